This design comes from an exercise in tuning for small area, a short achievable clock period and few clock cycles on the open sky130 flow, not from production work.
At most, simulation tests tie the RTL to the original design; equivalence was not proved.
The runs stand in the order in which they began. Some may have run side by side, so a run need not build on the results above it, and the first need not be the original design.
Some runs may be left out. An edit can pass the tests and still lose a function that they never use.
The RTL of run 10 was laid out without a check of its function.
Power figures rest on the tool's default switching activity, not on a simulated workload.

File: flow/config.mk
export PLATFORM = sky130hd
export DESIGN_NAME = lc_fpu
export DESIGN_NICKNAME = lc_fpu
export VERILOG_FILES = /design/flow/design.v
export SDC_FILE = /design/flow/constraint.sdc
export NUM_CORES = 4
export LEC_CHECK = 0
export CAP_MARGIN = 20
export CORE_MARGIN = 2
export CORE_UTILIZATION = 40
export SLEW_MARGIN = 20
File: flow/constraint.sdc
create_clock -name core_clock -period 20.0 [get_ports {clk}]
set_input_delay 4.0000 -clock core_clock [delete_from_list [all_inputs] [get_ports {clk}]]
set_output_delay 4.0000 -clock core_clock [all_outputs]
set_load 0.01 [all_outputs]
File: flow/design.v
module lc_fpu (
    input  wire        clk,
    input  wire        rst,
    input  wire        start,
    input  wire [3:0]  op,
    input  wire [31:0] a,
    input  wire [31:0] b,
    output reg         done,
    output reg  [31:0] result,
    output reg         flag
);
    localparam OP_FADD = 4'h0, OP_FSUB = 4'h1, OP_FMUL = 4'h2, OP_FDIV = 4'h3,
               OP_FABS = 4'h4, OP_ITOF = 4'h5, OP_FTOI = 4'h6,
               OP_FEQ  = 4'hB, OP_FLT  = 4'hC, OP_FLE  = 4'hD;
    localparam [31:0] QNAN = 32'h7FC0_0000;
    localparam S_IDLE = 2'd0, S_CALC = 2'd1, S_DIV = 2'd2, S_DIVR = 2'd3;
    reg [1:0]  state;
    reg [3:0]  op_r;
    reg [31:0] a_r;
    reg [31:0] b_r;
    wire        sa = a_r[31];
    wire [7:0]  ea = a_r[30:23];
    wire [22:0] fa = a_r[22:0];
    wire        sb_raw = b_r[31];
    wire [7:0]  eb = b_r[30:23];
    wire [22:0] fb = b_r[22:0];
    wire a_nan  = (ea == 8'hFF) && (fa != 23'd0);
    wire b_nan  = (eb == 8'hFF) && (fb != 23'd0);
    wire a_inf  = (ea == 8'hFF) && (fa == 23'd0);
    wire b_inf  = (eb == 8'hFF) && (fb == 23'd0);
    wire a_zero = (ea == 8'h00);           
    wire b_zero = (eb == 8'h00);
    wire [23:0] ma = {1'b1, fa};
    wire [23:0] mb = {1'b1, fb};
    function [31:0] round_pack(input s, input signed [11:0] e, input [23:0] m,
                               input g, input st);
        reg [24:0] mr;
        reg signed [11:0] er;
        begin
            mr = {1'b0, m} + ((g && (st || m[0])) ? 25'd1 : 25'd0);
            er = e;
            if (mr[24]) begin
                mr = mr >> 1;
                er = er + 12'sd1;
            end
            if (er >= 12'sd255)
                round_pack = {s, 8'hFF, 23'd0};
            else if (er <= 12'sd0)
                round_pack = {s, 31'd0};
            else
                round_pack = {s, er[7:0], mr[22:0]};
        end
    endfunction
    wire        sb = (op_r == OP_FSUB) ? ~sb_raw : sb_raw;
    wire        a_big   = {ea, fa} >= {eb, fb};
    wire        s_big   = a_big ? sa : sb;
    wire        s_small = a_big ? sb : sa;
    wire [7:0]  e_big   = a_big ? ea : eb;
    wire [7:0]  e_small = a_big ? eb : ea;
    wire [23:0] m_big   = a_big ? ma : mb;
    wire [23:0] m_small = a_big ? mb : ma;
    wire [7:0]  ediff   = e_big - e_small;
    reg  [26:0] small_sh;
    integer k;
    always @(*) begin
        small_sh = {m_small, 3'b000};
        if (ediff >= 8'd27) begin
            small_sh = {26'd0, 1'b1};
        end else begin
            for (k = 0; k < 27; k = k + 1)
                if (k < ediff)
                    small_sh = {1'b0, small_sh[26:2], small_sh[1] | small_sh[0]};
        end
    end
    wire        eff_sub = s_big ^ s_small;
    wire [27:0] sum = eff_sub ? {1'b0, m_big, 3'b000} - {1'b0, small_sh}
                              : {1'b0, m_big, 3'b000} + {1'b0, small_sh};
    reg [4:0] lz;
    integer j;
    always @(*) begin
        lz = 5'd27;
        for (j = 0; j < 27; j = j + 1)
            if (sum[j]) lz = 5'd26 - j[4:0];
    end
    reg [31:0] add_res;
    reg [26:0] norm;
    reg signed [11:0] add_e;
    always @(*) begin
        norm  = 27'd0;
        add_e = 12'sd0;
        if (a_nan || b_nan || (a_inf && b_inf && (sa != sb)))
            add_res = QNAN;
        else if (a_inf)
            add_res = {sa, 8'hFF, 23'd0};
        else if (b_inf)
            add_res = {sb, 8'hFF, 23'd0};
        else if (a_zero && b_zero)
            add_res = {sa & sb, 31'd0};
        else if (b_zero)
            add_res = {sa, ea, fa};
        else if (a_zero)
            add_res = {sb, eb, fb};
        else if (sum == 28'd0)
            add_res = 32'd0;
        else begin
            if (sum[27]) begin
                norm  = {sum[27:2], sum[1] | sum[0]};
                add_e = {4'd0, e_big} + 12'sd1;
            end else begin
                norm  = sum[26:0] << lz;
                add_e = {4'd0, e_big} - {7'd0, lz};
            end
            add_res = round_pack(s_big, add_e, norm[26:3], norm[2], norm[1] | norm[0]);
        end
    end
    wire [47:0] prod = ma * mb;
    wire        s_mul = sa ^ sb_raw;
    reg  [31:0] mul_res;
    always @(*) begin
        if (a_nan || b_nan || (a_inf && b_zero) || (a_zero && b_inf))
            mul_res = QNAN;
        else if (a_inf || b_inf)
            mul_res = {s_mul, 8'hFF, 23'd0};
        else if (a_zero || b_zero)
            mul_res = {s_mul, 31'd0};
        else if (prod[47])
            mul_res = round_pack(s_mul, $signed({4'd0, ea}) + $signed({4'd0, eb}) - 12'sd126,
                                 prod[47:24], prod[23], |prod[22:0]);
        else
            mul_res = round_pack(s_mul, $signed({4'd0, ea}) + $signed({4'd0, eb}) - 12'sd127,
                                 prod[46:23], prod[22], |prod[21:0]);
    end
    reg [24:0] dv_rem;
    reg [25:0] dv_q;
    reg [4:0]  dv_cnt;
    wire       dv_ge = dv_rem >= {1'b0, mb};
    wire [31:0] div_special =
        (a_nan || b_nan || (a_inf && b_inf) || (a_zero && b_zero)) ? QNAN :
        (a_inf || b_zero) ? {s_mul, 8'hFF, 23'd0} :
        {s_mul, 31'd0};
    wire div_is_special = a_nan || b_nan || a_inf || b_inf || a_zero || b_zero;
    wire [31:0] div_res = dv_q[25]
        ? round_pack(s_mul, $signed({4'd0, ea}) - $signed({4'd0, eb}) + 12'sd127,
                     dv_q[25:2], dv_q[1], dv_q[0] | (dv_rem != 25'd0))
        : round_pack(s_mul, $signed({4'd0, ea}) - $signed({4'd0, eb}) + 12'sd126,
                     dv_q[24:1], dv_q[0], dv_rem != 25'd0);
    wire [31:0] ia  = a_r;
    wire [31:0] imag = ia[31] ? -ia : ia;
    reg  [4:0]  ilz;
    integer n;
    always @(*) begin
        ilz = 5'd0;
        for (n = 0; n < 32; n = n + 1)
            if (imag[n]) ilz = 5'd31 - n[4:0];
    end
    wire [31:0] inorm = imag << ilz;
    wire [31:0] itof_res = (ia == 32'd0) ? 32'd0 :
        round_pack(ia[31], 12'sd158 - {7'd0, ilz}, inorm[31:8], inorm[7], |inorm[6:0]);
    wire [7:0]  ftoi_sh = ea - 8'd127;             
    wire [54:0] ftoi_big = {31'd0, ma} << ftoi_sh[4:0];
    wire [31:0] ftoi_mag = ftoi_big[54:23];
    wire [31:0] ftoi_res =
        a_nan ? 32'd0 :
        (a_inf || ea >= 8'd158) ? (sa ? 32'h8000_0000 : 32'h7FFF_FFFF) :
        (ea < 8'd127) ? 32'd0 :
        (sa ? -ftoi_mag : ftoi_mag);
    wire [31:0] fabs_res = a_nan ? QNAN : a_zero ? 32'd0 : {1'b0, ea, fa};
    wire [31:0] ka = a_zero ? 32'd0 : (sa ? -{1'b0, ea, fa} : {1'b0, ea, fa});
    wire [31:0] kb = b_zero ? 32'd0 : (sb_raw ? -{1'b0, eb, fb} : {1'b0, eb, fb});
    wire        unord = a_nan || b_nan;
    wire        c_eq = !unord && (ka == kb);
    wire        c_lt = !unord && ($signed(ka) < $signed(kb));
    always @(posedge clk) begin
        if (rst) begin
            state  <= S_IDLE;
            done   <= 1'b0;
            result <= 32'd0;
            flag   <= 1'b0;
            op_r   <= 4'd0;
            a_r    <= 32'd0;
            b_r    <= 32'd0;
        end else begin
            done <= 1'b0;
            case (state)
                S_IDLE: begin
                    if (start) begin
                        op_r  <= op;
                        a_r   <= a;
                        b_r   <= b;
                        state <= S_CALC;
                    end
                end
                S_CALC: begin
                    state <= S_IDLE;
                    done  <= 1'b1;
                    flag  <= 1'b0;
                    case (op_r)
                        OP_FADD, OP_FSUB: result <= add_res;
                        OP_FMUL: result <= mul_res;
                        OP_FABS: result <= fabs_res;
                        OP_ITOF: result <= itof_res;
                        OP_FTOI: result <= ftoi_res;
                        OP_FEQ: begin result <= 32'd0; flag <= c_eq; end
                        OP_FLT: begin result <= 32'd0; flag <= c_lt; end
                        OP_FLE: begin result <= 32'd0; flag <= c_lt || c_eq; end
                        OP_FDIV: begin
                            if (div_is_special) begin
                                result <= div_special;
                            end else begin
                                dv_rem <= {1'b0, ma};
                                dv_q   <= 26'd0;
                                dv_cnt <= 5'd26;
                                done   <= 1'b0;
                                state  <= S_DIV;
                            end
                        end
                        default: result <= 32'd0;
                    endcase
                end
                S_DIV: begin
                    dv_q   <= {dv_q[24:0], dv_ge};
                    dv_rem <= (dv_ge ? dv_rem - {1'b0, mb} : dv_rem) << 1;
                    dv_cnt <= dv_cnt - 5'd1;
                    if (dv_cnt == 5'd1)
                        state <= S_DIVR;
                end
                S_DIVR: begin
                    result <= div_res;
                    done   <= 1'b1;
                    state  <= S_IDLE;
                end
                default: state <= S_IDLE;
            endcase
        end
    end
endmodule
File: flow/run.sh
#!/bin/bash
# synth_recipe.tcl (not shown) runs the flow's synth.tcl, then flattens the netlist and writes it again
# the make line also repeats each setting of config.mk as NAME=value (left out here)
make -C /OpenROAD-flow-scripts/flow DESIGN_CONFIG=/design/flow/config.mk WORK_HOME=/design/flow/orfs CLKGATE_MAP_FILE= SYNTH_SCRIPT=/design/flow/synth_recipe.tcl finish
==> results.toml, run 1 <==
[global_routing]
grt_pass1_vias = 54400
grt_max_degree = 83
grt_pass1_wl_mm = 362
track_usage_pct = 35.4
overflow = 0
antenna_found_initial = 14

[timing]
hold_slack_ns = 0.503
rsz0062_at_grt = "no"
finalCriticalPeriod_ns = 18.31
finalMaxSlewViolations = 0
clock.fmax_mhz = 54.6
period_share_pct = 91.6
finClkSkew_ns = 0.0267
hold_viol = 0
fin_ws_ns = 1.69
tightest_slew_ns = 1.25
relSlewSlack_pct = 14.4
tns_ns = 0
setup_viol = 0

[die]
die-height_um = 368
core-area_mm2 = 0.131
fp.dieArea_mm2 = 0.135
chipWidth_um = 368
ios = 105
initial_utilization_pct = 40.3
row_count = 133

[final_layout]
multiInputGateArea_mm2 = 0.0449
fill_cells = 13700
drive_above_1_share_pct = 5.58
area_delta_synth_final_pct = 6.16
design_area_mm2 = 0.0562
seq_area_mm2 = 0.00379
nets = 8073
final_util_pct = 42.7

[setup_path]
crit_family = "compound AO/OA/AOI/OAI gates"
start_kind = "flop"
r2r-start = "b_r[21]$_SDFFE_PP0P_"
path_buf_inv = 6
cp_slowest_cell = "nor2_1"
crit_top_cell = "a21oi_1"
end_kind = "flop"
rr_endpoint = "result[19]$_SDFFE_PP0P_"
worst-setup-path-type = "reg2reg"
rr_worst_depth = 78
cp.arrival_ns = 18.75
cp_slowest_stage_delay_ns = 0.70
cp_max_fo = 25
ff2ff_setup_slack_ns = 1.69
cp_num_cells = 78
endpoint = "result[19]$_SDFFE_PP0P_"
required_ns = 20.43
cp-startpoint = "b_r[21]$_SDFFE_PP0P_"

[logic_synthesis]
synthAdderAreaFrac_pct = 27.4
async_flop_share_pct = 0
syn_avg_cell_area_um2 = 7.22
seq_area_frac_synth_pct = 7.11
synthSimpleGateAreaFrac_pct = 25.0
ys.flop_type = "dfxtp_1"
synth_seq_cells = 160
ys_warn_count = 1
ys_top_cells_by_area = "fa_1 (18%), ha_1 (8.9%), nand2_1 (7.3%), a21oi_1 (5.1%), nor2_1 (4.4%)"
muxShareOfSynthArea_pct = 3.82
synthDistinctLibCells = 131
synth_comb_area_leader = "adder cells"
synth_edf_count = 56
synth_xor_area_share_pct = 5.74
yosysTopAreaCell = "fa_1"
synthesis.nets = 8260
netlist_instances = 7324
synth_compound_area_share_pct = 22.7
netlist_area_mm2 = 0.0529
synth_top_area_share_pct = 18.4

[clock_network]
post_cts_buffers = 0
htreeDepth = 4
cts_resized = 0
clkSlewWorstSetupHoldPaths_ns = 0.07
cts_buffer_depth = 2
clock_latency_ns = 0.55
numCtsBuffers = 17
cts_tree = "built"
hold_buffers = 0
cts.sinks = 160
root_buffer = "clkbuf_16"

[detailed_routing]
routed.top_layer = "met5"
drtIter0Drc = 7894
route.detailed.drc = 0
routed-wl-met3_mm = 26.3
viasPerCell = 6.41
finalWirelength_mm = 246
wl_met2_mm = 105
dr.pass1.iters = 8
routedWlPerCell_um = 27.6
final_antenna_net_count = 0
routed-via-count = 57100
drt-met1-wl_mm = 99.0

[power_and_ir_drop]
p_leak_nw = 24.3
p_per_area_mw_per_mm2 = 108
vdd_drop_max_mv = 0.0787

[job]
maxCapViolations = 0

[place]
preCtsSetupSlack_ns = 2.29
routabilityCongestion = 1.10
numPortBuffers = 104
hpwl_mm = 189
dpl_cell_area_mm2 = 0.0556

[outcome]
status = "complete, no violations"

[worst_hold_path]
hold_class = "reg2reg"
## state kept, by name (all words and copies together) (netlist names), named ones only
| register | cells |
|---|---|
| result | 32 |
| a_r | 32 |
| b_r | 32 |
| done | 1 |
| flag | 1 |
| dv_q | 26 |
| dv_cnt | 5 |
| state | 1 |
| op_r | 4 |
| dv_rem | 25 |
## cell families (layout without fill, tap and decap cells)
group,Yosys count,after routing
AOI/OAI and AO/OA,1863,1863
xor gates and xnor gates,347,347
adders and majority gates,865,865
buffers and inverters,1114,940
DFF,160,160
muxes,178,178
other,0,3
and+or+nand+nor,2797,2797
## layout by cell type, fill, tap and decap left out, types with 137 or more instances in the layout
cell,Yosys,layout
nor3_1,147,145
inv_1,619,619
xnor2_1,209,207
and2_1,250,249
ha_1,378,377
nor2_1,624,622
o21ai_0,396,389
fa_1,487,487
buf_4,14,172
xor2_1,138,137
nand3_1,209,209
nand2_1,1027,1025
a21oi_1,540,539
## how the worst min path moves through the flow
| stage | from | end | slack (ns) | cells past startpoint |
|---|---|---|---|---|
| after CTS | flop | flop | 0.51 | 2 |
| after global placement | flop | flop | 0.49 | 2 |
| final | flop | flop | 0.50 | 2 |
| after floorplan | flop | flop | 0.47 | 2 |
| after global routing | flop | flop | 0.54 | 2 |
| after detailed placement | flop | flop | 0.50 | 2 |
## Yosys cell counts, drive strengths merged (17+ instances only)
| master | instances |
|---|---|
| a2111oi | 24 |
| a211o | 18 |
| a211oi | 78 |
| a21boi | 20 |
| a21o | 110 |
| a21oi | 544 |
| a221oi | 41 |
| a22oi | 45 |
| a31oi | 83 |
| and2 | 252 |
| and3 | 64 |
| buf | 107 |
| clkbuf | 374 |
| dfxtp | 104 |
| edfxtp | 56 |
| fa | 487 |
| ha | 378 |
| inv | 625 |
| mux2 | 30 |
| mux2i | 133 |
| nand2 | 1030 |
| nand2b | 66 |
| nand3 | 209 |
| nand3b | 20 |
| nand4 | 82 |
| nor2 | 634 |
| nor2b | 64 |
| nor3 | 151 |
| nor4 | 56 |
| o211ai | 61 |
| o21a | 38 |
| o21ai | 427 |
| o21bai | 28 |
| o221ai | 20 |
| o22ai | 76 |
| o31ai | 54 |
| o41ai | 17 |
| or2 | 28 |
| or3 | 52 |
| or4 | 23 |
| xnor2 | 209 |
| xor2 | 138 |
## final cells by class
class	instances	area share, %
Multi-Input combinational cell	6050	80.0
Inverter	633	4.23
Antenna cell	3	0.0134
Timing Repair Buffer	275	4.13
Clock buffer	20	0.833
Clock inverter	12	0.174
Tap cell	1755	3.91
Sequential cell	160	6.75
## through the flow
step | cells | power, mW
2_1_floorplan | 7324 | 3.86
6_report | 8908 | 6.09
3_5_place_dp | 8873 | 5.52
4_1_cts | 8905 | 5.90
5_1_grt | 8905 | 6.43
3_3_place_gp | 8873 | 5.55
## worst min-delay path: cells and delay by family, from the launching register on
kind / cells / cell delay, ns
AOI/OAI and AO/OA: 1 / 0.05
and+or+nand+nor: 1 / 0.06
DFF: 1 / 0.34
## power breakdown
group / total, mW / leakage (nW) / internal, mW / switching [mW]
sequential: 0.414 / 1.38 / 0.368 / 0.0452
combinational: 5.32 / 22.6 / 1.67 / 3.65
clock: 0.356 / 0.275 / 0.172 / 0.184
## layer usage
| metal | vias up | track usage, % |
|---|---|---|
| met5 | - | 0 |
| met4 | 8 | 18.8 |
| met3 | 749 | 7.99 |
| met2 | 3422 | 53.9 |
| met1 | 27900 | 46.7 |
| li1 | 25000 | - |
Testbench counts, summed over its fixed seeds: cycles 112,098.
==> run 2: changes to the inputs <==
==> flow/design.v (replaced) <==
module lc_fpu (
    input  wire        clk,
    input  wire        rst,
    input  wire        start,
    input  wire [3:0]  op,
    input  wire [31:0] a,
    input  wire [31:0] b,
    output reg         done,
    output wire [31:0] result,
    output wire        flag
);
    localparam OP_FADD = 4'h0, OP_FSUB = 4'h1, OP_FMUL = 4'h2, OP_FDIV = 4'h3,
               OP_FABS = 4'h4, OP_ITOF = 4'h5, OP_FTOI = 4'h6,
               OP_FEQ  = 4'hB, OP_FLT  = 4'hC, OP_FLE  = 4'hD;
    localparam [31:0] QNAN = 32'h7FC0_0000;
    localparam integer DIV_K = 4;                  
    localparam integer DIV_N = 24 / DIV_K;         
    reg         busy;                  
    reg  [2:0]  cnt;
    reg  [31:0] m_r;                   
    reg  signed [9:0] e_r;             
    reg         s_r;                   
    reg         raw_r;                 
    reg         flag_r;
    reg  [22:0] d_r;                   
    reg  [23:0] q_r;                   
    wire        sa = a[31];
    wire [7:0]  ea = a[30:23];
    wire [22:0] fa = a[22:0];
    wire        sbr = b[31];
    wire [7:0]  eb = b[30:23];
    wire [22:0] fb = b[22:0];
    wire a_emax = (ea == 8'hFF);
    wire b_emax = (eb == 8'hFF);
    wire a_fz   = (fa == 23'd0);
    wire b_fz   = (fb == 23'd0);
    wire a_nan  = a_emax && !a_fz;
    wire b_nan  = b_emax && !b_fz;
    wire a_inf  = a_emax && a_fz;
    wire b_inf  = b_emax && b_fz;
    wire a_zero = (ea == 8'h00);           
    wire b_zero = (eb == 8'h00);
    wire [23:0] ma = {1'b1, fa};
    wire [23:0] mb = {1'b1, fb};
    wire op_add  = (op == OP_FADD) || (op == OP_FSUB);
    wire op_mul  = (op == OP_FMUL);
    wire op_div  = (op == OP_FDIV);
    wire op_itof = (op == OP_ITOF);
    wire op_ftoi = (op == OP_FTOI);
    wire op_abs  = (op == OP_FABS);
    wire        sb = sbr ^ (op == OP_FSUB);
    wire        a_big   = {ea, fa} >= {eb, fb};
    wire        s_big   = a_big ? sa : sb;
    wire [7:0]  e_big   = a_big ? ea : eb;
    wire [7:0]  ediff   = a_big ? (ea - eb) : (eb - ea);
    wire [23:0] za = a_zero ? 24'd0 : ma;
    wire [23:0] zb = b_zero ? 24'd0 : mb;
    wire [23:0] m_big   = a_big ? za : zb;
    wire [23:0] m_small = a_big ? zb : za;
    wire        both_zero = a_zero && b_zero;
    wire [53:0] al_full = {m_small, 3'b000, 27'd0} >> ediff[4:0];
    wire        al_far  = (ediff[7:5] != 3'd0);
    wire [26:0] small_sh = al_far ? {26'd0, (m_small != 24'd0)}
                                  : {al_full[53:28], al_full[27] | (al_full[26:0] != 27'd0)};
    wire        eff_sub = sa ^ sb;
    wire [27:0] sum = eff_sub ? {1'b0, m_big, 3'b000} - {1'b0, small_sh}
                              : {1'b0, m_big, 3'b000} + {1'b0, small_sh};
    wire add_nan = a_nan || b_nan || (a_inf && b_inf && eff_sub);
    wire add_inf = a_inf || b_inf;
    wire add_inf_s = a_inf ? sa : sb;
    wire [47:0] prod = ma * mb;
    wire        s_mul = sa ^ sbr;
    wire mul_nan = a_nan || b_nan || (a_inf && b_zero) || (a_zero && b_inf);
    wire mul_inf = a_inf || b_inf;
    wire mul_zero = a_zero || b_zero;
    wire signed [9:0] mul_e = $signed({2'b00, ea}) + $signed({2'b00, eb}) - 10'sd126;
    wire        div_lt = fa < fb;
    wire [24:0] div_x  = div_lt ? {ma, 1'b0} : {1'b0, ma};
    wire [24:0] div_r1 = {div_x[23:0] - mb[23:0], 1'b0};
    wire div_nan  = a_nan || b_nan || (a_inf && b_inf) || (a_zero && b_zero);
    wire div_inf  = a_inf || b_zero;
    wire div_zero = a_zero || b_inf;
    wire div_special = a_nan || b_nan || a_inf || b_inf || a_zero || b_zero;
    wire signed [9:0] div_e = $signed({2'b00, ea}) - $signed({2'b00, eb}) + 10'sd127
                              - {9'd0, div_lt};
    wire [31:0] imag = a[31] ? -a : a;
    wire [7:0]  ftoi_sh = 8'd158 - ea;
    wire [31:0] ftoi_mag = {ma, 8'd0} >> ftoi_sh[4:0];
    wire [31:0] ftoi_res =
        a_nan ? 32'd0 :
        (a_inf || ea >= 8'd158) ? (sa ? 32'h8000_0000 : 32'h7FFF_FFFF) :
        (ea < 8'd127) ? 32'd0 :
        (sa ? -ftoi_mag : ftoi_mag);
    wire [31:0] fabs_res = a_nan ? QNAN : a_zero ? 32'd0 : {1'b0, ea, fa};
    wire [30:0] ka = a_zero ? 31'd0 : a[30:0];
    wire [30:0] kb = b_zero ? 31'd0 : b[30:0];
    wire        unord = a_nan || b_nan;
    wire        k_eq = (ka == kb);
    wire        k_lt = (ka < kb);
    wire        kz   = (ka == 31'd0) && (kb == 31'd0);
    wire        c_eq = !unord && k_eq && ((sa == sbr) || kz);
    wire        c_lt = !unord && (( sa && !sbr) ? !kz :
                                  (!sa && !sbr) ? k_lt :
                                  ( sa &&  sbr) ? (!k_lt && !k_eq) : 1'b0);
    wire        cmp_flag = (op == OP_FEQ) ? c_eq :
                           (op == OP_FLT) ? c_lt : (c_lt || c_eq);
    reg  [31:0] m_in;
    reg  signed [9:0] e_in;
    reg         s_in;
    reg         raw_in;
    always @(*) begin
        m_in   = 32'd0;
        e_in   = 10'sd0;
        s_in   = 1'b0;
        raw_in = 1'b1;
        if (op_add) begin
            if (add_nan)        m_in = QNAN;
            else if (add_inf)   m_in = {add_inf_s, 8'hFF, 23'd0};
            else if (both_zero) m_in = {sa & sb, 31'd0};
            else begin
                raw_in = 1'b0;
                m_in   = {sum, 4'd0};
                e_in   = $signed({2'b00, e_big}) + 10'sd1;
                s_in   = s_big;
            end
        end else if (op_mul) begin
            if (mul_nan)        m_in = QNAN;
            else if (mul_inf)   m_in = {s_mul, 8'hFF, 23'd0};
            else if (mul_zero)  m_in = {s_mul, 31'd0};
            else begin
                raw_in = 1'b0;
                m_in   = {prod[47:22], prod[21:0] != 22'd0, 5'd0};
                e_in   = mul_e;
                s_in   = s_mul;
            end
        end else if (op_div) begin
            if (div_nan)        m_in = QNAN;
            else if (div_inf)   m_in = {s_mul, 8'hFF, 23'd0};
            else if (div_zero)  m_in = {s_mul, 31'd0};
            else begin
                raw_in = 1'b0;
                m_in   = {7'd0, div_r1};
                e_in   = div_e;
                s_in   = s_mul;
            end
        end else if (op_itof) begin
            raw_in = 1'b0;
            m_in   = imag;
            e_in   = 10'sd158;
            s_in   = a[31];
        end else if (op_ftoi) begin
            m_in   = ftoi_res;
        end else if (op_abs) begin
            m_in   = fabs_res;
        end
    end
    wire [24:0] dv_r [0:DIV_K];
    wire [DIV_K-1:0] dv_q;
    assign dv_r[0] = m_r[24:0];
    genvar gi;
    generate
        for (gi = 0; gi < DIV_K; gi = gi + 1) begin : g_div
            wire [25:0] t = {1'b0, dv_r[gi]} - {2'b01, d_r};
            assign dv_q[DIV_K-1-gi] = !t[25];
            assign dv_r[gi+1] = t[25] ? {dv_r[gi][23:0], 1'b0} : {t[23:0], 1'b0};
        end
    endgenerate
    wire [23:0] q_all = {q_r[23-DIV_K:0], dv_q};
    wire        dv_st = (dv_r[DIV_K] != 25'd0);
    wire        last  = (cnt == DIV_N - 1);
    always @(posedge clk) begin
        if (rst) begin
            busy <= 1'b0;
            done <= 1'b0;
            cnt  <= 3'd0;
        end else if (busy) begin
            cnt  <= cnt + 3'd1;
            done <= last;
            busy <= !last;
        end else begin
            cnt  <= 3'd0;
            done <= start && !(op_div && !div_special);
            busy <= start && op_div && !div_special;
        end
    end
    always @(posedge clk) begin
        if (busy) begin
            q_r <= {q_r[23-DIV_K:0], dv_q};
            if (last)
                m_r <= {1'b1, q_all, dv_st, 6'd0};
            else
                m_r <= {7'd0, dv_r[DIV_K]};
        end else begin
            m_r    <= m_in;
            e_r    <= e_in;
            s_r    <= s_in;
            raw_r  <= raw_in;
            flag_r <= cmp_flag;
            d_r    <= fb;
        end
    end
    reg [4:0] lz;
    integer j;
    always @(*) begin
        lz = 5'd31;
        for (j = 0; j < 32; j = j + 1)
            if (m_r[j]) lz = 5'd31 - j[4:0];
    end
    wire [31:0] nrm  = m_r << lz;
    wire [23:0] mant = nrm[31:8];
    wire        rg   = nrm[7];
    wire        rst_b = (nrm[6:0] != 7'd0);
    wire [24:0] mr   = {1'b0, mant} + {24'd0, rg && (rst_b || mant[0])};
    wire signed [10:0] er = $signed({e_r[9], e_r}) - $signed({6'd0, lz}) + $signed({10'd0, mr[24]});
    wire        mz   = (m_r == 32'd0);
    wire [31:0] pk_res =
        mz ? 32'd0 :
        (er >= 11'sd255) ? {s_r, 8'hFF, 23'd0} :
        (er <= 11'sd0) ? {s_r, 31'd0} :
        {s_r, er[7:0], mr[22:0]};
    assign result = raw_r ? m_r : pk_res;
    assign flag   = flag_r;
endmodule
--- a/flow/config.mk
+++ b/flow/config.mk
@@ -5,6 +5,7 @@
 export SDC_FILE = /design/flow/constraint.sdc
 export NUM_CORES = 4
 export LEC_CHECK = 0
+export ABC_AREA = 1
 export CAP_MARGIN = 20
 export CORE_MARGIN = 2
 export CORE_UTILIZATION = 40
==> run 2 against run 1 <==
Net effect: non-clock buffer count down 78; utilization decreased by 0.13 points; sequential cell count is 67 lower; global-route usage down 5.2 points; critical path depth down 16; first-iteration DRC count is 44% lower; design area decreased by 16%; die area is 16% lower; fmax grew 38%; sequential share of layout area fell by 1.6 points; final cell count fell by 7.0%.
==> results.toml, run 2 <==
[outcome]
status = "complete, no violations"

[timing]
relSlewSlack_pct = 26.7
finalCriticalPeriod_ns = 13.25
finClkSkew_ns = 0.0173
rsz0062_at_grt = "no"
finalMaxSlewViolations = 0
hold_viol = 0
clock.fmax_mhz = 75.5
tightest_slew_ns = 1.09
tns_ns = 0
fin_ws_ns = 6.75
period_share_pct = 66.2
setup_viol = 0

[setup_path]
start_kind = "flop"
ff2ff_setup_slack_ns = 7.23
r2r-start = "d_r[2]$_DFFE_PN_"
cp_slowest_stage_delay_ns = 0.51
worst-setup-path-type = "reg2out"
required_ns = 16.00
cp-startpoint = "m_r[4]$_DFF_P_"
end_kind = "output pin"
crit_top_cell = "nand2_1"
cp.arrival_ns = 9.25
rr_endpoint = "m_r[6]$_DFF_P_"
endpoint = "result[11]"
rr_worst_depth = 80
cp_max_fo = 40
cp_slowest_cell = "clkinv_1"

[logic_synthesis]
ys.flop_type = "edfxtp_1"
syn_avg_cell_area_um2 = 6.48
synth_seq_cells = 93
seq_area_frac_synth_pct = 5.45
synthDistinctLibCells = 80
muxShareOfSynthArea_pct = 0.0900
netlist_instances = 6863
synth_compound_area_share_pct = 14.5
synth_edf_count = 56
netlist_area_mm2 = 0.0445
synth.most_common_cell = "nand2_1"
ys_top_cells_by_count = "nand2_1 (1795), inv_1 (1353), fa_1 (491)"
synthSimpleGateAreaFrac_pct = 26.4
ys_warn_count = 1
async_flop_share_pct = 0
yosysTopAreaCell = "fa_1"
synthAdderAreaFrac_pct = 35.5
synth_comb_area_leader = "adder cells"
synth_top_area_share_pct = 22.1
ys_top_cells_by_area = "fa_1 (22%), nand2_1 (15%), ha_1 (13%), inv_1 (11%), nand3_1 (4.8%)"
synthesis.nets = 7902
synth_xor_area_share_pct = 3.43

[detailed_routing]
viasPerCell = 5.50
drtIter0Drc = 4391
route.detailed.drc = 0
finalWirelength_mm = 173
routed-via-count = 45500
dr.pass1.iters = 6
final_antenna_net_count = 0
routedWlPerCell_um = 20.9

[place]
routabilityCongestion = 1.05
preCtsSetupSlack_ns = 6.75
placedCellCount = 8262
numPortBuffers = 104
hpwl_mm = 137

[die]
chipWidth_um = 337
ios = 105
row_count = 122
initial_utilization_pct = 40.2
core-area_mm2 = 0.111
fp.dieArea_mm2 = 0.114
die-height_um = 337

[global_routing]
antenna_found_initial = 6
track_usage_pct = 30.2
grt_pass1_vias = 44000
grt_pass1_wl_mm = 264
grt_max_degree = 108
overflow = 0

[worst_hold_path]
hold_class = "reg2reg"

[clock_network]
post_cts_buffers = 0
root_buffer = "clkbuf_16"
cts.sinks = 93
clock_latency_ns = 0.38
cts_resized = 0
numCtsBuffers = 9
cts_buffer_depth = 2
htreeDepth = 3
hold_buffers = 0
clkSlewWorstSetupHoldPaths_ns = 0.08
cts_tree = "built"

[job]
maxCapViolations = 0

[final_layout]
top_regs = "m_r (32), d_r (23), q_r (20)"
area_delta_synth_final_pct = 5.89
final_common_cell = "nand2_1"
nets = 7824
largest_reg_flops = 32
drive_above_1_share_pct = 3.37
stdcell_count = 8280
top_register = "m_r"
final_cell_mix = "nand2_1 (1795), inv_1 (1352), fa_1 (491)"
[run 2: cell count changes after synthesis, moves of 81 or more]
cell / change
xnor2_1: -145
and2_1: -249
inv_1: +734
mux2i_1: -128
nand2_1: +768
ha_1: +99
nor3_1: -81
a21oi_1: -167
nand3_1: +215
nor2_1: -225
a21o_1: -100
clkbuf_1: -201
[run 2: worst max-delay path: cells and delay by family, from the launching register on]
family	cells	cell delay, ns
and+or+nand+nor	44	4.76
buffers and inverters	7	1.44
adders and majority gates	4	1.14
AOI/OAI and AO/OA	7	1.01
DFF	1	0.46
[run 2: per-layer routing]
layer  vias up  GRT usage (%)  routed length (um)
met5         -              0                  41
met3       379           4.15               13800
met4         6           11.5                7660
met2      1983           50.1               78900
li1      21500              -                   -
met1     21700           39.9               72700
[run 2: cell families (layout without fill, tap and decap cells)]
family / Yosys count / count (layout)
DFF: 93 / 93
muxes: 4 / 4
other: 0 / 2
buffers and inverters: 1666 / 1593
adders and majority gates: 968 / 968
AOI/OAI and AO/OA: 1126 / 1126
xor gates and xnor gates: 171 / 171
and+or+nand+nor: 2835 / 2835
[run 2: worst min path at each step]
stage                 startpoint               to  cells past startpoint
2_1_floorplan  q_r[16]$_DFFE_PP_  m_r[27]$_DFF_P_                      2
3_3_place_gp   q_r[17]$_DFFE_PP_  m_r[28]$_DFF_P_                      2
3_5_place_dp   q_r[17]$_DFFE_PP_  m_r[28]$_DFF_P_                      2
4_1_cts        q_r[17]$_DFFE_PP_  m_r[28]$_DFF_P_                      2
5_1_grt        q_r[17]$_DFFE_PP_  m_r[28]$_DFF_P_                      2
6_report       q_r[17]$_DFFE_PP_  m_r[28]$_DFF_P_                      2
[run 2: area by class of cell]
| class | count | area (um^2) |
|---|---|---|
| clock inverter | 6 | 56.3 |
| tap | 1488 | 1860 |
| timing repair buffer | 197 | 1720 |
| clock buffer | 10 | 230 |
| fill | 12000 | 63400 |
| sequential | 93 | 2420 |
| multi-input combinational | 5104 | 35600 |
| antenna | 2 | 5.00 |
| inverter | 1380 | 5190 |
[run 2: per-stage QoR]
| step | util, % | hold slack (ns) | area, um^2 |
|---|---|---|---|
| detailed placement | 42.3 | 0.430 | 46800 |
| global route | 42.6 | 0.456 | 47100 |
| finish | 42.6 | 0.450 | 47100 |
| floorplan | - | 0.419 | 44500 |
| CTS | 42.6 | 0.449 | 47100 |
| global placement | 42.3 | 0.430 | 46800 |
Testbench counts for the RTL of run 2, summed over its fixed seeds: cycles 38,244.
Power of run 2 is not shown: the default activity estimate is doubtful for this run.
==> run 3: changes to the inputs <==
--- a/flow/design.v
+++ b/flow/design.v
@@ -23,7 +23,8 @@
     reg         raw_r;                 
     reg         flag_r;
     reg  [22:0] d_r;                   
-    reg  [23:0] q_r;                   
+    reg  [25:0] q_r;                   
+    reg         mul_r;                 
     wire        sa = a[31];
     wire [7:0]  ea = a[30:23];
     wire [22:0] fa = a[22:0];
@@ -63,12 +64,25 @@
     wire [26:0] small_sh = al_far ? {26'd0, (m_small != 24'd0)}
                                   : {al_full[53:28], al_full[27] | (al_full[26:0] != 27'd0)};
     wire        eff_sub = sa ^ sb;
-    wire [27:0] sum = eff_sub ? {1'b0, m_big, 3'b000} - {1'b0, small_sh}
-                              : {1'b0, m_big, 3'b000} + {1'b0, small_sh};
+    wire [27:0] sum = {1'b0, m_big, 3'b000} + ({1'b0, small_sh} ^ {28{eff_sub}})
+                      + {27'd0, eff_sub};
     wire add_nan = a_nan || b_nan || (a_inf && b_inf && eff_sub);
     wire add_inf = a_inf || b_inf;
     wire add_inf_s = a_inf ? sa : sb;
-    wire [47:0] prod = ma * mb;
+    function [22:0] bitrev23(input [22:0] v);
+        integer t;
+        begin
+            for (t = 0; t < 23; t = t + 1)
+                bitrev23[t] = v[22 - t];
+        end
+    endfunction
+    wire [47:0] pcs_s, pcs_c;
+    lc_fpu_mul_cs u_mul (.x(ma), .y(mb), .s(pcs_s), .c(pcs_c));
+    wire [22:0] plo = {1'b0, pcs_s[21:0]} + {1'b0, pcs_c[21:0]};
+    wire [4:0]  tza, tzb;
+    lc_fpu_lzc32 u_tza (.x({bitrev23(fa), 9'h1FF}), .n(tza));
+    lc_fpu_lzc32 u_tzb (.x({bitrev23(fb), 9'h1FF}), .n(tzb));
+    wire        mul_st = ({1'b0, tza} + {1'b0, tzb}) < 6'd22;
     wire        s_mul = sa ^ sbr;
     wire mul_nan = a_nan || b_nan || (a_inf && b_zero) || (a_zero && b_inf);
     wire mul_inf = a_inf || b_inf;
@@ -76,7 +90,7 @@
     wire signed [9:0] mul_e = $signed({2'b00, ea}) + $signed({2'b00, eb}) - 10'sd126;
     wire        div_lt = fa < fb;
     wire [24:0] div_x  = div_lt ? {ma, 1'b0} : {1'b0, ma};
-    wire [24:0] div_r1 = {div_x[23:0] - mb[23:0], 1'b0};
+    wire [23:0] div_r1 = div_x[23:0] - mb[23:0];
     wire div_nan  = a_nan || b_nan || (a_inf && b_inf) || (a_zero && b_zero);
     wire div_inf  = a_inf || b_zero;
     wire div_zero = a_zero || b_inf;
@@ -129,7 +143,7 @@
             else if (mul_zero)  m_in = {s_mul, 31'd0};
             else begin
                 raw_in = 1'b0;
-                m_in   = {prod[47:22], prod[21:0] != 22'd0, 5'd0};
+                m_in   = {pcs_s[47:22], mul_st, plo[22], 4'd0};
                 e_in   = mul_e;
                 s_in   = s_mul;
             end
@@ -139,7 +153,7 @@
             else if (div_zero)  m_in = {s_mul, 31'd0};
             else begin
                 raw_in = 1'b0;
-                m_in   = {7'd0, div_r1};
+                m_in   = {8'd0, div_r1};
                 e_in   = div_e;
                 s_in   = s_mul;
             end
@@ -154,19 +168,21 @@
             m_in   = fabs_res;
         end
     end
-    wire [24:0] dv_r [0:DIV_K];
+    wire [23:0] dv_d = {1'b1, d_r};
+    wire [23:0] dv_r [0:DIV_K];
     wire [DIV_K-1:0] dv_q;
-    assign dv_r[0] = m_r[24:0];
+    assign dv_r[0] = m_r[23:0];
     genvar gi;
     generate
         for (gi = 0; gi < DIV_K; gi = gi + 1) begin : g_div
-            wire [25:0] t = {1'b0, dv_r[gi]} - {2'b01, d_r};
+            wire [24:0] r2 = {dv_r[gi], 1'b0};
+            wire [25:0] t  = {1'b0, r2} - {2'b00, dv_d};
             assign dv_q[DIV_K-1-gi] = !t[25];
-            assign dv_r[gi+1] = t[25] ? {dv_r[gi][23:0], 1'b0} : {t[23:0], 1'b0};
+            assign dv_r[gi+1] = t[25] ? r2[23:0] : t[23:0];
         end
     endgenerate
     wire [23:0] q_all = {q_r[23-DIV_K:0], dv_q};
-    wire        dv_st = (dv_r[DIV_K] != 25'd0);
+    wire        dv_st = (dv_r[DIV_K] != 24'd0);
     wire        last  = (cnt == DIV_N - 1);
     always @(posedge clk) begin
         if (rst) begin
@@ -185,11 +201,11 @@
     end
     always @(posedge clk) begin
         if (busy) begin
-            q_r <= {q_r[23-DIV_K:0], dv_q};
+            q_r <= {q_r[25-DIV_K:0], dv_q};
             if (last)
                 m_r <= {1'b1, q_all, dv_st, 6'd0};
             else
-                m_r <= {7'd0, dv_r[DIV_K]};
+                m_r <= {8'd0, dv_r[DIV_K]};
         end else begin
             m_r    <= m_in;
             e_r    <= e_in;
@@ -197,27 +213,1132 @@
             raw_r  <= raw_in;
             flag_r <= cmp_flag;
             d_r    <= fb;
+            q_r    <= pcs_c[47:22];
+            mul_r  <= op_mul;
         end
     end
-    reg [4:0] lz;
-    integer j;
-    always @(*) begin
-        lz = 5'd31;
-        for (j = 0; j < 32; j = j + 1)
-            if (m_r[j]) lz = 5'd31 - j[4:0];
-    end
+    function [31:0] round_pack(input s, input signed [9:0] e, input [23:0] m,
+                               input g, input st);
+        reg [24:0] mr;
+        reg signed [10:0] er;
+        begin
+            mr = {1'b0, m} + {24'd0, g && (st || m[0])};
+            er = $signed({e[9], e}) + $signed({10'd0, mr[24]});
+            if (er >= 11'sd255)
+                round_pack = {s, 8'hFF, 23'd0};
+            else if (er <= 11'sd0)
+                round_pack = {s, 31'd0};
+            else
+                round_pack = {s, er[7:0], mr[22:0]};
+        end
+    endfunction
+    wire [4:0] lz;
+    lc_fpu_lzc32 u_lzc (.x(m_r), .n(lz));
     wire [31:0] nrm  = m_r << lz;
     wire [23:0] mant = nrm[31:8];
     wire        rg   = nrm[7];
     wire        rst_b = (nrm[6:0] != 7'd0);
-    wire [24:0] mr   = {1'b0, mant} + {24'd0, rg && (rst_b || mant[0])};
-    wire signed [10:0] er = $signed({e_r[9], e_r}) - $signed({6'd0, lz}) + $signed({10'd0, mr[24]});
     wire        mz   = (m_r == 32'd0);
-    wire [31:0] pk_res =
-        mz ? 32'd0 :
-        (er >= 11'sd255) ? {s_r, 8'hFF, 23'd0} :
-        (er <= 11'sd0) ? {s_r, 31'd0} :
-        {s_r, er[7:0], mr[22:0]};
-    assign result = raw_r ? m_r : pk_res;
+    wire signed [9:0] eg = e_r - $signed({5'd0, lz});
+    wire [31:0] gen_res = mz ? 32'd0 : round_pack(s_r, eg, mant, rg, rst_b);
+    wire [25:0] pm = m_r[31:6] + q_r + {25'd0, m_r[4]};
+    wire [23:0] mant_m = pm[25] ? pm[25:2] : pm[24:1];
+    wire        g_m    = pm[25] ? pm[1] : pm[0];
+    wire        st_m   = (pm[25] & pm[0]) | m_r[5];
+    wire signed [9:0] em = e_r - {9'd0, !pm[25]};
+    wire [31:0] mul_res = round_pack(s_r, em, mant_m, g_m, st_m);
+    assign result = raw_r ? m_r : mul_r ? mul_res : gen_res;
     assign flag   = flag_r;
 endmodule
+module lc_fpu_lzc32 (
+    input  wire [31:0] x,
+    output wire [4:0]  n
+);
+    wire [15:0] v1;
+    wire [15:0] p1;
+    wire [7:0]  v2;
+    wire [15:0] p2;
+    wire [3:0]  v3;
+    wire [11:0] p3;
+    wire [1:0]  v4;
+    wire [7:0]  p4;
+    genvar i;
+    generate
+        for (i = 0; i < 16; i = i + 1) begin : l1
+            assign v1[i] = x[2*i+1] | x[2*i];
+            assign p1[i] = !x[2*i+1];
+        end
+        for (i = 0; i < 8; i = i + 1) begin : l2
+            assign v2[i] = v1[2*i+1] | v1[2*i];
+            assign p2[2*i+1:2*i] = v1[2*i+1] ? {1'b0, p1[2*i+1]} : {1'b1, p1[2*i]};
+        end
+        for (i = 0; i < 4; i = i + 1) begin : l3
+            assign v3[i] = v2[2*i+1] | v2[2*i];
+            assign p3[3*i+2:3*i] = v2[2*i+1] ? {1'b0, p2[4*i+3:4*i+2]} : {1'b1, p2[4*i+1:4*i]};
+        end
+        for (i = 0; i < 2; i = i + 1) begin : l4
+            assign v4[i] = v3[2*i+1] | v3[2*i];
+            assign p4[4*i+3:4*i] = v3[2*i+1] ? {1'b0, p3[6*i+5:6*i+3]} : {1'b1, p3[6*i+2:6*i]};
+        end
+    endgenerate
+    assign n = v4[1] ? {1'b0, p4[7:4]} : {1'b1, p4[3:0]};
+endmodule
+module lc_fpu_mul_cs (
+    input  wire [23:0] x,
+    input  wire [23:0] y,
+    output wire [47:0] s,
+    output wire [47:0] c
+);
+    wire b0_neg = y[1];
+    wire b0_one = y[0] ^ 1'b0;
+    wire b0_two = (y[1] & !y[0] & !1'b0) | (!y[1] & y[0] & 1'b0);
+    wire b0_p0 = ((b0_one & x[0]) | (b0_two & 1'b0)) ^ b0_neg;
+    wire b0_p1 = ((b0_one & x[1]) | (b0_two & x[0])) ^ b0_neg;
+    wire b0_p2 = ((b0_one & x[2]) | (b0_two & x[1])) ^ b0_neg;
+    wire b0_p3 = ((b0_one & x[3]) | (b0_two & x[2])) ^ b0_neg;
+    wire b0_p4 = ((b0_one & x[4]) | (b0_two & x[3])) ^ b0_neg;
+    wire b0_p5 = ((b0_one & x[5]) | (b0_two & x[4])) ^ b0_neg;
+    wire b0_p6 = ((b0_one & x[6]) | (b0_two & x[5])) ^ b0_neg;
+    wire b0_p7 = ((b0_one & x[7]) | (b0_two & x[6])) ^ b0_neg;
+    wire b0_p8 = ((b0_one & x[8]) | (b0_two & x[7])) ^ b0_neg;
+    wire b0_p9 = ((b0_one & x[9]) | (b0_two & x[8])) ^ b0_neg;
+    wire b0_p10 = ((b0_one & x[10]) | (b0_two & x[9])) ^ b0_neg;
+    wire b0_p11 = ((b0_one & x[11]) | (b0_two & x[10])) ^ b0_neg;
+    wire b0_p12 = ((b0_one & x[12]) | (b0_two & x[11])) ^ b0_neg;
+    wire b0_p13 = ((b0_one & x[13]) | (b0_two & x[12])) ^ b0_neg;
+    wire b0_p14 = ((b0_one & x[14]) | (b0_two & x[13])) ^ b0_neg;
+    wire b0_p15 = ((b0_one & x[15]) | (b0_two & x[14])) ^ b0_neg;
+    wire b0_p16 = ((b0_one & x[16]) | (b0_two & x[15])) ^ b0_neg;
+    wire b0_p17 = ((b0_one & x[17]) | (b0_two & x[16])) ^ b0_neg;
+    wire b0_p18 = ((b0_one & x[18]) | (b0_two & x[17])) ^ b0_neg;
+    wire b0_p19 = ((b0_one & x[19]) | (b0_two & x[18])) ^ b0_neg;
+    wire b0_p20 = ((b0_one & x[20]) | (b0_two & x[19])) ^ b0_neg;
+    wire b0_p21 = ((b0_one & x[21]) | (b0_two & x[20])) ^ b0_neg;
+    wire b0_p22 = ((b0_one & x[22]) | (b0_two & x[21])) ^ b0_neg;
+    wire b0_p23 = ((b0_one & x[23]) | (b0_two & x[22])) ^ b0_neg;
+    wire b0_p24 = ((b0_one & 1'b0) | (b0_two & x[23])) ^ b0_neg;
+    wire b1_neg = y[3];
+    wire b1_one = y[2] ^ y[1];
+    wire b1_two = (y[3] & !y[2] & !y[1]) | (!y[3] & y[2] & y[1]);
+    wire b1_p0 = ((b1_one & x[0]) | (b1_two & 1'b0)) ^ b1_neg;
+    wire b1_p1 = ((b1_one & x[1]) | (b1_two & x[0])) ^ b1_neg;
+    wire b1_p2 = ((b1_one & x[2]) | (b1_two & x[1])) ^ b1_neg;
+    wire b1_p3 = ((b1_one & x[3]) | (b1_two & x[2])) ^ b1_neg;
+    wire b1_p4 = ((b1_one & x[4]) | (b1_two & x[3])) ^ b1_neg;
+    wire b1_p5 = ((b1_one & x[5]) | (b1_two & x[4])) ^ b1_neg;
+    wire b1_p6 = ((b1_one & x[6]) | (b1_two & x[5])) ^ b1_neg;
+    wire b1_p7 = ((b1_one & x[7]) | (b1_two & x[6])) ^ b1_neg;
+    wire b1_p8 = ((b1_one & x[8]) | (b1_two & x[7])) ^ b1_neg;
+    wire b1_p9 = ((b1_one & x[9]) | (b1_two & x[8])) ^ b1_neg;
+    wire b1_p10 = ((b1_one & x[10]) | (b1_two & x[9])) ^ b1_neg;
+    wire b1_p11 = ((b1_one & x[11]) | (b1_two & x[10])) ^ b1_neg;
+    wire b1_p12 = ((b1_one & x[12]) | (b1_two & x[11])) ^ b1_neg;
+    wire b1_p13 = ((b1_one & x[13]) | (b1_two & x[12])) ^ b1_neg;
+    wire b1_p14 = ((b1_one & x[14]) | (b1_two & x[13])) ^ b1_neg;
+    wire b1_p15 = ((b1_one & x[15]) | (b1_two & x[14])) ^ b1_neg;
+    wire b1_p16 = ((b1_one & x[16]) | (b1_two & x[15])) ^ b1_neg;
+    wire b1_p17 = ((b1_one & x[17]) | (b1_two & x[16])) ^ b1_neg;
+    wire b1_p18 = ((b1_one & x[18]) | (b1_two & x[17])) ^ b1_neg;
+    wire b1_p19 = ((b1_one & x[19]) | (b1_two & x[18])) ^ b1_neg;
+    wire b1_p20 = ((b1_one & x[20]) | (b1_two & x[19])) ^ b1_neg;
+    wire b1_p21 = ((b1_one & x[21]) | (b1_two & x[20])) ^ b1_neg;
+    wire b1_p22 = ((b1_one & x[22]) | (b1_two & x[21])) ^ b1_neg;
+    wire b1_p23 = ((b1_one & x[23]) | (b1_two & x[22])) ^ b1_neg;
+    wire b1_p24 = ((b1_one & 1'b0) | (b1_two & x[23])) ^ b1_neg;
+    wire b2_neg = y[5];
+    wire b2_one = y[4] ^ y[3];
+    wire b2_two = (y[5] & !y[4] & !y[3]) | (!y[5] & y[4] & y[3]);
+    wire b2_p0 = ((b2_one & x[0]) | (b2_two & 1'b0)) ^ b2_neg;
+    wire b2_p1 = ((b2_one & x[1]) | (b2_two & x[0])) ^ b2_neg;
+    wire b2_p2 = ((b2_one & x[2]) | (b2_two & x[1])) ^ b2_neg;
+    wire b2_p3 = ((b2_one & x[3]) | (b2_two & x[2])) ^ b2_neg;
+    wire b2_p4 = ((b2_one & x[4]) | (b2_two & x[3])) ^ b2_neg;
+    wire b2_p5 = ((b2_one & x[5]) | (b2_two & x[4])) ^ b2_neg;
+    wire b2_p6 = ((b2_one & x[6]) | (b2_two & x[5])) ^ b2_neg;
+    wire b2_p7 = ((b2_one & x[7]) | (b2_two & x[6])) ^ b2_neg;
+    wire b2_p8 = ((b2_one & x[8]) | (b2_two & x[7])) ^ b2_neg;
+    wire b2_p9 = ((b2_one & x[9]) | (b2_two & x[8])) ^ b2_neg;
+    wire b2_p10 = ((b2_one & x[10]) | (b2_two & x[9])) ^ b2_neg;
+    wire b2_p11 = ((b2_one & x[11]) | (b2_two & x[10])) ^ b2_neg;
+    wire b2_p12 = ((b2_one & x[12]) | (b2_two & x[11])) ^ b2_neg;
+    wire b2_p13 = ((b2_one & x[13]) | (b2_two & x[12])) ^ b2_neg;
+    wire b2_p14 = ((b2_one & x[14]) | (b2_two & x[13])) ^ b2_neg;
+    wire b2_p15 = ((b2_one & x[15]) | (b2_two & x[14])) ^ b2_neg;
+    wire b2_p16 = ((b2_one & x[16]) | (b2_two & x[15])) ^ b2_neg;
+    wire b2_p17 = ((b2_one & x[17]) | (b2_two & x[16])) ^ b2_neg;
+    wire b2_p18 = ((b2_one & x[18]) | (b2_two & x[17])) ^ b2_neg;
+    wire b2_p19 = ((b2_one & x[19]) | (b2_two & x[18])) ^ b2_neg;
+    wire b2_p20 = ((b2_one & x[20]) | (b2_two & x[19])) ^ b2_neg;
+    wire b2_p21 = ((b2_one & x[21]) | (b2_two & x[20])) ^ b2_neg;
+    wire b2_p22 = ((b2_one & x[22]) | (b2_two & x[21])) ^ b2_neg;
+    wire b2_p23 = ((b2_one & x[23]) | (b2_two & x[22])) ^ b2_neg;
+    wire b2_p24 = ((b2_one & 1'b0) | (b2_two & x[23])) ^ b2_neg;
+    wire b3_neg = y[7];
+    wire b3_one = y[6] ^ y[5];
+    wire b3_two = (y[7] & !y[6] & !y[5]) | (!y[7] & y[6] & y[5]);
+    wire b3_p0 = ((b3_one & x[0]) | (b3_two & 1'b0)) ^ b3_neg;
+    wire b3_p1 = ((b3_one & x[1]) | (b3_two & x[0])) ^ b3_neg;
+    wire b3_p2 = ((b3_one & x[2]) | (b3_two & x[1])) ^ b3_neg;
+    wire b3_p3 = ((b3_one & x[3]) | (b3_two & x[2])) ^ b3_neg;
+    wire b3_p4 = ((b3_one & x[4]) | (b3_two & x[3])) ^ b3_neg;
+    wire b3_p5 = ((b3_one & x[5]) | (b3_two & x[4])) ^ b3_neg;
+    wire b3_p6 = ((b3_one & x[6]) | (b3_two & x[5])) ^ b3_neg;
+    wire b3_p7 = ((b3_one & x[7]) | (b3_two & x[6])) ^ b3_neg;
+    wire b3_p8 = ((b3_one & x[8]) | (b3_two & x[7])) ^ b3_neg;
+    wire b3_p9 = ((b3_one & x[9]) | (b3_two & x[8])) ^ b3_neg;
+    wire b3_p10 = ((b3_one & x[10]) | (b3_two & x[9])) ^ b3_neg;
+    wire b3_p11 = ((b3_one & x[11]) | (b3_two & x[10])) ^ b3_neg;
+    wire b3_p12 = ((b3_one & x[12]) | (b3_two & x[11])) ^ b3_neg;
+    wire b3_p13 = ((b3_one & x[13]) | (b3_two & x[12])) ^ b3_neg;
+    wire b3_p14 = ((b3_one & x[14]) | (b3_two & x[13])) ^ b3_neg;
+    wire b3_p15 = ((b3_one & x[15]) | (b3_two & x[14])) ^ b3_neg;
+    wire b3_p16 = ((b3_one & x[16]) | (b3_two & x[15])) ^ b3_neg;
+    wire b3_p17 = ((b3_one & x[17]) | (b3_two & x[16])) ^ b3_neg;
+    wire b3_p18 = ((b3_one & x[18]) | (b3_two & x[17])) ^ b3_neg;
+    wire b3_p19 = ((b3_one & x[19]) | (b3_two & x[18])) ^ b3_neg;
+    wire b3_p20 = ((b3_one & x[20]) | (b3_two & x[19])) ^ b3_neg;
+    wire b3_p21 = ((b3_one & x[21]) | (b3_two & x[20])) ^ b3_neg;
+    wire b3_p22 = ((b3_one & x[22]) | (b3_two & x[21])) ^ b3_neg;
+    wire b3_p23 = ((b3_one & x[23]) | (b3_two & x[22])) ^ b3_neg;
+    wire b3_p24 = ((b3_one & 1'b0) | (b3_two & x[23])) ^ b3_neg;
+    wire b4_neg = y[9];
+    wire b4_one = y[8] ^ y[7];
+    wire b4_two = (y[9] & !y[8] & !y[7]) | (!y[9] & y[8] & y[7]);
+    wire b4_p0 = ((b4_one & x[0]) | (b4_two & 1'b0)) ^ b4_neg;
+    wire b4_p1 = ((b4_one & x[1]) | (b4_two & x[0])) ^ b4_neg;
+    wire b4_p2 = ((b4_one & x[2]) | (b4_two & x[1])) ^ b4_neg;
+    wire b4_p3 = ((b4_one & x[3]) | (b4_two & x[2])) ^ b4_neg;
+    wire b4_p4 = ((b4_one & x[4]) | (b4_two & x[3])) ^ b4_neg;
+    wire b4_p5 = ((b4_one & x[5]) | (b4_two & x[4])) ^ b4_neg;
+    wire b4_p6 = ((b4_one & x[6]) | (b4_two & x[5])) ^ b4_neg;
+    wire b4_p7 = ((b4_one & x[7]) | (b4_two & x[6])) ^ b4_neg;
+    wire b4_p8 = ((b4_one & x[8]) | (b4_two & x[7])) ^ b4_neg;
+    wire b4_p9 = ((b4_one & x[9]) | (b4_two & x[8])) ^ b4_neg;
+    wire b4_p10 = ((b4_one & x[10]) | (b4_two & x[9])) ^ b4_neg;
+    wire b4_p11 = ((b4_one & x[11]) | (b4_two & x[10])) ^ b4_neg;
+    wire b4_p12 = ((b4_one & x[12]) | (b4_two & x[11])) ^ b4_neg;
+    wire b4_p13 = ((b4_one & x[13]) | (b4_two & x[12])) ^ b4_neg;
+    wire b4_p14 = ((b4_one & x[14]) | (b4_two & x[13])) ^ b4_neg;
+    wire b4_p15 = ((b4_one & x[15]) | (b4_two & x[14])) ^ b4_neg;
+    wire b4_p16 = ((b4_one & x[16]) | (b4_two & x[15])) ^ b4_neg;
+    wire b4_p17 = ((b4_one & x[17]) | (b4_two & x[16])) ^ b4_neg;
+    wire b4_p18 = ((b4_one & x[18]) | (b4_two & x[17])) ^ b4_neg;
+    wire b4_p19 = ((b4_one & x[19]) | (b4_two & x[18])) ^ b4_neg;
+    wire b4_p20 = ((b4_one & x[20]) | (b4_two & x[19])) ^ b4_neg;
+    wire b4_p21 = ((b4_one & x[21]) | (b4_two & x[20])) ^ b4_neg;
+    wire b4_p22 = ((b4_one & x[22]) | (b4_two & x[21])) ^ b4_neg;
+    wire b4_p23 = ((b4_one & x[23]) | (b4_two & x[22])) ^ b4_neg;
+    wire b4_p24 = ((b4_one & 1'b0) | (b4_two & x[23])) ^ b4_neg;
+    wire b5_neg = y[11];
+    wire b5_one = y[10] ^ y[9];
+    wire b5_two = (y[11] & !y[10] & !y[9]) | (!y[11] & y[10] & y[9]);
+    wire b5_p0 = ((b5_one & x[0]) | (b5_two & 1'b0)) ^ b5_neg;
+    wire b5_p1 = ((b5_one & x[1]) | (b5_two & x[0])) ^ b5_neg;
+    wire b5_p2 = ((b5_one & x[2]) | (b5_two & x[1])) ^ b5_neg;
+    wire b5_p3 = ((b5_one & x[3]) | (b5_two & x[2])) ^ b5_neg;
+    wire b5_p4 = ((b5_one & x[4]) | (b5_two & x[3])) ^ b5_neg;
+    wire b5_p5 = ((b5_one & x[5]) | (b5_two & x[4])) ^ b5_neg;
+    wire b5_p6 = ((b5_one & x[6]) | (b5_two & x[5])) ^ b5_neg;
+    wire b5_p7 = ((b5_one & x[7]) | (b5_two & x[6])) ^ b5_neg;
+    wire b5_p8 = ((b5_one & x[8]) | (b5_two & x[7])) ^ b5_neg;
+    wire b5_p9 = ((b5_one & x[9]) | (b5_two & x[8])) ^ b5_neg;
+    wire b5_p10 = ((b5_one & x[10]) | (b5_two & x[9])) ^ b5_neg;
+    wire b5_p11 = ((b5_one & x[11]) | (b5_two & x[10])) ^ b5_neg;
+    wire b5_p12 = ((b5_one & x[12]) | (b5_two & x[11])) ^ b5_neg;
+    wire b5_p13 = ((b5_one & x[13]) | (b5_two & x[12])) ^ b5_neg;
+    wire b5_p14 = ((b5_one & x[14]) | (b5_two & x[13])) ^ b5_neg;
+    wire b5_p15 = ((b5_one & x[15]) | (b5_two & x[14])) ^ b5_neg;
+    wire b5_p16 = ((b5_one & x[16]) | (b5_two & x[15])) ^ b5_neg;
+    wire b5_p17 = ((b5_one & x[17]) | (b5_two & x[16])) ^ b5_neg;
+    wire b5_p18 = ((b5_one & x[18]) | (b5_two & x[17])) ^ b5_neg;
+    wire b5_p19 = ((b5_one & x[19]) | (b5_two & x[18])) ^ b5_neg;
+    wire b5_p20 = ((b5_one & x[20]) | (b5_two & x[19])) ^ b5_neg;
+    wire b5_p21 = ((b5_one & x[21]) | (b5_two & x[20])) ^ b5_neg;
+    wire b5_p22 = ((b5_one & x[22]) | (b5_two & x[21])) ^ b5_neg;
+    wire b5_p23 = ((b5_one & x[23]) | (b5_two & x[22])) ^ b5_neg;
+    wire b5_p24 = ((b5_one & 1'b0) | (b5_two & x[23])) ^ b5_neg;
+    wire b6_neg = y[13];
+    wire b6_one = y[12] ^ y[11];
+    wire b6_two = (y[13] & !y[12] & !y[11]) | (!y[13] & y[12] & y[11]);
+    wire b6_p0 = ((b6_one & x[0]) | (b6_two & 1'b0)) ^ b6_neg;
+    wire b6_p1 = ((b6_one & x[1]) | (b6_two & x[0])) ^ b6_neg;
+    wire b6_p2 = ((b6_one & x[2]) | (b6_two & x[1])) ^ b6_neg;
+    wire b6_p3 = ((b6_one & x[3]) | (b6_two & x[2])) ^ b6_neg;
+    wire b6_p4 = ((b6_one & x[4]) | (b6_two & x[3])) ^ b6_neg;
+    wire b6_p5 = ((b6_one & x[5]) | (b6_two & x[4])) ^ b6_neg;
+    wire b6_p6 = ((b6_one & x[6]) | (b6_two & x[5])) ^ b6_neg;
+    wire b6_p7 = ((b6_one & x[7]) | (b6_two & x[6])) ^ b6_neg;
+    wire b6_p8 = ((b6_one & x[8]) | (b6_two & x[7])) ^ b6_neg;
+    wire b6_p9 = ((b6_one & x[9]) | (b6_two & x[8])) ^ b6_neg;
+    wire b6_p10 = ((b6_one & x[10]) | (b6_two & x[9])) ^ b6_neg;
+    wire b6_p11 = ((b6_one & x[11]) | (b6_two & x[10])) ^ b6_neg;
+    wire b6_p12 = ((b6_one & x[12]) | (b6_two & x[11])) ^ b6_neg;
+    wire b6_p13 = ((b6_one & x[13]) | (b6_two & x[12])) ^ b6_neg;
+    wire b6_p14 = ((b6_one & x[14]) | (b6_two & x[13])) ^ b6_neg;
+    wire b6_p15 = ((b6_one & x[15]) | (b6_two & x[14])) ^ b6_neg;
+    wire b6_p16 = ((b6_one & x[16]) | (b6_two & x[15])) ^ b6_neg;
+    wire b6_p17 = ((b6_one & x[17]) | (b6_two & x[16])) ^ b6_neg;
+    wire b6_p18 = ((b6_one & x[18]) | (b6_two & x[17])) ^ b6_neg;
+    wire b6_p19 = ((b6_one & x[19]) | (b6_two & x[18])) ^ b6_neg;
+    wire b6_p20 = ((b6_one & x[20]) | (b6_two & x[19])) ^ b6_neg;
+    wire b6_p21 = ((b6_one & x[21]) | (b6_two & x[20])) ^ b6_neg;
+    wire b6_p22 = ((b6_one & x[22]) | (b6_two & x[21])) ^ b6_neg;
+    wire b6_p23 = ((b6_one & x[23]) | (b6_two & x[22])) ^ b6_neg;
+    wire b6_p24 = ((b6_one & 1'b0) | (b6_two & x[23])) ^ b6_neg;
+    wire b7_neg = y[15];
+    wire b7_one = y[14] ^ y[13];
+    wire b7_two = (y[15] & !y[14] & !y[13]) | (!y[15] & y[14] & y[13]);
+    wire b7_p0 = ((b7_one & x[0]) | (b7_two & 1'b0)) ^ b7_neg;
+    wire b7_p1 = ((b7_one & x[1]) | (b7_two & x[0])) ^ b7_neg;
+    wire b7_p2 = ((b7_one & x[2]) | (b7_two & x[1])) ^ b7_neg;
+    wire b7_p3 = ((b7_one & x[3]) | (b7_two & x[2])) ^ b7_neg;
+    wire b7_p4 = ((b7_one & x[4]) | (b7_two & x[3])) ^ b7_neg;
+    wire b7_p5 = ((b7_one & x[5]) | (b7_two & x[4])) ^ b7_neg;
+    wire b7_p6 = ((b7_one & x[6]) | (b7_two & x[5])) ^ b7_neg;
+    wire b7_p7 = ((b7_one & x[7]) | (b7_two & x[6])) ^ b7_neg;
+    wire b7_p8 = ((b7_one & x[8]) | (b7_two & x[7])) ^ b7_neg;
+    wire b7_p9 = ((b7_one & x[9]) | (b7_two & x[8])) ^ b7_neg;
+    wire b7_p10 = ((b7_one & x[10]) | (b7_two & x[9])) ^ b7_neg;
+    wire b7_p11 = ((b7_one & x[11]) | (b7_two & x[10])) ^ b7_neg;
+    wire b7_p12 = ((b7_one & x[12]) | (b7_two & x[11])) ^ b7_neg;
+    wire b7_p13 = ((b7_one & x[13]) | (b7_two & x[12])) ^ b7_neg;
+    wire b7_p14 = ((b7_one & x[14]) | (b7_two & x[13])) ^ b7_neg;
+    wire b7_p15 = ((b7_one & x[15]) | (b7_two & x[14])) ^ b7_neg;
+    wire b7_p16 = ((b7_one & x[16]) | (b7_two & x[15])) ^ b7_neg;
+    wire b7_p17 = ((b7_one & x[17]) | (b7_two & x[16])) ^ b7_neg;
+    wire b7_p18 = ((b7_one & x[18]) | (b7_two & x[17])) ^ b7_neg;
+    wire b7_p19 = ((b7_one & x[19]) | (b7_two & x[18])) ^ b7_neg;
+    wire b7_p20 = ((b7_one & x[20]) | (b7_two & x[19])) ^ b7_neg;
+    wire b7_p21 = ((b7_one & x[21]) | (b7_two & x[20])) ^ b7_neg;
+    wire b7_p22 = ((b7_one & x[22]) | (b7_two & x[21])) ^ b7_neg;
+    wire b7_p23 = ((b7_one & x[23]) | (b7_two & x[22])) ^ b7_neg;
+    wire b7_p24 = ((b7_one & 1'b0) | (b7_two & x[23])) ^ b7_neg;
+    wire b8_neg = y[17];
+    wire b8_one = y[16] ^ y[15];
+    wire b8_two = (y[17] & !y[16] & !y[15]) | (!y[17] & y[16] & y[15]);
+    wire b8_p0 = ((b8_one & x[0]) | (b8_two & 1'b0)) ^ b8_neg;
+    wire b8_p1 = ((b8_one & x[1]) | (b8_two & x[0])) ^ b8_neg;
+    wire b8_p2 = ((b8_one & x[2]) | (b8_two & x[1])) ^ b8_neg;
+    wire b8_p3 = ((b8_one & x[3]) | (b8_two & x[2])) ^ b8_neg;
+    wire b8_p4 = ((b8_one & x[4]) | (b8_two & x[3])) ^ b8_neg;
+    wire b8_p5 = ((b8_one & x[5]) | (b8_two & x[4])) ^ b8_neg;
+    wire b8_p6 = ((b8_one & x[6]) | (b8_two & x[5])) ^ b8_neg;
+    wire b8_p7 = ((b8_one & x[7]) | (b8_two & x[6])) ^ b8_neg;
+    wire b8_p8 = ((b8_one & x[8]) | (b8_two & x[7])) ^ b8_neg;
+    wire b8_p9 = ((b8_one & x[9]) | (b8_two & x[8])) ^ b8_neg;
+    wire b8_p10 = ((b8_one & x[10]) | (b8_two & x[9])) ^ b8_neg;
+    wire b8_p11 = ((b8_one & x[11]) | (b8_two & x[10])) ^ b8_neg;
+    wire b8_p12 = ((b8_one & x[12]) | (b8_two & x[11])) ^ b8_neg;
+    wire b8_p13 = ((b8_one & x[13]) | (b8_two & x[12])) ^ b8_neg;
+    wire b8_p14 = ((b8_one & x[14]) | (b8_two & x[13])) ^ b8_neg;
+    wire b8_p15 = ((b8_one & x[15]) | (b8_two & x[14])) ^ b8_neg;
+    wire b8_p16 = ((b8_one & x[16]) | (b8_two & x[15])) ^ b8_neg;
+    wire b8_p17 = ((b8_one & x[17]) | (b8_two & x[16])) ^ b8_neg;
+    wire b8_p18 = ((b8_one & x[18]) | (b8_two & x[17])) ^ b8_neg;
+    wire b8_p19 = ((b8_one & x[19]) | (b8_two & x[18])) ^ b8_neg;
+    wire b8_p20 = ((b8_one & x[20]) | (b8_two & x[19])) ^ b8_neg;
+    wire b8_p21 = ((b8_one & x[21]) | (b8_two & x[20])) ^ b8_neg;
+    wire b8_p22 = ((b8_one & x[22]) | (b8_two & x[21])) ^ b8_neg;
+    wire b8_p23 = ((b8_one & x[23]) | (b8_two & x[22])) ^ b8_neg;
+    wire b8_p24 = ((b8_one & 1'b0) | (b8_two & x[23])) ^ b8_neg;
+    wire b9_neg = y[19];
+    wire b9_one = y[18] ^ y[17];
+    wire b9_two = (y[19] & !y[18] & !y[17]) | (!y[19] & y[18] & y[17]);
+    wire b9_p0 = ((b9_one & x[0]) | (b9_two & 1'b0)) ^ b9_neg;
+    wire b9_p1 = ((b9_one & x[1]) | (b9_two & x[0])) ^ b9_neg;
+    wire b9_p2 = ((b9_one & x[2]) | (b9_two & x[1])) ^ b9_neg;
+    wire b9_p3 = ((b9_one & x[3]) | (b9_two & x[2])) ^ b9_neg;
+    wire b9_p4 = ((b9_one & x[4]) | (b9_two & x[3])) ^ b9_neg;
+    wire b9_p5 = ((b9_one & x[5]) | (b9_two & x[4])) ^ b9_neg;
+    wire b9_p6 = ((b9_one & x[6]) | (b9_two & x[5])) ^ b9_neg;
+    wire b9_p7 = ((b9_one & x[7]) | (b9_two & x[6])) ^ b9_neg;
+    wire b9_p8 = ((b9_one & x[8]) | (b9_two & x[7])) ^ b9_neg;
+    wire b9_p9 = ((b9_one & x[9]) | (b9_two & x[8])) ^ b9_neg;
+    wire b9_p10 = ((b9_one & x[10]) | (b9_two & x[9])) ^ b9_neg;
+    wire b9_p11 = ((b9_one & x[11]) | (b9_two & x[10])) ^ b9_neg;
+    wire b9_p12 = ((b9_one & x[12]) | (b9_two & x[11])) ^ b9_neg;
+    wire b9_p13 = ((b9_one & x[13]) | (b9_two & x[12])) ^ b9_neg;
+    wire b9_p14 = ((b9_one & x[14]) | (b9_two & x[13])) ^ b9_neg;
+    wire b9_p15 = ((b9_one & x[15]) | (b9_two & x[14])) ^ b9_neg;
+    wire b9_p16 = ((b9_one & x[16]) | (b9_two & x[15])) ^ b9_neg;
+    wire b9_p17 = ((b9_one & x[17]) | (b9_two & x[16])) ^ b9_neg;
+    wire b9_p18 = ((b9_one & x[18]) | (b9_two & x[17])) ^ b9_neg;
+    wire b9_p19 = ((b9_one & x[19]) | (b9_two & x[18])) ^ b9_neg;
+    wire b9_p20 = ((b9_one & x[20]) | (b9_two & x[19])) ^ b9_neg;
+    wire b9_p21 = ((b9_one & x[21]) | (b9_two & x[20])) ^ b9_neg;
+    wire b9_p22 = ((b9_one & x[22]) | (b9_two & x[21])) ^ b9_neg;
+    wire b9_p23 = ((b9_one & x[23]) | (b9_two & x[22])) ^ b9_neg;
+    wire b9_p24 = ((b9_one & 1'b0) | (b9_two & x[23])) ^ b9_neg;
+    wire b10_neg = y[21];
+    wire b10_one = y[20] ^ y[19];
+    wire b10_two = (y[21] & !y[20] & !y[19]) | (!y[21] & y[20] & y[19]);
+    wire b10_p0 = ((b10_one & x[0]) | (b10_two & 1'b0)) ^ b10_neg;
+    wire b10_p1 = ((b10_one & x[1]) | (b10_two & x[0])) ^ b10_neg;
+    wire b10_p2 = ((b10_one & x[2]) | (b10_two & x[1])) ^ b10_neg;
+    wire b10_p3 = ((b10_one & x[3]) | (b10_two & x[2])) ^ b10_neg;
+    wire b10_p4 = ((b10_one & x[4]) | (b10_two & x[3])) ^ b10_neg;
+    wire b10_p5 = ((b10_one & x[5]) | (b10_two & x[4])) ^ b10_neg;
+    wire b10_p6 = ((b10_one & x[6]) | (b10_two & x[5])) ^ b10_neg;
+    wire b10_p7 = ((b10_one & x[7]) | (b10_two & x[6])) ^ b10_neg;
+    wire b10_p8 = ((b10_one & x[8]) | (b10_two & x[7])) ^ b10_neg;
+    wire b10_p9 = ((b10_one & x[9]) | (b10_two & x[8])) ^ b10_neg;
+    wire b10_p10 = ((b10_one & x[10]) | (b10_two & x[9])) ^ b10_neg;
+    wire b10_p11 = ((b10_one & x[11]) | (b10_two & x[10])) ^ b10_neg;
+    wire b10_p12 = ((b10_one & x[12]) | (b10_two & x[11])) ^ b10_neg;
+    wire b10_p13 = ((b10_one & x[13]) | (b10_two & x[12])) ^ b10_neg;
+    wire b10_p14 = ((b10_one & x[14]) | (b10_two & x[13])) ^ b10_neg;
+    wire b10_p15 = ((b10_one & x[15]) | (b10_two & x[14])) ^ b10_neg;
+    wire b10_p16 = ((b10_one & x[16]) | (b10_two & x[15])) ^ b10_neg;
+    wire b10_p17 = ((b10_one & x[17]) | (b10_two & x[16])) ^ b10_neg;
+    wire b10_p18 = ((b10_one & x[18]) | (b10_two & x[17])) ^ b10_neg;
+    wire b10_p19 = ((b10_one & x[19]) | (b10_two & x[18])) ^ b10_neg;
+    wire b10_p20 = ((b10_one & x[20]) | (b10_two & x[19])) ^ b10_neg;
+    wire b10_p21 = ((b10_one & x[21]) | (b10_two & x[20])) ^ b10_neg;
+    wire b10_p22 = ((b10_one & x[22]) | (b10_two & x[21])) ^ b10_neg;
+    wire b10_p23 = ((b10_one & x[23]) | (b10_two & x[22])) ^ b10_neg;
+    wire b10_p24 = ((b10_one & 1'b0) | (b10_two & x[23])) ^ b10_neg;
+    wire b11_neg = y[23];
+    wire b11_one = y[22] ^ y[21];
+    wire b11_two = (y[23] & !y[22] & !y[21]) | (!y[23] & y[22] & y[21]);
+    wire b11_p0 = ((b11_one & x[0]) | (b11_two & 1'b0)) ^ b11_neg;
+    wire b11_p1 = ((b11_one & x[1]) | (b11_two & x[0])) ^ b11_neg;
+    wire b11_p2 = ((b11_one & x[2]) | (b11_two & x[1])) ^ b11_neg;
+    wire b11_p3 = ((b11_one & x[3]) | (b11_two & x[2])) ^ b11_neg;
+    wire b11_p4 = ((b11_one & x[4]) | (b11_two & x[3])) ^ b11_neg;
+    wire b11_p5 = ((b11_one & x[5]) | (b11_two & x[4])) ^ b11_neg;
+    wire b11_p6 = ((b11_one & x[6]) | (b11_two & x[5])) ^ b11_neg;
+    wire b11_p7 = ((b11_one & x[7]) | (b11_two & x[6])) ^ b11_neg;
+    wire b11_p8 = ((b11_one & x[8]) | (b11_two & x[7])) ^ b11_neg;
+    wire b11_p9 = ((b11_one & x[9]) | (b11_two & x[8])) ^ b11_neg;
+    wire b11_p10 = ((b11_one & x[10]) | (b11_two & x[9])) ^ b11_neg;
+    wire b11_p11 = ((b11_one & x[11]) | (b11_two & x[10])) ^ b11_neg;
+    wire b11_p12 = ((b11_one & x[12]) | (b11_two & x[11])) ^ b11_neg;
+    wire b11_p13 = ((b11_one & x[13]) | (b11_two & x[12])) ^ b11_neg;
+    wire b11_p14 = ((b11_one & x[14]) | (b11_two & x[13])) ^ b11_neg;
+    wire b11_p15 = ((b11_one & x[15]) | (b11_two & x[14])) ^ b11_neg;
+    wire b11_p16 = ((b11_one & x[16]) | (b11_two & x[15])) ^ b11_neg;
+    wire b11_p17 = ((b11_one & x[17]) | (b11_two & x[16])) ^ b11_neg;
+    wire b11_p18 = ((b11_one & x[18]) | (b11_two & x[17])) ^ b11_neg;
+    wire b11_p19 = ((b11_one & x[19]) | (b11_two & x[18])) ^ b11_neg;
+    wire b11_p20 = ((b11_one & x[20]) | (b11_two & x[19])) ^ b11_neg;
+    wire b11_p21 = ((b11_one & x[21]) | (b11_two & x[20])) ^ b11_neg;
+    wire b11_p22 = ((b11_one & x[22]) | (b11_two & x[21])) ^ b11_neg;
+    wire b11_p23 = ((b11_one & x[23]) | (b11_two & x[22])) ^ b11_neg;
+    wire b11_p24 = ((b11_one & 1'b0) | (b11_two & x[23])) ^ b11_neg;
+    wire b12_neg = 1'b0;
+    wire b12_one = 1'b0 ^ y[23];
+    wire b12_two = (1'b0 & !1'b0 & !y[23]) | (!1'b0 & 1'b0 & y[23]);
+    wire b12_p0 = ((b12_one & x[0]) | (b12_two & 1'b0)) ^ b12_neg;
+    wire b12_p1 = ((b12_one & x[1]) | (b12_two & x[0])) ^ b12_neg;
+    wire b12_p2 = ((b12_one & x[2]) | (b12_two & x[1])) ^ b12_neg;
+    wire b12_p3 = ((b12_one & x[3]) | (b12_two & x[2])) ^ b12_neg;
+    wire b12_p4 = ((b12_one & x[4]) | (b12_two & x[3])) ^ b12_neg;
+    wire b12_p5 = ((b12_one & x[5]) | (b12_two & x[4])) ^ b12_neg;
+    wire b12_p6 = ((b12_one & x[6]) | (b12_two & x[5])) ^ b12_neg;
+    wire b12_p7 = ((b12_one & x[7]) | (b12_two & x[6])) ^ b12_neg;
+    wire b12_p8 = ((b12_one & x[8]) | (b12_two & x[7])) ^ b12_neg;
+    wire b12_p9 = ((b12_one & x[9]) | (b12_two & x[8])) ^ b12_neg;
+    wire b12_p10 = ((b12_one & x[10]) | (b12_two & x[9])) ^ b12_neg;
+    wire b12_p11 = ((b12_one & x[11]) | (b12_two & x[10])) ^ b12_neg;
+    wire b12_p12 = ((b12_one & x[12]) | (b12_two & x[11])) ^ b12_neg;
+    wire b12_p13 = ((b12_one & x[13]) | (b12_two & x[12])) ^ b12_neg;
+    wire b12_p14 = ((b12_one & x[14]) | (b12_two & x[13])) ^ b12_neg;
+    wire b12_p15 = ((b12_one & x[15]) | (b12_two & x[14])) ^ b12_neg;
+    wire b12_p16 = ((b12_one & x[16]) | (b12_two & x[15])) ^ b12_neg;
+    wire b12_p17 = ((b12_one & x[17]) | (b12_two & x[16])) ^ b12_neg;
+    wire b12_p18 = ((b12_one & x[18]) | (b12_two & x[17])) ^ b12_neg;
+    wire b12_p19 = ((b12_one & x[19]) | (b12_two & x[18])) ^ b12_neg;
+    wire b12_p20 = ((b12_one & x[20]) | (b12_two & x[19])) ^ b12_neg;
+    wire b12_p21 = ((b12_one & x[21]) | (b12_two & x[20])) ^ b12_neg;
+    wire b12_p22 = ((b12_one & x[22]) | (b12_two & x[21])) ^ b12_neg;
+    wire b12_p23 = ((b12_one & x[23]) | (b12_two & x[22])) ^ b12_neg;
+    wire b12_p24 = ((b12_one & 1'b0) | (b12_two & x[23])) ^ b12_neg;
+    wire hs0 = b0_p16 ^ b1_p14;
+    wire hc0 = b0_p16 & b1_p14;
+    wire hs1 = b0_p17 ^ b1_p15;
+    wire hc1 = b0_p17 & b1_p15;
+    wire fs0 = b0_p18 ^ b1_p16 ^ b2_p14;
+    wire fc0 = (b0_p18 & b1_p16) | (b0_p18 & b2_p14) | (b1_p16 & b2_p14);
+    wire hs2 = b3_p12 ^ b4_p10;
+    wire hc2 = b3_p12 & b4_p10;
+    wire fs1 = b0_p19 ^ b1_p17 ^ b2_p15;
+    wire fc1 = (b0_p19 & b1_p17) | (b0_p19 & b2_p15) | (b1_p17 & b2_p15);
+    wire hs3 = b3_p13 ^ b4_p11;
+    wire hc3 = b3_p13 & b4_p11;
+    wire fs2 = b0_p20 ^ b1_p18 ^ b2_p16;
+    wire fc2 = (b0_p20 & b1_p18) | (b0_p20 & b2_p16) | (b1_p18 & b2_p16);
+    wire fs3 = b3_p14 ^ b4_p12 ^ b5_p10;
+    wire fc3 = (b3_p14 & b4_p12) | (b3_p14 & b5_p10) | (b4_p12 & b5_p10);
+    wire hs4 = b6_p8 ^ b7_p6;
+    wire hc4 = b6_p8 & b7_p6;
+    wire fs4 = b0_p21 ^ b1_p19 ^ b2_p17;
+    wire fc4 = (b0_p21 & b1_p19) | (b0_p21 & b2_p17) | (b1_p19 & b2_p17);
+    wire fs5 = b3_p15 ^ b4_p13 ^ b5_p11;
+    wire fc5 = (b3_p15 & b4_p13) | (b3_p15 & b5_p11) | (b4_p13 & b5_p11);
+    wire hs5 = b6_p9 ^ b7_p7;
+    wire hc5 = b6_p9 & b7_p7;
+    wire fs6 = b0_p22 ^ b1_p20 ^ b2_p18;
+    wire fc6 = (b0_p22 & b1_p20) | (b0_p22 & b2_p18) | (b1_p20 & b2_p18);
+    wire fs7 = b3_p16 ^ b4_p14 ^ b5_p12;
+    wire fc7 = (b3_p16 & b4_p14) | (b3_p16 & b5_p12) | (b4_p14 & b5_p12);
+    wire fs8 = b6_p10 ^ b7_p8 ^ b8_p6;
+    wire fc8 = (b6_p10 & b7_p8) | (b6_p10 & b8_p6) | (b7_p8 & b8_p6);
+    wire hs6 = b9_p4 ^ b10_p2;
+    wire hc6 = b9_p4 & b10_p2;
+    wire fs9 = b0_p23 ^ b1_p21 ^ b2_p19;
+    wire fc9 = (b0_p23 & b1_p21) | (b0_p23 & b2_p19) | (b1_p21 & b2_p19);
+    wire fs10 = b3_p17 ^ b4_p15 ^ b5_p13;
+    wire fc10 = (b3_p17 & b4_p15) | (b3_p17 & b5_p13) | (b4_p15 & b5_p13);
+    wire fs11 = b6_p11 ^ b7_p9 ^ b8_p7;
+    wire fc11 = (b6_p11 & b7_p9) | (b6_p11 & b8_p7) | (b7_p9 & b8_p7);
+    wire hs7 = b9_p5 ^ b10_p3;
+    wire hc7 = b9_p5 & b10_p3;
+    wire fs12 = b0_p24 ^ b1_p22 ^ b2_p20;
+    wire fc12 = (b0_p24 & b1_p22) | (b0_p24 & b2_p20) | (b1_p22 & b2_p20);
+    wire fs13 = b3_p18 ^ b4_p16 ^ b5_p14;
+    wire fc13 = (b3_p18 & b4_p16) | (b3_p18 & b5_p14) | (b4_p16 & b5_p14);
+    wire fs14 = b6_p12 ^ b7_p10 ^ b8_p8;
+    wire fc14 = (b6_p12 & b7_p10) | (b6_p12 & b8_p8) | (b7_p10 & b8_p8);
+    wire fs15 = b9_p6 ^ b10_p4 ^ b11_p2;
+    wire fc15 = (b9_p6 & b10_p4) | (b9_p6 & b11_p2) | (b10_p4 & b11_p2);
+    wire fs16 = b1_p23 ^ b2_p21 ^ b3_p19;
+    wire fc16 = (b1_p23 & b2_p21) | (b1_p23 & b3_p19) | (b2_p21 & b3_p19);
+    wire fs17 = b4_p17 ^ b5_p15 ^ b6_p13;
+    wire fc17 = (b4_p17 & b5_p15) | (b4_p17 & b6_p13) | (b5_p15 & b6_p13);
+    wire fs18 = b7_p11 ^ b8_p9 ^ b9_p7;
+    wire fc18 = (b7_p11 & b8_p9) | (b7_p11 & b9_p7) | (b8_p9 & b9_p7);
+    wire fs19 = b10_p5 ^ b11_p3 ^ b12_p1;
+    wire fc19 = (b10_p5 & b11_p3) | (b10_p5 & b12_p1) | (b11_p3 & b12_p1);
+    wire fs20 = b1_p24 ^ b2_p22 ^ b3_p20;
+    wire fc20 = (b1_p24 & b2_p22) | (b1_p24 & b3_p20) | (b2_p22 & b3_p20);
+    wire fs21 = b4_p18 ^ b5_p16 ^ b6_p14;
+    wire fc21 = (b4_p18 & b5_p16) | (b4_p18 & b6_p14) | (b5_p16 & b6_p14);
+    wire fs22 = b7_p12 ^ b8_p10 ^ b9_p8;
+    wire fc22 = (b7_p12 & b8_p10) | (b7_p12 & b9_p8) | (b8_p10 & b9_p8);
+    wire fs23 = b10_p6 ^ b11_p4 ^ b12_p2;
+    wire fc23 = (b10_p6 & b11_p4) | (b10_p6 & b12_p2) | (b11_p4 & b12_p2);
+    wire fs24 = !b1_neg ^ b2_p23 ^ b3_p21;
+    wire fc24 = (!b1_neg & b2_p23) | (!b1_neg & b3_p21) | (b2_p23 & b3_p21);
+    wire fs25 = b4_p19 ^ b5_p17 ^ b6_p15;
+    wire fc25 = (b4_p19 & b5_p17) | (b4_p19 & b6_p15) | (b5_p17 & b6_p15);
+    wire fs26 = b7_p13 ^ b8_p11 ^ b9_p9;
+    wire fc26 = (b7_p13 & b8_p11) | (b7_p13 & b9_p9) | (b8_p11 & b9_p9);
+    wire fs27 = b10_p7 ^ b11_p5 ^ b12_p3;
+    wire fc27 = (b10_p7 & b11_p5) | (b10_p7 & b12_p3) | (b11_p5 & b12_p3);
+    wire fs28 = b2_p24 ^ b3_p22 ^ b4_p20;
+    wire fc28 = (b2_p24 & b3_p22) | (b2_p24 & b4_p20) | (b3_p22 & b4_p20);
+    wire fs29 = b5_p18 ^ b6_p16 ^ b7_p14;
+    wire fc29 = (b5_p18 & b6_p16) | (b5_p18 & b7_p14) | (b6_p16 & b7_p14);
+    wire fs30 = b8_p12 ^ b9_p10 ^ b10_p8;
+    wire fc30 = (b8_p12 & b9_p10) | (b8_p12 & b10_p8) | (b9_p10 & b10_p8);
+    wire hs8 = b11_p6 ^ b12_p4;
+    wire hc8 = b11_p6 & b12_p4;
+    wire fs31 = !b2_neg ^ b3_p23 ^ b4_p21;
+    wire fc31 = (!b2_neg & b3_p23) | (!b2_neg & b4_p21) | (b3_p23 & b4_p21);
+    wire fs32 = b5_p19 ^ b6_p17 ^ b7_p15;
+    wire fc32 = (b5_p19 & b6_p17) | (b5_p19 & b7_p15) | (b6_p17 & b7_p15);
+    wire fs33 = b8_p13 ^ b9_p11 ^ b10_p9;
+    wire fc33 = (b8_p13 & b9_p11) | (b8_p13 & b10_p9) | (b9_p11 & b10_p9);
+    wire fs34 = b3_p24 ^ b4_p22 ^ b5_p20;
+    wire fc34 = (b3_p24 & b4_p22) | (b3_p24 & b5_p20) | (b4_p22 & b5_p20);
+    wire fs35 = b6_p18 ^ b7_p16 ^ b8_p14;
+    wire fc35 = (b6_p18 & b7_p16) | (b6_p18 & b8_p14) | (b7_p16 & b8_p14);
+    wire hs9 = b9_p12 ^ b10_p10;
+    wire hc9 = b9_p12 & b10_p10;
+    wire fs36 = !b3_neg ^ b4_p23 ^ b5_p21;
+    wire fc36 = (!b3_neg & b4_p23) | (!b3_neg & b5_p21) | (b4_p23 & b5_p21);
+    wire fs37 = b6_p19 ^ b7_p17 ^ b8_p15;
+    wire fc37 = (b6_p19 & b7_p17) | (b6_p19 & b8_p15) | (b7_p17 & b8_p15);
+    wire fs38 = b4_p24 ^ b5_p22 ^ b6_p20;
+    wire fc38 = (b4_p24 & b5_p22) | (b4_p24 & b6_p20) | (b5_p22 & b6_p20);
+    wire hs10 = b7_p18 ^ b8_p16;
+    wire hc10 = b7_p18 & b8_p16;
+    wire fs39 = !b4_neg ^ b5_p23 ^ b6_p21;
+    wire fc39 = (!b4_neg & b5_p23) | (!b4_neg & b6_p21) | (b5_p23 & b6_p21);
+    wire hs11 = b5_p24 ^ b6_p22;
+    wire hc11 = b5_p24 & b6_p22;
+    wire hs12 = b0_p10 ^ b1_p8;
+    wire hc12 = b0_p10 & b1_p8;
+    wire hs13 = b0_p11 ^ b1_p9;
+    wire hc13 = b0_p11 & b1_p9;
+    wire fs40 = b0_p12 ^ b1_p10 ^ b2_p8;
+    wire fc40 = (b0_p12 & b1_p10) | (b0_p12 & b2_p8) | (b1_p10 & b2_p8);
+    wire hs14 = b3_p6 ^ b4_p4;
+    wire hc14 = b3_p6 & b4_p4;
+    wire fs41 = b0_p13 ^ b1_p11 ^ b2_p9;
+    wire fc41 = (b0_p13 & b1_p11) | (b0_p13 & b2_p9) | (b1_p11 & b2_p9);
+    wire hs15 = b3_p7 ^ b4_p5;
+    wire hc15 = b3_p7 & b4_p5;
+    wire fs42 = b0_p14 ^ b1_p12 ^ b2_p10;
+    wire fc42 = (b0_p14 & b1_p12) | (b0_p14 & b2_p10) | (b1_p12 & b2_p10);
+    wire fs43 = b3_p8 ^ b4_p6 ^ b5_p4;
+    wire fc43 = (b3_p8 & b4_p6) | (b3_p8 & b5_p4) | (b4_p6 & b5_p4);
+    wire hs16 = b6_p2 ^ b7_p0;
+    wire hc16 = b6_p2 & b7_p0;
+    wire fs44 = b0_p15 ^ b1_p13 ^ b2_p11;
+    wire fc44 = (b0_p15 & b1_p13) | (b0_p15 & b2_p11) | (b1_p13 & b2_p11);
+    wire fs45 = b3_p9 ^ b4_p7 ^ b5_p5;
+    wire fc45 = (b3_p9 & b4_p7) | (b3_p9 & b5_p5) | (b4_p7 & b5_p5);
+    wire hs17 = b6_p3 ^ b7_p1;
+    wire hc17 = b6_p3 & b7_p1;
+    wire fs46 = hs0 ^ b2_p12 ^ b3_p10;
+    wire fc46 = (hs0 & b2_p12) | (hs0 & b3_p10) | (b2_p12 & b3_p10);
+    wire fs47 = b4_p8 ^ b5_p6 ^ b6_p4;
+    wire fc47 = (b4_p8 & b5_p6) | (b4_p8 & b6_p4) | (b5_p6 & b6_p4);
+    wire fs48 = b7_p2 ^ b8_p0 ^ b8_neg;
+    wire fc48 = (b7_p2 & b8_p0) | (b7_p2 & b8_neg) | (b8_p0 & b8_neg);
+    wire fs49 = hs1 ^ b2_p13 ^ b3_p11;
+    wire fc49 = (hs1 & b2_p13) | (hs1 & b3_p11) | (b2_p13 & b3_p11);
+    wire fs50 = b4_p9 ^ b5_p7 ^ b6_p5;
+    wire fc50 = (b4_p9 & b5_p7) | (b4_p9 & b6_p5) | (b5_p7 & b6_p5);
+    wire fs51 = b7_p3 ^ b8_p1 ^ hc0;
+    wire fc51 = (b7_p3 & b8_p1) | (b7_p3 & hc0) | (b8_p1 & hc0);
+    wire fs52 = fs0 ^ hs2 ^ b5_p8;
+    wire fc52 = (fs0 & hs2) | (fs0 & b5_p8) | (hs2 & b5_p8);
+    wire fs53 = b6_p6 ^ b7_p4 ^ b8_p2;
+    wire fc53 = (b6_p6 & b7_p4) | (b6_p6 & b8_p2) | (b7_p4 & b8_p2);
+    wire fs54 = b9_p0 ^ b9_neg ^ hc1;
+    wire fc54 = (b9_p0 & b9_neg) | (b9_p0 & hc1) | (b9_neg & hc1);
+    wire fs55 = fs1 ^ hs3 ^ b5_p9;
+    wire fc55 = (fs1 & hs3) | (fs1 & b5_p9) | (hs3 & b5_p9);
+    wire fs56 = b6_p7 ^ b7_p5 ^ b8_p3;
+    wire fc56 = (b6_p7 & b7_p5) | (b6_p7 & b8_p3) | (b7_p5 & b8_p3);
+    wire fs57 = b9_p1 ^ fc0 ^ hc2;
+    wire fc57 = (b9_p1 & fc0) | (b9_p1 & hc2) | (fc0 & hc2);
+    wire fs58 = fs2 ^ fs3 ^ hs4;
+    wire fc58 = (fs2 & fs3) | (fs2 & hs4) | (fs3 & hs4);
+    wire fs59 = b8_p4 ^ b9_p2 ^ b10_p0;
+    wire fc59 = (b8_p4 & b9_p2) | (b8_p4 & b10_p0) | (b9_p2 & b10_p0);
+    wire fs60 = b10_neg ^ fc1 ^ hc3;
+    wire fc60 = (b10_neg & fc1) | (b10_neg & hc3) | (fc1 & hc3);
+    wire fs61 = fs4 ^ fs5 ^ hs5;
+    wire fc61 = (fs4 & fs5) | (fs4 & hs5) | (fs5 & hs5);
+    wire fs62 = b8_p5 ^ b9_p3 ^ b10_p1;
+    wire fc62 = (b8_p5 & b9_p3) | (b8_p5 & b10_p1) | (b9_p3 & b10_p1);
+    wire fs63 = fc2 ^ fc3 ^ hc4;
+    wire fc63 = (fc2 & fc3) | (fc2 & hc4) | (fc3 & hc4);
+    wire fs64 = fs6 ^ fs7 ^ fs8;
+    wire fc64 = (fs6 & fs7) | (fs6 & fs8) | (fs7 & fs8);
+    wire fs65 = hs6 ^ b11_p0 ^ b11_neg;
+    wire fc65 = (hs6 & b11_p0) | (hs6 & b11_neg) | (b11_p0 & b11_neg);
+    wire fs66 = fc4 ^ fc5 ^ hc5;
+    wire fc66 = (fc4 & fc5) | (fc4 & hc5) | (fc5 & hc5);
+    wire fs67 = fs9 ^ fs10 ^ fs11;
+    wire fc67 = (fs9 & fs10) | (fs9 & fs11) | (fs10 & fs11);
+    wire fs68 = hs7 ^ b11_p1 ^ fc6;
+    wire fc68 = (hs7 & b11_p1) | (hs7 & fc6) | (b11_p1 & fc6);
+    wire fs69 = fc7 ^ fc8 ^ hc6;
+    wire fc69 = (fc7 & fc8) | (fc7 & hc6) | (fc8 & hc6);
+    wire fs70 = fs12 ^ fs13 ^ fs14;
+    wire fc70 = (fs12 & fs13) | (fs12 & fs14) | (fs13 & fs14);
+    wire fs71 = fs15 ^ b12_p0 ^ fc9;
+    wire fc71 = (fs15 & b12_p0) | (fs15 & fc9) | (b12_p0 & fc9);
+    wire fs72 = fc10 ^ fc11 ^ hc7;
+    wire fc72 = (fc10 & fc11) | (fc10 & hc7) | (fc11 & hc7);
+    wire fs73 = fs16 ^ fs17 ^ fs18;
+    wire fc73 = (fs16 & fs17) | (fs16 & fs18) | (fs17 & fs18);
+    wire fs74 = fs19 ^ b0_neg ^ fc12;
+    wire fc74 = (fs19 & b0_neg) | (fs19 & fc12) | (b0_neg & fc12);
+    wire fs75 = fc13 ^ fc14 ^ fc15;
+    wire fc75 = (fc13 & fc14) | (fc13 & fc15) | (fc14 & fc15);
+    wire fs76 = fs20 ^ fs21 ^ fs22;
+    wire fc76 = (fs20 & fs21) | (fs20 & fs22) | (fs21 & fs22);
+    wire fs77 = fs23 ^ b0_neg ^ fc16;
+    wire fc77 = (fs23 & b0_neg) | (fs23 & fc16) | (b0_neg & fc16);
+    wire fs78 = fc17 ^ fc18 ^ fc19;
+    wire fc78 = (fc17 & fc18) | (fc17 & fc19) | (fc18 & fc19);
+    wire fs79 = fs24 ^ fs25 ^ fs26;
+    wire fc79 = (fs24 & fs25) | (fs24 & fs26) | (fs25 & fs26);
+    wire fs80 = fs27 ^ !b0_neg ^ fc20;
+    wire fc80 = (fs27 & !b0_neg) | (fs27 & fc20) | (!b0_neg & fc20);
+    wire fs81 = fc21 ^ fc22 ^ fc23;
+    wire fc81 = (fc21 & fc22) | (fc21 & fc23) | (fc22 & fc23);
+    wire fs82 = fs28 ^ fs29 ^ fs30;
+    wire fc82 = (fs28 & fs29) | (fs28 & fs30) | (fs29 & fs30);
+    wire fs83 = hs8 ^ 1'b1 ^ fc24;
+    wire fc83 = (hs8 & 1'b1) | (hs8 & fc24) | (1'b1 & fc24);
+    wire fs84 = fc25 ^ fc26 ^ fc27;
+    wire fc84 = (fc25 & fc26) | (fc25 & fc27) | (fc26 & fc27);
+    wire fs85 = fs31 ^ fs32 ^ fs33;
+    wire fc85 = (fs31 & fs32) | (fs31 & fs33) | (fs32 & fs33);
+    wire fs86 = b11_p7 ^ b12_p5 ^ fc28;
+    wire fc86 = (b11_p7 & b12_p5) | (b11_p7 & fc28) | (b12_p5 & fc28);
+    wire fs87 = fc29 ^ fc30 ^ hc8;
+    wire fc87 = (fc29 & fc30) | (fc29 & hc8) | (fc30 & hc8);
+    wire fs88 = fs34 ^ fs35 ^ hs9;
+    wire fc88 = (fs34 & fs35) | (fs34 & hs9) | (fs35 & hs9);
+    wire fs89 = b11_p8 ^ b12_p6 ^ 1'b1;
+    wire fc89 = (b11_p8 & b12_p6) | (b11_p8 & 1'b1) | (b12_p6 & 1'b1);
+    wire fs90 = fc31 ^ fc32 ^ fc33;
+    wire fc90 = (fc31 & fc32) | (fc31 & fc33) | (fc32 & fc33);
+    wire fs91 = fs36 ^ fs37 ^ b9_p13;
+    wire fc91 = (fs36 & fs37) | (fs36 & b9_p13) | (fs37 & b9_p13);
+    wire fs92 = b10_p11 ^ b11_p9 ^ b12_p7;
+    wire fc92 = (b10_p11 & b11_p9) | (b10_p11 & b12_p7) | (b11_p9 & b12_p7);
+    wire fs93 = fc34 ^ fc35 ^ hc9;
+    wire fc93 = (fc34 & fc35) | (fc34 & hc9) | (fc35 & hc9);
+    wire fs94 = fs38 ^ hs10 ^ b9_p14;
+    wire fc94 = (fs38 & hs10) | (fs38 & b9_p14) | (hs10 & b9_p14);
+    wire fs95 = b10_p12 ^ b11_p10 ^ b12_p8;
+    wire fc95 = (b10_p12 & b11_p10) | (b10_p12 & b12_p8) | (b11_p10 & b12_p8);
+    wire fs96 = 1'b1 ^ fc36 ^ fc37;
+    wire fc96 = (1'b1 & fc36) | (1'b1 & fc37) | (fc36 & fc37);
+    wire fs97 = fs39 ^ b7_p19 ^ b8_p17;
+    wire fc97 = (fs39 & b7_p19) | (fs39 & b8_p17) | (b7_p19 & b8_p17);
+    wire fs98 = b9_p15 ^ b10_p13 ^ b11_p11;
+    wire fc98 = (b9_p15 & b10_p13) | (b9_p15 & b11_p11) | (b10_p13 & b11_p11);
+    wire fs99 = b12_p9 ^ fc38 ^ hc10;
+    wire fc99 = (b12_p9 & fc38) | (b12_p9 & hc10) | (fc38 & hc10);
+    wire fs100 = hs11 ^ b7_p20 ^ b8_p18;
+    wire fc100 = (hs11 & b7_p20) | (hs11 & b8_p18) | (b7_p20 & b8_p18);
+    wire fs101 = b9_p16 ^ b10_p14 ^ b11_p12;
+    wire fc101 = (b9_p16 & b10_p14) | (b9_p16 & b11_p12) | (b10_p14 & b11_p12);
+    wire fs102 = b12_p10 ^ 1'b1 ^ fc39;
+    wire fc102 = (b12_p10 & 1'b1) | (b12_p10 & fc39) | (1'b1 & fc39);
+    wire fs103 = !b5_neg ^ b6_p23 ^ b7_p21;
+    wire fc103 = (!b5_neg & b6_p23) | (!b5_neg & b7_p21) | (b6_p23 & b7_p21);
+    wire fs104 = b8_p19 ^ b9_p17 ^ b10_p15;
+    wire fc104 = (b8_p19 & b9_p17) | (b8_p19 & b10_p15) | (b9_p17 & b10_p15);
+    wire fs105 = b11_p13 ^ b12_p11 ^ hc11;
+    wire fc105 = (b11_p13 & b12_p11) | (b11_p13 & hc11) | (b12_p11 & hc11);
+    wire fs106 = b6_p24 ^ b7_p22 ^ b8_p20;
+    wire fc106 = (b6_p24 & b7_p22) | (b6_p24 & b8_p20) | (b7_p22 & b8_p20);
+    wire fs107 = b9_p18 ^ b10_p16 ^ b11_p14;
+    wire fc107 = (b9_p18 & b10_p16) | (b9_p18 & b11_p14) | (b10_p16 & b11_p14);
+    wire hs18 = b12_p12 ^ 1'b1;
+    wire hc18 = b12_p12 & 1'b1;
+    wire fs108 = !b6_neg ^ b7_p23 ^ b8_p21;
+    wire fc108 = (!b6_neg & b7_p23) | (!b6_neg & b8_p21) | (b7_p23 & b8_p21);
+    wire fs109 = b9_p19 ^ b10_p17 ^ b11_p15;
+    wire fc109 = (b9_p19 & b10_p17) | (b9_p19 & b11_p15) | (b10_p17 & b11_p15);
+    wire fs110 = b7_p24 ^ b8_p22 ^ b9_p20;
+    wire fc110 = (b7_p24 & b8_p22) | (b7_p24 & b9_p20) | (b8_p22 & b9_p20);
+    wire hs19 = b10_p18 ^ b11_p16;
+    wire hc19 = b10_p18 & b11_p16;
+    wire fs111 = !b7_neg ^ b8_p23 ^ b9_p21;
+    wire fc111 = (!b7_neg & b8_p23) | (!b7_neg & b9_p21) | (b8_p23 & b9_p21);
+    wire hs20 = b8_p24 ^ b9_p22;
+    wire hc20 = b8_p24 & b9_p22;
+    wire hs21 = b0_p6 ^ b1_p4;
+    wire hc21 = b0_p6 & b1_p4;
+    wire hs22 = b0_p7 ^ b1_p5;
+    wire hc22 = b0_p7 & b1_p5;
+    wire fs112 = b0_p8 ^ b1_p6 ^ b2_p4;
+    wire fc112 = (b0_p8 & b1_p6) | (b0_p8 & b2_p4) | (b1_p6 & b2_p4);
+    wire hs23 = b3_p2 ^ b4_p0;
+    wire hc23 = b3_p2 & b4_p0;
+    wire fs113 = b0_p9 ^ b1_p7 ^ b2_p5;
+    wire fc113 = (b0_p9 & b1_p7) | (b0_p9 & b2_p5) | (b1_p7 & b2_p5);
+    wire hs24 = b3_p3 ^ b4_p1;
+    wire hc24 = b3_p3 & b4_p1;
+    wire fs114 = hs12 ^ b2_p6 ^ b3_p4;
+    wire fc114 = (hs12 & b2_p6) | (hs12 & b3_p4) | (b2_p6 & b3_p4);
+    wire fs115 = b4_p2 ^ b5_p0 ^ b5_neg;
+    wire fc115 = (b4_p2 & b5_p0) | (b4_p2 & b5_neg) | (b5_p0 & b5_neg);
+    wire fs116 = hs13 ^ b2_p7 ^ b3_p5;
+    wire fc116 = (hs13 & b2_p7) | (hs13 & b3_p5) | (b2_p7 & b3_p5);
+    wire fs117 = b4_p3 ^ b5_p1 ^ hc12;
+    wire fc117 = (b4_p3 & b5_p1) | (b4_p3 & hc12) | (b5_p1 & hc12);
+    wire fs118 = fs40 ^ hs14 ^ b5_p2;
+    wire fc118 = (fs40 & hs14) | (fs40 & b5_p2) | (hs14 & b5_p2);
+    wire fs119 = b6_p0 ^ b6_neg ^ hc13;
+    wire fc119 = (b6_p0 & b6_neg) | (b6_p0 & hc13) | (b6_neg & hc13);
+    wire fs120 = fs41 ^ hs15 ^ b5_p3;
+    wire fc120 = (fs41 & hs15) | (fs41 & b5_p3) | (hs15 & b5_p3);
+    wire fs121 = b6_p1 ^ fc40 ^ hc14;
+    wire fc121 = (b6_p1 & fc40) | (b6_p1 & hc14) | (fc40 & hc14);
+    wire fs122 = fs42 ^ fs43 ^ hs16;
+    wire fc122 = (fs42 & fs43) | (fs42 & hs16) | (fs43 & hs16);
+    wire fs123 = b7_neg ^ fc41 ^ hc15;
+    wire fc123 = (b7_neg & fc41) | (b7_neg & hc15) | (fc41 & hc15);
+    wire fs124 = fs44 ^ fs45 ^ hs17;
+    wire fc124 = (fs44 & fs45) | (fs44 & hs17) | (fs45 & hs17);
+    wire fs125 = fc42 ^ fc43 ^ hc16;
+    wire fc125 = (fc42 & fc43) | (fc42 & hc16) | (fc43 & hc16);
+    wire fs126 = fs46 ^ fs47 ^ fs48;
+    wire fc126 = (fs46 & fs47) | (fs46 & fs48) | (fs47 & fs48);
+    wire fs127 = fc44 ^ fc45 ^ hc17;
+    wire fc127 = (fc44 & fc45) | (fc44 & hc17) | (fc45 & hc17);
+    wire fs128 = fs49 ^ fs50 ^ fs51;
+    wire fc128 = (fs49 & fs50) | (fs49 & fs51) | (fs50 & fs51);
+    wire fs129 = fc46 ^ fc47 ^ fc48;
+    wire fc129 = (fc46 & fc47) | (fc46 & fc48) | (fc47 & fc48);
+    wire fs130 = fs52 ^ fs53 ^ fs54;
+    wire fc130 = (fs52 & fs53) | (fs52 & fs54) | (fs53 & fs54);
+    wire fs131 = fc49 ^ fc50 ^ fc51;
+    wire fc131 = (fc49 & fc50) | (fc49 & fc51) | (fc50 & fc51);
+    wire fs132 = fs55 ^ fs56 ^ fs57;
+    wire fc132 = (fs55 & fs56) | (fs55 & fs57) | (fs56 & fs57);
+    wire fs133 = fc52 ^ fc53 ^ fc54;
+    wire fc133 = (fc52 & fc53) | (fc52 & fc54) | (fc53 & fc54);
+    wire fs134 = fs58 ^ fs59 ^ fs60;
+    wire fc134 = (fs58 & fs59) | (fs58 & fs60) | (fs59 & fs60);
+    wire fs135 = fc55 ^ fc56 ^ fc57;
+    wire fc135 = (fc55 & fc56) | (fc55 & fc57) | (fc56 & fc57);
+    wire fs136 = fs61 ^ fs62 ^ fs63;
+    wire fc136 = (fs61 & fs62) | (fs61 & fs63) | (fs62 & fs63);
+    wire fs137 = fc58 ^ fc59 ^ fc60;
+    wire fc137 = (fc58 & fc59) | (fc58 & fc60) | (fc59 & fc60);
+    wire fs138 = fs64 ^ fs65 ^ fs66;
+    wire fc138 = (fs64 & fs65) | (fs64 & fs66) | (fs65 & fs66);
+    wire fs139 = fc61 ^ fc62 ^ fc63;
+    wire fc139 = (fc61 & fc62) | (fc61 & fc63) | (fc62 & fc63);
+    wire fs140 = fs67 ^ fs68 ^ fs69;
+    wire fc140 = (fs67 & fs68) | (fs67 & fs69) | (fs68 & fs69);
+    wire fs141 = fc64 ^ fc65 ^ fc66;
+    wire fc141 = (fc64 & fc65) | (fc64 & fc66) | (fc65 & fc66);
+    wire fs142 = fs70 ^ fs71 ^ fs72;
+    wire fc142 = (fs70 & fs71) | (fs70 & fs72) | (fs71 & fs72);
+    wire fs143 = fc67 ^ fc68 ^ fc69;
+    wire fc143 = (fc67 & fc68) | (fc67 & fc69) | (fc68 & fc69);
+    wire fs144 = fs73 ^ fs74 ^ fs75;
+    wire fc144 = (fs73 & fs74) | (fs73 & fs75) | (fs74 & fs75);
+    wire fs145 = fc70 ^ fc71 ^ fc72;
+    wire fc145 = (fc70 & fc71) | (fc70 & fc72) | (fc71 & fc72);
+    wire fs146 = fs76 ^ fs77 ^ fs78;
+    wire fc146 = (fs76 & fs77) | (fs76 & fs78) | (fs77 & fs78);
+    wire fs147 = fc73 ^ fc74 ^ fc75;
+    wire fc147 = (fc73 & fc74) | (fc73 & fc75) | (fc74 & fc75);
+    wire fs148 = fs79 ^ fs80 ^ fs81;
+    wire fc148 = (fs79 & fs80) | (fs79 & fs81) | (fs80 & fs81);
+    wire fs149 = fc76 ^ fc77 ^ fc78;
+    wire fc149 = (fc76 & fc77) | (fc76 & fc78) | (fc77 & fc78);
+    wire fs150 = fs82 ^ fs83 ^ fs84;
+    wire fc150 = (fs82 & fs83) | (fs82 & fs84) | (fs83 & fs84);
+    wire fs151 = fc79 ^ fc80 ^ fc81;
+    wire fc151 = (fc79 & fc80) | (fc79 & fc81) | (fc80 & fc81);
+    wire fs152 = fs85 ^ fs86 ^ fs87;
+    wire fc152 = (fs85 & fs86) | (fs85 & fs87) | (fs86 & fs87);
+    wire fs153 = fc82 ^ fc83 ^ fc84;
+    wire fc153 = (fc82 & fc83) | (fc82 & fc84) | (fc83 & fc84);
+    wire fs154 = fs88 ^ fs89 ^ fs90;
+    wire fc154 = (fs88 & fs89) | (fs88 & fs90) | (fs89 & fs90);
+    wire fs155 = fc85 ^ fc86 ^ fc87;
+    wire fc155 = (fc85 & fc86) | (fc85 & fc87) | (fc86 & fc87);
+    wire fs156 = fs91 ^ fs92 ^ fs93;
+    wire fc156 = (fs91 & fs92) | (fs91 & fs93) | (fs92 & fs93);
+    wire fs157 = fc88 ^ fc89 ^ fc90;
+    wire fc157 = (fc88 & fc89) | (fc88 & fc90) | (fc89 & fc90);
+    wire fs158 = fs94 ^ fs95 ^ fs96;
+    wire fc158 = (fs94 & fs95) | (fs94 & fs96) | (fs95 & fs96);
+    wire fs159 = fc91 ^ fc92 ^ fc93;
+    wire fc159 = (fc91 & fc92) | (fc91 & fc93) | (fc92 & fc93);
+    wire fs160 = fs97 ^ fs98 ^ fs99;
+    wire fc160 = (fs97 & fs98) | (fs97 & fs99) | (fs98 & fs99);
+    wire fs161 = fc94 ^ fc95 ^ fc96;
+    wire fc161 = (fc94 & fc95) | (fc94 & fc96) | (fc95 & fc96);
+    wire fs162 = fs100 ^ fs101 ^ fs102;
+    wire fc162 = (fs100 & fs101) | (fs100 & fs102) | (fs101 & fs102);
+    wire fs163 = fc97 ^ fc98 ^ fc99;
+    wire fc163 = (fc97 & fc98) | (fc97 & fc99) | (fc98 & fc99);
+    wire fs164 = fs103 ^ fs104 ^ fs105;
+    wire fc164 = (fs103 & fs104) | (fs103 & fs105) | (fs104 & fs105);
+    wire fs165 = fc100 ^ fc101 ^ fc102;
+    wire fc165 = (fc100 & fc101) | (fc100 & fc102) | (fc101 & fc102);
+    wire fs166 = fs106 ^ fs107 ^ hs18;
+    wire fc166 = (fs106 & fs107) | (fs106 & hs18) | (fs107 & hs18);
+    wire fs167 = fc103 ^ fc104 ^ fc105;
+    wire fc167 = (fc103 & fc104) | (fc103 & fc105) | (fc104 & fc105);
+    wire fs168 = fs108 ^ fs109 ^ b12_p13;
+    wire fc168 = (fs108 & fs109) | (fs108 & b12_p13) | (fs109 & b12_p13);
+    wire fs169 = fc106 ^ fc107 ^ hc18;
+    wire fc169 = (fc106 & fc107) | (fc106 & hc18) | (fc107 & hc18);
+    wire fs170 = fs110 ^ hs19 ^ b12_p14;
+    wire fc170 = (fs110 & hs19) | (fs110 & b12_p14) | (hs19 & b12_p14);
+    wire fs171 = 1'b1 ^ fc108 ^ fc109;
+    wire fc171 = (1'b1 & fc108) | (1'b1 & fc109) | (fc108 & fc109);
+    wire fs172 = fs111 ^ b10_p19 ^ b11_p17;
+    wire fc172 = (fs111 & b10_p19) | (fs111 & b11_p17) | (b10_p19 & b11_p17);
+    wire fs173 = b12_p15 ^ fc110 ^ hc19;
+    wire fc173 = (b12_p15 & fc110) | (b12_p15 & hc19) | (fc110 & hc19);
+    wire fs174 = hs20 ^ b10_p20 ^ b11_p18;
+    wire fc174 = (hs20 & b10_p20) | (hs20 & b11_p18) | (b10_p20 & b11_p18);
+    wire fs175 = b12_p16 ^ 1'b1 ^ fc111;
+    wire fc175 = (b12_p16 & 1'b1) | (b12_p16 & fc111) | (1'b1 & fc111);
+    wire fs176 = !b8_neg ^ b9_p23 ^ b10_p21;
+    wire fc176 = (!b8_neg & b9_p23) | (!b8_neg & b10_p21) | (b9_p23 & b10_p21);
+    wire fs177 = b11_p19 ^ b12_p17 ^ hc20;
+    wire fc177 = (b11_p19 & b12_p17) | (b11_p19 & hc20) | (b12_p17 & hc20);
+    wire fs178 = b9_p24 ^ b10_p22 ^ b11_p20;
+    wire fc178 = (b9_p24 & b10_p22) | (b9_p24 & b11_p20) | (b10_p22 & b11_p20);
+    wire hs25 = b12_p18 ^ 1'b1;
+    wire hc25 = b12_p18 & 1'b1;
+    wire fs179 = !b9_neg ^ b10_p23 ^ b11_p21;
+    wire fc179 = (!b9_neg & b10_p23) | (!b9_neg & b11_p21) | (b10_p23 & b11_p21);
+    wire hs26 = b10_p24 ^ b11_p22;
+    wire hc26 = b10_p24 & b11_p22;
+    wire hs27 = b0_p4 ^ b1_p2;
+    wire hc27 = b0_p4 & b1_p2;
+    wire hs28 = b0_p5 ^ b1_p3;
+    wire hc28 = b0_p5 & b1_p3;
+    wire fs180 = hs21 ^ b2_p2 ^ b3_p0;
+    wire fc180 = (hs21 & b2_p2) | (hs21 & b3_p0) | (b2_p2 & b3_p0);
+    wire fs181 = hs22 ^ b2_p3 ^ b3_p1;
+    wire fc181 = (hs22 & b2_p3) | (hs22 & b3_p1) | (b2_p3 & b3_p1);
+    wire fs182 = fs112 ^ hs23 ^ b4_neg;
+    wire fc182 = (fs112 & hs23) | (fs112 & b4_neg) | (hs23 & b4_neg);
+    wire fs183 = fs113 ^ hs24 ^ fc112;
+    wire fc183 = (fs113 & hs24) | (fs113 & fc112) | (hs24 & fc112);
+    wire fs184 = fs114 ^ fs115 ^ fc113;
+    wire fc184 = (fs114 & fs115) | (fs114 & fc113) | (fs115 & fc113);
+    wire fs185 = fs116 ^ fs117 ^ fc114;
+    wire fc185 = (fs116 & fs117) | (fs116 & fc114) | (fs117 & fc114);
+    wire fs186 = fs118 ^ fs119 ^ fc116;
+    wire fc186 = (fs118 & fs119) | (fs118 & fc116) | (fs119 & fc116);
+    wire fs187 = fs120 ^ fs121 ^ fc118;
+    wire fc187 = (fs120 & fs121) | (fs120 & fc118) | (fs121 & fc118);
+    wire fs188 = fs122 ^ fs123 ^ fc120;
+    wire fc188 = (fs122 & fs123) | (fs122 & fc120) | (fs123 & fc120);
+    wire fs189 = fs124 ^ fs125 ^ fc122;
+    wire fc189 = (fs124 & fs125) | (fs124 & fc122) | (fs125 & fc122);
+    wire fs190 = fs126 ^ fs127 ^ fc124;
+    wire fc190 = (fs126 & fs127) | (fs126 & fc124) | (fs127 & fc124);
+    wire fs191 = fs128 ^ fs129 ^ fc126;
+    wire fc191 = (fs128 & fs129) | (fs128 & fc126) | (fs129 & fc126);
+    wire fs192 = fs130 ^ fs131 ^ fc128;
+    wire fc192 = (fs130 & fs131) | (fs130 & fc128) | (fs131 & fc128);
+    wire fs193 = fs132 ^ fs133 ^ fc130;
+    wire fc193 = (fs132 & fs133) | (fs132 & fc130) | (fs133 & fc130);
+    wire fs194 = fs134 ^ fs135 ^ fc132;
+    wire fc194 = (fs134 & fs135) | (fs134 & fc132) | (fs135 & fc132);
+    wire fs195 = fs136 ^ fs137 ^ fc134;
+    wire fc195 = (fs136 & fs137) | (fs136 & fc134) | (fs137 & fc134);
+    wire fs196 = fs138 ^ fs139 ^ fc136;
+    wire fc196 = (fs138 & fs139) | (fs138 & fc136) | (fs139 & fc136);
+    wire fs197 = fs140 ^ fs141 ^ fc138;
+    wire fc197 = (fs140 & fs141) | (fs140 & fc138) | (fs141 & fc138);
+    wire fs198 = fs142 ^ fs143 ^ fc140;
+    wire fc198 = (fs142 & fs143) | (fs142 & fc140) | (fs143 & fc140);
+    wire fs199 = fs144 ^ fs145 ^ fc142;
+    wire fc199 = (fs144 & fs145) | (fs144 & fc142) | (fs145 & fc142);
+    wire fs200 = fs146 ^ fs147 ^ fc144;
+    wire fc200 = (fs146 & fs147) | (fs146 & fc144) | (fs147 & fc144);
+    wire fs201 = fs148 ^ fs149 ^ fc146;
+    wire fc201 = (fs148 & fs149) | (fs148 & fc146) | (fs149 & fc146);
+    wire fs202 = fs150 ^ fs151 ^ fc148;
+    wire fc202 = (fs150 & fs151) | (fs150 & fc148) | (fs151 & fc148);
+    wire fs203 = fs152 ^ fs153 ^ fc150;
+    wire fc203 = (fs152 & fs153) | (fs152 & fc150) | (fs153 & fc150);
+    wire fs204 = fs154 ^ fs155 ^ fc152;
+    wire fc204 = (fs154 & fs155) | (fs154 & fc152) | (fs155 & fc152);
+    wire fs205 = fs156 ^ fs157 ^ fc154;
+    wire fc205 = (fs156 & fs157) | (fs156 & fc154) | (fs157 & fc154);
+    wire fs206 = fs158 ^ fs159 ^ fc156;
+    wire fc206 = (fs158 & fs159) | (fs158 & fc156) | (fs159 & fc156);
+    wire fs207 = fs160 ^ fs161 ^ fc158;
+    wire fc207 = (fs160 & fs161) | (fs160 & fc158) | (fs161 & fc158);
+    wire fs208 = fs162 ^ fs163 ^ fc160;
+    wire fc208 = (fs162 & fs163) | (fs162 & fc160) | (fs163 & fc160);
+    wire fs209 = fs164 ^ fs165 ^ fc162;
+    wire fc209 = (fs164 & fs165) | (fs164 & fc162) | (fs165 & fc162);
+    wire fs210 = fs166 ^ fs167 ^ fc164;
+    wire fc210 = (fs166 & fs167) | (fs166 & fc164) | (fs167 & fc164);
+    wire fs211 = fs168 ^ fs169 ^ fc166;
+    wire fc211 = (fs168 & fs169) | (fs168 & fc166) | (fs169 & fc166);
+    wire fs212 = fs170 ^ fs171 ^ fc168;
+    wire fc212 = (fs170 & fs171) | (fs170 & fc168) | (fs171 & fc168);
+    wire fs213 = fs172 ^ fs173 ^ fc170;
+    wire fc213 = (fs172 & fs173) | (fs172 & fc170) | (fs173 & fc170);
+    wire fs214 = fs174 ^ fs175 ^ fc172;
+    wire fc214 = (fs174 & fs175) | (fs174 & fc172) | (fs175 & fc172);
+    wire fs215 = fs176 ^ fs177 ^ fc174;
+    wire fc215 = (fs176 & fs177) | (fs176 & fc174) | (fs177 & fc174);
+    wire fs216 = fs178 ^ hs25 ^ fc176;
+    wire fc216 = (fs178 & hs25) | (fs178 & fc176) | (hs25 & fc176);
+    wire fs217 = fs179 ^ b12_p19 ^ fc178;
+    wire fc217 = (fs179 & b12_p19) | (fs179 & fc178) | (b12_p19 & fc178);
+    wire fs218 = hs26 ^ b12_p20 ^ 1'b1;
+    wire fc218 = (hs26 & b12_p20) | (hs26 & 1'b1) | (b12_p20 & 1'b1);
+    wire fs219 = !b10_neg ^ b11_p23 ^ b12_p21;
+    wire fc219 = (!b10_neg & b11_p23) | (!b10_neg & b12_p21) | (b11_p23 & b12_p21);
+    wire hs29 = b11_p24 ^ b12_p22;
+    wire hc29 = b11_p24 & b12_p22;
+    wire hs30 = b0_p2 ^ b1_p0;
+    wire hc30 = b0_p2 & b1_p0;
+    wire hs31 = b0_p3 ^ b1_p1;
+    wire hc31 = b0_p3 & b1_p1;
+    wire fs220 = hs27 ^ b2_p0 ^ b2_neg;
+    wire fc220 = (hs27 & b2_p0) | (hs27 & b2_neg) | (b2_p0 & b2_neg);
+    wire fs221 = hs28 ^ b2_p1 ^ hc27;
+    wire fc221 = (hs28 & b2_p1) | (hs28 & hc27) | (b2_p1 & hc27);
+    wire fs222 = fs180 ^ b3_neg ^ hc28;
+    wire fc222 = (fs180 & b3_neg) | (fs180 & hc28) | (b3_neg & hc28);
+    wire fs223 = fs181 ^ hc21 ^ fc180;
+    wire fc223 = (fs181 & hc21) | (fs181 & fc180) | (hc21 & fc180);
+    wire fs224 = fs182 ^ hc22 ^ fc181;
+    wire fc224 = (fs182 & hc22) | (fs182 & fc181) | (hc22 & fc181);
+    wire fs225 = fs183 ^ hc23 ^ fc182;
+    wire fc225 = (fs183 & hc23) | (fs183 & fc182) | (hc23 & fc182);
+    wire fs226 = fs184 ^ hc24 ^ fc183;
+    wire fc226 = (fs184 & hc24) | (fs184 & fc183) | (hc24 & fc183);
+    wire fs227 = fs185 ^ fc115 ^ fc184;
+    wire fc227 = (fs185 & fc115) | (fs185 & fc184) | (fc115 & fc184);
+    wire fs228 = fs186 ^ fc117 ^ fc185;
+    wire fc228 = (fs186 & fc117) | (fs186 & fc185) | (fc117 & fc185);
+    wire fs229 = fs187 ^ fc119 ^ fc186;
+    wire fc229 = (fs187 & fc119) | (fs187 & fc186) | (fc119 & fc186);
+    wire fs230 = fs188 ^ fc121 ^ fc187;
+    wire fc230 = (fs188 & fc121) | (fs188 & fc187) | (fc121 & fc187);
+    wire fs231 = fs189 ^ fc123 ^ fc188;
+    wire fc231 = (fs189 & fc123) | (fs189 & fc188) | (fc123 & fc188);
+    wire fs232 = fs190 ^ fc125 ^ fc189;
+    wire fc232 = (fs190 & fc125) | (fs190 & fc189) | (fc125 & fc189);
+    wire fs233 = fs191 ^ fc127 ^ fc190;
+    wire fc233 = (fs191 & fc127) | (fs191 & fc190) | (fc127 & fc190);
+    wire fs234 = fs192 ^ fc129 ^ fc191;
+    wire fc234 = (fs192 & fc129) | (fs192 & fc191) | (fc129 & fc191);
+    wire fs235 = fs193 ^ fc131 ^ fc192;
+    wire fc235 = (fs193 & fc131) | (fs193 & fc192) | (fc131 & fc192);
+    wire fs236 = fs194 ^ fc133 ^ fc193;
+    wire fc236 = (fs194 & fc133) | (fs194 & fc193) | (fc133 & fc193);
+    wire fs237 = fs195 ^ fc135 ^ fc194;
+    wire fc237 = (fs195 & fc135) | (fs195 & fc194) | (fc135 & fc194);
+    wire fs238 = fs196 ^ fc137 ^ fc195;
+    wire fc238 = (fs196 & fc137) | (fs196 & fc195) | (fc137 & fc195);
+    wire fs239 = fs197 ^ fc139 ^ fc196;
+    wire fc239 = (fs197 & fc139) | (fs197 & fc196) | (fc139 & fc196);
+    wire fs240 = fs198 ^ fc141 ^ fc197;
+    wire fc240 = (fs198 & fc141) | (fs198 & fc197) | (fc141 & fc197);
+    wire fs241 = fs199 ^ fc143 ^ fc198;
+    wire fc241 = (fs199 & fc143) | (fs199 & fc198) | (fc143 & fc198);
+    wire fs242 = fs200 ^ fc145 ^ fc199;
+    wire fc242 = (fs200 & fc145) | (fs200 & fc199) | (fc145 & fc199);
+    wire fs243 = fs201 ^ fc147 ^ fc200;
+    wire fc243 = (fs201 & fc147) | (fs201 & fc200) | (fc147 & fc200);
+    wire fs244 = fs202 ^ fc149 ^ fc201;
+    wire fc244 = (fs202 & fc149) | (fs202 & fc201) | (fc149 & fc201);
+    wire fs245 = fs203 ^ fc151 ^ fc202;
+    wire fc245 = (fs203 & fc151) | (fs203 & fc202) | (fc151 & fc202);
+    wire fs246 = fs204 ^ fc153 ^ fc203;
+    wire fc246 = (fs204 & fc153) | (fs204 & fc203) | (fc153 & fc203);
+    wire fs247 = fs205 ^ fc155 ^ fc204;
+    wire fc247 = (fs205 & fc155) | (fs205 & fc204) | (fc155 & fc204);
+    wire fs248 = fs206 ^ fc157 ^ fc205;
+    wire fc248 = (fs206 & fc157) | (fs206 & fc205) | (fc157 & fc205);
+    wire fs249 = fs207 ^ fc159 ^ fc206;
+    wire fc249 = (fs207 & fc159) | (fs207 & fc206) | (fc159 & fc206);
+    wire fs250 = fs208 ^ fc161 ^ fc207;
+    wire fc250 = (fs208 & fc161) | (fs208 & fc207) | (fc161 & fc207);
+    wire fs251 = fs209 ^ fc163 ^ fc208;
+    wire fc251 = (fs209 & fc163) | (fs209 & fc208) | (fc163 & fc208);
+    wire fs252 = fs210 ^ fc165 ^ fc209;
+    wire fc252 = (fs210 & fc165) | (fs210 & fc209) | (fc165 & fc209);
+    wire fs253 = fs211 ^ fc167 ^ fc210;
+    wire fc253 = (fs211 & fc167) | (fs211 & fc210) | (fc167 & fc210);
+    wire fs254 = fs212 ^ fc169 ^ fc211;
+    wire fc254 = (fs212 & fc169) | (fs212 & fc211) | (fc169 & fc211);
+    wire fs255 = fs213 ^ fc171 ^ fc212;
+    wire fc255 = (fs213 & fc171) | (fs213 & fc212) | (fc171 & fc212);
+    wire fs256 = fs214 ^ fc173 ^ fc213;
+    wire fc256 = (fs214 & fc173) | (fs214 & fc213) | (fc173 & fc213);
+    wire fs257 = fs215 ^ fc175 ^ fc214;
+    wire fc257 = (fs215 & fc175) | (fs215 & fc214) | (fc175 & fc214);
+    wire fs258 = fs216 ^ fc177 ^ fc215;
+    wire fc258 = (fs216 & fc177) | (fs216 & fc215) | (fc177 & fc215);
+    wire fs259 = fs217 ^ hc25 ^ fc216;
+    wire fc259 = (fs217 & hc25) | (fs217 & fc216) | (hc25 & fc216);
+    wire fs260 = fs218 ^ fc179 ^ fc217;
+    wire fc260 = (fs218 & fc179) | (fs218 & fc217) | (fc179 & fc217);
+    wire fs261 = fs219 ^ hc26 ^ fc218;
+    wire fc261 = (fs219 & hc26) | (fs219 & fc218) | (hc26 & fc218);
+    wire fs262 = hs29 ^ 1'b1 ^ fc219;
+    wire fc262 = (hs29 & 1'b1) | (hs29 & fc219) | (1'b1 & fc219);
+    wire fs263 = !b11_neg ^ b12_p23 ^ hc29;
+    wire fc263 = (!b11_neg & b12_p23) | (!b11_neg & hc29) | (b12_p23 & hc29);
+    assign s[0] = b0_p0;
+    assign c[0] = b0_neg;
+    assign s[1] = b0_p1;
+    assign c[1] = 1'b0;
+    assign s[2] = hs30;
+    assign c[2] = b1_neg;
+    assign s[3] = hs31;
+    assign c[3] = hc30;
+    assign s[4] = fs220;
+    assign c[4] = hc31;
+    assign s[5] = fs221;
+    assign c[5] = fc220;
+    assign s[6] = fs222;
+    assign c[6] = fc221;
+    assign s[7] = fs223;
+    assign c[7] = fc222;
+    assign s[8] = fs224;
+    assign c[8] = fc223;
+    assign s[9] = fs225;
+    assign c[9] = fc224;
+    assign s[10] = fs226;
+    assign c[10] = fc225;
+    assign s[11] = fs227;
+    assign c[11] = fc226;
+    assign s[12] = fs228;
+    assign c[12] = fc227;
+    assign s[13] = fs229;
+    assign c[13] = fc228;
+    assign s[14] = fs230;
+    assign c[14] = fc229;
+    assign s[15] = fs231;
+    assign c[15] = fc230;
+    assign s[16] = fs232;
+    assign c[16] = fc231;
+    assign s[17] = fs233;
+    assign c[17] = fc232;
+    assign s[18] = fs234;
+    assign c[18] = fc233;
+    assign s[19] = fs235;
+    assign c[19] = fc234;
+    assign s[20] = fs236;
+    assign c[20] = fc235;
+    assign s[21] = fs237;
+    assign c[21] = fc236;
+    assign s[22] = fs238;
+    assign c[22] = fc237;
+    assign s[23] = fs239;
+    assign c[23] = fc238;
+    assign s[24] = fs240;
+    assign c[24] = fc239;
+    assign s[25] = fs241;
+    assign c[25] = fc240;
+    assign s[26] = fs242;
+    assign c[26] = fc241;
+    assign s[27] = fs243;
+    assign c[27] = fc242;
+    assign s[28] = fs244;
+    assign c[28] = fc243;
+    assign s[29] = fs245;
+    assign c[29] = fc244;
+    assign s[30] = fs246;
+    assign c[30] = fc245;
+    assign s[31] = fs247;
+    assign c[31] = fc246;
+    assign s[32] = fs248;
+    assign c[32] = fc247;
+    assign s[33] = fs249;
+    assign c[33] = fc248;
+    assign s[34] = fs250;
+    assign c[34] = fc249;
+    assign s[35] = fs251;
+    assign c[35] = fc250;
+    assign s[36] = fs252;
+    assign c[36] = fc251;
+    assign s[37] = fs253;
+    assign c[37] = fc252;
+    assign s[38] = fs254;
+    assign c[38] = fc253;
+    assign s[39] = fs255;
+    assign c[39] = fc254;
+    assign s[40] = fs256;
+    assign c[40] = fc255;
+    assign s[41] = fs257;
+    assign c[41] = fc256;
+    assign s[42] = fs258;
+    assign c[42] = fc257;
+    assign s[43] = fs259;
+    assign c[43] = fc258;
+    assign s[44] = fs260;
+    assign c[44] = fc259;
+    assign s[45] = fs261;
+    assign c[45] = fc260;
+    assign s[46] = fs262;
+    assign c[46] = fc261;
+    assign s[47] = fs263;
+    assign c[47] = fc262;
+endmodule
==> run 3 against run 2 <==
Net effect: still clean on timing, DRC and antenna; clock-buffer cell count decreased by 1; critical path depth decreased by 20; synthesized area decreased by 6.6%; die area decreased by 6.6%; clock skew decreased by 0.0048 ns; first-iteration DRC count increased by 18%; final cell count decreased by 3.8%; synthesized cell count decreased by 2.5%; critical endpoint is now result[6].
==> results.toml, run 3 <==
[outcome]
status = "complete, no violations"

[timing]
setup_viol = 0
tns_ns = 0
clock.fmax_mhz = 74.4
relSlewSlack_pct = 19.5
hold_viol = 0
finalMaxSlewViolations = 0
finClkSkew_ns = 0.0125
period_share_pct = 67.2
rsz0062_at_grt = "no"
finalCriticalPeriod_ns = 13.43
tightest_slew_ns = 1.20

[die]
ios = 105
row_count = 118
chipWidth_um = 326
die-height_um = 326
core-area_mm2 = 0.103
fp.dieArea_mm2 = 0.106
initial_utilization_pct = 40.2

[logic_synthesis]
ys_top_cells_by_area = "nand2_1 (13%), fa_1 (12%), ha_1 (10%), xor2_1 (8.7%), inv_1 (8.3%)"
ys_warn_count = 1
syn_avg_cell_area_um2 = 6.20
netlist_area_mm2 = 0.0415
ys_top_cells_by_count = "nand2_1 (1453), inv_1 (913), nor2_1 (522)"
synthesis.nets = 7367
synthDistinctLibCells = 80
yosysTopAreaCell = "nand2_1"
synth.most_common_cell = "nand2_1"
ys.flop_type = "dfxtp_1"
async_flop_share_pct = 0
synth_top_area_share_pct = 13.1
seq_area_frac_synth_pct = 5.71
netlist_instances = 6693
synth_seq_cells = 100
synth_edf_count = 37

[worst_hold_path]
holdPathStages = 1
holdPathEnd = "cnt[0]$_SDFF_PP0_"
hold_class = "reg2reg"
holdCritStartpoint = "cnt[0]$_SDFF_PP0_"

[clock_network]
hold_buffers = 0
post_cts_buffers = 0
cts_buffer_depth = 2
root_buffer = "clkbuf_16"
cts_tree = "built"
clock_latency_ns = 0.38
clkSlewWorstSetupHoldPaths_ns = 0.08
cts.sinks = 100
numCtsBuffers = 9
htreeDepth = 3
cts_resized = 0

[detailed_routing]
dr.pass1.iters = 7
finalWirelength_mm = 193
routed-via-count = 47000
viasPerCell = 5.89
routedWlPerCell_um = 24.2
drtIter0Drc = 5192
route.detailed.drc = 0
final_antenna_net_count = 0

[global_routing]
grt_pass1_vias = 44200
grt_max_degree = 72
overflow = 0
antenna_found_initial = 9
grt_pass1_wl_mm = 284
track_usage_pct = 35.1

[place]
numPortBuffers = 104
hpwl_mm = 153
routabilityCongestion = 1.06

[final_layout]
fill_cells = 11100
nets = 7253
top_regs = "m_r (32), q_r (26), d_r (23)"
drive_above_1_share_pct = 4.56
area_delta_synth_final_pct = 5.77
top_register = "m_r"
final_cell_mix = "nand2_1 (1453), inv_1 (913), nor2_1 (519)"
final_common_cell = "nand2_1"
largest_reg_flops = 32

[setup_path]
crit_top_cell = "nor2_1"
cp-startpoint = "m_r[23]$_DFF_P_"
cp_max_fo = 51
worst-setup-path-type = "reg2out"
rr_endpoint = "m_r[6]$_DFF_P_"
r2r-start = "m_r[4]$_DFF_P_"
cp_slowest_stage_delay_ns = 0.59
cp.arrival_ns = 9.43
rr_worst_depth = 64
start_kind = "flop"
ff2ff_setup_slack_ns = 8.46
end_kind = "output pin"
cp_slowest_cell = "clkdlybuf4s50_1"
required_ns = 16.00

[job]
maxCapViolations = 0
run 3: metal layers:
layer  share of wire [%]  global-route usage, %  up-vias
li1                    -                      -    21900
met1                  41                   45.9    22000
met2                  44                   55.5     2554
met3                 9.4                   5.52      560
met4                 6.0                   18.4        8
met5               0.026                      0        -
run 3: cell type report:
cell class / instances / area [um^2] / share of cell area, %
Multi-Input combinational cell: 5300 / 34100 / 77.6
Inverter: 963 / 3620 / 8.24
Sequential cell: 100 / 2370 / 5.41
Timing Repair Buffer: 205 / 1780 / 4.06
Tap cell: 1380 / 1730 / 3.93
Clock buffer: 9 / 225 / 0.513
Clock inverter: 7 / 86.3 / 0.197
Antenna cell: 4 / 10.0 / 0.0228
run 3: critical path: cells and delay by family (launching register included):
family | cells | cell delay (ns)
adders and majority gates | 3 | 0.56
AOI/OAI and AO/OA | 3 | 0.68
and+or+nand+nor | 30 | 5.74
xor gates and xnor gates | 1 | 0.24
buffers and inverters | 5 | 1.30
DFF | 1 | 0.47
run 3: logic make-up after synthesis:
| kind of cell | Yosys count | synth area share [%] |
|---|---|---|
| AO/OA/AOI/OAI | 1460 | 20.2 |
| XOR/XNOR | 477 | 10.1 |
| adder cells (fa/ha/maj) | 603 | 22.8 |
| multiplexers | 9 | 0.217 |
| AND/OR/NAND/NOR | 2751 | 28.6 |
| buffers and inverters | 1293 | 12.3 |
| flip-flops | 100 | 5.71 |
run 3: how the worst max path moves through the flow:
stage | to | slack [ns] | cells past startpoint
after floorplan | result[8] | 10.30 | 36
after global placement | result[6] | 6.95 | 41
after CTS | result[6] | 6.59 | 41
after detailed placement | result[6] | 7.07 | 41
final | result[6] | 6.57 | 42
after global routing | result[6] | 5.93 | 41
run 3: through the flow:
step                      cell area (um^2)  setup slack, ns  util [%]  cells  hold slack, ns
after floorplan                      41500            10.30         -   6693           0.421
after global placement               43600             6.95      42.2   7948           0.437
after detailed placement             43600             7.07      42.2   7948           0.447
after CTS                            43900             6.59      42.5   7964           0.459
after global routing                 43900             5.93      42.5   7964           0.491
final                                43900             6.57      42.5   7968           0.459
Testbench counts for the RTL of run 3, summed over its fixed seeds: cycles 38,244.
Power of run 3 is not shown: the default activity estimate is doubtful for this run.
==> run 4: changes to the inputs <==
--- a/flow/design.v
+++ b/flow/design.v
@@ -23,8 +23,8 @@
     reg         raw_r;                 
     reg         flag_r;
     reg  [22:0] d_r;                   
-    reg  [25:0] q_r;                   
-    reg         mul_r;                 
+    reg  [23:0] q_r;                   
+    reg  [4:0]  lz_r;                  
     wire        sa = a[31];
     wire [7:0]  ea = a[30:23];
     wire [22:0] fa = a[22:0];
@@ -50,10 +50,11 @@
     wire op_ftoi = (op == OP_FTOI);
     wire op_abs  = (op == OP_FABS);
     wire        sb = sbr ^ (op == OP_FSUB);
-    wire        a_big   = {ea, fa} >= {eb, fb};
+    wire [7:0]  eb_al   = op_ftoi ? 8'd158 : eb;
+    wire        a_big   = {ea, fa} >= {eb_al, fb};
     wire        s_big   = a_big ? sa : sb;
     wire [7:0]  e_big   = a_big ? ea : eb;
-    wire [7:0]  ediff   = a_big ? (ea - eb) : (eb - ea);
+    wire [7:0]  ediff   = a_big ? (ea - eb_al) : (eb_al - ea);
     wire [23:0] za = a_zero ? 24'd0 : ma;
     wire [23:0] zb = b_zero ? 24'd0 : mb;
     wire [23:0] m_big   = a_big ? za : zb;
@@ -64,6 +65,10 @@
     wire [26:0] small_sh = al_far ? {26'd0, (m_small != 24'd0)}
                                   : {al_full[53:28], al_full[27] | (al_full[26:0] != 27'd0)};
     wire        eff_sub = sa ^ sb;
+    wire        near    = eff_sub && (ediff[7:1] == 7'd0);
+    wire [24:0] near_d  = {m_big, 1'b0} - (ediff[0] ? {1'b0, m_small} : {m_small, 1'b0});
+    wire [4:0]  near_lz;
+    lc_fpu_lzc32 u_lzn (.x({1'b0, near_d, 6'd0}), .n(near_lz));
     wire [27:0] sum = {1'b0, m_big, 3'b000} + ({1'b0, small_sh} ^ {28{eff_sub}})
                       + {27'd0, eff_sub};
     wire add_nan = a_nan || b_nan || (a_inf && b_inf && eff_sub);
@@ -78,7 +83,7 @@
     endfunction
     wire [47:0] pcs_s, pcs_c;
     lc_fpu_mul_cs u_mul (.x(ma), .y(mb), .s(pcs_s), .c(pcs_c));
-    wire [22:0] plo = {1'b0, pcs_s[21:0]} + {1'b0, pcs_c[21:0]};
+    wire [47:0] prod = pcs_s + pcs_c;
     wire [4:0]  tza, tzb;
     lc_fpu_lzc32 u_tza (.x({bitrev23(fa), 9'h1FF}), .n(tza));
     lc_fpu_lzc32 u_tzb (.x({bitrev23(fb), 9'h1FF}), .n(tzb));
@@ -98,8 +103,9 @@
     wire signed [9:0] div_e = $signed({2'b00, ea}) - $signed({2'b00, eb}) + 10'sd127
                               - {9'd0, div_lt};
     wire [31:0] imag = a[31] ? -a : a;
-    wire [7:0]  ftoi_sh = 8'd158 - ea;
-    wire [31:0] ftoi_mag = {ma, 8'd0} >> ftoi_sh[4:0];
+    wire [4:0]  itof_lz;
+    lc_fpu_lzc32 u_lzi (.x(imag), .n(itof_lz));
+    wire [31:0] ftoi_mag = al_full[53:22];
     wire [31:0] ftoi_res =
         a_nan ? 32'd0 :
         (a_inf || ea >= 8'd158) ? (sa ? 32'h8000_0000 : 32'h7FFF_FFFF) :
@@ -122,11 +128,13 @@
     reg  signed [9:0] e_in;
     reg         s_in;
     reg         raw_in;
+    reg  [4:0]  lz_in;
     always @(*) begin
         m_in   = 32'd0;
         e_in   = 10'sd0;
         s_in   = 1'b0;
         raw_in = 1'b1;
+        lz_in  = 5'd0;
         if (op_add) begin
             if (add_nan)        m_in = QNAN;
             else if (add_inf)   m_in = {add_inf_s, 8'hFF, 23'd0};
@@ -136,6 +144,7 @@
                 m_in   = {sum, 4'd0};
                 e_in   = $signed({2'b00, e_big}) + 10'sd1;
                 s_in   = s_big;
+                lz_in  = near ? near_lz : {4'd0, eff_sub};
             end
         end else if (op_mul) begin
             if (mul_nan)        m_in = QNAN;
@@ -143,7 +152,7 @@
             else if (mul_zero)  m_in = {s_mul, 31'd0};
             else begin
                 raw_in = 1'b0;
-                m_in   = {pcs_s[47:22], mul_st, plo[22], 4'd0};
+                m_in   = {prod[47:22], mul_st, 5'd0};
                 e_in   = mul_e;
                 s_in   = s_mul;
             end
@@ -162,6 +171,7 @@
             m_in   = imag;
             e_in   = 10'sd158;
             s_in   = a[31];
+            lz_in  = itof_lz;
         end else if (op_ftoi) begin
             m_in   = ftoi_res;
         end else if (op_abs) begin
@@ -201,7 +211,7 @@
     end
     always @(posedge clk) begin
         if (busy) begin
-            q_r <= {q_r[25-DIV_K:0], dv_q};
+            q_r <= {q_r[23-DIV_K:0], dv_q};
             if (last)
                 m_r <= {1'b1, q_all, dv_st, 6'd0};
             else
@@ -213,43 +223,58 @@
             raw_r  <= raw_in;
             flag_r <= cmp_flag;
             d_r    <= fb;
-            q_r    <= pcs_c[47:22];
-            mul_r  <= op_mul;
+            lz_r   <= lz_in;
         end
     end
-    function [31:0] round_pack(input s, input signed [9:0] e, input [23:0] m,
-                               input g, input st);
-        reg [24:0] mr;
-        reg signed [10:0] er;
-        begin
-            mr = {1'b0, m} + {24'd0, g && (st || m[0])};
-            er = $signed({e[9], e}) + $signed({10'd0, mr[24]});
-            if (er >= 11'sd255)
-                round_pack = {s, 8'hFF, 23'd0};
-            else if (er <= 11'sd0)
-                round_pack = {s, 31'd0};
-            else
-                round_pack = {s, er[7:0], mr[22:0]};
-        end
-    endfunction
-    wire [4:0] lz;
-    lc_fpu_lzc32 u_lzc (.x(m_r), .n(lz));
-    wire [31:0] nrm  = m_r << lz;
+    wire [31:0] nrm0 = m_r << lz_r;
+    wire        top  = nrm0[31];
+    wire [31:0] nrm  = top ? nrm0 : {nrm0[30:0], 1'b0};
     wire [23:0] mant = nrm[31:8];
     wire        rg   = nrm[7];
-    wire        rst_b = (nrm[6:0] != 7'd0);
+    wire        rs   = (nrm[6:0] != 7'd0);
     wire        mz   = (m_r == 32'd0);
-    wire signed [9:0] eg = e_r - $signed({5'd0, lz});
-    wire [31:0] gen_res = mz ? 32'd0 : round_pack(s_r, eg, mant, rg, rst_b);
-    wire [25:0] pm = m_r[31:6] + q_r + {25'd0, m_r[4]};
-    wire [23:0] mant_m = pm[25] ? pm[25:2] : pm[24:1];
-    wire        g_m    = pm[25] ? pm[1] : pm[0];
-    wire        st_m   = (pm[25] & pm[0]) | m_r[5];
-    wire signed [9:0] em = e_r - {9'd0, !pm[25]};
-    wire [31:0] mul_res = round_pack(s_r, em, mant_m, g_m, st_m);
-    assign result = raw_r ? m_r : mul_r ? mul_res : gen_res;
+    wire signed [10:0] e_0  = $signed({e_r[9], e_r}) - $signed({6'd0, lz_r});
+    wire signed [10:0] e_m1 = e_0 - 11'sd1;
+    wire signed [10:0] e_p1 = e_0 + 11'sd1;
+    wire ov_0 = (e_0 >= 11'sd255),  un_0 = (e_0 <= 11'sd0);
+    wire ov_m1 = (e_m1 >= 11'sd255), un_m1 = (e_m1 <= 11'sd0);
+    wire ov_p1 = (e_p1 >= 11'sd255), un_p1 = (e_p1 <= 11'sd0);
+    wire        inc = rg && (rs || mant[0]);
+    wire [23:0] pa;                        
+    lc_fpu_pand24 u_pa (.x(mant), .p(pa));
+    wire        cout = inc && pa[23] && mant[23];
+    wire [22:0] frac = mant[22:0] ^ ({23{inc}} & pa[22:0]);
+    wire [7:0]  er = (top && cout) ? e_p1[7:0] : (top || cout) ? e_0[7:0] : e_m1[7:0];
+    wire        ov = (top && cout) ? ov_p1 : (top || cout) ? ov_0 : ov_m1;
+    wire        un = (top && cout) ? un_p1 : (top || cout) ? un_0 : un_m1;
+    wire [31:0] gen_res =
+        mz ? 32'd0 :
+        ov ? {s_r, 8'hFF, 23'd0} :
+        un ? {s_r, 31'd0} :
+        {s_r, er, frac};
+    assign result = raw_r ? m_r : gen_res;
     assign flag   = flag_r;
 endmodule
+module lc_fpu_pand24 (
+    input  wire [23:0] x,
+    output wire [23:0] p
+);
+    wire [23:0] t [0:5];
+    assign t[0] = x;
+    genvar i, k;
+    generate
+        for (k = 0; k < 5; k = k + 1) begin : lv
+            for (i = 0; i < 24; i = i + 1) begin : bt
+                if (i >= (1 << k)) begin : m
+                    assign t[k+1][i] = t[k][i] & t[k][i - (1 << k)];
+                end else begin : c
+                    assign t[k+1][i] = t[k][i];
+                end
+            end
+        end
+    endgenerate
+    assign p = {t[5][22:0], 1'b1};
+endmodule
 module lc_fpu_lzc32 (
     input  wire [31:0] x,
     output wire [4:0]  n
==> run 4 against run 3 <==
Net effect: still clean; non-clock buffer count increased by 11; first-iteration DRC count increased by 14%; wire length increased by 4.4%; clock-buffer cell count increased by 1; fmax increased by 2.6%; die area increased by 1.4%; clock skew increased by 0.0014 ns; design area increased by 2.0%; via count increased by 2.9%; setup slack improved by 0.33 ns; critical path type is now in2reg.
==> results.toml, run 4 <==
[global_routing]
overflow = 0
track_usage_pct = 36.5
grt_max_degree = 62
grt_pass1_vias = 45600
antenna_found_initial = 9
grt_pass1_wl_mm = 296

[setup_path]
cp_slowest_stage_delay_ns = 1.09
cp_slowest_cell = "o21ai_0"
required_ns = 20.12
end_kind = "flop"
cp_max_fo = 61
crit_top_cell = "nand2_1"
cp.arrival_ns = 13.22
start_kind = "primary input"
worst-setup-path-type = "in2reg"

[final_layout]
top_regs = "m_r (32), d_r (23), q_r (20)"
fill_cells = 11500
final_util_pct = 42.7
drive_above_1_share_pct = 3.52
nets = 7425
largest_reg_flops = 32
area_delta_synth_final_pct = 6.34
seq_area_mm2 = 0.00257
final_common_cell = "nand2_1"
multiInputGateArea_mm2 = 0.0348
final_cell_mix = "nand2_1 (1581), inv_1 (882), nand3_1 (582)"
top_register = "m_r"

[detailed_routing]
routedWlPerCell_um = 24.7
drtIter0Drc = 5938
wl_met2_mm = 86.3
finalWirelength_mm = 201
dr.pass1.iters = 8
routed.top_layer = "met5"
viasPerCell = 5.95
routed-via-count = 48300
route.detailed.drc = 0
routed-wl-met3_mm = 19.9
final_antenna_net_count = 0
drt-met1-wl_mm = 84.4

[timing]
period_share_pct = 65.5
tns_ns = 0
relSlewSlack_pct = 19.9
finalCriticalPeriod_ns = 13.10
setup_viol = 0
fin_ws_ns = 6.90
hold_viol = 0
clock.fmax_mhz = 76.3
tightest_slew_ns = 1.19
finClkSkew_ns = 0.0139
rsz0062_at_grt = "no"
finalMaxSlewViolations = 0

[job]
maxCapViolations = 0

[clock_network]
cts_tree = "built"
cts.sinks = 98
root_buffer = "clkbuf_16"
post_cts_buffers = 0
cts_buffer_depth = 2
numCtsBuffers = 9
hold_buffers = 0
htreeDepth = 3
clock_latency_ns = 0.39
clkSlewWorstSetupHoldPaths_ns = 0.09
cts_resized = 0

[logic_synthesis]
seq_area_frac_synth_pct = 6.11
synthesis.nets = 7508
ys.flop_type = "edfxtp_1"
syn_avg_cell_area_um2 = 6.19
yosysTopAreaCell = "nand2_1"
ys_top_cells_by_area = "nand2_1 (14%), fa_1 (12%), ha_1 (11%), xor2_1 (8.7%), inv_1 (7.9%)"
netlist_area_mm2 = 0.0421
synth_seq_cells = 98
synthDistinctLibCells = 78
synth_top_area_share_pct = 14.1
ys_top_cells_by_count = "nand2_1 (1581), inv_1 (886), nand3_1 (583)"
async_flop_share_pct = 0
ys_warn_count = 2
synth_edf_count = 61
synth.most_common_cell = "nand2_1"
netlist_instances = 6806

[die]
die-height_um = 328
fp.dieArea_mm2 = 0.108
row_count = 119
core-area_mm2 = 0.105
chipWidth_um = 328
initial_utilization_pct = 40.2
ios = 105

[outcome]
status = "complete, no violations"

[place]
preCtsSetupSlack_ns = 6.85
hpwl_mm = 160
routabilityCongestion = 1.06
numPortBuffers = 104

[worst_hold_path]
hold_class = "reg2reg"
## run 4: stage by stage
stage          hold slack (ns)  area (um^2)  std cells
3_3_place_gp             0.436        44400       8102
3_5_place_dp             0.435        44400       8102
2_1_floorplan            0.421        42100       6806
4_1_cts                  0.453        44700       8118
6_report                 0.457        44800       8124
5_1_grt                  0.458        44800       8119
## run 4: final cells by class
type | count | area share, %
Multi-Input combinational cell | 5473 | 77.7
Inverter | 925 | 7.75
Sequential cell | 98 | 5.75
Timing Repair Buffer | 216 | 4.20
Tap cell | 1391 | 3.89
Clock buffer | 10 | 0.559
Clock inverter | 6 | 0.145
Antenna cell | 5 | 0.0279
## run 4: metal layers
metal  up-vias  global-route usage (%)
met1     22800                    49.7
met4         8                    16.3
li1      22400                       -
met3       483                    6.14
met5         -                       0
met2      2604                    56.4
## run 4: final timing paths
path                       endpoint  depth (start not counted)  slack [ns]        startpoint
hold reg to reg   q_r[10]$_DFFE_PP_                          0        0.46  q_r[6]$_DFFE_PP_
setup / recovery  lz_r[3]$_DFFE_PN_                         37        6.90             op[2]
setup reg to reg     m_r[6]$_DFF_P_                         57        7.68  d_r[6]$_DFFE_PN_
hold / removal    q_r[10]$_DFFE_PP_                          0        0.46  q_r[6]$_DFFE_PP_
## run 4: worst max-delay path: cells and delay by family
family / cells / cell delay (ns)
AOI/OAI and AO/OA: 8 / 2.85
xor gates and xnor gates: 1 / 0.20
adders and majority gates: 2 / 0.77
buffers and inverters: 5 / 1.02
and+or+nand+nor: 21 / 4.33
## run 4: cell families (layout without fill, tap and decap cells)
| group | count (synthesis) | count (layout) | share of synthesized area, % |
|---|---|---|---|
| simple gates | 2952 | 2952 | 29.8 |
| compound gates | 1393 | 1393 | 19.0 |
| buf+inv | 1235 | 1157 | 11.4 |
| fa+ha+maj | 631 | 631 | 23.4 |
| xor+xnor | 485 | 485 | 10.1 |
| flops | 98 | 98 | 6.11 |
| mux | 12 | 12 | 0.294 |
| other cells | 0 | 5 | 0 |
Testbench counts for the RTL of run 4, summed over its fixed seeds: cycles 38,244.
Power of run 4 is not shown: the default activity estimate is doubtful for this run.
==> run 5: changes to the inputs <==
--- a/flow/design.v
+++ b/flow/design.v
@@ -23,7 +23,8 @@
     reg         raw_r;                 
     reg         flag_r;
     reg  [22:0] d_r;                   
-    reg  [23:0] q_r;                   
+    reg  [25:0] q_r;                   
+    reg         mul_r;                 
     reg  [4:0]  lz_r;                  
     wire        sa = a[31];
     wire [7:0]  ea = a[30:23];
@@ -51,26 +52,31 @@
     wire op_abs  = (op == OP_FABS);
     wire        sb = sbr ^ (op == OP_FSUB);
     wire [7:0]  eb_al   = op_ftoi ? 8'd158 : eb;
-    wire        a_big   = {ea, fa} >= {eb_al, fb};
-    wire        s_big   = a_big ? sa : sb;
-    wire [7:0]  e_big   = a_big ? ea : eb;
-    wire [7:0]  ediff   = a_big ? (ea - eb_al) : (eb_al - ea);
+    wire        a_x     = ea >= eb_al;
+    wire        s_x     = a_x ? sa : sb;
+    wire        s_y     = a_x ? sb : sa;
+    wire [7:0]  e_big   = a_x ? ea : eb;
+    wire [7:0]  ediff   = a_x ? (ea - eb_al) : (eb_al - ea);
     wire [23:0] za = a_zero ? 24'd0 : ma;
     wire [23:0] zb = b_zero ? 24'd0 : mb;
-    wire [23:0] m_big   = a_big ? za : zb;
-    wire [23:0] m_small = a_big ? zb : za;
+    wire [23:0] m_x     = a_x ? za : zb;
+    wire [23:0] m_y     = a_x ? zb : za;
     wire        both_zero = a_zero && b_zero;
-    wire [53:0] al_full = {m_small, 3'b000, 27'd0} >> ediff[4:0];
+    wire [53:0] al_full = {m_y, 3'b000, 27'd0} >> ediff[4:0];
     wire        al_far  = (ediff[7:5] != 3'd0);
-    wire [26:0] small_sh = al_far ? {26'd0, (m_small != 24'd0)}
+    wire [26:0] small_sh = al_far ? {26'd0, (m_y != 24'd0)}
                                   : {al_full[53:28], al_full[27] | (al_full[26:0] != 27'd0)};
     wire        eff_sub = sa ^ sb;
+    wire [27:0] sum = {1'b0, m_x, 3'b000} + ({1'b0, small_sh} ^ {28{eff_sub}})
+                      + {27'd0, eff_sub};
     wire        near    = eff_sub && (ediff[7:1] == 7'd0);
-    wire [24:0] near_d  = {m_big, 1'b0} - (ediff[0] ? {1'b0, m_small} : {m_small, 1'b0});
+    wire [25:0] near_p  = {1'b0, m_x, 1'b0} - (ediff[0] ? {2'b00, m_y} : {1'b0, m_y, 1'b0});
+    wire [24:0] near_n  = {m_y, 1'b0} - {m_x, 1'b0};
+    wire        near_neg = near_p[25];
+    wire [24:0] near_d  = near_neg ? near_n : near_p[24:0];
     wire [4:0]  near_lz;
     lc_fpu_lzc32 u_lzn (.x({1'b0, near_d, 6'd0}), .n(near_lz));
-    wire [27:0] sum = {1'b0, m_big, 3'b000} + ({1'b0, small_sh} ^ {28{eff_sub}})
-                      + {27'd0, eff_sub};
+    wire        s_add   = (near && near_neg) ? s_y : s_x;
     wire add_nan = a_nan || b_nan || (a_inf && b_inf && eff_sub);
     wire add_inf = a_inf || b_inf;
     wire add_inf_s = a_inf ? sa : sb;
@@ -83,7 +89,7 @@
     endfunction
     wire [47:0] pcs_s, pcs_c;
     lc_fpu_mul_cs u_mul (.x(ma), .y(mb), .s(pcs_s), .c(pcs_c));
-    wire [47:0] prod = pcs_s + pcs_c;
+    wire [22:0] plo = {1'b0, pcs_s[21:0]} + {1'b0, pcs_c[21:0]};
     wire [4:0]  tza, tzb;
     lc_fpu_lzc32 u_tza (.x({bitrev23(fa), 9'h1FF}), .n(tza));
     lc_fpu_lzc32 u_tzb (.x({bitrev23(fb), 9'h1FF}), .n(tzb));
@@ -141,9 +147,9 @@
             else if (both_zero) m_in = {sa & sb, 31'd0};
             else begin
                 raw_in = 1'b0;
-                m_in   = {sum, 4'd0};
+                m_in   = near ? {1'b0, near_d, 6'd0} : {sum, 4'd0};
                 e_in   = $signed({2'b00, e_big}) + 10'sd1;
-                s_in   = s_big;
+                s_in   = s_add;
                 lz_in  = near ? near_lz : {4'd0, eff_sub};
             end
         end else if (op_mul) begin
@@ -152,7 +158,7 @@
             else if (mul_zero)  m_in = {s_mul, 31'd0};
             else begin
                 raw_in = 1'b0;
-                m_in   = {prod[47:22], mul_st, 5'd0};
+                m_in   = {pcs_s[47:22], mul_st, plo[22], 4'd0};
                 e_in   = mul_e;
                 s_in   = s_mul;
             end
@@ -211,7 +217,7 @@
     end
     always @(posedge clk) begin
         if (busy) begin
-            q_r <= {q_r[23-DIV_K:0], dv_q};
+            q_r <= {q_r[25-DIV_K:0], dv_q};
             if (last)
                 m_r <= {1'b1, q_all, dv_st, 6'd0};
             else
@@ -224,6 +230,8 @@
             flag_r <= cmp_flag;
             d_r    <= fb;
             lz_r   <= lz_in;
+            q_r    <= pcs_c[47:22];
+            mul_r  <= op_mul && !raw_in;
         end
     end
     wire [31:0] nrm0 = m_r << lz_r;
@@ -239,16 +247,29 @@
     wire ov_0 = (e_0 >= 11'sd255),  un_0 = (e_0 <= 11'sd0);
     wire ov_m1 = (e_m1 >= 11'sd255), un_m1 = (e_m1 <= 11'sd0);
     wire ov_p1 = (e_p1 >= 11'sd255), un_p1 = (e_p1 <= 11'sd0);
+    wire [25:0] pm     = m_r[31:6] + q_r + {25'd0, m_r[4]};
+    wire        top_m  = pm[25];
+    wire [23:0] mant_m = top_m ? pm[25:2] : pm[24:1];
+    wire        rg_m   = top_m ? pm[1] : pm[0];
+    wire        rs_m   = (top_m && pm[0]) || m_r[5];
     wire        inc = rg && (rs || mant[0]);
     wire [23:0] pa;                        
     lc_fpu_pand24 u_pa (.x(mant), .p(pa));
-    wire        cout = inc && pa[23] && mant[23];
-    wire [22:0] frac = mant[22:0] ^ ({23{inc}} & pa[22:0]);
-    wire [7:0]  er = (top && cout) ? e_p1[7:0] : (top || cout) ? e_0[7:0] : e_m1[7:0];
-    wire        ov = (top && cout) ? ov_p1 : (top || cout) ? ov_0 : ov_m1;
-    wire        un = (top && cout) ? un_p1 : (top || cout) ? un_0 : un_m1;
+    wire        cout_g = inc && pa[23] && mant[23];
+    wire [22:0] frac_g = mant[22:0] ^ ({23{inc}} & pa[22:0]);
+    wire        inc_m = rg_m && (rs_m || mant_m[0]);
+    wire [23:0] pa_m;
+    lc_fpu_pand24 u_pam (.x(mant_m), .p(pa_m));
+    wire        cout_m = inc_m && pa_m[23] && mant_m[23];
+    wire [22:0] frac_m = mant_m[22:0] ^ ({23{inc_m}} & pa_m[22:0]);
+    wire        tp   = mul_r ? top_m : top;
+    wire        cout = mul_r ? cout_m : cout_g;
+    wire [22:0] frac = mul_r ? frac_m : frac_g;
+    wire [7:0]  er = (tp && cout) ? e_p1[7:0] : (tp || cout) ? e_0[7:0] : e_m1[7:0];
+    wire        ov = (tp && cout) ? ov_p1 : (tp || cout) ? ov_0 : ov_m1;
+    wire        un = (tp && cout) ? un_p1 : (tp || cout) ? un_0 : un_m1;
     wire [31:0] gen_res =
-        mz ? 32'd0 :
+        (mz && !mul_r) ? 32'd0 :
         ov ? {s_r, 8'hFF, 23'd0} :
         un ? {s_r, 31'd0} :
         {s_r, er, frac};
==> run 5 against run 4 <==
Net effect: still clean on timing, DRC and antenna; clock-buffer cell count is 1 lower; fmax grew 1.7%; synthesized area grew 6.8%; register-to-register slack improved by 0.40 ns; setup slack improved by 0.22 ns; die area is 6.7% higher; via count increased by 8.6%; wire length increased by 9.5%; utilization down 0.25 points; critical path type unchanged.
==> results.toml, run 5 <==
[global_routing]
track_usage_pct = 36.7
grt_pass1_vias = 48700
grt_pass1_wl_mm = 320
antenna_found_initial = 25
grt_max_degree = 58
overflow = 0

[detailed_routing]
final_antenna_net_count = 0
routedWlPerCell_um = 25.2
routed-via-count = 52500
drtIter0Drc = 6477
dr.pass1.iters = 9
route.detailed.drc = 0
viasPerCell = 6.00
finalWirelength_mm = 220

[clock_network]
cts_tree = "built"
clkSlewWorstSetupHoldPaths_ns = 0.08
cts_resized = 0
numCtsBuffers = 9
cts.sinks = 105
root_buffer = "clkbuf_16"
cts_buffer_depth = 2
htreeDepth = 3
post_cts_buffers = 0
clock_latency_ns = 0.38
hold_buffers = 0

[die]
initial_utilization_pct = 40.1
chipWidth_um = 339
core-area_mm2 = 0.112
fp.dieArea_mm2 = 0.115
die-height_um = 339
ios = 105
row_count = 123

[worst_hold_path]
hold_class = "reg2reg"
holdCritStartpoint = "cnt[0]$_SDFF_PP0_"
holdPathEnd = "cnt[0]$_SDFF_PP0_"
holdPathStages = 1

[final_layout]
nets = 7967
top_register = "m_r"
final_cell_mix = "nand2_1 (1737), inv_1 (996), nand3_1 (617)"
top_regs = "m_r (32), q_r (26), d_r (23)"
final_common_cell = "nand2_1"
largest_reg_flops = 32
area_delta_synth_final_pct = 5.78
drive_above_1_share_pct = 3.67

[setup_path]
worst-setup-path-type = "in2reg"
ff2ff_setup_slack_ns = 8.08
crit_top_cell = "nand2_1"
cp_max_fo = 51
r2r-start = "d_r[1]$_DFFE_PN_"
rr_worst_depth = 47
rr_endpoint = "m_r[2]$_DFF_P_"
cp.arrival_ns = 13.10
start_kind = "primary input"
required_ns = 20.22
cp_slowest_stage_delay_ns = 0.70
end_kind = "flop"
cp_slowest_cell = "a21oi_4"

[logic_synthesis]
ys_top_cells_by_area = "nand2_1 (15%), fa_1 (12%), ha_1 (11%), xor2_1 (8.5%), inv_1 (8.3%)"
synth_top_area_share_pct = 14.5
synthDistinctLibCells = 75
synth_edf_count = 42
synth_seq_cells = 105
ys_warn_count = 2
netlist_area_mm2 = 0.0450
netlist_instances = 7347
ys.flop_type = "dfxtp_1"
seq_area_frac_synth_pct = 5.61
yosysTopAreaCell = "nand2_1"
synthesis.nets = 8075
async_flop_share_pct = 0
syn_avg_cell_area_um2 = 6.12
ys_top_cells_by_count = "nand2_1 (1738), inv_1 (997), nand3_1 (617)"
synth.most_common_cell = "nand2_1"

[timing]
finalMaxSlewViolations = 0
tns_ns = 0
clock.fmax_mhz = 77.6
relSlewSlack_pct = 15.0
period_share_pct = 64.4
hold_viol = 0
tightest_slew_ns = 1.26
finClkSkew_ns = 0.0109
rsz0062_at_grt = "no"
finalCriticalPeriod_ns = 12.88
setup_viol = 0

[job]
maxCapViolations = 0

[place]
numPortBuffers = 104
routabilityCongestion = 1.10
hpwl_mm = 176

[outcome]
status = "complete, no violations"
[run 5: critical path: cells and delay by family]
| family | cells | cell delay [ns] |
|---|---|---|
| compound gates | 7 | 2.03 |
| fa+ha+maj | 3 | 0.95 |
| buf+inv | 10 | 2.77 |
| simple gates | 19 | 3.29 |
[run 5: worst max path at each step]
stage | start | end | slack, ns
final | op[2] | m_r[9]$_DFF_P_ | 7.12
after global routing | op[2] | m_r[26]$_DFF_P_ | 6.47
after CTS | op[2] | m_r[9]$_DFF_P_ | 7.42
after detailed placement | op[2] | m_r[9]$_DFF_P_ | 7.05
after global placement | op[2] | m_r[9]$_DFF_P_ | 7.04
after floorplan | op[2] | lz_r[0]$_DFFE_PN_ | 10.31
[run 5: stage by stage]
step / area (um^2) / util (%) / std cells / setup WS, ns / hold WS, ns
CTS: 47500 / 42.4 / 8742 / 7.42 / 0.462
global route: 47600 / 42.5 / 8745 / 6.47 / 0.472
floorplan: 45000 / - / 7347 / 10.31 / 0.421
global placement: 47200 / 42.2 / 8726 / 7.04 / 0.433
detailed placement: 47200 / 42.2 / 8726 / 7.05 / 0.444
finish: 47600 / 42.5 / 8746 / 7.12 / 0.456
[run 5: per-layer routing]
metal	up-vias	global-route usage [%]	part of all wire [%]
met3	613	8.99	11
met1	24800	49.6	41
met4	20	16.6	5.4
li1	24100	-	-
met5	-	0	0.065
met2	2950	55.2	42
[run 5: final cells by class]
class	instances	area, um^2
fill	12300	64500
multi-input combinational	5861	37100
inverter	1049	3940
sequential	105	2520
tap	1500	1880
timing repair buffer	213	1850
clock buffer	9	225
clock inverter	7	85.1
antenna	2	5.00
[run 5: cell families after synthesis]
| family | share of synthesized area, % |
|---|---|
| buffers and inverters | 12.0 |
| adders and majority gates | 22.6 |
| and+or+nand+nor | 30.2 |
| muxes | 0.312 |
| xor gates and xnor gates | 10.1 |
| AOI/OAI and AO/OA | 19.0 |
| DFF | 5.61 |
Testbench counts for the RTL of run 5, summed over its fixed seeds: cycles 38,244.
Power of run 5 is not shown: the default activity estimate is doubtful for this run.
==> run 6: changes to the inputs <==
==> flow/flow/run.sh (new file) <==
#!/bin/bash
# Layout flow: the standard ORFS flow (standard.sh), unchanged except
# that the buffers ORFS puts on every input and output port are
# sky130_fd_sc_hd__buf_4 cells instead of the delay cells buffer_ports picks
# on its own. Each tool's output goes to the ORFS logs under orfs/logs;
# the make output goes to standard.log.
set -uo pipefail
bash standard.sh "BUFFER_PORTS_ARGS=-buffer_cell sky130_fd_sc_hd__buf_4" finish > standard.log 2>&1
==> flow/standard.sh (new file) <==
#!/bin/bash
# synth_recipe.tcl (not shown) runs the flow's synth.tcl, then flattens the netlist and writes it again
# the make line also repeats each setting of config.mk as NAME=value (left out here)
make -C /OpenROAD-flow-scripts/flow DESIGN_CONFIG=/design/flow/config.mk WORK_HOME=/design/flow/orfs CLKGATE_MAP_FILE= SYNTH_SCRIPT=/design/flow/synth_recipe.tcl "${@:-finish}"
removed: flow/run.sh
==> run 6 against run 5 <==
Net effect: still clean on timing, DRC and antenna; critical path depth is 10 higher; first-iteration DRC count grew 5.4%; synthesized cell count is the same; register-to-register slack worse by 0.93 ns; synthesized area unchanged; fmax rose by 0.26%; via count is 0.14% higher; hold slack improved by 0.0011 ns; clock-buffer cell count unchanged; critical endpoint is now m_r[6]$_DFF_P_.
==> results.toml, run 6 <==
[outcome]
status = "complete, no violations"

[setup_path]
start_kind = "flop"
rr_worst_depth = 49
cp_num_cells = 49
path_buf_inv = 6
required_ns = 20.22
end_kind = "flop"
r2r-start = "m_r[13]$_DFF_P_"
worst-setup-path-type = "reg2reg"
cp_slowest_stage_delay_ns = 0.95
crit_family = "compound AO/OA/AOI/OAI gates"
rr_endpoint = "m_r[6]$_DFF_P_"
cp_max_fo = 35
ff2ff_setup_slack_ns = 7.15
cp.arrival_ns = 13.07
cp_slowest_cell = "nand2_1"
crit_top_cell = "nand2_1"

[timing]
finalCriticalPeriod_ns = 12.85
hold_viol = 0
setup_viol = 0
relSlewSlack_pct = 11.3
finClkSkew_ns = 0.0148
tns_ns = 0
clock.fmax_mhz = 77.8
tightest_slew_ns = 1.33
finalMaxSlewViolations = 0
period_share_pct = 64.2
rsz0062_at_grt = "no"

[clock_network]
cts_buffer_depth = 2
clock_latency_ns = 0.38
hold_buffers = 0
post_cts_buffers = 0
cts_resized = 0
root_buffer = "clkbuf_16"
cts_tree = "built"
cts.sinks = 105
numCtsBuffers = 9
clkSlewWorstSetupHoldPaths_ns = 0.09
htreeDepth = 3

[logic_synthesis]
synthDistinctLibCells = 75
ys_top_cells_by_area = "nand2_1 (15%), fa_1 (12%), ha_1 (11%), xor2_1 (8.5%), inv_1 (8.3%)"
synthesis.nets = 8075
ys_top_cells_by_count = "nand2_1 (1738), inv_1 (997), nand3_1 (617)"
ys_warn_count = 2
seq_area_frac_synth_pct = 5.61
syn_avg_cell_area_um2 = 6.12
synth_seq_cells = 105
synth_edf_count = 42
netlist_area_mm2 = 0.0450
synth.most_common_cell = "nand2_1"
synth_top_area_share_pct = 14.5
async_flop_share_pct = 0
ys.flop_type = "dfxtp_1"
yosysTopAreaCell = "nand2_1"
netlist_instances = 7347

[detailed_routing]
routedWlPerCell_um = 25.4
viasPerCell = 6.02
routed-via-count = 52500
route.detailed.drc = 0
drtIter0Drc = 6825
dr.pass1.iters = 8
finalWirelength_mm = 222
final_antenna_net_count = 0

[die]
chipWidth_um = 339
row_count = 123
initial_utilization_pct = 40.1
die-height_um = 339
fp.dieArea_mm2 = 0.115
core-area_mm2 = 0.112
ios = 105

[final_layout]
final_cell_mix = "nand2_1 (1738), inv_1 (996), nand3_1 (617)"
area_delta_synth_final_pct = 4.97
nets = 7948
drive_above_1_share_pct = 4.87
top_regs = "m_r (32), q_r (26), d_r (23)"
largest_reg_flops = 32
top_register = "m_r"
final_common_cell = "nand2_1"

[place]
hpwl_mm = 178
numPortBuffers = 104
routabilityCongestion = 1.09

[worst_hold_path]
hold_class = "reg2reg"
holdCritStartpoint = "cnt[0]$_SDFF_PP0_"
holdPathStages = 1
holdPathEnd = "cnt[0]$_SDFF_PP0_"

[global_routing]
grt_pass1_vias = 48800
grt_pass1_wl_mm = 321
overflow = 0
track_usage_pct = 36.9
grt_max_degree = 59
antenna_found_initial = 13

[job]
maxCapViolations = 0
## run 6: cell families after synthesis
logic type / after synthesis / synth area share (%)
flip-flops: 105 / 5.61
adder cells (fa/ha/maj): 657 / 22.6
AND/OR/NAND/NOR: 3182 / 30.2
buffers and inverters: 1381 / 12.0
AO/OA/AOI/OAI: 1487 / 19.0
XOR/XNOR: 521 / 10.1
multiplexers: 14 / 0.312
## run 6: layout make-up
class	instances	area, um^2
multi-input combinational	5861	37100
clock inverter	7	91.3
fill	12400	64800
antenna	4	10.0
tap	1500	1880
sequential	105	2520
timing repair buffer	194	1460
inverter	1049	3940
clock buffer	9	225
## run 6: per-layer routing
| layer | up-vias | global-route usage (%) | part of all wire, % |
|---|---|---|---|
| met1 | 24700 | 49.4 | 40 |
| met3 | 573 | 10.4 | 13 |
| li1 | 24000 | - | - |
| met4 | 20 | 14.4 | 4.6 |
| met5 | - | 0 | 0.056 |
| met2 | 3270 | 56.0 | 42 |
## run 6: worst max path at each step
| stage | from | endpoint | slack [ns] |
|---|---|---|---|
| 2_1_floorplan | op[2] | lz_r[0]$_DFFE_PN_ | 10.31 |
| 3_3_place_gp | op[2] | m_r[6]$_DFF_P_ | 7.22 |
| 3_5_place_dp | op[3] | m_r[6]$_DFF_P_ | 7.21 |
| 4_1_cts | op[3] | m_r[6]$_DFF_P_ | 7.57 |
| 5_1_grt | m_r[19]$_DFF_P_ | m_r[6]$_DFF_P_ | 6.18 |
| 6_report | m_r[13]$_DFF_P_ | m_r[6]$_DFF_P_ | 7.15 |
## run 6: metrics by stage
stage | util [%] | hold WS (ns) | worst slack, ns | cells | cell area (um^2)
4_1_cts | 42.1 | 0.466 | 7.57 | 8724 | 47200
3_5_place_dp | 41.8 | 0.445 | 7.21 | 8708 | 46900
2_1_floorplan | - | 0.421 | 10.31 | 7347 | 45000
6_report | 42.1 | 0.457 | 7.15 | 8729 | 47200
3_3_place_gp | 41.8 | 0.439 | 7.22 | 8708 | 46900
5_1_grt | 42.1 | 0.479 | 6.18 | 8725 | 47200
Power of run 6 is not shown: the default activity estimate is doubtful for this run.
==> run 7: changes to the inputs <==
--- a/flow/design.v
+++ b/flow/design.v
@@ -51,12 +51,11 @@
     wire op_ftoi = (op == OP_FTOI);
     wire op_abs  = (op == OP_FABS);
     wire        sb = sbr ^ (op == OP_FSUB);
-    wire [7:0]  eb_al   = op_ftoi ? 8'd158 : eb;
-    wire        a_x     = ea >= eb_al;
+    wire        a_x     = (ea >= eb) && !op_ftoi;
     wire        s_x     = a_x ? sa : sb;
     wire        s_y     = a_x ? sb : sa;
     wire [7:0]  e_big   = a_x ? ea : eb;
-    wire [7:0]  ediff   = a_x ? (ea - eb_al) : (eb_al - ea);
+    wire [7:0]  ediff   = op_ftoi ? (8'd158 - ea) : a_x ? (ea - eb) : (eb - ea);
     wire [23:0] za = a_zero ? 24'd0 : ma;
     wire [23:0] zb = b_zero ? 24'd0 : mb;
     wire [23:0] m_x     = a_x ? za : zb;
@@ -108,15 +107,17 @@
     wire div_special = a_nan || b_nan || a_inf || b_inf || a_zero || b_zero;
     wire signed [9:0] div_e = $signed({2'b00, ea}) - $signed({2'b00, eb}) + 10'sd127
                               - {9'd0, div_lt};
-    wire [31:0] imag = a[31] ? -a : a;
+    wire [31:0] ftoi_mag = al_full[53:22];
+    wire [31:0] neg_in = op_ftoi ? ftoi_mag : a;
+    wire [31:0] neg_out = a[31] ? -neg_in : neg_in;
+    wire [31:0] imag = neg_out;
     wire [4:0]  itof_lz;
     lc_fpu_lzc32 u_lzi (.x(imag), .n(itof_lz));
-    wire [31:0] ftoi_mag = al_full[53:22];
     wire [31:0] ftoi_res =
         a_nan ? 32'd0 :
         (a_inf || ea >= 8'd158) ? (sa ? 32'h8000_0000 : 32'h7FFF_FFFF) :
         (ea < 8'd127) ? 32'd0 :
-        (sa ? -ftoi_mag : ftoi_mag);
+        neg_out;
     wire [31:0] fabs_res = a_nan ? QNAN : a_zero ? 32'd0 : {1'b0, ea, fa};
     wire [30:0] ka = a_zero ? 31'd0 : a[30:0];
     wire [30:0] kb = b_zero ? 31'd0 : b[30:0];
==> flow/flow/run.sh (replaced) <==
#!/bin/bash
# Layout flow: the standard ORFS flow (standard.sh) with two changes:
# the buffers ORFS puts on every input and output port are
# sky130_fd_sc_hd__buf_4 cells instead of the delay cells buffer_ports picks
# on its own, and the timing repair steps aim at a setup slack margin
# (SETUP_SLACK_MARGIN) so that the resizer also works on paths that already
# meet the design's clock period. The SDC and clock are not changed.
# Each tool's output goes to the ORFS logs under orfs/logs; the make
# output goes to standard.log.
set -uo pipefail
bash standard.sh "BUFFER_PORTS_ARGS=-buffer_cell sky130_fd_sc_hd__buf_4" SETUP_SLACK_MARGIN=10.5 finish > standard.log 2>&1
--- a/flow/config.mk
+++ b/flow/config.mk
@@ -6,7 +6,7 @@
 export NUM_CORES = 4
 export LEC_CHECK = 0
 export ABC_AREA = 1
-export CAP_MARGIN = 20
+export CAP_MARGIN = 30
 export CORE_MARGIN = 2
 export CORE_UTILIZATION = 40
-export SLEW_MARGIN = 20
+export SLEW_MARGIN = 30
==> run 7 against run 6 <==
Net effect: sequential cell count unchanged; clock skew grew 0.0074 ns; clock-buffer cell count increased by 1; sequential share of layout area shrank 0.32 points; setup slack improved by 3.3 ns; synthesized cell count is 1.1% lower; final cell count increased by 0.72%; register-to-register slack improved by 3.5 ns; synthesized area decreased by 0.46%.
==> results.toml, run 7 <==
[final_layout]
area_delta_synth_final_pct = 13.7
drive_above_1_share_pct = 12.7
top_register = "m_r"
nets = 8017
largest_reg_flops = 32
top_regs = "m_r (32), q_r (26), d_r (23)"
final_cell_mix = "nand2_1 (1687), inv_1 (899), nand3_1 (505)"
design_area_mm2 = 0.0509
final_common_cell = "nand2_1"
fill_cells = 11900

[setup_path]
rr_worst_depth = 62
cp_max_fo = 31
cp_num_cells = 33
path_buf_inv = 8
crit_top_cell = "nand2_1"
cp.arrival_ns = 9.76
cp_slowest_cell = "ha_1"
worst-setup-path-type = "in2reg"
end_kind = "flop"
crit_family = "simple AND/OR/NAND/NOR gates"
start_kind = "primary input"
cp_slowest_stage_delay_ns = 0.42
required_ns = 20.26

[timing]
hold_viol = 0
tns_ns = 0
finalCriticalPeriod_ns = 9.50
finalMaxSlewViolations = 0
clock.fmax_mhz = 105
fin_ws_ns = 10.50
setup_viol = 0
finClkSkew_ns = 0.0222
relSlewSlack_pct = 17.2
rsz0062_at_grt = "yes"
period_share_pct = 47.5
tightest_slew_ns = 1.24

[logic_synthesis]
synth.most_common_cell = "nand2_1"
synth_seq_cells = 105
synthDistinctLibCells = 84
ys_top_cells_by_area = "nand2_1 (15%), fa_1 (12%), ha_1 (11%), xor2_1 (8.0%), inv_1 (7.8%)"
netlist_instances = 7263
seq_area_frac_synth_pct = 5.63
yosysTopAreaCell = "nand2_1"
synthesis.nets = 7985
synth_top_area_share_pct = 14.7
async_flop_share_pct = 0
synth_edf_count = 42
ys_top_cells_by_count = "nand2_1 (1748), inv_1 (935), nand3_1 (531)"
syn_avg_cell_area_um2 = 6.16
ys_warn_count = 2
ys.flop_type = "dfxtp_1"
netlist_area_mm2 = 0.0448

[detailed_routing]
dr.pass1.iters = 10
finalWirelength_mm = 227
drtIter0Drc = 7338
final_antenna_net_count = 0
routed-via-count = 53700
viasPerCell = 6.11
route.detailed.drc = 0
routedWlPerCell_um = 25.9

[global_routing]
grt_pass1_wl_mm = 321
antenna_found_initial = 10
track_usage_pct = 37.0
grt_pass1_vias = 49100
overflow = 0
grt_max_degree = 67

[job]
maxCapViolations = 0

[clock_network]
cts.sinks = 105
clkSlewWorstSetupHoldPaths_ns = 0.07
hold_buffers = 0
cts_tree = "built"
root_buffer = "clkbuf_16"
clock_latency_ns = 0.39
htreeDepth = 3
cts_buffer_depth = 2
numCtsBuffers = 9

[die]
fp.dieArea_mm2 = 0.115
core-area_mm2 = 0.111
row_count = 122
die-height_um = 339
ios = 105
chipWidth_um = 339
initial_utilization_pct = 40.4

[outcome]
status = "complete, no violations"

[place]
routabilityCongestion = 1.05
dpl_cell_area_mm2 = 0.0465
hpwl_mm = 172
preCtsSetupSlack_ns = 7.33
numPortBuffers = 104

[worst_hold_path]
hold_class = "reg2reg"
holdPathStages = 1
run 7: cell types whose count changed in the layout (fill, tap and decap cells not counted), moves of 31 or more:
cell / previous run / this run
o21ai_0: 475 / 405
nor2_1: 502 / 471
nand3_1: 617 / 505
buf_4: 194 / 289
a21oi_1: 418 / 351
nand2_2: 8 / 75
inv_1: 996 / 899
ha_4: 0 / 35
ha_1: 396 / 334
nand2_1: 1738 / 1687
o21ai_2: 7 / 57
o21ai_1: 42 / 114
run 7: area by class of cell:
type | instances | area (um^2) | share of cell area, %
antenna | 4 | 10.0 | 0.0197
clock buffer | 10 | 229 | 0.450
clock inverter | 6 | 51.3 | 0.101
inverter | 987 | 3860 | 7.58
multi-input combinational | 5848 | 39300 | 77.3
sequential | 105 | 2560 | 5.02
tap | 1488 | 1860 | 3.66
timing repair buffer | 337 | 2950 | 5.78
timing repair inverter | 7 | 57.6 | 0.113
run 7: repair_timing:
action / in CTS / in global routing
gates cloned: 15 / 20
endpoints found under the setup margin: 70 / 71
gates resized for setup: 214 / 474
setup buffers: 41 / 100
pin swaps: 21 / 97
run 7: per-stage QoR:
stage               util [%]  std cells  hold WS, ns
global placement        42.0       8596        0.435
global route            45.9       8789        0.507
CTS                     43.3       8668        0.459
detailed placement      42.0       8596        0.448
floorplan                  -       7263        0.421
finish                  45.9       8792        0.458
run 7: path summary, 6_finish.rpt:
check                                       start  slack [ns]                 to
worst max-delay path                        a[23]       10.50    m_r[23]$_DFF_P_
worst min-delay path            cnt[0]$_SDFF_PP0_        0.46  cnt[0]$_SDFF_PP0_
worst max register to register   d_r[6]$_DFFE_PN_       10.66     m_r[6]$_DFF_P_
worst min register to register  cnt[0]$_SDFF_PP0_        0.46  cnt[0]$_SDFF_PP0_
run 7: kinds of logic after synthesis:
group                      Yosys count  synth area share (%)
AOI/OAI and AO/OA                 1530                  19.8
xor gates and xnor gates           495                  9.71
adders and majority gates          651                  22.6
buffers and inverters             1333                  11.9
DFF                                105                  5.63
muxes                               20                 0.475
and+or+nand+nor                   3129                  29.9
run 7: per-layer routing:
| layer | vias up | GRT usage [%] | wire length (um) |
|---|---|---|---|
| met5 | - | 0 | 77 |
| met4 | 12 | 18.3 | 13600 |
| met3 | 716 | 8.84 | 29000 |
| met2 | 3584 | 54.8 | 93500 |
| met1 | 25200 | 49.9 | 91200 |
| li1 | 24200 | - | - |
Testbench counts for the RTL of run 7, summed over its fixed seeds: cycles 38,244.
Power of run 7 is not shown: the default activity estimate is doubtful for this run.
==> run 8: changes to the inputs <==
==> flow/design.v: back to that of run 4 <==
--- a/flow/flow/run.sh
+++ b/flow/flow/run.sh
@@ -8,4 +8,4 @@
 # Each tool's output goes to the ORFS logs under orfs/logs; the make
 # output goes to standard.log.
 set -uo pipefail
-bash standard.sh "BUFFER_PORTS_ARGS=-buffer_cell sky130_fd_sc_hd__buf_4" SETUP_SLACK_MARGIN=10.5 finish > standard.log 2>&1
+bash standard.sh "BUFFER_PORTS_ARGS=-buffer_cell sky130_fd_sc_hd__buf_4" SETUP_SLACK_MARGIN=10 finish > standard.log 2>&1
==> run 8 against run 7 <==
Net effect: still clean; final cell count fell by 5.4%; global-route usage barely moved; sequential cell count fell by 7; clock-buffer cell count did not move; via count fell by 6.1%; first-iteration DRC count fell by 15%.
==> results.toml, run 8 <==
[setup_path]
end_kind = "flop"
ff2ff_setup_slack_ns = 10.25
r2r-start = "d_r[6]$_DFFE_PN_"
cp-startpoint = "b[17]"
rr_worst_depth = 56
worst-setup-path-type = "in2reg"
start_kind = "primary input"
cp_max_fo = 27
required_ns = 20.31
cp.arrival_ns = 10.32
crit_family = "adder cells"
cp_num_cells = 27
cp_slowest_cell = "fa_1"
cp_slowest_stage_delay_ns = 0.58
path_buf_inv = 7

[detailed_routing]
finalWirelength_mm = 212
dr.pass1.iters = 7
routedWlPerCell_um = 25.5
drtIter0Drc = 6273
route.detailed.drc = 0
routed-via-count = 50400
final_antenna_net_count = 0
viasPerCell = 6.06

[global_routing]
antenna_found_initial = 10
grt_max_degree = 59
track_usage_pct = 36.9
grt_pass1_vias = 46300
overflow = 0
grt_pass1_wl_mm = 300

[timing]
relSlewSlack_pct = 21.2
tns_ns = 0
tightest_slew_ns = 1.17
clock.fmax_mhz = 99.9
period_share_pct = 50.0
rsz0062_at_grt = "yes"
setup_viol = 0
finalMaxSlewViolations = 0
hold_viol = 0
finClkSkew_ns = 0.0112
finalCriticalPeriod_ns = 10.01

[logic_synthesis]
ys_top_cells_by_area = "nand2_1 (14%), fa_1 (12%), ha_1 (11%), xor2_1 (8.7%), inv_1 (7.9%)"
ys_top_cells_by_count = "nand2_1 (1581), inv_1 (886), nand3_1 (583)"
yosysTopAreaCell = "nand2_1"
netlist_instances = 6806
synth_top_area_share_pct = 14.1
synth_seq_cells = 98
syn_avg_cell_area_um2 = 6.19
synth_edf_count = 61
async_flop_share_pct = 0
ys.flop_type = "edfxtp_1"
synthDistinctLibCells = 78
synthesis.nets = 7508
netlist_area_mm2 = 0.0421
ys_warn_count = 2
synth.most_common_cell = "nand2_1"
seq_area_frac_synth_pct = 6.11

[die]
core-area_mm2 = 0.105
chipWidth_um = 328
row_count = 119
fp.dieArea_mm2 = 0.108
die-height_um = 328
initial_utilization_pct = 40.2
ios = 105

[outcome]
status = "complete, no violations"

[clock_network]
cts_tree = "built"
cts_buffer_depth = 2
hold_buffers = 0
clkSlewWorstSetupHoldPaths_ns = 0.07
numCtsBuffers = 9
root_buffer = "clkbuf_16"
cts.sinks = 98
htreeDepth = 3
clock_latency_ns = 0.38

[final_layout]
largest_reg_flops = 32
final_cell_mix = "nand2_1 (1523), inv_1 (826), nand3_1 (544)"
nets = 7621
top_register = "m_r"
area_delta_synth_final_pct = 17.7
final_common_cell = "nand2_1"
design_area_mm2 = 0.0496
fill_cells = 11100
top_regs = "m_r (32), d_r (23), q_r (20)"
drive_above_1_share_pct = 13.7

[place]
routabilityCongestion = 1.08
hpwl_mm = 159
dpl_cell_area_mm2 = 0.0440
numPortBuffers = 104

[worst_hold_path]
holdCritStartpoint = "cnt[0]$_SDFF_PP0_"
holdPathStages = 1
hold_class = "reg2reg"

[job]
maxCapViolations = 0
## run 8: per-layer routing
layer  global-route usage [%]  wire length (um)
met3                     7.16             23200
met2                     57.5             91500
met1                     49.3             85500
met5                        0                93
met4                     16.7             12100
## run 8: logic make-up (layout without fill, tap and decap cells)
kind of cell    Yosys count  count (layout)  synth area share, %
simple gates           2952            2962                 29.8
compound gates         1393            1394                 19.0
buf+inv                1235            1342                 11.4
fa+ha+maj               631             631                 23.4
xor+xnor                485             485                 10.1
flops                    98              98                 6.11
mux                      12              12                0.294
other cells               0               1                    0
## run 8: final timing paths
path	end
setup reg to reg	m_r[6]$_DFF_P_
hold / removal	cnt[0]$_SDFF_PP0_
setup / recovery	m_r[23]$_DFF_P_
hold reg to reg	cnt[0]$_SDFF_PP0_
## run 8: metrics by stage
stage | setup slack (ns) | utilization (%) | hold slack [ns] | instances
CTS | 9.94 | 44.0 | 0.457 | 8155
detailed placement | 7.18 | 42.0 | 0.441 | 8081
global route | 9.79 | 47.3 | 0.473 | 8315
global placement | 7.40 | 42.0 | 0.432 | 8081
finish | 9.99 | 47.3 | 0.459 | 8316
floorplan | 10.01 | - | 0.421 | 6806
## run 8: repair_timing
| action | in CTS | in global routing |
|---|---|---|
| cloned | 19 | 33 |
| endpoints found under the setup margin | 69 | 69 |
| setup buffers | 39 | 127 |
| pin swaps | 34 | 180 |
| resized for setup | 340 | 472 |
## run 8: final cells by class
type | instances | area [um^2] | area share, %
Multi-Input combinational cell | 5484 | 37100 | 74.8
Timing Repair Buffer | 390 | 4130 | 8.33
Inverter | 925 | 3680 | 7.42
Sequential cell | 98 | 2580 | 5.20
Tap cell | 1391 | 1740 | 3.51
Clock buffer | 10 | 250 | 0.505
Timing Repair inverter | 11 | 72.6 | 0.146
Clock inverter | 6 | 45.0 | 0.0909
Antenna cell | 1 | 2.50 | 0.00505
Testbench counts for the RTL of run 8, summed over its fixed seeds: cycles 38,244.
Power of run 8 is left out: the tool's default activity adds up to more than one toggle a clock period on the data nets, which glitch-free logic cannot reach.
==> run 9: changes to the inputs <==
==> flow/design.v: back to that of run 5 <==
==> run 9 against run 8 <==
Net effect: still clean on timing, DRC and antenna; fmax is 1.2% higher; die area is 6.7% higher; sequential share of layout area barely moved; synthesized area is 6.8% higher; setup slack improved by 0.12 ns; first-iteration DRC count up 15%; register-to-register slack gained 0.24 ns; critical path depth grew 1; clock skew is 0.013 ns higher; hold slack worse by 0.0026 ns; global-route usage rose by 0.56 points; final cell count up 6.0%; critical path type unchanged; critical endpoint is now m_r[22]$_DFF_P_; highest routed layer unchanged.
==> results.toml, run 9 <==
[place]
numPortBuffers = 104
hpwl_mm = 178
preCtsSetupSlack_ns = 7.16
routabilityCongestion = 1.09

[die]
fp.dieArea_mm2 = 0.115
chipWidth_um = 339
ios = 105
die-height_um = 339
initial_utilization_pct = 40.1
row_count = 123
core-area_mm2 = 0.112

[global_routing]
grt-busiest-layer = "met2"
grt_max_degree = 59
grt_pass1_wl_mm = 326
grt_util_met2_pct = 56.8
antenna_found_initial = 10
grt_pass1_vias = 48800
use_met1_pct = 50.9
overflow = 0
grt_use_met3_pct = 9.86
track_usage_pct = 37.5

[timing]
tightest_slew_ns = 1.04
period_share_pct = 49.4
clock.fmax_mhz = 101
relSlewSlack_pct = 30.0
fin_ws_ns = 10.11
setup_viol = 0
finClkSkew_ns = 0.0238
finalMaxSlewViolations = 0
rsz0062_at_grt = "yes"
tns_ns = 0
finalCriticalPeriod_ns = 9.89
hold_viol = 0

[logic_synthesis]
seq_area_frac_synth_pct = 5.61
syn_avg_cell_area_um2 = 6.12
yosysTopAreaCell = "nand2_1"
synth_edf_count = 42
ys_warn_count = 2
async_flop_share_pct = 0
netlist_area_mm2 = 0.0450
synth_top_area_share_pct = 14.5
synth.most_common_cell = "nand2_1"
synth_seq_cells = 105
ys_top_cells_by_area = "nand2_1 (15%), fa_1 (12%), ha_1 (11%), xor2_1 (8.5%), inv_1 (8.3%)"
synthDistinctLibCells = 75
ys.flop_type = "dfxtp_1"
netlist_instances = 7347
synthesis.nets = 8075
ys_top_cells_by_count = "nand2_1 (1738), inv_1 (997), nand3_1 (617)"

[detailed_routing]
viasPerCell = 6.07
routedWlPerCell_um = 25.8
route.detailed.drc = 0
drtIter0Drc = 7190
routed-via-count = 53500
final_antenna_net_count = 0
dr.pass1.iters = 7
finalWirelength_mm = 227

[final_layout]
top_register = "m_r"
top_regs = "m_r (32), q_r (26), d_r (23)"
final_common_cell = "nand2_1"
area_delta_synth_final_pct = 9.09
seq_area_mm2 = 0.00254
final_util_pct = 43.8
fill_cells = 12300
largest_reg_flops = 32
nets = 8034
multiInputGateArea_mm2 = 0.0380
drive_above_1_share_pct = 8.45
final_cell_mix = "nand2_1 (1701), inv_1 (975), nand3_1 (602)"

[setup_path]
cp_max_fo = 48
cp.arrival_ns = 10.16
worst-setup-path-type = "in2reg"
start_kind = "primary input"
required_ns = 20.27
r2r-start = "m_r[8]$_DFF_P_"
cp-startpoint = "b[11]"
end_kind = "flop"

[worst_hold_path]
holdCritStartpoint = "cnt[0]$_SDFF_PP0_"
hold_class = "reg2reg"

[clock_network]
htreeDepth = 3
cts_tree = "built"
cts.sinks = 105
root_buffer = "clkbuf_16"
clock_latency_ns = 0.39
numCtsBuffers = 9
cts_buffer_depth = 2
clkSlewWorstSetupHoldPaths_ns = 0.10

[outcome]
status = "complete, no violations"

[job]
maxCapViolations = 0
-- run 9: changes by cell type after synthesis, moves of 23 or more --
cell	change
a21oi_1	+34
o21ai_0	+34
dfxtp_1	+26
nand2_1	+157
ha_1	+23
inv_1	+111
nand3_1	+34
-- run 9: layout make-up --
class / instances / area share, %
Antenna cell: 1 / 0.00510
Clock buffer: 9 / 0.459
Clock inverter: 7 / 0.191
Inverter: 1049 / 8.27
Multi-Input combinational cell: 5870 / 77.4
Sequential cell: 105 / 5.17
Tap cell: 1500 / 3.83
Timing Repair Buffer: 266 / 4.55
Timing Repair inverter: 5 / 0.0816
-- run 9: final timing paths --
check | endpoint | slack (ns) | depth (start not counted)
worst max-delay path | m_r[22]$_DFF_P_ | 10.11 | 28
worst max register to register | m_r[21]$_DFF_P_ | 10.49 | 50
worst min-delay path | cnt[0]$_SDFF_PP0_ | 0.46 | 1
worst min register to register | cnt[0]$_SDFF_PP0_ | 0.46 | 1
-- run 9: through the flow --
step / hold WS, ns / cell area [um^2] / instances
floorplan: 0.421 / 45000 / 7347
global placement: 0.439 / 46900 / 8708
detailed placement: 0.449 / 46900 / 8709
CTS: 0.462 / 47700 / 8753
global route: 0.475 / 49100 / 8811
finish: 0.457 / 49100 / 8812
-- run 9: worst max-delay path, cell delays in order --
cell and delay, ns:
buf_4 0.34, inv_1 0.07, buf_4 0.30, ha_1 0.38
nand2_1 0.06, nor4b_1 0.35, a21oi_1 0.19, o41ai_2 0.28
bufbuf_16 0.42, nand2_1 0.07, ha_1 0.28, fa_1 0.42
nand3b_1 0.17, nand2_1 0.11, a21oi_1 0.10, o21ai_0 0.31
a21boi_0 0.28, o21bai_2 0.32, a21boi_0 0.20, o21ai_1 0.25
a21boi_0 0.22, o21ai_0 0.30, xnor2_1 0.16, o21ai_0 0.09
nand2_1 0.08, nand4_1 0.16, nand2_1 0.12, nand2_1 0.06
-- run 9: cells by family (layout without fill, tap and decap cells) --
kind of cell,after synthesis,after routing,synth area share (%)
AOI/OAI and AO/OA,1487,1489,19.0
DFF,105,105,5.61
xor gates and xnor gates,521,521,10.1
and+or+nand+nor,3182,3189,30.2
other,0,1,0
buffers and inverters,1381,1336,12.0
muxes,14,14,0.312
adders and majority gates,657,657,22.6
-- run 9: routing by layer --
metal,wire [um],part of all wire (%)
met1,91600,40
met5,74,0.033
met4,10900,4.8
met3,29500,13
met2,95300,42
-- run 9: what timing repair did --
| item | 4_1_cts | 5_1_grt |
|---|---|---|
| cloned | 8 | 8 |
| setup endpoints to repair | 66 | 70 |
| endpoints found under the hold margin | 0 | 0 |
| setup buffers | 20 | 49 |
| pin swaps | 6 | 29 |
| hold buffers | 0 | 0 |
| gates resized for setup | 95 | 247 |
Testbench counts for the RTL of run 9, summed over its fixed seeds: cycles 38,244.
Power of run 9 is not shown: the default activity estimate is doubtful for this run.
==> run 10: changes to the inputs <==
--- a/flow/design.v
+++ b/flow/design.v
@@ -51,12 +51,11 @@
     wire op_ftoi = (op == OP_FTOI);
     wire op_abs  = (op == OP_FABS);
     wire        sb = sbr ^ (op == OP_FSUB);
-    wire [7:0]  eb_al   = op_ftoi ? 8'd158 : eb;
-    wire        a_x     = ea >= eb_al;
+    wire        a_x     = (ea >= eb) && !op_ftoi;
     wire        s_x     = a_x ? sa : sb;
     wire        s_y     = a_x ? sb : sa;
     wire [7:0]  e_big   = a_x ? ea : eb;
-    wire [7:0]  ediff   = a_x ? (ea - eb_al) : (eb_al - ea);
+    wire [7:0]  ediff   = op_ftoi ? (8'd158 - ea) : a_x ? (ea - eb) : (eb - ea);
     wire [23:0] za = a_zero ? 24'd0 : ma;
     wire [23:0] zb = b_zero ? 24'd0 : mb;
     wire [23:0] m_x     = a_x ? za : zb;
@@ -64,14 +63,21 @@
     wire        both_zero = a_zero && b_zero;
     wire [53:0] al_full = {m_y, 3'b000, 27'd0} >> ediff[4:0];
     wire        al_far  = (ediff[7:5] != 3'd0);
-    wire [26:0] small_sh = al_far ? {26'd0, (m_y != 24'd0)}
+    wire        y_nz    = a_x ? !b_zero : !a_zero;       
+    wire [26:0] small_sh = al_far ? {26'd0, y_nz}
                                   : {al_full[53:28], al_full[27] | (al_full[26:0] != 27'd0)};
     wire        eff_sub = sa ^ sb;
-    wire [27:0] sum = {1'b0, m_x, 3'b000} + ({1'b0, small_sh} ^ {28{eff_sub}})
-                      + {27'd0, eff_sub};
+    wire [27:0] sum;
+    lc_fpu_add #(28) u_sum (.x({1'b0, m_x, 3'b000}), .y({1'b0, small_sh} ^ {28{eff_sub}}),
+                            .ci(eff_sub), .s(sum));
     wire        near    = eff_sub && (ediff[7:1] == 7'd0);
-    wire [25:0] near_p  = {1'b0, m_x, 1'b0} - (ediff[0] ? {2'b00, m_y} : {1'b0, m_y, 1'b0});
-    wire [24:0] near_n  = {m_y, 1'b0} - {m_x, 1'b0};
+    wire [25:0] near_p, near_n26;
+    lc_fpu_add #(26) u_np (.x({1'b0, m_x, 1'b0}),
+                           .y(~(ediff[0] ? {2'b00, m_y} : {1'b0, m_y, 1'b0})),
+                           .ci(1'b1), .s(near_p));
+    lc_fpu_add #(26) u_nn (.x({1'b0, m_y, 1'b0}), .y(~{1'b0, m_x, 1'b0}),
+                           .ci(1'b1), .s(near_n26));
+    wire [24:0] near_n  = near_n26[24:0];
     wire        near_neg = near_p[25];
     wire [24:0] near_d  = near_neg ? near_n : near_p[24:0];
     wire [4:0]  near_lz;
@@ -99,24 +105,28 @@
     wire mul_inf = a_inf || b_inf;
     wire mul_zero = a_zero || b_zero;
     wire signed [9:0] mul_e = $signed({2'b00, ea}) + $signed({2'b00, eb}) - 10'sd126;
-    wire        div_lt = fa < fb;
-    wire [24:0] div_x  = div_lt ? {ma, 1'b0} : {1'b0, ma};
-    wire [23:0] div_r1 = div_x[23:0] - mb[23:0];
+    wire [24:0] div_d1, div_d2;
+    lc_fpu_add #(25) u_dv1 (.x({1'b0, ma}), .y(~{1'b0, mb}), .ci(1'b1), .s(div_d1));
+    lc_fpu_add #(25) u_dv2 (.x({ma, 1'b0}), .y(~{1'b0, mb}), .ci(1'b1), .s(div_d2));
+    wire        div_lt = div_d1[24];
+    wire [23:0] div_r1 = div_lt ? div_d2[23:0] : div_d1[23:0];
     wire div_nan  = a_nan || b_nan || (a_inf && b_inf) || (a_zero && b_zero);
     wire div_inf  = a_inf || b_zero;
     wire div_zero = a_zero || b_inf;
     wire div_special = a_nan || b_nan || a_inf || b_inf || a_zero || b_zero;
     wire signed [9:0] div_e = $signed({2'b00, ea}) - $signed({2'b00, eb}) + 10'sd127
                               - {9'd0, div_lt};
-    wire [31:0] imag = a[31] ? -a : a;
+    wire [31:0] ftoi_mag = al_full[53:22];
+    wire [31:0] neg_in = op_ftoi ? ftoi_mag : a;
+    wire [31:0] neg_out = a[31] ? -neg_in : neg_in;
+    wire [31:0] imag = neg_out;
     wire [4:0]  itof_lz;
     lc_fpu_lzc32 u_lzi (.x(imag), .n(itof_lz));
-    wire [31:0] ftoi_mag = al_full[53:22];
     wire [31:0] ftoi_res =
         a_nan ? 32'd0 :
         (a_inf || ea >= 8'd158) ? (sa ? 32'h8000_0000 : 32'h7FFF_FFFF) :
         (ea < 8'd127) ? 32'd0 :
-        (sa ? -ftoi_mag : ftoi_mag);
+        neg_out;
     wire [31:0] fabs_res = a_nan ? QNAN : a_zero ? 32'd0 : {1'b0, ea, fa};
     wire [30:0] ka = a_zero ? 31'd0 : a[30:0];
     wire [30:0] kb = b_zero ? 31'd0 : b[30:0];
@@ -276,6 +286,33 @@
     assign result = raw_r ? m_r : gen_res;
     assign flag   = flag_r;
 endmodule
+module lc_fpu_add #(parameter W = 28) (
+    input  wire [W-1:0] x,
+    input  wire [W-1:0] y,
+    input  wire         ci,
+    output wire [W-1:0] s
+);
+    localparam L = $clog2(W + 1);
+    wire [W:0] g [0:L];
+    wire [W:0] p [0:L];
+    assign g[0] = {x & y, ci};
+    assign p[0] = {x ^ y, 1'b0};
+    genvar i, k;
+    generate
+        for (k = 0; k < L; k = k + 1) begin : lv
+            for (i = 0; i <= W; i = i + 1) begin : bt
+                if (i >= (1 << k)) begin : m
+                    assign g[k+1][i] = g[k][i] | (p[k][i] & g[k][i - (1 << k)]);
+                    assign p[k+1][i] = p[k][i] & p[k][i - (1 << k)];
+                end else begin : c
+                    assign g[k+1][i] = g[k][i];
+                    assign p[k+1][i] = p[k][i];
+                end
+            end
+        end
+    endgenerate
+    assign s = p[0][W:1] ^ g[L][W-1:0];
+endmodule
 module lc_fpu_pand24 (
     input  wire [23:0] x,
     output wire [23:0] p
==> run 10 against run 9 <==
Net effect: fmax increased by 0.47%; synthesized cell count shrank 1.3%; wire length about the same; die area rose by 0.28%; setup slack improved by 0.046 ns; critical path depth down 3.
==> results.toml, run 10 <==
[timing]
tightest_slew_ns = 1.02
period_share_pct = 49.2
rsz0062_at_grt = "yes"
clock.fmax_mhz = 102
finClkSkew_ns = 0.0279
relSlewSlack_pct = 31.0
finalMaxSlewViolations = 0
tns_ns = 0
finalCriticalPeriod_ns = 9.84
setup_viol = 0
hold_viol = 0

[detailed_routing]
dr.pass1.iters = 6
routedWlPerCell_um = 26.0
viasPerCell = 5.99
finalWirelength_mm = 227
drt-met1-wl_mm = 94.1
routed-via-count = 52400
wl_met2_mm = 95.8
routed.top_layer = "met5"
routed-wl-met3_mm = 24.6
drtIter0Drc = 6220
final_antenna_net_count = 0
route.detailed.drc = 0

[final_layout]
top_register = "m_r"
fill_cells = 12100
nets = 7963
final_cell_mix = "nand2_1 (1576), inv_1 (941), nand3_1 (532)"
area_delta_synth_final_pct = 9.11
top_regs = "m_r (32), q_r (26), d_r (23)"
drive_above_1_share_pct = 9.84
largest_reg_flops = 32
final_common_cell = "nand2_1"

[global_routing]
grt_pass1_vias = 49000
antenna_found_initial = 14
track_usage_pct = 37.6
grt_pass1_wl_mm = 326
grt_max_degree = 61
overflow = 0

[logic_synthesis]
yosysTopAreaCell = "nand2_1"
netlist_area_mm2 = 0.0451
async_flop_share_pct = 0
synthDistinctLibCells = 79
synth_edf_count = 42
synth_top_area_share_pct = 13.3
ys_top_cells_by_area = "nand2_1 (13%), fa_1 (11%), ha_1 (11%), xor2_1 (8.1%), inv_1 (8.0%)"
syn_avg_cell_area_um2 = 6.22
ys.flop_type = "dfxtp_1"
synth_seq_cells = 105
ys_warn_count = 5
ys_top_cells_by_count = "nand2_1 (1595), inv_1 (967), o21ai_0 (561)"
synth.most_common_cell = "nand2_1"
synthesis.nets = 7980
seq_area_frac_synth_pct = 5.59
netlist_instances = 7255

[clock_network]
cts_buffer_depth = 2
clock_latency_ns = 0.41
htreeDepth = 3
cts_tree = "built"
numCtsBuffers = 9
clkSlewWorstSetupHoldPaths_ns = 0.08
cts.sinks = 105
root_buffer = "clkbuf_16"

[die]
ios = 105
chipWidth_um = 340
initial_utilization_pct = 40.2
row_count = 123
fp.dieArea_mm2 = 0.115
die-height_um = 340
core-area_mm2 = 0.112

[setup_path]
start_kind = "primary input"
required_ns = 20.29
end_kind = "flop"
worst-setup-path-type = "in2reg"
cp.arrival_ns = 10.13
cp_max_fo = 35

[place]
hpwl_mm = 180
routabilityCongestion = 1.11
numPortBuffers = 104

[worst_hold_path]
hold_class = "reg2reg"

[job]
maxCapViolations = 0

[outcome]
status = "complete, no violations"
## run 10: cell count changes after synthesis, moves of 13 or more
cell / previous run / this run
o21ai_1: 42 / 56
nand2_2: 8 / 49
xor2_1: 434 / 418
nand3_2: 9 / 28
buf_1: 76 / 51
xnor2_1: 87 / 100
inv_1: 997 / 967
o21ai_0: 475 / 561
nand3_1: 617 / 533
nand2_1: 1738 / 1595
## run 10: area by class of cell
class	instances	area (um^2)	area share, %
Timing Repair Buffer	283	2290	4.65
Clock buffer	9	225	0.458
Inverter	1037	3990	8.11
Clock inverter	7	73.8	0.150
Timing Repair inverter	2	27.5	0.0559
Multi-Input combinational cell	5800	38200	77.6
Antenna cell	2	5.00	0.0102
Tap cell	1500	1880	3.81
Sequential cell	105	2540	5.16
## run 10: stage by stage
step | instance area (um^2) | hold WS, ns | util (%) | worst slack [ns] | cells
floorplan | 45100 | 0.421 | - | 10.67 | 7255
global placement | 47100 | 0.436 | 41.9 | 7.65 | 8637
detailed placement | 47100 | 0.447 | 42.0 | 7.44 | 8639
CTS | 48000 | 0.458 | 42.7 | 9.89 | 8685
global route | 49200 | 0.484 | 43.9 | 9.89 | 8743
finish | 49200 | 0.468 | 43.9 | 10.16 | 8745
## run 10: worst max-delay path: stages
cell and delay (ns):
buf_4 0.17, inv_1 0.17, ha_1 0.41, inv_2 0.10, nand2_1 0.06, nor2_2 0.21
nand2_4 0.19, nand3_4 0.20, buf_4 0.22, nand2_4 0.22, nand2_1 0.18, nand3_1 0.14
nand2_1 0.14, inv_1 0.06, ha_1 0.36, a21o_1 0.22, nor2_1 0.18, nor2_1 0.09
a2111oi_2 0.55, nand2_8 0.28, o21ai_0 0.83, inv_1 0.21, o22ai_1 0.43, o21ai_1 0.23
o211ai_1 0.22
## run 10: path summary, 6_finish.rpt
| kind | to | slack [ns] | depth (start not counted) | start |
|---|---|---|---|---|
| hold / removal | cnt[0]$_SDFF_PP0_ | 0.47 | 1 | cnt[0]$_SDFF_PP0_ |
| setup reg to reg | m_r[6]$_DFF_P_ | 10.43 | 59 | d_r[10]$_DFFE_PN_ |
| setup / recovery | m_r[7]$_DFF_P_ | 10.16 | 25 | a[30] |
| hold reg to reg | cnt[0]$_SDFF_PP0_ | 0.47 | 1 | cnt[0]$_SDFF_PP0_ |
## run 10: logic make-up after synthesis
group / synth area share (%)
buf+inv: 11.9
xor+xnor: 10.1
fa+ha+maj: 22.5
flops: 5.59
mux: 0.444
simple gates: 29.2
compound gates: 20.3
## run 10: repair_timing
item	in CTS	in global routing
setup endpoints to repair	70	69
gates cloned	7	6
pin swaps	8	35
resized for setup	91	215
hold buffers	0	0
setup buffers	23	51
## run 10: layer usage
metal	track usage (%)	vias to the layer above
met5	0	-
li1	-	24100
met4	17.1	14
met3	7.36	554
met2	57.1	2961
met1	51.2	24800
Power of run 10 is not shown: the default activity estimate is doubtful for this run.
==> run 11: changes to the inputs <==
--- a/flow/design.v
+++ b/flow/design.v
@@ -292,7 +292,7 @@
     input  wire         ci,
     output wire [W-1:0] s
 );
-    localparam L = $clog2(W + 1);
+    localparam L = 5;                      
     wire [W:0] g [0:L];
     wire [W:0] p [0:L];
     assign g[0] = {x & y, ci};
--- a/flow/flow/run.sh
+++ b/flow/flow/run.sh
@@ -8,4 +8,4 @@
 # Each tool's output goes to the ORFS logs under orfs/logs; the make
 # output goes to standard.log.
 set -uo pipefail
-bash standard.sh "BUFFER_PORTS_ARGS=-buffer_cell sky130_fd_sc_hd__buf_4" SETUP_SLACK_MARGIN=10 finish > standard.log 2>&1
+bash standard.sh "BUFFER_PORTS_ARGS=-buffer_cell sky130_fd_sc_hd__buf_4" SETUP_SLACK_MARGIN=10.5 finish > standard.log 2>&1
==> run 11 against run 10 <==
Net effect: hold slack worse by 0.012 ns; utilization up 1.7 points; register-to-register slack better by 0.35 ns; synthesized cell count unchanged; sequential cell count unchanged.
==> results.toml, run 11 <==
[timing]
tns_ns = 0
relSlewSlack_pct = 28.1
clock.fmax_mhz = 106
rsz0062_at_grt = "yes"
tightest_slew_ns = 1.07
hold_viol = 0
setup_viol = 0
finClkSkew_ns = 0.0251
period_share_pct = 47.3
finalCriticalPeriod_ns = 9.45
finalMaxSlewViolations = 0

[detailed_routing]
routedWlPerCell_um = 26.2
routed-via-count = 53100
route.detailed.drc = 0
final_antenna_net_count = 0
routed-wl-met3_mm = 24.8
wl_met2_mm = 97.4
drt-met1-wl_mm = 96.0
dr.pass1.iters = 7
routed.top_layer = "met5"
viasPerCell = 6.02
drtIter0Drc = 6618
finalWirelength_mm = 231

[final_layout]
drive_above_1_share_pct = 12.6
area_delta_synth_final_pct = 13.3
multiInputGateArea_mm2 = 0.0391
nets = 8042
n_antenna_cell = 0
top_regs = "m_r (32), q_r (26), d_r (23)"
seq_area_mm2 = 0.00255
design_area_mm2 = 0.0511
final_common_cell = "nand2_1"
final_cell_mix = "nand2_1 (1558), inv_1 (935), nand3_1 (518)"
largest_reg_flops = 32
top_register = "m_r"
fill_cells = 12000

[logic_synthesis]
async_flop_share_pct = 0
synthDistinctLibCells = 79
synth_compound_area_share_pct = 20.3
synth_edf_count = 42
synth.most_common_cell = "nand2_1"
ys_top_cells_by_area = "nand2_1 (13%), fa_1 (11%), ha_1 (11%), xor2_1 (8.1%), inv_1 (8.0%)"
synthAdderAreaFrac_pct = 22.5
synth_comb_area_leader = "simple AND/OR/NAND/NOR gates"
muxShareOfSynthArea_pct = 0.444
ys_top_cells_by_count = "nand2_1 (1595), inv_1 (967), o21ai_0 (561)"
syn_avg_cell_area_um2 = 6.22
synthSimpleGateAreaFrac_pct = 29.2
synth_top_area_share_pct = 13.3
synth_seq_cells = 105
synthesis.nets = 7980
netlist_instances = 7255
netlist_area_mm2 = 0.0451
yosysTopAreaCell = "nand2_1"
ys.flop_type = "dfxtp_1"
ys_warn_count = 5
seq_area_frac_synth_pct = 5.59
synth_xor_area_share_pct = 10.1

[setup_path]
start_kind = "primary input"
required_ns = 20.30
cp.arrival_ns = 9.75
worst-setup-path-type = "in2reg"
end_kind = "flop"
cp_max_fo = 23

[die]
die-height_um = 340
row_count = 123
chipWidth_um = 340
ios = 105
initial_utilization_pct = 40.2
core-area_mm2 = 0.112
fp.dieArea_mm2 = 0.115

[worst_hold_path]
hold_class = "reg2reg"

[clock_network]
numCtsBuffers = 9
cts.sinks = 105
clock_latency_ns = 0.41
clkSlewWorstSetupHoldPaths_ns = 0.10
cts_tree = "built"
cts_buffer_depth = 2
root_buffer = "clkbuf_16"
htreeDepth = 3

[global_routing]
track_usage_pct = 38.0
overflow = 0
grt_max_degree = 61
grt_pass1_vias = 49400
grt_pass1_wl_mm = 330
antenna_found_initial = 12

[place]
hpwl_mm = 180
routabilityCongestion = 1.11
dpl_cell_area_mm2 = 0.0471
numPortBuffers = 104

[outcome]
status = "complete, no violations"

[job]
maxCapViolations = 0
[run 11: routing by layer]
layer | global-route usage [%] | up-vias
met5 | 0 | -
met4 | 18.6 | 10
met3 | 7.60 | 585
met2 | 57.2 | 3027
met1 | 51.7 | 25200
li1 | - | 24200
[run 11: through the flow]
step / setup slack, ns / std cells / utilization (%) / hold WS, ns
after global placement: 7.65 / 8637 / 41.9 / 0.436
after floorplan: 10.67 / 7255 / - / 0.421
after CTS: 10.45 / 8725 / 43.5 / 0.458
final: 10.55 / 8822 / 45.6 / 0.456
after global routing: 10.40 / 8822 / 45.6 / 0.484
after detailed placement: 7.44 / 8639 / 42.0 / 0.447
[run 11: area by class of cell]
type | count | share of cell area [%]
multi-input cells | 5803 | 76.5
inverters | 1037 | 7.91
repair buffers | 359 | 6.29
flip-flops and latches | 105 | 4.98
well taps | 1500 | 3.67
clock buffers | 9 | 0.441
clock inverters | 7 | 0.144
repair inverters | 2 | 0.0343
[run 11: worst paths after layout]
| kind | cells after the start | startpoint | to | slack, ns |
|---|---|---|---|---|
| worst max register to register | 63 | m_r[1]$_DFF_P_ | m_r[6]$_DFF_P_ | 10.78 |
| worst max-delay path | 19 | b[21] | m_r[9]$_DFF_P_ | 10.55 |
| worst min register to register | 1 | cnt[0]$_SDFF_PP0_ | cnt[0]$_SDFF_PP0_ | 0.46 |
| worst min-delay path | 1 | cnt[0]$_SDFF_PP0_ | cnt[0]$_SDFF_PP0_ | 0.46 |
[run 11: what timing repair did]
action | 4_1_cts | 5_1_grt
resized for setup | 219 | 353
setup endpoints to repair | 70 | 69
cloned | 13 | 9
hold buffers | 0 | 0
pin swaps | 23 | 81
setup buffers | 57 | 88
[run 11: worst max-delay path: stages]
cell and delay (ns):
buf_4 0.36, inv_1 0.08, buf_4 0.29, ha_1 0.49
inv_1 0.17, buf_4 0.33, o22ai_1 0.14, fa_1 0.51
inv_1 0.06, fa_1 0.50, inv_1 0.05, fa_1 0.49
inv_1 0.05, fa_1 0.52, inv_1 0.05, fa_1 0.54
o211ai_1 0.56, nand2_1 0.28, o2111ai_1 0.22
[run 11: kinds of logic after synthesis]
family,after synthesis
fa+ha+maj,654
flops,105
buf+inv,1360
compound gates,1592
mux,20
xor+xnor,518
simple gates,3006
Testbench counts for the RTL of run 11, summed over its fixed seeds: cycles 38,244.
Power of run 11 is not shown: the default activity estimate is doubtful for this run.
==> run 12: changes to the inputs <==
--- a/flow/config.mk
+++ b/flow/config.mk
@@ -8,5 +8,6 @@
 export ABC_AREA = 1
 export CAP_MARGIN = 30
 export CORE_MARGIN = 2
-export CORE_UTILIZATION = 40
+export CORE_UTILIZATION = 50
+export PLACE_DENSITY = 0.68
 export SLEW_MARGIN = 30
==> run 12 against run 11 <==
Net effect: register-to-register slack improved by 0.02 ns; via count increased by 1.2%; first-iteration DRC count up 7.3%; design area shrank 2.5%.
==> results.toml, run 12 <==
[outcome]
status = "complete, no violations"

[logic_synthesis]
syn_avg_cell_area_um2 = 6.22
ys_warn_count = 5
ys_top_cells_by_count = "nand2_1 (1595), inv_1 (967), o21ai_0 (561)"
synth_seq_cells = 105
synth_edf_count = 42
netlist_instances = 7255
synthDistinctLibCells = 79
async_flop_share_pct = 0
synth.most_common_cell = "nand2_1"
ys.flop_type = "dfxtp_1"
ys_top_cells_by_area = "nand2_1 (13%), fa_1 (11%), ha_1 (11%), xor2_1 (8.1%), inv_1 (8.0%)"
synth_top_area_share_pct = 13.3
netlist_area_mm2 = 0.0451
synthesis.nets = 7980
yosysTopAreaCell = "nand2_1"
seq_area_frac_synth_pct = 5.59

[final_layout]
top_regs = "m_r (32), q_r (26), d_r (23)"
area_delta_synth_final_pct = 10.5
top_register = "m_r"
drive_above_1_share_pct = 11.5
multiInputGateArea_mm2 = 0.0388
final_cell_mix = "nand2_1 (1564), inv_1 (942), nand3_1 (496)"
fill_cells = 9212
final_common_cell = "nand2_1"
stdcell_count = 8445
largest_reg_flops = 32
nets = 7983
seq_area_mm2 = 0.00255

[setup_path]
cp_slowest_stage_delay_ns = 0.50
crit_family = "simple AND/OR/NAND/NOR gates"
end_kind = "flop"
cp_slowest_cell = "ha_1"
cp.arrival_ns = 9.69
worst-setup-path-type = "in2reg"
required_ns = 20.28
start_kind = "primary input"
crit_top_cell = "nand2_1"
cp_max_fo = 13
path_buf_inv = 6

[clock_network]
cts_buffer_depth = 2
root_buffer = "clkbuf_16"
clock_latency_ns = 0.39
cts.sinks = 105
cts_tree = "built"
hold_buffers = 0
clkSlewWorstSetupHoldPaths_ns = 0.09
htreeDepth = 3
numCtsBuffers = 9

[die]
initial_utilization_pct = 50.3
die-height_um = 304
core-area_mm2 = 0.0897
row_count = 110
ios = 105
chipWidth_um = 304
fp.dieArea_mm2 = 0.0926

[detailed_routing]
final_antenna_net_count = 0
routedWlPerCell_um = 26.1
dr.pass1.iters = 7
finalWirelength_mm = 220
route.detailed.drc = 0
viasPerCell = 6.36
drtIter0Drc = 7103
routed-via-count = 53700

[worst_hold_path]
hold_class = "reg2reg"

[place]
numPortBuffers = 104
hpwl_mm = 172
placedCellCount = 8302
preCtsSetupSlack_ns = 7.32
routabilityCongestion = 1.21

[timing]
hold_viol = 0
finClkSkew_ns = 0.0214
finalCriticalPeriod_ns = 9.42
rsz0062_at_grt = "yes"
relSlewSlack_pct = 29.0
finalMaxSlewViolations = 0
period_share_pct = 47.1
clock.fmax_mhz = 106
tightest_slew_ns = 1.06
tns_ns = 0
setup_viol = 0
fin_ws_ns = 10.58

[global_routing]
grt_max_degree = 63
grt_pass1_wl_mm = 316
track_usage_pct = 45.2
grt_pass1_vias = 49200
antenna_found_initial = 12
overflow = 0

[job]
maxCapViolations = 0
==> run 12: path summary, 6_finish.rpt <==
path / startpoint / endpoint / slack [ns] / cells past startpoint
max: a[27] / m_r[30]$_DFF_P_ / 10.58 / 36
min: cnt[0]$_SDFF_PP0_ / cnt[0]$_SDFF_PP0_ / 0.47 / 1
max reg2reg: d_r[5]$_DFFE_PN_ / m_r[6]$_DFF_P_ / 10.80 / 63
min reg2reg: cnt[0]$_SDFF_PP0_ / cnt[0]$_SDFF_PP0_ / 0.47 / 1
==> run 12: cells by family (layout without fill, tap and decap cells) <==
| family | Yosys count | count (layout) | share of synthesized area [%] |
|---|---|---|---|
| buffers and inverters | 1360 | 1357 | 11.9 |
| AOI/OAI and AO/OA | 1592 | 1592 | 20.3 |
| muxes | 20 | 20 | 0.444 |
| xor gates and xnor gates | 518 | 518 | 10.1 |
| DFF | 105 | 105 | 5.59 |
| and+or+nand+nor | 3006 | 3017 | 29.2 |
| adders and majority gates | 654 | 654 | 22.5 |
| other | 0 | 6 | 0 |
==> run 12: stage by stage <==
step	area, um^2	utilization (%)	hold WS, ns
floorplan	45100	-	0.421
global placement	46600	51.9	0.437
detailed placement	46600	51.9	0.461
CTS	48000	53.5	0.472
global route	49800	55.5	0.492
finish	49800	55.5	0.473
==> run 12: layout make-up <==
| type | count | area share, % |
|---|---|---|
| well taps | 1176 | 2.95 |
| multi-input cells | 5801 | 77.9 |
| inverters | 1037 | 8.10 |
| flip-flops and latches | 105 | 5.13 |
| clock inverters | 5 | 0.161 |
| repair buffers | 301 | 5.19 |
| clock buffers | 11 | 0.510 |
| repair inverters | 3 | 0.0653 |
| diodes | 6 | 0.0301 |
==> run 12: layer usage <==
layer	part of all wire (%)	track usage [%]	wire [um]	vias up
met3	13	12.2	29000	894
met2	41	67.4	90800	3681
li1	-	-	-	24200
met5	0.054	0	120	-
met4	7.4	26.6	16300	16
met1	38	58.5	84100	25000
==> run 12: what timing repair did <==
| item | 4_1_cts | 5_1_grt |
|---|---|---|
| pin swaps | 18 | 49 |
| gates cloned | 8 | 10 |
| setup buffers | 42 | 61 |
| gates resized for setup | 178 | 326 |
| endpoints found under the setup margin | 70 | 69 |
==> run 12: worst reg2reg max path: cells and delay by family (launching register included) <==
family                     cells  cell delay (ns)
and+or+nand+nor               37             4.33
adders and majority gates      4             1.39
DFF                            1             0.39
AOI/OAI and AO/OA             12             1.71
buffers and inverters         10             1.28
Power of run 12 is not shown: the default activity estimate is doubtful for this run.
==> run 13: changes to the inputs <==
==> flow/design.v: back to that of run 7 <==
--- a/flow/config.mk
+++ b/flow/config.mk
@@ -6,8 +6,7 @@
 export NUM_CORES = 4
 export LEC_CHECK = 0
 export ABC_AREA = 1
-export CAP_MARGIN = 30
+export CAP_MARGIN = 20
 export CORE_MARGIN = 2
-export CORE_UTILIZATION = 50
-export PLACE_DENSITY = 0.68
-export SLEW_MARGIN = 30
+export CORE_UTILIZATION = 40
+export SLEW_MARGIN = 20
==> run 13 against run 12 <==
Net effect: the layout now fails its checks (capacitance limit, slew limit); critical endpoint is now m_r[10]$_DFF_P_; synthesized cell count grew 0.11%; hold slack got worse by 0.015 ns; synthesized area decreased by 0.74%; design area up 1.8%; critical path type unchanged; utilization shrank 9.8 points; fmax shrank 1.5%; die area rose by 24%; sequential cell count stayed put.
==> results.toml, run 13 <==
[outcome]
status = "complete, but fails checks"
checkFailReasons = "capacitance limit, slew limit"

[timing]
finalCriticalPeriod_ns = 9.56
hold_slack_ns = 0.458
tightest_slew_ns = 1.58
tns_ns = 0
finClkSkew_ns = 0.0223
setup_viol = 0
rsz0062_at_grt = "yes"
period_share_pct = 47.8
relSlewSlack_pct = -5.64
finalMaxSlewViolations = 6
clock.fmax_mhz = 105
hold_viol = 0

[detailed_routing]
dr.pass1.iters = 8
viasPerCell = 6.10
routedWlPerCell_um = 25.7
finalWirelength_mm = 226
routed-via-count = 53600
route.detailed.drc = 0
drtIter0Drc = 7371
final_antenna_net_count = 0

[logic_synthesis]
seq_area_frac_synth_pct = 5.63
synthDistinctLibCells = 84
ys_top_cells_by_area = "nand2_1 (15%), fa_1 (12%), ha_1 (11%), xor2_1 (8.0%), inv_1 (7.8%)"
synth_seq_cells = 105
yosysTopAreaCell = "nand2_1"
synth_edf_count = 42
netlist_area_mm2 = 0.0448
netlist_instances = 7263
ys_top_cells_by_count = "nand2_1 (1748), inv_1 (935), nand3_1 (531)"
ys_warn_count = 2
async_flop_share_pct = 0
syn_avg_cell_area_um2 = 6.16
synth.most_common_cell = "nand2_1"
ys.flop_type = "dfxtp_1"
synthesis.nets = 7985
synth_top_area_share_pct = 14.7

[global_routing]
track_usage_pct = 36.9
grt_max_degree = 67
grt_pass1_wl_mm = 321
antenna_found_initial = 10
overflow = 0
grt_pass1_vias = 49300

[place]
hpwl_mm = 172
numPortBuffers = 104
dpl_cell_area_mm2 = 0.0465
routabilityCongestion = 1.05

[final_layout]
top_regs = "m_r (32), q_r (26), d_r (23)"
design_area_mm2 = 0.0507
fill_cells = 11900
largest_reg_flops = 32
drive_above_1_share_pct = 12.5
top_register = "m_r"
final_cell_mix = "nand2_1 (1689), inv_1 (898), nand3_1 (511)"
final_common_cell = "nand2_1"
area_delta_synth_final_pct = 13.3
final_util_pct = 45.8
nets = 8019

[setup_path]
r2r-start = "d_r[0]$_DFFE_PN_"
crit_top_cell = "nand2_1"
rr_worst_depth = 58
cp_slowest_stage_delay_ns = 0.63
crit_family = "simple AND/OR/NAND/NOR gates"
required_ns = 20.23
cp.arrival_ns = 9.79
path_buf_inv = 6
cp_max_fo = 30
end_kind = "flop"
cp-startpoint = "a[23]"
endpoint = "m_r[10]$_DFF_P_"
worst-setup-path-type = "in2reg"
start_kind = "primary input"
rr_endpoint = "m_r[6]$_DFF_P_"
cp_num_cells = 32
cp_slowest_cell = "o211ai_1"
ff2ff_setup_slack_ns = 10.71

[die]
chipWidth_um = 339
fp.dieArea_mm2 = 0.115
die-height_um = 339
row_count = 122
ios = 105
initial_utilization_pct = 40.4
core-area_mm2 = 0.111

[clock_network]
clkSlewWorstSetupHoldPaths_ns = 0.08
htreeDepth = 3
numCtsBuffers = 9
hold_buffers = 0
cts_tree = "built"
root_buffer = "clkbuf_16"
clock_latency_ns = 0.39
cts_buffer_depth = 2
cts.sinks = 105

[worst_hold_path]
holdCritStartpoint = "cnt[0]$_SDFF_PP0_"
hold_class = "reg2reg"

[job]
maxCapViolations = 1
[run 13: cell types whose count changed after synthesis, moves of 19 or more]
cell / previous run / this run
o21ai_0: 561 / 507
buf_1: 51 / 74
nand2_2: 49 / 26
a21oi_1: 406 / 382
inv_1: 967 / 935
nand2_1: 1595 / 1748
nand4_1: 81 / 100
[run 13: worst register-to-register path, delay by kind of cell (launching register included)]
family	cells	cell delay, ns
DFF	1	0.55
buffers and inverters	7	1.09
AOI/OAI and AO/OA	17	2.82
and+or+nand+nor	31	3.89
adders and majority gates	3	0.77
[run 13: logic make-up after synthesis]
family	count (synthesis)	synth area share [%]
fa+ha+maj	651	22.6
xor+xnor	495	9.71
flops	105	5.63
mux	20	0.475
buf+inv	1333	11.9
compound gates	1530	19.8
simple gates	3129	29.9
[run 13: through the flow]
stage | setup WS (ns) | std cells
2_1_floorplan | 10.50 | 7263
3_3_place_gp | 7.37 | 8596
3_5_place_dp | 7.25 | 8597
4_1_cts | 10.41 | 8669
5_1_grt | 10.24 | 8791
6_report | 10.44 | 8793
[run 13: how the worst min path moves through the flow]
stage                        end  slack, ns  cells after the start
2_1_floorplan  cnt[0]$_SDFF_PP0_       0.42                      1
3_3_place_gp   cnt[0]$_SDFF_PP0_       0.44                      1
3_5_place_dp   cnt[0]$_SDFF_PP0_       0.45                      1
4_1_cts        cnt[0]$_SDFF_PP0_       0.46                      1
5_1_grt        cnt[0]$_SDFF_PP0_       0.51                      1
6_report       cnt[0]$_SDFF_PP0_       0.46                      1
[run 13: routing by layer]
| metal | global-route usage, % | wire length (um) | up-vias |
|---|---|---|---|
| met5 | 0 | 96 | - |
| li1 | - | - | 24200 |
| met2 | 55.2 | 93500 | 3544 |
| met1 | 49.0 | 89900 | 25100 |
| met4 | 17.8 | 13600 | 12 |
| met3 | 9.73 | 29000 | 720 |
[run 13: layout make-up]
class / instances / area, um^2 / area share, %
Tap cell: 1488 / 1860 / 3.67
Timing Repair Buffer: 345 / 2960 / 5.84
Timing Repair inverter: 5 / 42.5 / 0.0839
Clock inverter: 6 / 72.6 / 0.143
Inverter: 987 / 3880 / 7.64
Clock buffer: 10 / 229 / 0.451
Sequential cell: 105 / 2550 / 5.04
Antenna cell: 3 / 7.51 / 0.0148
Multi-Input combinational cell: 5844 / 39100 / 77.1
[run 13: what timing repair did]
action	4_1_cts	5_1_grt
setup endpoints to repair	70	69
setup buffers	41	107
gates resized for setup	223	430
pin swaps	21	94
cloned	15	14
Testbench counts for the RTL of run 13, summed over its fixed seeds: cycles 38,244.
Power of run 13 is not shown: the default activity estimate is doubtful for this run.
==> run 14: changes to the inputs <==
==> flow/design.v: back to that of run 11 <==
--- a/flow/config.mk
+++ b/flow/config.mk
@@ -6,7 +6,8 @@
 export NUM_CORES = 4
 export LEC_CHECK = 0
 export ABC_AREA = 1
-export CAP_MARGIN = 20
+export CAP_MARGIN = 30
 export CORE_MARGIN = 2
-export CORE_UTILIZATION = 40
-export SLEW_MARGIN = 20
+export CORE_UTILIZATION = 60
+export PLACE_DENSITY = 0.76
+export SLEW_MARGIN = 30
==> run 14 against run 13 <==
Net effect: now clean on timing, DRC and antenna; synthesized cell count decreased by 0.11%; wire length fell by 2.7%; die area down 32%; final cell count down 6.0%; clock skew down 0.0071 ns; via count is 5.8% higher; global-route usage is 16 points higher; critical path depth is 12 lower; register-to-register slack better by 0.06 ns.
==> results.toml, run 14 <==
[clock_network]
htreeDepth = 3
clock_latency_ns = 0.39
cts_tree = "built"
cts_buffer_depth = 2
hold_buffers = 0
numCtsBuffers = 9
cts.sinks = 105
clkSlewWorstSetupHoldPaths_ns = 0.09
root_buffer = "clkbuf_16"

[setup_path]
path_cells = "buf_4, nor2_1, inv_1, nor3_1, nand4_1, nor2_1, inv_1, nor3_1, inv_1, nand2_1, nand2_1, inv_1, o21ai_1, nor2_1, nand2_1, nor2_1, inv_1, a21oi_1, nand2_1, nand3_1"
crit_family = "simple AND/OR/NAND/NOR gates"
r2r-start = "d_r[2]$_DFFE_PN_"
crit_top_cell = "inv_1"
end_kind = "flop"
rr_worst_depth = 64
rr_endpoint = "m_r[6]$_DFF_P_"
path_buf_inv = 6
cp_slowest_cell = "nor3_1"
cp.arrival_ns = 10.02
worst-setup-path-type = "in2reg"
start_kind = "primary input"
ff2ff_setup_slack_ns = 10.77
cp_slowest_stage_delay_ns = 0.72
cp_max_fo = 13
required_ns = 20.31
cp-startpoint = "a[11]"

[detailed_routing]
drt-met1-wl_mm = 76.2
wl_met2_mm = 85.6
routed-wl-met3_mm = 36.3
viasPerCell = 6.87
final_antenna_net_count = 0
finalWirelength_mm = 220
routed.top_layer = "met5"
routed-via-count = 56800
route.detailed.drc = 0
drtIter0Drc = 9441
routedWlPerCell_um = 26.6
dr.pass1.iters = 11

[timing]
rsz0062_at_grt = "yes"
period_share_pct = 48.5
hold_viol = 0
finalMaxSlewViolations = 0
tightest_slew_ns = 1.17
setup_viol = 0
finClkSkew_ns = 0.0152
tns_ns = 0
relSlewSlack_pct = 21.9
finalCriticalPeriod_ns = 9.71
clock.fmax_mhz = 103

[final_layout]
fill_cells = 6684
area_delta_synth_final_pct = 10.8
top_register = "m_r"
final_common_cell = "nand2_1"
drive_above_1_share_pct = 12.0
largest_reg_flops = 32
nets = 8005
top_regs = "m_r (32), q_r (26), d_r (23)"
stdcell_count = 8262
final_cell_mix = "nand2_1 (1564), inv_1 (935), nand3_1 (512)"

[outcome]
status = "complete, no violations"

[logic_synthesis]
synthDistinctLibCells = 79
yosysTopAreaCell = "nand2_1"
synth_top_area_share_pct = 13.3
seq_area_frac_synth_pct = 5.59
ys_top_cells_by_area = "nand2_1 (13%), fa_1 (11%), ha_1 (11%), xor2_1 (8.1%), inv_1 (8.0%)"
synth_edf_count = 42
netlist_area_mm2 = 0.0451
synth.most_common_cell = "nand2_1"
synthesis.nets = 7980
syn_avg_cell_area_um2 = 6.22
synth_seq_cells = 105
netlist_instances = 7255
ys_warn_count = 5
async_flop_share_pct = 0
ys_top_cells_by_count = "nand2_1 (1595), inv_1 (967), o21ai_0 (561)"
ys.flop_type = "dfxtp_1"

[place]
placedCellCount = 8082
numPortBuffers = 104
routabilityCongestion = 1.22
hpwl_mm = 166

[die]
initial_utilization_pct = 60.6
row_count = 100
die-height_um = 278
chipWidth_um = 278
core-area_mm2 = 0.0744
ios = 105
fp.dieArea_mm2 = 0.0774

[global_routing]
grt_pass1_vias = 50500
grt_max_degree = 72
overflow = 0
antenna_found_initial = 12
grt_pass1_wl_mm = 312
track_usage_pct = 53.1

[worst_hold_path]
hold_class = "reg2reg"
holdPathStages = 1
holdCritStartpoint = "cnt[0]$_SDFF_PP0_"
holdPathEnd = "cnt[0]$_SDFF_PP0_"

[job]
maxCapViolations = 0
-- run 14: layer usage --
layer | vias to the layer above | GRT usage [%]
met5 | - | 0
met4 | 18 | 35.9
met3 | 1629 | 19.2
met2 | 5382 | 76.8
met1 | 25600 | 66.0
li1 | 24200 | -
-- run 14: area by class of cell --
type | count | area [um^2] | share of cell area [%]
antenna | 8 | 20.0 | 0.0400
timing repair inverter | 4 | 41.3 | 0.0826
timing repair buffer | 324 | 2930 | 5.86
inverter | 1037 | 4110 | 8.23
multi-input combinational | 5799 | 38800 | 77.6
clock inverter | 7 | 88.8 | 0.178
sequential | 105 | 2540 | 5.09
clock buffer | 9 | 225 | 0.451
tap | 969 | 1210 | 2.43
-- run 14: what timing repair did --
action / 4_1_cts / 5_1_grt
endpoints found under the setup margin: 70 / 69
setup buffers: 35 / 100
gates resized for setup: 176 / 395
pin swaps: 15 / 63
cloned: 7 / 14
-- run 14: through the flow --
stage	hold WS (ns)	instance area [um^2]	utilization [%]	setup WS (ns)
after detailed placement	0.456	46200	62.1	8.05
after floorplan	0.421	45100	-	10.67
after CTS	0.493	47500	63.7	10.50
after global routing	0.505	50000	67.1	10.35
after global placement	0.431	46200	62.1	8.11
final	0.497	50000	67.2	10.29
-- run 14: worst max-delay path by stage --
stage / to / depth (start not counted)
floorplan: m_r[4]$_DFF_P_ / 24
detailed placement: m_r[14]$_DFF_P_ / 37
CTS: m_r[13]$_DFF_P_ / 60
global route: m_r[13]$_DFF_P_ / 62
finish: m_r[20]$_DFF_P_ / 20
global placement: m_r[13]$_DFF_P_ / 58
-- run 14: logic make-up (layout without fill, tap and decap cells) --
| group | after synthesis | after routing | synth area share, % |
|---|---|---|---|
| AO/OA/AOI/OAI | 1592 | 1592 | 20.3 |
| XOR/XNOR | 518 | 518 | 10.1 |
| adder cells (fa/ha/maj) | 654 | 654 | 22.5 |
| buffers and inverters | 1360 | 1381 | 11.9 |
| flip-flops | 105 | 105 | 5.59 |
| multiplexers | 20 | 20 | 0.444 |
| other | 0 | 8 | 0 |
| AND/OR/NAND/NOR | 3006 | 3015 | 29.2 |
Testbench counts for the RTL of run 14, summed over its fixed seeds: cycles 38,244.
Power of run 14 is not shown: the default activity estimate is doubtful for this run.
==> run 15: changes to the inputs <==
--- a/flow/flow/run.sh
+++ b/flow/flow/run.sh
@@ -8,4 +8,4 @@
 # Each tool's output goes to the ORFS logs under orfs/logs; the make
 # output goes to standard.log.
 set -uo pipefail
-bash standard.sh "BUFFER_PORTS_ARGS=-buffer_cell sky130_fd_sc_hd__buf_4" SETUP_SLACK_MARGIN=10.5 finish > standard.log 2>&1
+bash standard.sh "BUFFER_PORTS_ARGS=-buffer_cell sky130_fd_sc_hd__buf_4" SETUP_SLACK_MARGIN=10.75 finish > standard.log 2>&1
--- a/flow/config.mk
+++ b/flow/config.mk
@@ -8,6 +8,6 @@
 export ABC_AREA = 1
 export CAP_MARGIN = 30
 export CORE_MARGIN = 2
-export CORE_UTILIZATION = 60
-export PLACE_DENSITY = 0.76
+export CORE_UTILIZATION = 50
+export PLACE_DENSITY = 0.68
 export SLEW_MARGIN = 30
==> run 15 against run 14 <==
Net effect: wire length increased by 0.12%; global-route usage decreased by 8.8 points; synthesized area unchanged; critical path depth increased by 20; clock skew increased by 0.0057 ns; critical endpoint is now lz_r[1]$_DFFE_PN_; final cell count increased by 3.6%; register-to-register slack improved by 0.19 ns; first-iteration DRC count decreased by 23%; still clean on timing, DRC and antenna; via count decreased by 4.5%; sequential cell count unchanged; clock-buffer cell count unchanged; setup slack improved by 0.54 ns; highest routed layer unchanged.
==> results.toml, run 15 <==
[logic_synthesis]
synth_seq_cells = 105
synth_edf_count = 42
synth_comb_area_leader = "simple AND/OR/NAND/NOR gates"
async_flop_share_pct = 0
ys.flop_type = "dfxtp_1"
ys_top_cells_by_count = "nand2_1 (1595), inv_1 (967), o21ai_0 (561)"
seq_area_frac_synth_pct = 5.59
synthSimpleGateAreaFrac_pct = 29.2
synth.most_common_cell = "nand2_1"
ys_warn_count = 5
muxShareOfSynthArea_pct = 0.444
syn_avg_cell_area_um2 = 6.22
yosysTopAreaCell = "nand2_1"
ys_top_cells_by_area = "nand2_1 (13%), fa_1 (11%), ha_1 (11%), xor2_1 (8.1%), inv_1 (8.0%)"
synthDistinctLibCells = 79
netlist_area_mm2 = 0.0451
synthesis.nets = 7980
synth_xor_area_share_pct = 10.1
netlist_instances = 7255
synth_compound_area_share_pct = 20.3
synthAdderAreaFrac_pct = 22.5
synth_top_area_share_pct = 13.3

[timing]
rsz0062_at_grt = "yes"
relSlewSlack_pct = 14.7
tightest_slew_ns = 1.28
finalMaxSlewViolations = 0
finClkSkew_ns = 0.0210
hold_slack_ns = 0.468
period_share_pct = 45.8
setup_viol = 0
finalCriticalPeriod_ns = 9.16
clock.fmax_mhz = 109
tns_ns = 0
hold_viol = 0

[setup_path]
cp_slowest_stage_delay_ns = 0.38
path_buf_inv = 8
worst-setup-path-type = "in2reg"
start_kind = "primary input"
cp_slowest_cell = "o21ai_2"
crit_family = "simple AND/OR/NAND/NOR gates"
crit_top_cell = "nand2_1"
cp_max_fo = 14
end_kind = "flop"
required_ns = 20.15
cp.arrival_ns = 9.32

[die]
initial_utilization_pct = 50.3
die-height_um = 304
core-area_mm2 = 0.0897
fp.dieArea_mm2 = 0.0926
chipWidth_um = 304
row_count = 110
ios = 105

[worst_hold_path]
hold_class = "reg2reg"

[detailed_routing]
routed-via-count = 54200
finalWirelength_mm = 220
routedWlPerCell_um = 25.7
final_antenna_net_count = 0
route.detailed.drc = 0
dr.pass1.iters = 7
viasPerCell = 6.34
drtIter0Drc = 7304

[global_routing]
grt_pass1_vias = 49400
antenna_found_initial = 7
overflow = 0
track_usage_pct = 44.3
grt_max_degree = 63
grt_pass1_wl_mm = 312

[final_layout]
final_util_pct = 58.2
drive_above_1_share_pct = 14.9
nets = 8103
largest_reg_flops = 32
final_cell_mix = "nand2_1 (1530), inv_1 (928), nand3_1 (475)"
top_register = "m_r"
area_delta_synth_final_pct = 15.7
fill_cells = 8996
final_common_cell = "nand2_1"
multiInputGateArea_mm2 = 0.0397
seq_area_mm2 = 0.00256
top_regs = "m_r (32), q_r (26), d_r (23)"

[clock_network]
clkSlewWorstSetupHoldPaths_ns = 0.09
cts_tree = "built"
hold_buffers = 0
cts_buffer_depth = 2
root_buffer = "clkbuf_16"
clock_latency_ns = 0.40
htreeDepth = 3
cts.sinks = 105
numCtsBuffers = 9

[job]
maxCapViolations = 0

[place]
numPortBuffers = 104
hpwl_mm = 167
routabilityCongestion = 1.09

[outcome]
status = "complete, no violations"
## run 15: timing repair
action,CTS,global route
cloned,11,25
gates resized for setup,282,522
endpoints found under the setup margin,70,69
setup buffers,66,137
pin swaps,22,140
## run 15: path summary, 6_finish.rpt
kind	startpoint	end	slack (ns)	depth (start not counted)
worst max register to register	d_r[5]$_DFFE_PN_	m_r[6]$_DFF_P_	10.96	56
worst max-delay path	a[30]	lz_r[1]$_DFFE_PN_	10.84	40
worst min register to register	cnt[0]$_SDFF_PP0_	cnt[0]$_SDFF_PP0_	0.47	1
worst min-delay path	cnt[0]$_SDFF_PP0_	cnt[0]$_SDFF_PP0_	0.47	1
## run 15: per-stage QoR
stage	worst slack [ns]	instances	cell area, um^2
finish	10.84	8561	52200
global route	10.55	8560	52200
CTS	10.70	8397	48600
detailed placement	8.13	8304	46600
global placement	8.29	8304	46600
floorplan	10.74	7255	45100
## run 15: kinds of logic (layout without fill, tap and decap cells)
kind of cell | Yosys count | count (layout)
compound gates | 1592 | 1593
xor+xnor | 518 | 518
fa+ha+maj | 654 | 654
buf+inv | 1360 | 1473
flops | 105 | 105
mux | 20 | 20
other cells | 0 | 2
simple gates | 3006 | 3020
## run 15: area by class of cell
class | instances | area share (%)
Timing Repair Buffer | 416 | 7.58
Clock buffer | 9 | 0.432
Timing Repair inverter | 4 | 0.0695
Multi-Input combinational cell | 5805 | 76.1
Antenna cell | 2 | 0.00959
Sequential cell | 105 | 4.91
Clock inverter | 7 | 0.170
Inverter | 1037 | 7.89
Tap cell | 1176 | 2.82
## run 15: layer usage
metal  wire length (um)  up-vias  track usage [%]
li1                   -    24400                -
met2              92400     3679             67.7
met1              85300    25300             57.7
met3              27300      866             10.2
met5                 43        -                0
met4              15200        8             24.1
Power of run 15 is not shown: the default activity estimate is doubtful for this run.

[what the ideal ports hide]
In the flow no input, the clock included, has a driving cell. The finished layouts below were timed again as built, in two steps. Step 1 (the two cells are an assumption about what drives the block):
set clk [get_ports {clk}]
set_driving_cell -lib_cell sky130_fd_sc_hd__clkbuf_16 $clk
set_driving_cell -lib_cell sky130_fd_sc_hd__buf_2 [delete_from_list [all_inputs] $clk]
Step 2 also shifts input and output timing later by t, the mid clock arrival at the registers, as if the neighbouring blocks saw the same clock. Three values: no drivers, after step 1, after step 2; two values: the first two.
| run | t, ns | setup WS [ns] | hold WS [ns] |
|---|---|---|---|
| run 1 | 0.610 | 1.686 / 1.686 / 1.686 | 0.503 / 0.503 / 0.503 |
| run 2 | 0.423 | 6.752 / 6.704 / 6.572 | 0.450 / 0.450 / 0.450 |
| run 3 | 0.438 | 6.566 / 6.509 / 6.946 | 0.459 / 0.459 / 0.459 |
| run 4 | 0.439 | 6.901 / 6.929 / 6.490 | 0.457 / 0.457 / 0.457 |
| run 5 | 0.429 | 7.118 / 7.146 / 6.716 | 0.456 / 0.456 / 0.456 |
| run 6 | 0.421 | 7.151 / 7.151 / 6.866 | 0.457 / 0.457 / 0.457 |
| run 7 | 0.434 | 10.499 / 10.520 / 10.086 | 0.458 / 0.458 / 0.458 |
| run 8 | 0.440 | 9.992 / 9.884 / 9.445 | 0.459 / 0.459 / 0.459 |
| run 9 | 0.438 | 10.113 / 10.134 / 9.696 | 0.457 / 0.457 / 0.457 |
| run 10 | 0.448 | 10.159 / 10.190 / 9.742 | 0.468 / 0.468 / 0.468 |
| run 11 | 0.453 | 10.546 / 10.574 / 10.122 | 0.456 / 0.456 / 0.456 |
| run 12 | 0.438 | 10.584 / 10.607 / 10.169 | 0.473 / 0.473 / 0.473 |
| run 13 | 0.439 | 10.442 / 10.469 / 10.030 | 0.458 / 0.458 / 0.458 |
| run 14 | 0.445 | 10.292 / 10.331 / 9.886 | 0.497 / 0.497 / 0.497 |
| run 15 | 0.452 | 10.835 / 10.820 / 10.368 | 0.468 / 0.468 / 0.468 |
For run 8, which loses most, drivers alone change the setup slack by -0.108 ns; drivers and shift together by -0.547 ns.
